What follows belongs to an exercise in optimizing a design on an open flow for small area, a short achievable clock period and few clock cycles per item; a production flow would make more cautious choices. RTL that was checked went through simulation tests only; none was proved equivalent to the original. Runs are listed by start time; runs that overlapped did not see each other's results, and the first one shown may already differ from the original design. The series may have gaps, and a smaller design here may also do less where the tests do not look. Only the layout flow was run in runs 2 to 14; the RTL was not checked for function there. Power is estimated from default activity; no workload was simulated.

`flow/config.mk`:
```
export PLATFORM = sky130hd
export DESIGN_NAME = blk_enc
export DESIGN_NICKNAME = blk_enc
export VERILOG_FILES = /design/flow/design.v
export SDC_FILE = /design/flow/constraint.sdc
export NUM_CORES = 4
export LEC_CHECK = 0
export CAP_MARGIN = 20
export CORE_MARGIN = 2
export CORE_UTILIZATION = 40
export PLACE_DENSITY = 0.6
export SLEW_MARGIN = 20
```
`flow/constraint.sdc`:
```
create_clock -name core_clock -period 30.0 [get_ports {clk}]
set_input_delay 6.0000 -clock core_clock [delete_from_list [all_inputs] [get_ports {clk}]]
set_output_delay 6.0000 -clock core_clock [all_outputs]
set_load 0.01 [all_outputs]
```
`flow/design.v`:
```
module blk_enc (
    input  wire         clk,
    input  wire         rst_n,
    input  wire         in_valid,
    output wire         in_ready,
    input  wire [31:0]  in_data,
    input  wire [4:0]   cfg_fmt,
    input  wire [1:0]   cfg_mode,
    input  wire [31:0]  cfg_seed,
    input  wire [31:0]  cfg_idx,
    output wire         out_valid,
    input  wire         out_ready,
    output wire [15:0]  out_head,
    output wire [255:0] out_elems,
    output wire         out_overflow,
    output wire [5:0]   out_lost
);
    localparam [1:0] S_IN = 2'd0, S_PREP = 2'd1, S_ENC = 2'd2, S_OUT = 2'd3;
    localparam [1:0] MODE_RNE = 2'd0, MODE_RTZ = 2'd1, MODE_SR = 2'd2;
    reg  [1:0]  state;
    reg  [4:0]  cnt;
    reg  [4:0]  fmt;
    reg  [1:0]  mode;
    reg  [31:0] seed;
    reg  [31:0] idx0;
    reg  [31:0] buf_mem [0:31];
    reg  [30:0] fmax [0:3];
    reg         any_nan;
    reg         any_inf;
    reg  signed [9:0] blk_e;
    reg  [1:0]  shift [0:3];
    reg  [15:0]  head_r;
    reg  [255:0] elems_r;
    reg          ovf_r;
    reg  [5:0]   lost_r;
    integer i;
    wire is_bead = (fmt == 5'h0A) || (fmt == 5'h0B) || (fmt == 5'h0C);
    reg  [1:0]  p_m;         
    reg  [4:0]  p_bias;      
    reg  [3:0]  p_emax;      
    reg  [23:0] p_sigm;      
    reg  [2:0]  p_sbit;      
    always @(*) begin
        case (fmt)
            5'h0A, 5'h0D: begin p_m = 2'd3; p_bias = 5'd7;  p_emax = 4'd8;  p_sigm = 24'hE00000; p_sbit = 3'd7; end  
            5'h0E:        begin p_m = 2'd2; p_bias = 5'd15; p_emax = 4'd15; p_sigm = 24'hE00000; p_sbit = 3'd7; end  
            5'h0B, 5'h0F: begin p_m = 2'd3; p_bias = 5'd1;  p_emax = 4'd2;  p_sigm = 24'hF00000; p_sbit = 3'd5; end  
            5'h10:        begin p_m = 2'd2; p_bias = 5'd3;  p_emax = 4'd4;  p_sigm = 24'hE00000; p_sbit = 3'd5; end  
            default:      begin p_m = 2'd1; p_bias = 5'd1;  p_emax = 4'd2;  p_sigm = 24'hC00000; p_sbit = 3'd3; end  
        endcase
    end
    function [4:0] msb24;
        input [23:0] x;
        integer k;
        begin
            msb24 = 5'd0;
            for (k = 0; k < 24; k = k + 1)
                if (x[k]) msb24 = k[4:0];
        end
    endfunction
    function signed [9:0] flog2;
        input [30:0] a;
        begin
            if (a[30:23] != 8'd0)
                flog2 = $signed({2'b00, a[30:23]}) - 10'sd127;
            else
                flog2 = $signed({5'b00000, msb24({1'b0, a[22:0]})}) - 10'sd149;
        end
    endfunction
    function [23:0] nsig;
        input [30:0] a;
        reg [4:0] p;
        begin
            if (a[30:23] != 8'd0)
                nsig = {1'b1, a[22:0]};
            else begin
                p = msb24({1'b0, a[22:0]});
                nsig = {1'b0, a[22:0]} << (5'd23 - p);
            end
        end
    endfunction
    function [31:0] sr_hash;
        input [31:0] s;
        input [31:0] idx;
        reg [31:0] h;
        begin
            h = s + 32'h9E3779B9 * idx;
            h = h ^ (h >> 16);
            h = h * 32'h85EBCA6B;
            h = h ^ (h >> 13);
            h = h * 32'hC2B2AE35;
            h = h ^ (h >> 16);
            sr_hash = h;
        end
    endfunction
    wire [30:0] amax01 = (fmax[0] > fmax[1]) ? fmax[0] : fmax[1];
    wire [30:0] amax23 = (fmax[2] > fmax[3]) ? fmax[2] : fmax[3];
    wire [30:0] amax   = (amax01 > amax23) ? amax01 : amax23;
    wire signed [9:0] a_log = flog2(amax);
    wire [23:0]       a_sig = nsig(amax);
    wire signed [9:0] e_raw = a_log - $signed({6'b0, p_emax}) + ((a_sig > p_sigm) ? 10'sd1 : 10'sd0);
    wire              e_big = (e_raw > 10'sd127);
    wire signed [9:0] e_clp = (e_raw < -10'sd127) ? -10'sd127 : e_raw;
    reg  [1:0] fshift [0:3];
    reg  signed [9:0]  f_log;
    reg  signed [11:0] g;
    always @(*) begin
        for (i = 0; i < 4; i = i + 1) begin
            f_log = flog2(fmax[i]);
            g = $signed({{2{e_clp[9]}}, e_clp}) + $signed({8'b0, p_emax}) - $signed({{2{f_log[9]}}, f_log});
            if (nsig(fmax[i]) > p_sigm)
                g = g - 12'sd1;
            if (!is_bead || fmax[i] == 31'd0 || g < 12'sd0)
                fshift[i] = 2'd0;
            else if (g > 12'sd3)
                fshift[i] = 2'd3;
            else
                fshift[i] = g[1:0];
        end
    end
    wire [31:0] v      = buf_mem[cnt];
    wire        v_sign = v[31];
    wire [7:0]  v_exp  = v[30:23];
    wire [23:0] v_s    = {(v_exp != 8'd0), v[22:0]};
    wire [4:0]  v_lz   = msb24(v_s);
    wire [1:0]  v_sh   = shift[cnt[4:3]];
    wire signed [11:0] v_es = $signed({4'b0, (v_exp == 8'd0) ? 8'd1 : v_exp}) - 12'sd150;
    wire signed [11:0] v_c  = v_es + $signed({10'b0, v_sh}) - $signed({{2{blk_e[9]}}, blk_e});
    wire signed [11:0] v_t  = $signed({7'b0, v_lz}) + v_c;
    wire signed [11:0] emin = 12'sd1 - $signed({7'b0, p_bias});
    wire signed [11:0] v_u  = ((v_t > emin) ? v_t : emin) - $signed({10'b0, p_m});
    wire signed [11:0] v_d  = v_u - v_c;
    reg  [55:0] wide;
    reg  [55:0] shifted;
    reg  [5:0]  dsh;
    reg         sticky_out;
    reg  [4:0]  q;
    reg  [31:0] frac;
    reg         up;
    reg  [5:0]  q_r;
    reg  [6:0]  mag;
    reg  signed [11:0] ebase;
    reg  [7:0]  code;
    reg  [31:0] gval;
    always @(*) begin
        wide = {v_s, 32'd0};
        dsh  = 6'd0;
        if (v_d < 12'sd0) begin
            shifted    = wide << (-v_d);
            sticky_out = 1'b0;
        end else begin
            dsh        = (v_d > 12'sd56) ? 6'd56 : v_d[5:0];
            shifted    = wide >> dsh;
            sticky_out = ((wide & ((56'd1 << dsh) - 56'd1)) != 56'd0);
        end
        q    = shifted[36:32];
        frac = shifted[31:0];
        gval = sr_hash(seed, idx0 + {27'd0, cnt});
        case (mode)
            MODE_RNE: up = frac[31] && ((frac[30:0] != 31'd0) || sticky_out || q[0]);
            MODE_SR:  up = (gval < frac);
            MODE_RTZ: up = 1'b0;
            default:  up = 1'b0;
        endcase
        q_r   = {1'b0, q} + {5'd0, up};
        ebase = v_t + $signed({7'b0, p_bias}) - 12'sd1;
        if (ebase < 12'sd0)
            ebase = 12'sd0;
        mag  = (ebase[6:0] << p_m) + {1'b0, q_r};
        code = 8'd0;
        if (q_r != 6'd0) begin
            code = {1'b0, mag};
            code[p_sbit] = v_sign;
        end
    end
    wire lost_now = (q_r == 6'd0) && (v_s != 24'd0);
    assign in_ready     = (state == S_IN);
    assign out_valid    = (state == S_OUT);
    assign out_head     = head_r;
    assign out_elems    = elems_r;
    assign out_overflow = ovf_r;
    assign out_lost     = lost_r;
    wire in_fire = in_valid && in_ready;
    always @(posedge clk) begin
        if (!rst_n) begin
            state   <= S_IN;
            cnt     <= 5'd0;
            any_nan <= 1'b0;
            any_inf <= 1'b0;
            for (i = 0; i < 4; i = i + 1)
                fmax[i] <= 31'd0;
        end else begin
            case (state)
                S_IN: if (in_fire) begin
                    buf_mem[cnt] <= in_data;
                    if (cnt == 5'd0) begin
                        fmt  <= cfg_fmt;
                        mode <= cfg_mode;
                        seed <= cfg_seed;
                        idx0 <= cfg_idx;
                    end
                    if (in_data[30:23] == 8'hFF) begin
                        if (in_data[22:0] == 23'd0)
                            any_inf <= 1'b1;
                        else
                            any_nan <= 1'b1;
                    end else if (in_data[30:0] > fmax[cnt[4:3]]) begin
                        fmax[cnt[4:3]] <= in_data[30:0];
                    end
                    cnt <= cnt + 5'd1;
                    if (cnt == 5'd31)
                        state <= S_PREP;
                end
                S_PREP: begin
                    elems_r <= 256'd0;
                    lost_r  <= 6'd0;
                    ovf_r   <= 1'b0;
                    blk_e   <= e_clp;
                    for (i = 0; i < 4; i = i + 1)
                        shift[i] <= fshift[i];
                    if (any_nan || any_inf || e_big) begin
                        head_r <= 16'h00FF;
                        ovf_r  <= any_inf || (e_big && !any_nan);
                        state  <= S_OUT;
                    end else if (amax == 31'd0) begin
                        head_r <= 16'h0000;
                        state  <= S_OUT;
                    end else begin
                        head_r <= {fshift[3], fshift[2], fshift[1], fshift[0], e_clp[7:0] + 8'd127};
                        state  <= S_ENC;
                    end
                end
                S_ENC: begin
                    elems_r[{cnt, 3'b000} +: 8] <= code;
                    if (lost_now)
                        lost_r <= lost_r + 6'd1;
                    cnt <= cnt + 5'd1;
                    if (cnt == 5'd31)
                        state <= S_OUT;
                end
                S_OUT: if (out_ready) begin
                    any_nan <= 1'b0;
                    any_inf <= 1'b0;
                    for (i = 0; i < 4; i = i + 1)
                        fmax[i] <= 31'd0;
                    state <= S_IN;
                end
            endcase
        end
    end
endmodule
```
`flow/run.sh`:
```
#!/bin/bash
# synth_recipe.tcl (not shown) runs the flow's synth.tcl, then flattens the netlist and writes it again
# the make line also repeats each setting of config.mk as NAME=value (left out here)
make -C /OpenROAD-flow-scripts/flow DESIGN_CONFIG=/design/flow/config.mk WORK_HOME=/design/flow/orfs CLKGATE_MAP_FILE= SYNTH_SCRIPT=/design/flow/synth_recipe.tcl finish
```
==> results.json, run 1 <==
{
  "vias": 79385,
  "startpoint_type": "flop",
  "outcome": "complete, no violations",
  "via_per_inst": 5.71,
  "worstPathMaxFanout": 32,
  "layout.cells.non_filler": 13907,
  "maxSlewViolCount": 0,
  "die_w_um": 534,
  "synth-seq-cells": 1530,
  "crit_slowest_cell": "fa_1",
  "grt_pass1_vias": 80380,
  "clock_latency_ps": 860,
  "grt_first_pass_wirelength_um": 540000,
  "grt_antenna_before_repair": 14,
  "finalCriticalPeriod_ps": 28570,
  "rows": 194,
  "root_buffer": "clkbuf_16",
  "synth-edff-count": 1516,
  "io_pins": 388,
  "grtUsageTotal_pct": 25.5,
  "ys_warn_count": 3,
  "postCtsSetupBuffers": 0,
  "rr_endpoint": "elems_r[142]",
  "drive_gt1_share_pct": 10.5,
  "overflow": 0,
  "setup_viol": 0,
  "synth_area_um2": 112000,
  "drv_cap": 0,
  "syn_inst": 9637,
  "gp_routability_congestion": 0.958,
  "finalNetCount": 11720,
  "hold_class": "flop to flop",
  "finalSetupTns_ps": 0,
  "ys_seq_area_share_pct": 40.8,
  "start_util_pct": 40.2,
  "ys.flop_type": "edfxtp_1",
  "place_inst": 13608,
  "cpPeakStageDelay_ps": 550,
  "dieHeight_um": 534,
  "fmax_mhz": 35.0,
  "place_hpwl_um": 270000,
  "htreeDepth": 4,
  "dpl_cell_area_um2": 121000,
  "die-area_um2": 285000,
  "min_path_cells": 1,
  "finalHoldViolCount": 0,
  "path_class": "flop to flop",
  "clkTransAtPathRegs_ps": 60,
  "mostFrequentLayoutCell": "edfxtp_1",
  "avgSynthCellArea_um2": 11.6,
  "reg2reg_slack_ps": 1430,
  "crit_start": "cnt[0]",
  "relSlewSlack_pct": 12.1,
  "endpoint": "elems_r[142]",
  "fin_area_um2": 127000,
  "most-common-layout-cells": "edfxtp_1, inv_1, ha_1",
  "cp_common_cell": "fa_1",
  "ant_nets": 0,
  "worstMarginPinSlew_ps": 1310,
  "critPathArrivalTime_ps": 29090,
  "drtIter0Drc": 8054,
  "async_reset_ff_share_pct": 0,
  "rsz0062_at_grt": "no",
  "grt_max_degree": 122,
  "drt_pre_antenna_iters": 9,
  "cts.sinks": 1530,
  "cts_buffers": 171,
  "totalWireLength_um": 368000,
  "crit_required_ps": 30520,
  "clockBufferDepth": 4,
  "fin_worst_skew_ps": 80.7,
  "core-area_um2": 279000,
  "drc_errors": 0,
  "numPortBuffers": 387,
  "ys_types": 107,
  "worst_r2r_startpoint": "cnt[0]",
  "wl_per_cell_um": 26.4,
  "postCtsHoldBufs": 0,
  "cts_tree": "built",
  "critPathCaptureType": "flop",
  "areaGrowthSynthToFinish_pct": 12.9,
  "r2r_cells": 110,
  "final.period_utilization_pct": 95.2,
  "fin_util_pct": 45.4
}
-- logic make-up after synthesis --
kind of cell | count (synthesis) | synth area share (%)
and+or+nand+nor | 2195 | 9.65
AOI/OAI and AO/OA | 1641 | 9.50
adders and majority gates | 1554 | 21.5
DFF | 1530 | 40.8
muxes | 547 | 9.22
other | 1 | 0.00334
xor gates and xnor gates | 418 | 3.30
buffers and inverters | 1751 | 5.99
-- through the flow --
| stage | worst slack [ps] | hold WS, ps |
|---|---|---|
| after floorplan | 4370 | 493 |
| after global placement | 1070 | 510 |
| after detailed placement | 714 | 529 |
| after CTS | 611 | 548 |
| after global routing | 25.2 | 616 |
| final | 1430 | 556 |
-- metal layers --
layer  up-vias  wire (um)  global-route usage (%)  part of all wire, %
met3       608      25700                    3.22                  7.0
met1     40239     152000                    34.7                   41
met5         -         13                       0               0.0035
li1      35322          -                       -                    -
met2      3214     174000                    41.6                   47
met4         2      15400                    9.36                  4.2
-- cell type report --
type,instances,area (um^2)
Fill cell,25481,152000
Multi-Input combinational cell,6356,60200
Sequential cell,1530,45800
Timing Repair Buffer,620,5690
Inverter,1381,5180
Tap cell,3724,4660
Clock buffer,212,4500
Clock inverter,82,646
Antenna cell,2,5.00
-- critical path, delay by kind of cell, from the launching register on --
family | cells | cell delay, ps
compound gates | 18 | 3980
xor+xnor | 32 | 6910
fa+ha+maj | 31 | 13270
buf+inv | 18 | 1310
flops | 1 | 520
mux | 1 | 410
simple gates | 10 | 1850
-- repair_timing --
| action | CTS | global route |
|---|---|---|
| resized for setup | 0 | 15 |
| setup endpoints to repair | 0 | 261 |
| hold endpoints to repair | 0 | 0 |
-- sequential cells by signal, summed over array words and instances, names as in the netlist, named ones only --
signal and flops:
any_nan 1, fmt 5, buf_mem 1024, head_r 16, cnt 5, blk_e 10, elems_r 256, mode 2
lost_r 6, any_inf 1, shift 8, state 2, ovf_r 1, fmax 124, seed 32, idx0 32
-- worst min-delay path by stage --
stage | slack, ps | from | end
finish | 560 | state[0] | state[0]
global route | 620 | elems_r[94] | elems_r[94]
CTS | 550 | state[0] | state[0]
detailed placement | 530 | state[0] | state[0]
global placement | 510 | state[0] | state[0]
floorplan | 490 | state[0] | state[0]
-- Yosys cell counts (all sizes together), types with 150 or more instances --
| master | count | share of area (%) |
|---|---|---|
| edfxtp | 1516 | 41 |
| inv | 1372 | 4.6 |
| ha | 925 | 10 |
| nand2 | 651 | 2.2 |
| fa | 628 | 11 |
| o21ai | 509 | 2.4 |
| mux4 | 385 | 7.7 |
| a21oi | 378 | 1.7 |
| nor2 | 376 | 1.3 |
| and2 | 349 | 1.9 |
| xnor2 | 300 | 2.3 |
| clkbuf | 286 | 0.97 |
| nand3 | 240 | 1.1 |
| nor3 | 150 | 0.67 |
Testbench counts, summed over its fixed seeds: cycles 25,344, blocks 384.
Power of run 1 is not shown: default switching activity piles up to over one toggle a cycle in this logic, so the estimate is an artifact.
==> inputs of run 2 (changes only) <==
==> flow/design.v (replaced) <==
module blk_enc (
    input  wire         clk,
    input  wire         rst_n,
    input  wire         in_valid,
    output wire         in_ready,
    input  wire [31:0]  in_data,
    input  wire [4:0]   cfg_fmt,
    input  wire [1:0]   cfg_mode,
    input  wire [31:0]  cfg_seed,
    input  wire [31:0]  cfg_idx,
    output wire         out_valid,
    input  wire         out_ready,
    output wire [15:0]  out_head,
    output wire [255:0] out_elems,
    output wire         out_overflow,
    output wire [5:0]   out_lost
);
    localparam [31:0] C0 = 32'h9E3779B9;
    localparam [31:0] C1 = 32'h85EBCA6B;
    localparam [31:0] C2 = 32'hC2B2AE35;
    localparam [1:0] MODE_RNE = 2'd0, MODE_RTZ = 2'd1, MODE_SR = 2'd2;
    integer i;
    function [1:0] f_m;                      
        input [4:0] f;
        case (f)
            5'h0A, 5'h0D, 5'h0B, 5'h0F: f_m = 2'd3;
            5'h0E, 5'h10:               f_m = 2'd2;
            default:                    f_m = 2'd1;
        endcase
    endfunction
    function [3:0] f_bias;
        input [4:0] f;
        case (f)
            5'h0A, 5'h0D: f_bias = 4'd7;
            5'h0E:        f_bias = 4'd15;
            5'h10:        f_bias = 4'd3;
            default:      f_bias = 4'd1;
        endcase
    endfunction
    function [3:0] f_emax;
        input [4:0] f;
        case (f)
            5'h0A, 5'h0D: f_emax = 4'd8;
            5'h0E:        f_emax = 4'd15;
            5'h10:        f_emax = 4'd4;
            default:      f_emax = 4'd2;
        endcase
    endfunction
    function [1:0] f_sbit;                   
        input [4:0] f;
        case (f)
            5'h0A, 5'h0D, 5'h0E:        f_sbit = 2'd3;    
            5'h0B, 5'h0F, 5'h10:        f_sbit = 2'd2;    
            default:                    f_sbit = 2'd1;    
        endcase
    endfunction
    function [1:0] f_sigm;
        input [4:0] f;
        case (f)
            5'h0A, 5'h0D, 5'h0E, 5'h10: f_sigm = 2'd1;
            5'h0B, 5'h0F:               f_sigm = 2'd2;
            default:                    f_sigm = 2'd0;
        endcase
    endfunction
    function [4:0] msb24;
        input [23:0] x;
        integer k;
        begin
            msb24 = 5'd0;
            for (k = 0; k < 24; k = k + 1)
                if (x[k]) msb24 = k[4:0];
        end
    endfunction
    function [4:0] tz24;
        input [23:0] x;
        integer k;
        begin
            tz24 = 5'd24;
            for (k = 23; k >= 0; k = k - 1)
                if (x[k]) tz24 = k[4:0];
        end
    endfunction
    function signed [9:0] hfun;
        input [30:0] a;
        input [1:0]  sm;
        reg   [4:0]  p;
        reg   [23:0] ns;
        reg          gt;
        reg   signed [9:0] lg;
        begin
            if (a[30:23] != 8'd0) begin
                lg = $signed({2'b00, a[30:23]}) - 10'sd127;
                ns = {1'b1, a[22:0]};
            end else begin
                p  = msb24({1'b0, a[22:0]});
                lg = $signed({5'b00000, p}) - 10'sd149;
                ns = {1'b0, a[22:0]} << (5'd23 - p);
            end
            case (sm)
                2'd1:    gt = ns[22] & ns[21] & (ns[20:0] != 21'd0);
                2'd2:    gt = ns[22] & ns[21] & ns[20] & (ns[19:0] != 20'd0);
                default: gt = ns[22] & (ns[21:0] != 22'd0);
            endcase
            hfun = lg + {9'd0, gt};
        end
    endfunction
    reg  [4:0]  ph;           
    reg  [4:0]  in_j;         
    reg         rd_active;    
    reg  [4:0]  rd_j;         
    reg         in_ready_r;
    reg         skid_full;    
    reg         out_valid_r;
    reg  [4:0]  out_j;        
    wire adv   = !skid_full;
    wire fire  = in_valid && in_ready_r;
    wire empty = !rd_active && (in_j == 5'd0);
    wire rd_go = rd_active && (rd_j == ph) && adv;
    wire complete = fire && (in_j == 5'd31);
    reg  [1023:0] ring;
    wire [31:0]   slot0  = ring[31:0];
    wire [31:0]   slot31 = ring[1023:992];
    always @(posedge clk)
        ring <= {fire ? in_data : slot0, ring[1023:32]};
    reg  [4:0]  fmt_in;
    reg  [1:0]  mode_in;
    reg         lf;           
    reg  [4:0]  lj;           
    reg  [30:0] rmax;         
    reg         r_nan, r_inf;
    reg         f_nan, f_inf;
    reg  signed [9:0] hf [0:3];
    reg  [3:0]  zf;
    wire [30:0] w_mag  = (slot31[30:23] == 8'hFF) ? 31'd0 : slot31[30:0];
    wire        w_nan  = (slot31[30:23] == 8'hFF) && (slot31[22:0] != 23'd0);
    wire        w_inf  = (slot31[30:23] == 8'hFF) && (slot31[22:0] == 23'd0);
    wire [30:0] newmax = ((lj[2:0] == 3'd0) || (w_mag > rmax)) ? w_mag : rmax;
    wire        nnan   = ((lj == 5'd0) ? 1'b0 : r_nan) | w_nan;
    wire        ninf   = ((lj == 5'd0) ? 1'b0 : r_inf) | w_inf;
    always @(posedge clk) begin
        if (fire && in_j == 5'd0) begin
            fmt_in  <= cfg_fmt;
            mode_in <= cfg_mode;
        end
        if (lf) begin
            rmax  <= newmax;
            r_nan <= nnan;
            r_inf <= ninf;
            if (lj[2:0] == 3'd7) begin
                hf[lj[4:3]] <= hfun(newmax, f_sigm(fmt_in));
                zf[lj[4:3]] <= (newmax == 31'd0);
            end
            if (lj == 5'd31) begin
                f_nan <= nnan;
                f_inf <= ninf;
            end
        end
    end
    reg  [31:0] ma, mq;
    reg  [4:0]  mcnt;
    wire [32:0] msum = {1'b0, ma} + (mq[0] ? {1'b0, C0} : 33'd0);
    wire        mb30 = ma[0] ^ mq[0];
    wire        mb31 = (ma[1] ^ (ma[0] & mq[0])) ^ mq[1];
    wire [31:0] h_base = {mb31, mb30, mq[31:2]};
    always @(posedge clk) begin
        if (fire && in_j == 5'd0) begin
            ma   <= cfg_seed;
            mq   <= cfg_idx;
            mcnt <= 5'd0;
        end else if (mcnt != 5'd30) begin
            ma   <= msum[32:1];
            mq   <= {msum[0], mq[31:1]};
            mcnt <= mcnt + 5'd1;
        end
    end
    reg  [31:0] hpre;
    always @(posedge clk) begin
        if (complete)
            hpre <= h_base;
        else if (rd_go)
            hpre <= hpre + C0;
    end
    reg  [4:0] fmt_mid;
    reg  [1:0] mode_mid;
    always @(posedge clk)
        if (rd_go && rd_j == 5'd0) begin
            fmt_mid  <= fmt_in;
            mode_mid <= mode_in;
        end
    wire       out_free = !out_valid_r || out_ready;
    reg        v1, v2, v3;
    wire       skid_full_n = skid_full ? !out_free : (v3 && !out_free);
    wire [4:0] ph_n        = (fire && empty) ? 5'd1 : ph + 5'd1;
    wire [4:0] in_j_n      = in_j + {4'd0, fire};
    wire       rd_active_n = complete || (rd_active && !(rd_go && rd_j == 5'd31));
    wire [4:0] rd_j_n      = rd_j + {4'd0, rd_go};
    wire       empty_n     = !rd_active_n && (in_j_n == 5'd0);
    wire       in_ready_n  = empty_n ||
                             ((ph_n == in_j_n) &&
                              (!rd_active_n || (rd_j_n > in_j_n) ||
                               ((rd_j_n == in_j_n) && !skid_full_n)));
    always @(posedge clk) begin
        if (!rst_n) begin
            ph         <= 5'd0;
            in_j       <= 5'd0;
            rd_active  <= 1'b0;
            rd_j       <= 5'd0;
            in_ready_r <= 1'b0;
            skid_full  <= 1'b0;
            lf         <= 1'b0;
        end else begin
            ph         <= ph_n;
            in_j       <= in_j_n;
            rd_active  <= rd_active_n;
            rd_j       <= rd_j_n;
            in_ready_r <= in_ready_n;
            skid_full  <= skid_full_n;
            lf         <= fire;
        end
        lj <= in_j;
    end
    reg  [31:0] d1;
    reg  [31:0] g1;
    reg         first1;
    reg  [1:0]  fac1;
    wire [31:0] hx0 = hpre ^ (hpre >> 16);
    wire [31:0] hm1 = hx0 * C1;
    always @(posedge clk) begin
        if (!rst_n)
            v1 <= 1'b0;
        else if (adv)
            v1 <= rd_go;
        if (adv) begin
            d1     <= slot0;
            g1     <= hm1;
            first1 <= (rd_j == 5'd0);
            fac1   <= rd_j[4:3];
        end
    end
    reg  [15:0] c_head;
    reg         c_ovf;
    reg         c_spec;       
    reg  [8:0]  c_zb;         
    reg  [1:0]  c_m;
    reg  [1:0]  c_sbit;
    reg  [1:0]  c_mode;
    reg  signed [9:0] p_hm;
    reg               p_any;
    reg  signed [9:0] p_e;
    reg  signed [9:0] p_g;
    reg  [1:0]        p_sh [0:3];
    reg  [7:0]        p_scale;
    wire              p_bead = (fmt_mid == 5'h0A) || (fmt_mid == 5'h0B) || (fmt_mid == 5'h0C);
    wire              p_nan  = f_nan || f_inf;
    always @(*) begin
        p_hm  = -10'sd512;
        p_any = 1'b0;
        for (i = 0; i < 4; i = i + 1)
            if (!zf[i]) begin
                if (!p_any || hf[i] > p_hm) p_hm = hf[i];
                p_any = 1'b1;
            end
        p_e = p_hm - $signed({6'd0, f_emax(fmt_mid)});
        if (p_e < -10'sd127) p_e = -10'sd127;
        for (i = 0; i < 4; i = i + 1) begin
            p_g = p_e + $signed({6'd0, f_emax(fmt_mid)}) - hf[i];
            if (!p_bead || zf[i])
                p_sh[i] = 2'd0;
            else if (p_g > 10'sd3)
                p_sh[i] = 2'd3;
            else
                p_sh[i] = p_g[1:0];
        end
        p_scale = p_e[7:0] + 8'd127;
    end
    wire load_par = adv && v1 && first1;
    always @(posedge clk)
        if (load_par) begin
            if (p_nan) begin
                c_head <= 16'h00FF;
                c_ovf  <= f_inf;
                c_spec <= 1'b1;
            end else if (!p_any) begin
                c_head <= 16'h0000;
                c_ovf  <= 1'b0;
                c_spec <= 1'b1;
            end else begin
                c_head <= {p_sh[3], p_sh[2], p_sh[1], p_sh[0], p_scale};
                c_ovf  <= 1'b0;
                c_spec <= 1'b0;
            end
            c_zb   <= {1'b0, p_scale} + 9'd24 - {5'd0, f_bias(fmt_mid)};
            c_m    <= f_m(fmt_mid);
            c_sbit <= f_sbit(fmt_mid);
            c_mode <= mode_mid;
        end
    reg  [31:0] d2;
    reg  [31:0] g2;
    reg  [1:0]  fac2;
    reg         first2;
    wire [31:0] hx1 = g1 ^ (g1 >> 13);
    wire [31:0] hm2 = hx1 * C2;
    always @(posedge clk) begin
        if (!rst_n)
            v2 <= 1'b0;
        else if (adv)
            v2 <= v1;
        if (adv) begin
            d2     <= d1;
            g2     <= hm2 ^ (hm2 >> 16);
            fac2   <= fac1;
            first2 <= first1;
        end
    end
    wire        b_sign = d2[31];
    wire [7:0]  b_exp  = d2[30:23];
    wire [23:0] b_s    = {(b_exp != 8'd0), d2[22:0]};
    wire [7:0]  b_expc = (b_exp == 8'd0) ? 8'd1 : b_exp;
    wire        b_nz   = (b_s != 24'd0);
    wire [4:0]  b_lz   = msb24(b_s);
    wire [4:0]  b_tz   = tz24(b_s);
    wire [1:0]  b_sh   = c_head[8 + 2*fac2 +: 2];
    wire signed [10:0] b_dd = $signed({2'b00, c_zb}) - $signed({9'd0, b_sh}) - $signed({3'b000, b_expc});
    wire signed [10:0] b_mx = (b_dd > $signed({6'd0, b_lz})) ? b_dd : $signed({6'd0, b_lz});
    wire signed [10:0] b_s3 = b_mx + 11'sd3 - $signed({9'd0, c_m});    
    wire [5:0]  b_sa   = (b_s3 > 11'sd62) ? 6'd63 : b_s3[5:0];
    wire [58:0] b_r    = {b_s, 35'd0} >> b_sa;
    wire [3:0]  b_q    = b_r[35:32];
    wire [31:0] b_fr   = b_r[31:0];
    wire        b_rest = b_nz && ({1'b0, b_tz} + 6'd4 < b_sa);
    wire        b_upn  = b_fr[31] && (b_rest || b_q[0]);
    wire        b_ups  = (g2 < b_fr);
    wire        b_up   = (c_mode == MODE_RNE) ? b_upn :
                         (c_mode == MODE_SR)  ? b_ups : 1'b0;
    wire signed [10:0] b_eb = $signed({6'd0, b_lz}) - b_dd;
    wire [4:0]  b_ebase = (b_eb < 11'sd0) ? 5'd0 : b_eb[4:0];
    reg         s3_sign, s3_up, s3_nz, s3_spec;
    reg  [3:0]  s3_q;
    reg  [4:0]  s3_eb;
    reg  [1:0]  s3_m, s3_sbit;
    always @(posedge clk) begin
        if (!rst_n)
            v3 <= 1'b0;
        else if (adv)
            v3 <= v2;
        if (adv) begin
            s3_sign <= b_sign;
            s3_up   <= b_up;
            s3_nz   <= b_nz;
            s3_spec <= c_spec;
            s3_q    <= b_q;
            s3_eb   <= b_ebase;
            s3_m    <= c_m;
            s3_sbit <= c_sbit;
        end
    end
    wire [4:0]  c_qr  = {1'b0, s3_q} + {4'd0, s3_up};
    wire [6:0]  c_mag = ({2'b00, s3_eb} << s3_m) + {2'b00, c_qr};
    reg  [7:0]  c_code;
    always @(*) begin
        c_code = 8'd0;
        if (c_qr != 5'd0 && !s3_spec) begin
            c_code = {1'b0, c_mag};
            c_code[{s3_sbit, 1'b1}] = s3_sign;
        end
    end
    wire        c_lost = !s3_spec && s3_nz && (c_qr == 5'd0);
    reg  [7:0]   sk_code;
    reg          sk_lost;
    reg  [15:0]  head_r;
    reg  [255:0] elems_r;
    reg          ovf_r;
    reg  [5:0]   lost_r;
    wire         o_wr   = skid_full ? out_free : (v3 && out_free);
    wire [7:0]   o_code = skid_full ? sk_code : c_code;
    wire         o_lost = skid_full ? sk_lost : c_lost;
    always @(posedge clk) begin
        if (!rst_n) begin
            out_valid_r <= 1'b0;
            out_j       <= 5'd0;
        end else begin
            out_valid_r <= (o_wr && out_j == 5'd31) || (out_valid_r && !out_ready);
            if (o_wr)
                out_j <= out_j + 5'd1;
        end
        if (!skid_full && v3 && !out_free) begin
            sk_code <= c_code;
            sk_lost <= c_lost;
        end
        if (o_wr) begin
            elems_r[{out_j, 3'b000} +: 8] <= o_code;
            if (out_j == 5'd0) begin
                head_r <= c_head;
                ovf_r  <= c_ovf;
                lost_r <= {5'd0, o_lost};
            end else
                lost_r <= lost_r + {5'd0, o_lost};
        end
    end
    assign in_ready     = in_ready_r;
    assign out_valid    = out_valid_r;
    assign out_head     = head_r;
    assign out_elems    = elems_r;
    assign out_overflow = ovf_r;
    assign out_lost     = lost_r;
endmodule
==> run 2 against run 1 <==
Against the previous run: still clean on timing, DRC and antenna; design area down 27%; setup slack better by 13000 ps; synthesized cell count down 30%; first-iteration DRC count down 56%; count of clock-buffer cells in the layout up 13; area after synthesis down 29%; non-clock buffer count down 193.
==> results.json, run 2 <==
{
  "outcome": "complete, no violations",
  "ys.flop_type": "dfxtp_1",
  "finalSetupTns_ps": 0,
  "crit_slowest_cell": "xnor2_1",
  "setup_viol": 0,
  "power_per_cell_area_nw_per_um2": 66.1,
  "rsz0062_at_grt": "no",
  "place_hpwl_um": 148000,
  "async_reset_ff_share_pct": 0,
  "crit_buf_inv": 5,
  "startpoint_type": "flop",
  "start_util_pct": 40.2,
  "clockBufferDepth": 3,
  "clock_latency_ps": 840,
  "peakVddDrop_mv": 0.0553,
  "cpPeakStageDelay_ps": 730,
  "relSlewSlack_pct": 17.6,
  "grt_antenna_before_repair": 2,
  "place_inst": 9604,
  "grt_pass1_vias": 48918,
  "most-common-layout-cells": "dfxtp_1, inv_1, edfxtp_1",
  "maxSlewViolCount": 0,
  "grt_max_degree": 187,
  "via_per_inst": 4.94,
  "synth-seq-cells": 1722,
  "multiInputGateArea_um2": 34400,
  "rows": 163,
  "largest_reg_flops": 1024,
  "fin_util_pct": 46.7,
  "finalPower_w": 0.00608,
  "final.period_utilization_pct": 50.8,
  "finalHoldViolCount": 0,
  "mostFrequentLayoutCell": "dfxtp_1",
  "path_class": "flop to flop",
  "wl_per_cell_um": 19.4,
  "overflow": 0,
  "ant_nets": 0,
  "die-area_um2": 202000,
  "finalNetCount": 8280,
  "io_pins": 388,
  "cts_tree": "built",
  "vias": 49070,
  "critPathArrivalTime_ps": 15760,
  "yosysMostFrequentCell": "dfxtp_1",
  "root_buffer": "clkbuf_16",
  "htreeDepth": 4,
  "clkTransAtPathRegs_ps": 60,
  "p_leak_nw": 39.1,
  "cts_resized": 0,
  "cts_buffers": 171,
  "ff_latch_area_um2": 41100,
  "ys_types": 117,
  "synth_top_cells_by_area": "dfxtp_1, edfxtp_1, fa_1",
  "hold_slack_ps": 266,
  "drt_pre_antenna_iters": 6,
  "gp_routability_congestion": 0.928,
  "layout.cells.non_filler": 9926,
  "avgSynthCellArea_um2": 11.8,
  "drv_cap": 0,
  "postCtsHoldBufs": 0,
  "synth-edff-count": 660,
  "fmax_mhz": 65.6,
  "synth_area_um2": 79200,
  "worstPathMaxFanout": 20,
  "critPathCaptureType": "flop",
  "dieHeight_um": 449,
  "cts.sinks": 1722,
  "grt_first_pass_wirelength_um": 298000,
  "ys_warn_count": 2,
  "drc_errors": 0,
  "finalCriticalPeriod_ps": 15240,
  "totalWireLength_um": 193000,
  "top_register": "ring",
  "ys_seq_area_share_pct": 51.9,
  "die_w_um": 449,
  "grtUsageTotal_pct": 19.1,
  "crit_required_ps": 30520,
  "core-area_um2": 197000,
  "numPortBuffers": 387,
  "worstMarginPinSlew_ps": 1240,
  "postCtsSetupBuffers": 0,
  "fin_worst_skew_ps": 93.7,
  "synth_common_cells": "dfxtp_1, inv_1, edfxtp_1",
  "nFillCells": 17899,
  "synth_top_cell_area_share_pct": 26.9,
  "yosys.area.top_type": "dfxtp_1",
  "areaGrowthSynthToFinish_pct": 16.1,
  "hold_class": "flop to flop",
  "syn_inst": 6707,
  "cpLargestDelayFamily": "compound AO/OA/AOI/OAI gates",
  "drtIter0Drc": 3513,
  "drive_gt1_share_pct": 7.14
}
==> run 2: cell count changes after synthesis, sizes merged, moves of 221 or more <==
cell / change
and2: -297
fa: -221
dfxtp: +1048
edfxtp: -856
ha: -296
inv: -543
mux4: -382
==> run 2: worst reg2reg max path, delay by kind of cell, from the launching register on <==
kind	cells	cell delay (ps)
AO/OA/AOI/OAI	22	5030
XOR/XNOR	2	810
buffers and inverters	5	710
adder cells (fa/ha/maj)	7	2550
multiplexers	1	440
flip-flops	1	670
AND/OR/NAND/NOR	20	4790
==> run 2: metal layers <==
metal | share of wire (%) | global-route usage [%] | routed length, um | up-vias
met5 | 0 | 0 | 0 | -
met4 | 3.1 | 6.28 | 6050 | 0
met2 | 47 | 30.9 | 89900 | 1168
li1 | - | - | - | 23663
met3 | 4.7 | 2.91 | 9080 | 263
met1 | 46 | 26.1 | 87900 | 23976
==> run 2: layout make-up <==
type,count,area share (%)
antenna,1,0.00272
clock buffer,225,5.29
clock inverter,96,1.06
inverter,831,3.40
multi-input combinational,3984,37.4
sequential,1722,44.7
tap,2640,3.59
timing repair buffer,427,4.55
==> run 2: logic make-up after synthesis <==
| group | after synthesis | share of synthesized area (%) |
|---|---|---|
| DFF | 1722 | 51.9 |
| buffers and inverters | 1001 | 4.83 |
| and+or+nand+nor | 1353 | 8.14 |
| other | 1 | 0.00474 |
| adders and majority gates | 1037 | 20.2 |
| AOI/OAI and AO/OA | 1034 | 8.13 |
| muxes | 207 | 2.82 |
| xor gates and xnor gates | 352 | 3.93 |
==> run 2: path summary, 6_finish.rpt <==
kind	from	slack [ps]	end	cells after the start
worst max-delay path	zf[0]	14760	c_head[9]	57
worst max register to register	zf[0]	14760	c_head[9]	57
worst min-delay path	ring[639]	270	ring[607]	0
worst min register to register	ring[639]	270	ring[607]	0
==> run 2: metrics by stage <==
stage / cell area [um^2] / setup WS (ps)
3_5_place_dp: 86100 / 14860
2_1_floorplan: 79200 / 15010
4_1_cts: 91900 / 14810
5_1_grt: 91900 / 13560
3_3_place_gp: 86100 / 15100
6_report: 91900 / 14760
==> run 2: power by group <==
group	internal [W]	total (W)	switching [W]
clock	0.00124	0.00216	0.000923
combinational	0.000426	0.00111	0.000689
sequential	0.00270	0.00280	0.000108
total	0.00436	0.00608	0.00172
==> inputs of run 3 (changes only) <==
==> flow/design.v (replaced) <==
module blk_enc (
    input  wire         clk,
    input  wire         rst_n,
    input  wire         in_valid,
    output wire         in_ready,
    input  wire [31:0]  in_data,
    input  wire [4:0]   cfg_fmt,
    input  wire [1:0]   cfg_mode,
    input  wire [31:0]  cfg_seed,
    input  wire [31:0]  cfg_idx,
    output wire         out_valid,
    input  wire         out_ready,
    output wire [15:0]  out_head,
    output wire [255:0] out_elems,
    output wire         out_overflow,
    output wire [5:0]   out_lost
);
    localparam [31:0] C0 = 32'h9E3779B9;
    localparam [1:0] MODE_RNE = 2'd0, MODE_RTZ = 2'd1, MODE_SR = 2'd2;
    localparam integer NC = 33;              
    integer i;
    function [1:0] f_m;                      
        input [4:0] f;
        case (f)
            5'h0A, 5'h0D, 5'h0B, 5'h0F: f_m = 2'd3;
            5'h0E, 5'h10:               f_m = 2'd2;
            default:                    f_m = 2'd1;
        endcase
    endfunction
    function [3:0] f_bias;
        input [4:0] f;
        case (f)
            5'h0A, 5'h0D: f_bias = 4'd7;
            5'h0E:        f_bias = 4'd15;
            5'h10:        f_bias = 4'd3;
            default:      f_bias = 4'd1;
        endcase
    endfunction
    function [3:0] f_emax;
        input [4:0] f;
        case (f)
            5'h0A, 5'h0D: f_emax = 4'd8;
            5'h0E:        f_emax = 4'd15;
            5'h10:        f_emax = 4'd4;
            default:      f_emax = 4'd2;
        endcase
    endfunction
    function [1:0] f_sbit;                   
        input [4:0] f;
        case (f)
            5'h0A, 5'h0D, 5'h0E:        f_sbit = 2'd3;
            5'h0B, 5'h0F, 5'h10:        f_sbit = 2'd2;
            default:                    f_sbit = 2'd1;
        endcase
    endfunction
    function [1:0] f_sigm;
        input [4:0] f;
        case (f)
            5'h0A, 5'h0D, 5'h0E, 5'h10: f_sigm = 2'd1;
            5'h0B, 5'h0F:               f_sigm = 2'd2;
            default:                    f_sigm = 2'd0;
        endcase
    endfunction
    function f_bead;
        input [4:0] f;
        f_bead = (f == 5'h0A) || (f == 5'h0B) || (f == 5'h0C);
    endfunction
    function [4:0] msb24;
        input [23:0] x;
        integer k;
        begin
            msb24 = 5'd0;
            for (k = 0; k < 24; k = k + 1)
                if (x[k]) msb24 = k[4:0];
        end
    endfunction
    function [4:0] tz24;
        input [23:0] x;
        integer k;
        begin
            tz24 = 5'd24;
            for (k = 23; k >= 0; k = k - 1)
                if (x[k]) tz24 = k[4:0];
        end
    endfunction
    function gtfrac;
        input [22:0] f;
        input [1:0]  sm;
        case (sm)
            2'd1:    gtfrac = f[22] & f[21] & (f[20:0] != 21'd0);
            2'd2:    gtfrac = f[22] & f[21] & f[20] & (f[19:0] != 20'd0);
            default: gtfrac = f[22] & (f[21:0] != 22'd0);
        endcase
    endfunction
    function [8:0] keyf;
        input [30:0] a;
        input [1:0]  sm;
        reg   [4:0]  p;
        reg   [22:0] fr;
        begin
            if (a[30:23] != 8'd0)
                keyf = {1'b0, a[30:23]} + 9'd22 + {8'd0, gtfrac(a[22:0], sm)};
            else begin
                p  = msb24({1'b0, a[22:0]});
                fr = a[22:0] << (5'd23 - p);
                keyf = {4'd0, p} + {8'd0, gtfrac(fr, sm)};
            end
        end
    endfunction
    function [31:0] mul_c1;                  
        input [31:0] x;
        reg   [31:0] nx;
        begin
            nx = ~x;
            mul_c1 = (nx << 0) + (nx << 2) + (nx << 4) + (x << 7) + (x << 9) + (x << 11)
                   + (nx << 14) + (nx << 18) + (nx << 20) + (nx << 25) + (x << 27) + (x << 31)
                   + 32'h02144015;
        end
    endfunction
    function [31:0] mul_c2;                  
        input [31:0] x;
        reg   [31:0] nx;
        begin
            nx = ~x;
            mul_c2 = (x << 0) + (x << 2) + (nx << 4) + (x << 6) + (nx << 9) + (nx << 12)
                   + (nx << 14) + (nx << 16) + (x << 18) + (nx << 20) + (nx << 22) + (nx << 24)
                   + (x << 26) + (nx << 30) + 32'h41515210;
        end
    endfunction
    reg  [5:0]  ph;           
    reg  [5:0]  in_lab;       
    reg  [5:0]  rd_lab;       
    reg  [5:0]  cnt;          
    reg  [4:0]  in_j;         
    reg  [4:0]  rd_j;         
    reg         in_ready_r;
    reg         skid_full;    
    reg         out_valid_r;
    reg  [4:0]  out_j;        
    wire adv      = !skid_full;
    wire fire     = in_valid && in_ready_r;
    wire rd_go    = (cnt > {1'b0, in_j}) && (ph == rd_lab) && adv;
    wire w0       = (in_j == 5'd0);
    wire complete = fire && (in_j == 5'd31);
    wire [5:0] ph_inc = (ph == NC - 1) ? 6'd0 : ph + 6'd1;
    reg  [32*NC-1:0] ring;
    wire [31:0]      slot0 = ring[31:0];
    wire [31:0]      slotl = ring[32*NC-1 -: 32];
    always @(posedge clk)
        ring <= {fire ? in_data : slot0, ring[32*NC-1:32]};
    reg  [4:0]  fmt_in, fmt_blk;
    reg  [1:0]  mode_in, mode_blk;
    reg         lf;           
    reg  [4:0]  lj;           
    reg  [8:0]  fmx, bmx;     
    reg         fnz, bnz;     
    reg         r_nan, r_inf;
    reg  [8:0]  hk [0:3];     
    reg  [3:0]  zf;           
    reg  [8:0]  hm;           
    reg         f_any, f_nan, f_inf;
    wire        w_ff  = (slotl[30:23] == 8'hFF);
    wire        w_nan = w_ff && (slotl[22:0] != 23'd0);
    wire        w_inf = w_ff && (slotl[22:0] == 23'd0);
    wire        w_nz  = !w_ff && (slotl[30:0] != 31'd0);
    wire [8:0]  w_key = keyf(slotl[30:0], f_sigm(fmt_in));
    wire        ff    = (lj[2:0] == 3'd0);
    wire        fb    = (lj == 5'd0);
    wire        nfnz  = (!ff && fnz) || w_nz;
    wire        nbnz  = (!fb && bnz) || w_nz;
    wire [8:0]  nfmx  = (w_nz && (ff || !fnz || w_key > fmx)) ? w_key : fmx;
    wire [8:0]  nbmx  = (w_nz && (fb || !bnz || w_key > bmx)) ? w_key : bmx;
    wire        nnan  = (!fb && r_nan) || w_nan;
    wire        ninf  = (!fb && r_inf) || w_inf;
    always @(posedge clk) begin
        if (fire && w0) begin
            fmt_in  <= cfg_fmt;
            mode_in <= cfg_mode;
        end
        if (complete) begin
            fmt_blk  <= fmt_in;
            mode_blk <= mode_in;
        end
        if (lf) begin
            fmx   <= nfmx;
            fnz   <= nfnz;
            bmx   <= nbmx;
            bnz   <= nbnz;
            r_nan <= nnan;
            r_inf <= ninf;
            if (lj[2:0] == 3'd7) begin
                hk[lj[4:3]] <= nfmx;
                zf[lj[4:3]] <= !nfnz;
            end
            if (lj == 5'd31) begin
                hm    <= nbmx;
                f_any <= nbnz;
                f_nan <= nnan;
                f_inf <= ninf;
            end
        end
    end
    reg  [31:0] ma, mq;
    reg  [4:0]  mcnt;
    wire [32:0] msum = {1'b0, ma} + (mq[0] ? {1'b0, C0} : 33'd0);
    wire        mb30 = ma[0] ^ mq[0];
    wire        mb31 = (ma[1] ^ (ma[0] & mq[0])) ^ mq[1];
    wire [31:0] h_base = {mb31, mb30, mq[31:2]};
    always @(posedge clk) begin
        if (fire && w0) begin
            ma   <= cfg_seed;
            mq   <= cfg_idx;
            mcnt <= 5'd0;
        end else if (mcnt != 5'd30) begin
            ma   <= msum[32:1];
            mq   <= {msum[0], mq[31:1]};
            mcnt <= mcnt + 5'd1;
        end
    end
    reg  [31:0] hpre;
    wire        ld_hpre = (rd_go && rd_j == 5'd31 && cnt == NC) || (complete && cnt == 6'd31);
    always @(posedge clk) begin
        if (ld_hpre)
            hpre <= h_base;
        else if (rd_go)
            hpre <= hpre + C0;
    end
    wire       out_free = !out_valid_r || out_ready;
    reg        v1, v2, v3;
    wire       skid_full_n = skid_full ? !out_free : (v3 && !out_free);
    wire [5:0] cnt_n       = cnt + {5'd0, fire} - {5'd0, rd_go};
    wire [5:0] in_lab_n    = fire ? ph_inc : in_lab;
    wire [5:0] rd_lab_n    = rd_go ? ph_inc : ((fire && cnt == 6'd0) ? ph : rd_lab);
    wire       in_ready_n  = (cnt_n == 6'd0) ||
                             ((ph_inc == in_lab_n) && ((cnt_n != NC) || !skid_full_n));
    always @(posedge clk) begin
        if (!rst_n) begin
            ph         <= 6'd0;
            in_lab     <= 6'd0;
            rd_lab     <= 6'd0;
            cnt        <= 6'd0;
            in_j       <= 5'd0;
            rd_j       <= 5'd0;
            in_ready_r <= 1'b0;
            skid_full  <= 1'b0;
            lf         <= 1'b0;
        end else begin
            ph         <= ph_inc;
            in_lab     <= in_lab_n;
            rd_lab     <= rd_lab_n;
            cnt        <= cnt_n;
            in_j       <= in_j + {4'd0, fire};
            rd_j       <= rd_j + {4'd0, rd_go};
            in_ready_r <= in_ready_n;
            skid_full  <= skid_full_n;
            lf         <= fire;
        end
        lj <= in_j;
    end
    reg  [15:0] c_head;
    reg         c_ovf;
    reg         c_spec;       
    reg  [8:0]  c_zbm;        
    reg  [1:0]  c_m3;         
    reg  [1:0]  c_m;
    reg  [1:0]  c_sbit;
    reg  [1:0]  c_mode;
    wire [3:0]  p_emax = f_emax(fmt_blk);
    wire [8:0]  p_lk   = {5'd0, p_emax} + 9'd22;
    wire [8:0]  p_hc   = (hm > p_lk) ? hm : p_lk;           
    wire [7:0]  p_scale = p_hc[7:0] - 8'd22 - {4'd0, p_emax};
    reg  [1:0]  p_sh [0:3];
    reg  [8:0]  p_dif;
    always @(*)
        for (i = 0; i < 4; i = i + 1) begin
            p_dif = p_hc - hk[i];
            if (!f_bead(fmt_blk) || zf[i])
                p_sh[i] = 2'd0;
            else if (p_dif > 9'd3)
                p_sh[i] = 2'd3;
            else
                p_sh[i] = p_dif[1:0];
        end
    always @(posedge clk)
        if (rd_go && rd_j == 5'd0) begin
            if (f_nan || f_inf) begin
                c_head <= 16'h00FF;
                c_ovf  <= f_inf;
                c_spec <= 1'b1;
            end else if (!f_any) begin
                c_head <= 16'h0000;
                c_ovf  <= 1'b0;
                c_spec <= 1'b1;
            end else begin
                c_head <= {p_sh[3], p_sh[2], p_sh[1], p_sh[0], p_scale};
                c_ovf  <= 1'b0;
                c_spec <= 1'b0;
            end
            c_zbm  <= p_hc + 9'd5 - {5'd0, p_emax} - {5'd0, f_bias(fmt_blk)} - {7'd0, f_m(fmt_blk)};
            c_m3   <= 2'd3 - f_m(fmt_blk);
            c_m    <= f_m(fmt_blk);
            c_sbit <= f_sbit(fmt_blk);
            c_mode <= mode_blk;
        end
    reg  [31:0] d1;
    reg  [31:0] g1;
    reg  [1:0]  fac1;
    wire [31:0] hx0 = hpre ^ (hpre >> 16);
    always @(posedge clk) begin
        if (!rst_n)
            v1 <= 1'b0;
        else if (adv)
            v1 <= rd_go;
        if (adv) begin
            d1   <= slot0;
            g1   <= mul_c1(hx0);
            fac1 <= rd_j[4:3];
        end
    end
    wire        a_sign = d1[31];
    wire [7:0]  a_exp  = d1[30:23];
    wire [23:0] a_s    = {(a_exp != 8'd0), d1[22:0]};
    wire [7:0]  a_expc = (a_exp == 8'd0) ? 8'd1 : a_exp;
    wire        a_nz   = (a_s != 24'd0);
    wire [4:0]  a_lz   = msb24(a_s);
    wire [4:0]  a_tz   = tz24(a_s);
    wire [1:0]  a_sh   = c_head[8 + 2*fac1 +: 2];
    wire signed [10:0] a_dd = $signed({2'b00, c_zbm}) - $signed({9'd0, a_sh}) - $signed({3'b000, a_expc});
    wire signed [10:0] a_lm = $signed({6'd0, a_lz}) + $signed({9'd0, c_m3});
    wire signed [10:0] a_mx = (a_dd > a_lm) ? a_dd : a_lm;
    wire [5:0]  a_sa   = (a_mx > 11'sd62) ? 6'd63 : a_mx[5:0];
    wire signed [10:0] a_eb = a_lm - a_dd;
    wire [4:0]  a_ebase = (a_eb < 11'sd0) ? 5'd0 : a_eb[4:0];
    wire        a_rest = a_nz && ({1'b0, a_tz} + 6'd4 < a_sa);
    wire [31:0] hx1 = g1 ^ (g1 >> 13);
    wire [31:0] hm2 = mul_c2(hx1);
    reg  [23:0] s2_s;
    reg         s2_sign, s2_rest, s2_nz, s2_spec;
    reg  [5:0]  s2_sa;
    reg  [6:0]  s2_eb;
    reg  [1:0]  s2_mode, s2_sbit;
    reg  [31:0] g2;
    always @(posedge clk) begin
        if (!rst_n)
            v2 <= 1'b0;
        else if (adv)
            v2 <= v1;
        if (adv) begin
            s2_s    <= a_s;
            s2_sign <= a_sign;
            s2_rest <= a_rest;
            s2_nz   <= a_nz;
            s2_spec <= c_spec;
            s2_sa   <= a_sa;
            s2_eb   <= {2'b00, a_ebase} << c_m;
            s2_mode <= c_mode;
            s2_sbit <= c_sbit;
            g2      <= hm2 ^ (hm2 >> 16);
        end
    end
    wire [58:0] b_r    = {s2_s, 35'd0} >> s2_sa;
    wire [3:0]  b_q    = b_r[35:32];
    wire [31:0] b_fr   = b_r[31:0];
    wire        b_upn  = b_fr[31] && (s2_rest || b_q[0]);
    wire        b_ups  = (g2 < b_fr);
    wire        b_up   = (s2_mode == MODE_RNE) ? b_upn :
                         (s2_mode == MODE_SR)  ? b_ups : 1'b0;
    reg         s3_sign, s3_up, s3_nz, s3_spec;
    reg  [3:0]  s3_q;
    reg  [6:0]  s3_eb;
    reg  [1:0]  s3_sbit;
    always @(posedge clk) begin
        if (!rst_n)
            v3 <= 1'b0;
        else if (adv)
            v3 <= v2;
        if (adv) begin
            s3_sign <= s2_sign;
            s3_up   <= b_up;
            s3_nz   <= s2_nz;
            s3_spec <= s2_spec;
            s3_q    <= b_q;
            s3_eb   <= s2_eb;
            s3_sbit <= s2_sbit;
        end
    end
    wire [4:0]  c_qr  = {1'b0, s3_q} + {4'd0, s3_up};
    wire [6:0]  c_mag = s3_eb + {2'b00, c_qr};
    reg  [7:0]  c_code;
    always @(*) begin
        c_code = 8'd0;
        if (c_qr != 5'd0 && !s3_spec) begin
            c_code = {1'b0, c_mag};
            c_code[{s3_sbit, 1'b1}] = s3_sign;
        end
    end
    wire        c_lost = !s3_spec && s3_nz && (c_qr == 5'd0);
    reg  [7:0]   sk_code;
    reg          sk_lost;
    reg  [15:0]  head_r;
    reg  [255:0] elems_r;
    reg          ovf_r;
    reg  [5:0]   lost_r;
    wire         o_wr   = out_free && (skid_full || v3);
    wire [7:0]   o_code = skid_full ? sk_code : c_code;
    wire         o_lost = skid_full ? sk_lost : c_lost;
    always @(posedge clk) begin
        if (!rst_n) begin
            out_valid_r <= 1'b0;
            out_j       <= 5'd0;
        end else begin
            out_valid_r <= (o_wr && out_j == 5'd31) || (out_valid_r && !out_ready);
            if (o_wr)
                out_j <= out_j + 5'd1;
        end
        if (!skid_full && v3 && !out_free) begin
            sk_code <= c_code;
            sk_lost <= c_lost;
        end
        if (o_wr) begin
            elems_r <= {o_code, elems_r[255:8]};
            if (out_j == 5'd0) begin
                head_r <= c_head;
                ovf_r  <= c_ovf;
                lost_r <= {5'd0, o_lost};
            end else
                lost_r <= lost_r + {5'd0, o_lost};
        end
    end
    assign in_ready     = in_ready_r;
    assign out_valid    = out_valid_r;
    assign out_head     = head_r;
    assign out_elems    = elems_r;
    assign out_overflow = ovf_r;
    assign out_lost     = lost_r;
endmodule
==> run 3 against run 2 <==
Against the previous run: area after synthesis fell by 13%; register-to-register slack improved by 7900 ps; die area fell by 13%; fmax rose by 69%; via count fell by 23%; sequential share of layout area rose by 7.4 points; sequential cell count rose by 57; largest cell class unchanged; final cell count fell by 20%; design area fell by 12%; still clean on timing, DRC and antenna; routed wire length fell by 27%; clock skew rose by 1.7 ps.
==> results.json, run 3 <==
{
  "grt_pass1_vias": 37988,
  "hold_class": "flop to flop",
  "top_register": "ring",
  "mostFrequentLayoutCell": "dfxtp_1",
  "clockBufferDepth": 3,
  "overflow": 0,
  "most-common-layout-cells": "dfxtp_1, edfxtp_1, inv_1",
  "cp_cell_sequence": "clkdlybuf4s50_1 -> nand2b_1 -> nor2b_4 -> buf_4 -> buf_12",
  "cts_tree": "built",
  "holdPathEnd": "ring[923]",
  "maxSlewViolCount": 0,
  "dieHeight_um": 418,
  "ant_nets": 0,
  "critPathCaptureType": "flop",
  "yosysMostFrequentCell": "dfxtp_1",
  "ys_seq_area_share_pct": 61.7,
  "wl_per_cell_um": 17.9,
  "syn_inst": 5036,
  "worstPathMaxFanout": 171,
  "drc_errors": 0,
  "gp_routability_congestion": 0.899,
  "synth_area_um2": 68500,
  "startpoint_type": "input pin",
  "setup_viol": 0,
  "grt_first_pass_wirelength_um": 220000,
  "r2r_cells": 26,
  "via_per_inst": 4.76,
  "outcome": "complete, no violations",
  "drive_gt1_share_pct": 7.87,
  "largest_reg_flops": 1056,
  "grt_max_degree": 172,
  "vias": 37687,
  "cts.sinks": 1779,
  "synth_top_cells_by_area": "dfxtp_1, edfxtp_1, fa_1",
  "totalWireLength_um": 141000,
  "drv_cap": 0,
  "place_hpwl_um": 104000,
  "grt_antenna_before_repair": 6,
  "root_buffer": "clkbuf_16",
  "crit_slowest_cell": "buf_4",
  "worstMarginPinSlew_ps": 1210,
  "start_util_pct": 40.4,
  "n_antenna_cell": 0,
  "cts_buffers": 176,
  "synth_top_cell_area_share_pct": 32.5,
  "finalNetCount": 6379,
  "min_path_cells": 0,
  "drt_pre_antenna_iters": 5,
  "htreeDepth": 4,
  "ys_types": 90,
  "crit_required_ps": 30400,
  "synth-seq-cells": 1779,
  "synth-edff-count": 667,
  "die_w_um": 418,
  "async_reset_ff_share_pct": 0,
  "numPortBuffers": 387,
  "ys_warn_count": 2,
  "grtUsageTotal_pct": 16.3,
  "postCtsHoldBufs": 0,
  "clkTransAtPathRegs_ps": 60,
  "critPathArrivalTime_ps": 9390,
  "fin_worst_skew_ps": 95.4,
  "hold_slack_ps": 274,
  "finalHoldViolCount": 0,
  "die-area_um2": 175000,
  "rr_endpoint": "fmx[1]",
  "hp-start": "ring[955]",
  "yosys.area.top_type": "dfxtp_1",
  "io_pins": 388,
  "fmax_mhz": 111,
  "clock_latency_ps": 820,
  "worst_r2r_startpoint": "ring[1039]",
  "rows": 151,
  "cpPeakStageDelay_ps": 860,
  "reg2reg_slack_ps": 22680,
  "areaGrowthSynthToFinish_pct": 18.6,
  "path_class": "input pin to flop",
  "finalCriticalPeriod_ps": 8990,
  "finalSetupTns_ps": 0,
  "cts_resized": 0,
  "ys.flop_type": "dfxtp_1",
  "relSlewSlack_pct": 18.8,
  "drtIter0Drc": 2265,
  "final.period_utilization_pct": 30.0,
  "avgSynthCellArea_um2": 13.6,
  "postCtsSetupBuffers": 0,
  "synth_common_cells": "dfxtp_1, edfxtp_1, inv_1",
  "core-area_um2": 170000,
  "rsz0062_at_grt": "no"
}
[run 3: changes by cell type after synthesis, moves of 30 or more]
cell      before   now
inv_1        825   511
fa_1         407   314
xnor2_1      225   174
nand2_1      521   322
and2_1        51    21
ha_1         629   409
nor3_1       100    48
a21oi_1      210   143
clkbuf_1     143    64
dfxtp_1     1062  1112
mux2i_1      106    55
o21ai_0      409   156
nor2_1       257   192
nand3_1      110    53
[run 3: worst max-delay path by stage]
stage	start	end	slack [ps]	cells after the start
after CTS	out_ready	elems_r[228]	21100	5
final	out_ready	elems_r[118]	21010	5
after floorplan	out_ready	head_r[0]	14960	4
after global placement	out_ready	elems_r[236]	20260	5
after detailed placement	out_ready	elems_r[227]	20210	5
after global routing	out_ready	elems_r[242]	20920	5
[run 3: final cells by class]
cell class	count	area [um^2]
fillers	14791	88400
flip-flops and latches	1779	42300
multi-input cells	2655	24000
clock buffers	252	5100
repair buffers	419	4130
well taps	2218	2780
inverters	518	1950
clock inverters	70	963
[run 3: logic make-up (layout without fill, tap and decap cells)]
logic type,count (synthesis),after routing,synth area share (%)
compound gates,640,640,6.14
xor+xnor,293,293,3.75
fa+ha+maj,723,723,16.7
buf+inv,603,1259,3.32
flops,1779,1779,61.7
mux,145,145,2.55
other cells,1,2,0.00548
simple gates,852,852,5.84
[run 3: metal layers]
layer,track usage (%),up-vias,wire length [um]
li1,-,18221,-
met1,20.7,18450,61100
met2,27.4,799,68800
met3,3.07,217,6570
met4,6.29,0,4900
met5,0,-,0
[run 3: metrics by stage]
stage / worst slack, ps / std cells / area [um^2] / utilization (%)
global placement: 20260 / 7589 / 75100 / 44.3
CTS: 21100 / 7911 / 81200 / 47.9
global route: 20920 / 7911 / 81200 / 47.9
finish: 21010 / 7911 / 81200 / 47.9
floorplan: 14960 / 5037 / 68500 / -
detailed placement: 20210 / 7589 / 75100 / 44.3
[run 3: critical path: cells and delay by family]
kind / cells / cell delay [ps]
buffers and inverters: 3 / 1960
AND/OR/NAND/NOR: 2 / 1130
Power of run 3 is not shown: default switching activity piles up to over one toggle a cycle in this logic, so the estimate is an artifact.
==> inputs of run 4 (changes only) <==
--- a/flow/design.v
+++ b/flow/design.v
@@ -174,9 +174,9 @@
     wire        ninf  = (!fb && r_inf) || w_inf;
     always @(posedge clk) begin
-        if (fire && w0) begin
+        if (w0) begin
             fmt_in  <= cfg_fmt;
             mode_in <= cfg_mode;
         end
-        if (complete) begin
+        if (lf && lj == 5'd31) begin
             fmt_blk  <= fmt_in;
             mode_blk <= mode_in;
@@ -203,4 +203,7 @@
     reg  [31:0] ma, mq;
     reg  [4:0]  mcnt;
+    reg         hb_pend;      
+    wire        ld_hpre;
+    wire        m_load = w0 && (!hb_pend || ld_hpre);
     wire [32:0] msum = {1'b0, ma} + (mq[0] ? {1'b0, C0} : 33'd0);
     wire        mb30 = ma[0] ^ mq[0];
@@ -208,9 +211,9 @@
     wire [31:0] h_base = {mb31, mb30, mq[31:2]};
     always @(posedge clk) begin
-        if (fire && w0) begin
+        if (m_load) begin
             ma   <= cfg_seed;
             mq   <= cfg_idx;
             mcnt <= 5'd0;
-        end else if (mcnt != 5'd30) begin
+        end else if (!w0 && mcnt != 5'd30) begin
             ma   <= msum[32:1];
             mq   <= {msum[0], mq[31:1]};
@@ -219,5 +222,5 @@
     end
     reg  [31:0] hpre;
-    wire        ld_hpre = (rd_go && rd_j == 5'd31 && cnt == NC) || (complete && cnt == 6'd31);
+    assign      ld_hpre = (rd_go && rd_j == 5'd31 && cnt == NC) || (lf && lj == 5'd31 && cnt == 6'd32);
     always @(posedge clk) begin
         if (ld_hpre)
@@ -228,10 +231,16 @@
     wire       out_free = !out_valid_r || out_ready;
     reg        v1, v2, v3;
-    wire       skid_full_n = skid_full ? !out_free : (v3 && !out_free);
-    wire [5:0] cnt_n       = cnt + {5'd0, fire} - {5'd0, rd_go};
+    wire       sk_hold     = out_valid_r && (skid_full || v3);    
+    wire       skid_full_n = sk_hold && !out_ready;
+    wire [5:0] cnt_p0      = cnt - {5'd0, rd_go};
+    wire [5:0] cnt_p1      = cnt + 6'd1 - {5'd0, rd_go};
+    wire [5:0] cnt_n       = fire ? cnt_p1 : cnt_p0;
     wire [5:0] in_lab_n    = fire ? ph_inc : in_lab;
-    wire [5:0] rd_lab_n    = rd_go ? ph_inc : ((fire && cnt == 6'd0) ? ph : rd_lab);
-    wire       in_ready_n  = (cnt_n == 6'd0) ||
-                             ((ph_inc == in_lab_n) && ((cnt_n != NC) || !skid_full_n));
+    wire [5:0] rd_lab_n    = rd_go ? ph_inc : ((cnt == 6'd0) ? ph : rd_lab);
+    wire       ir_f1       = (cnt_p1 != NC) || !sk_hold;                  
+    wire       ir_f0       = (cnt_p0 == 6'd0) ||
+                             ((ph_inc == in_lab) && ((cnt_p0 != NC) || !sk_hold));
+    wire       ir_f0r      = (cnt_p0 == 6'd0) || (ph_inc == in_lab);
+    wire       in_ready_n  = fire ? (ir_f1 || out_ready) : (out_ready ? ir_f0r : ir_f0);
     always @(posedge clk) begin
         if (!rst_n) begin
@@ -245,4 +254,5 @@
             skid_full  <= 1'b0;
             lf         <= 1'b0;
+            hb_pend    <= 1'b0;
         end else begin
             ph         <= ph_inc;
@@ -251,4 +261,5 @@
             cnt        <= cnt_n;
             in_j       <= in_j + {4'd0, fire};
+            hb_pend    <= complete || (hb_pend && !ld_hpre);
             rd_j       <= rd_j + {4'd0, rd_go};
             in_ready_r <= in_ready_n;
@@ -402,5 +413,6 @@
     reg          ovf_r;
     reg  [5:0]   lost_r;
-    wire         o_wr   = out_free && (skid_full || v3);
+    wire         o_any  = skid_full || v3;
+    wire         o_wr   = (out_j == 5'd0) ? (out_free && o_any) : o_any;
     wire [7:0]   o_code = skid_full ? sk_code : c_code;
     wire         o_lost = skid_full ? sk_lost : c_lost;
@@ -418,6 +430,8 @@
             sk_lost <= c_lost;
         end
+        for (i = 0; i < 32; i = i + 1)
+            if (o_wr && out_j == i)
+                elems_r[8*i +: 8] <= o_code;
         if (o_wr) begin
-            elems_r <= {o_code, elems_r[255:8]};
             if (out_j == 5'd0) begin
                 head_r <= c_head;
==> run 4 against run 3 <==
Against the previous run: first-iteration DRC count up 4.8%; worst hold slack worse by 8.7 ps; count of clock-buffer cells in the layout down 15; largest cell class unchanged.
==> results.json, run 4 <==
{
  "outcome": "complete, no violations",
  "postCtsSetupBuffers": 0,
  "grtUsageTotal_pct": 16.9,
  "overflow": 0,
  "crit_slowest_cell": "clkdlybuf4s50_1",
  "ys_types": 90,
  "holdPathEnd": "ring[146]",
  "dieHeight_um": 420,
  "reg2reg_slack_ps": 22530,
  "drt_pre_antenna_iters": 7,
  "ys.flop_type": "dfxtp_1",
  "grt_max_degree": 97,
  "most-common-layout-cells": "dfxtp_1, edfxtp_1, inv_1",
  "rsz0062_at_grt": "no",
  "ys_warn_count": 2,
  "gp_routability_congestion": 0.884,
  "place_hpwl_um": 108000,
  "mostFrequentLayoutCell": "dfxtp_1",
  "synth_common_cells": "dfxtp_1, edfxtp_1, inv_1",
  "largest_reg_flops": 1056,
  "cts.sinks": 1780,
  "path_class": "flop to output pin",
  "drive_gt1_share_pct": 7.69,
  "syn_inst": 5242,
  "nFillCells": 15049,
  "final.period_utilization_pct": 26.3,
  "finalCriticalPeriod_ps": 7880,
  "root_buffer": "clkbuf_16",
  "synth_top_cells_by_area": "dfxtp_1, edfxtp_1, fa_1",
  "numPortBuffers": 387,
  "avgSynthCellArea_um2": 13.2,
  "io_pins": 388,
  "layout.cells.non_filler": 8210,
  "critPathArrivalTime_ps": 1880,
  "startpoint_type": "flop",
  "clock_latency_ps": 830,
  "synth_top_cell_area_share_pct": 32.2,
  "place_inst": 7882,
  "totalWireLength_um": 149000,
  "cpLargestDelayFamily": "buffers and inverters",
  "top_register": "ring",
  "cts_tree": "built",
  "clockBufferDepth": 3,
  "fin_area_um2": 82200,
  "synth_xor_area_share_pct": 3.83,
  "grt_first_pass_wirelength_um": 228000,
  "maxSlewViolCount": 0,
  "htreeDepth": 4,
  "drc_errors": 0,
  "die-area_um2": 176000,
  "synth_fa_ha_area_share_pct": 16.7,
  "cp_cell_sequence": "clkdlybuf4s50_1",
  "fmax_mhz": 127,
  "hp-start": "ring[178]",
  "cpPeakStageDelay_ps": 600,
  "critPathCaptureType": "output pin",
  "areaGrowthSynthToFinish_pct": 18.7,
  "die_w_um": 420,
  "relSlewSlack_pct": 30.0,
  "hold_class": "flop to flop",
  "core-area_um2": 172000,
  "async_reset_ff_share_pct": 0,
  "synth-edff-count": 667,
  "synth-simple-area-share_pct": 6.86,
  "dpl_cell_area_um2": 76100,
  "vias": 38844,
  "via_per_inst": 4.73,
  "drv_cap": 0,
  "ant_nets": 0,
  "finalSetupTns_ps": 0,
  "synth_comb_area_leader": "adder cells",
  "crit_required_ps": 24000,
  "synth-compound-area-share_pct": 6.03,
  "start_util_pct": 40.3,
  "crit_buf_inv": 1,
  "fin_worst_skew_ps": 63.0,
  "wl_per_cell_um": 18.1,
  "synth-seq-cells": 1780,
  "yosys.area.top_type": "dfxtp_1",
  "synth_area_um2": 69300,
  "clkTransAtPathRegs_ps": 60,
  "yosysMostFrequentCell": "dfxtp_1",
  "setup_viol": 0,
  "grt_pass1_vias": 39118,
  "finalHoldViolCount": 0,
  "rows": 152,
  "rr_endpoint": "hk[2][3]",
  "synthMuxAreaShare_pct": 2.01,
  "ys_seq_area_share_pct": 61.1,
  "worst_r2r_startpoint": "ring[1029]",
  "hold_slack_ps": 265,
  "cts_resized": 0,
  "r2r_cells": 30,
  "worstMarginPinSlew_ps": 1050,
  "worstPathMaxFanout": 3,
  "drtIter0Drc": 2373,
  "postCtsHoldBufs": 0,
  "min_path_cells": 0,
  "finalNetCount": 6590,
  "cts_buffers": 175,
  "grt_antenna_before_repair": 17,
  "crit_start": "in_ready_r"
}
-- run 4: how the worst max path moves through the flow --
stage | end | cells past startpoint
floorplan | elems_r[0] | 3
global placement | in_j[4] | 9
detailed placement | elems_r[249] | 6
CTS | in_ready | 1
global route | elems_r[252] | 6
finish | in_ready | 1
-- run 4: layout make-up --
type / count / area (um^2) / area share [%]
clock buffers: 237 / 5050 / 6.15
flip-flops and latches: 1780 / 42300 / 51.5
inverters: 532 / 2000 / 2.44
clock inverters: 85 / 1010 / 1.23
well taps: 2310 / 2890 / 3.52
diodes: 6 / 15.0 / 0.0183
multi-input cells: 2829 / 24700 / 30.1
repair buffers: 431 / 4200 / 5.12
-- run 4: stage by stage --
| step | util [%] | setup slack (ps) |
|---|---|---|
| 3_5_place_dp | 44.3 | 21270 |
| 6_report | 47.9 | 22120 |
| 2_1_floorplan | - | 22190 |
| 5_1_grt | 47.8 | 21900 |
| 4_1_cts | 47.8 | 22000 |
| 3_3_place_gp | 44.3 | 21250 |
-- run 4: logic make-up (layout without fill, tap and decap cells) --
family | after synthesis | in the layout
AND/OR/NAND/NOR | 1024 | 1024
buffers and inverters | 634 | 1285
XOR/XNOR | 303 | 303
flip-flops | 1780 | 1780
multiplexers | 118 | 118
other | 1 | 8
adder cells (fa/ha/maj) | 734 | 734
AO/OA/AOI/OAI | 648 | 648
-- run 4: layer usage --
metal  wire length, um  share of wire, %  up-vias  GRT usage [%]
li1                  -                 -    18802              -
met1             67500                45    18854           22.7
met2             69100                46      933           27.1
met3              7930               5.3      253           3.35
met4              4250               2.9        2           5.76
met5                13            0.0087        -              0
Power of run 4 is left out for the same reason.
==> inputs of run 5 (changes only) <==
--- a/flow/config.mk
+++ b/flow/config.mk
@@ -9,4 +9,5 @@
 export CORE_MARGIN = 2
 export CORE_UTILIZATION = 40
+export CTS_BUF_LIST = sky130_fd_sc_hd__clkbuf_4 sky130_fd_sc_hd__clkbuf_8
 export PLACE_DENSITY = 0.6
 export SLEW_MARGIN = 20
==> run 5 against run 4 <==
Against the previous run: still clean; critical path type unchanged; area after synthesis stayed put; critical endpoint unchanged; setup slack worse by 150 ps; sequential share of layout area is 0.082 points higher; worst hold slack worse by 4.6 ps; final cell count is 2.1% higher; count of clock-buffer cells in the layout is 189 higher; routed wire length is 1.0% higher; non-clock buffer count stayed put; first-iteration DRC count is 9.3% lower; sequential cell count stayed put.
==> results.json, run 5 <==
{
  "grt_pass1_vias": 40095,
  "avgSynthCellArea_um2": 13.2,
  "finalHoldViolCount": 0,
  "drive_gt1_share_pct": 10.6,
  "top_register": "ring",
  "start_util_pct": 40.3,
  "most-common-layout-cells": "dfxtp_1, edfxtp_1, inv_1",
  "drc_errors": 0,
  "grtUsageTotal_pct": 17.0,
  "synth_top_cell_area_share_pct": 32.2,
  "holdPathEnd": "ring[307]",
  "cts.sinks": 1780,
  "r2r_cells": 30,
  "gp_routability_congestion": 0.884,
  "postCtsHoldBufs": 0,
  "mostFrequentLayoutCell": "dfxtp_1",
  "relSlewSlack_pct": 30.4,
  "worst_r2r_startpoint": "ring[1029]",
  "root_buffer": "clkbuf_8",
  "final.period_utilization_pct": 26.8,
  "rows": 152,
  "via_per_inst": 4.70,
  "layout.cells.non_filler": 8386,
  "ys_warn_count": 2,
  "grt_max_degree": 97,
  "place_hpwl_um": 108000,
  "synth_top_cells_by_area": "dfxtp_1, edfxtp_1, fa_1",
  "cts_tree": "built",
  "fmax_mhz": 125,
  "overflow": 0,
  "reg2reg_slack_ps": 22490,
  "path_class": "flop to output pin",
  "ant_nets": 0,
  "crit_buf_inv": 1,
  "nFillCells": 15126,
  "worstPathMaxFanout": 3,
  "postCtsSetupBuffers": 0,
  "synth_common_cells": "dfxtp_1, edfxtp_1, inv_1",
  "finalCriticalPeriod_ps": 8030,
  "outcome": "complete, no violations",
  "yosysMostFrequentCell": "dfxtp_1",
  "synth_area_um2": 69300,
  "worstMarginPinSlew_ps": 1040,
  "areaGrowthSynthToFinish_pct": 18.5,
  "crit_slowest_cell": "clkdlybuf4s50_1",
  "setup_viol": 0,
  "drtIter0Drc": 2153,
  "maxSlewViolCount": 0,
  "drt_pre_antenna_iters": 6,
  "cpPeakStageDelay_ps": 590,
  "crit_required_ps": 24000,
  "cpLargestDelayFamily": "buffers and inverters",
  "critPathArrivalTime_ps": 2030,
  "fin_worst_skew_ps": 92.1,
  "critPathCaptureType": "output pin",
  "hp-start": "ring[339]",
  "totalWireLength_um": 150000,
  "cts_resized": 0,
  "io_pins": 388,
  "ys_seq_area_share_pct": 61.1,
  "largest_reg_flops": 1056,
  "die-area_um2": 176000,
  "die_w_um": 420,
  "synth-edff-count": 667,
  "vias": 39431,
  "clockBufferDepth": 4,
  "async_reset_ff_share_pct": 0,
  "grt_first_pass_wirelength_um": 231000,
  "min_path_cells": 0,
  "rsz0062_at_grt": "no",
  "cp_cell_sequence": "clkdlybuf4s50_1",
  "wl_per_cell_um": 17.9,
  "rr_endpoint": "fmx[3]",
  "dieHeight_um": 420,
  "place_inst": 7882,
  "clkTransAtPathRegs_ps": 60,
  "core-area_um2": 172000,
  "startpoint_type": "flop",
  "ys.flop_type": "dfxtp_1",
  "numPortBuffers": 387,
  "finalSetupTns_ps": 0,
  "grt_antenna_before_repair": 18,
  "clock_latency_ps": 980,
  "syn_inst": 5242,
  "hold_class": "flop to flop",
  "hold_slack_ps": 261,
  "htreeDepth": 5,
  "finalNetCount": 6708,
  "ys_types": 90,
  "synth-seq-cells": 1780,
  "yosys.area.top_type": "dfxtp_1",
  "drv_cap": 0,
  "cts_buffers": 293
}
-- run 5: area by class of cell --
class	count	area, um^2	area share [%]
sequential	1780	42300	51.6
antenna	10	25.0	0.0305
multi-input combinational	2829	24700	30.1
inverter	532	2000	2.44
clock buffer	426	5280	6.44
timing repair buffer	431	4200	5.12
tap	2310	2890	3.52
clock inverter	68	636	0.775
-- run 5: cell families (layout without fill, tap and decap cells) --
logic type	count (synthesis)	after routing	share of synthesized area, %
flip-flops	1780	1780	61.1
AND/OR/NAND/NOR	1024	1024	6.86
adder cells (fa/ha/maj)	734	734	16.7
AO/OA/AOI/OAI	648	648	6.03
buffers and inverters	634	1457	3.47
XOR/XNOR	303	303	3.83
multiplexers	118	118	2.01
other	1	12	0.00541
-- run 5: stage by stage --
step | instance area, um^2 | util (%) | setup slack, ps
floorplan | 69300 | - | 22190
global placement | 76100 | 44.3 | 21250
detailed placement | 76100 | 44.3 | 21270
CTS | 82000 | 47.8 | 21790
global route | 82000 | 47.8 | 21820
finish | 82000 | 47.8 | 21970
-- run 5: metal layers --
layer,wire [um],GRT usage (%)
met5,0,0
met4,4570,5.82
met3,8990,4.02
met2,69600,27.4
met1,67200,22.5
-- run 5: worst max path at each step --
| stage | start | end | slack [ps] | depth (start not counted) |
|---|---|---|---|---|
| floorplan | out_ready | elems_r[0] | 22190 | 3 |
| global placement | in_valid | in_j[4] | 21250 | 9 |
| detailed placement | out_ready | elems_r[249] | 21270 | 6 |
| CTS | in_ready_r | in_ready | 21790 | 1 |
| global route | in_ready_r | in_ready | 21820 | 1 |
| finish | in_ready_r | in_ready | 21970 | 1 |
Power of run 5 is left out for the same reason.
==> inputs of run 6 (changes only) <==
==> flow/flow/run.sh (new file) <==
#!/bin/bash
# Standard layout (standard.sh: standard synthesis, floorplan, place,
# CTS, route), with the port buffers made of sky130_fd_sc_hd__buf_1 cells
# instead of the resizer's default pick.
set -euo pipefail
export BUFFER_PORTS_ARGS="-buffer_cell sky130_fd_sc_hd__buf_1"
bash standard.sh > standard_flow.log 2>&1
==> flow/standard.sh (new file) <==
#!/bin/bash
# synth_recipe.tcl (not shown) runs the flow's synth.tcl, then flattens the netlist and writes it again
# the make line also repeats each setting of config.mk as NAME=value (left out here)
make -C /OpenROAD-flow-scripts/flow DESIGN_CONFIG=/design/flow/config.mk WORK_HOME=/design/flow/orfs CLKGATE_MAP_FILE= SYNTH_SCRIPT=/design/flow/synth_recipe.tcl "${@:-finish}"
--- a/flow/config.mk
+++ b/flow/config.mk
@@ -9,5 +9,4 @@
 export CORE_MARGIN = 2
 export CORE_UTILIZATION = 40
-export CTS_BUF_LIST = sky130_fd_sc_hd__clkbuf_4 sky130_fd_sc_hd__clkbuf_8
 export PLACE_DENSITY = 0.6
 export SLEW_MARGIN = 20
removed: flow/run.sh
==> run 6 against run 5 <==
Against the previous run: still clean; setup slack improved by 450 ps; via count decreased by 1.7%; final cell count decreased by 2.1%; register-to-register slack got worse by 30 ps; design area decreased by 2.7%; sequential share of layout area increased by 1.4 points; sequential cell count unchanged; count of clock-buffer cells in the layout decreased by 210; worst hold slack improved by 46 ps; global-route usage decreased by 0.46 points; first-iteration DRC count increased by 0.74%; critical path depth increased by 5; largest cell class unchanged.
==> results.json, run 6 <==
{
  "grtUsageTotal_pct": 16.6,
  "rsz0062_at_grt": "no",
  "finalHoldViolCount": 0,
  "crit_required_ps": 30510,
  "via_per_inst": 4.72,
  "numPortBuffers": 387,
  "outcome": "complete, no violations",
  "synth_common_cells": "dfxtp_1, edfxtp_1, inv_1",
  "cpPeakStageDelay_ps": 650,
  "worst_r2r_startpoint": "ring[1038]",
  "worstPathMaxFanout": 12,
  "mostFrequentLayoutCell": "dfxtp_1",
  "avgSynthCellArea_um2": 13.2,
  "crit_start": "out_ready",
  "rr_endpoint": "bmx[8]",
  "synth_top_cell_area_share_pct": 32.2,
  "dp_slack_ps": 21610,
  "ys_warn_count": 2,
  "place_inst": 7883,
  "endpoint": "elems_r[248]",
  "maxSlewViolCount": 0,
  "cpLargestDelayFamily": "buffers and inverters",
  "setup_viol": 0,
  "drtIter0Drc": 2169,
  "overflow": 0,
  "clkTransAtPathRegs_ps": 60,
  "gp_routability_congestion": 0.881,
  "relSlewSlack_pct": 25.1,
  "grt_pass1_vias": 38869,
  "min_path_cells": 0,
  "critPathArrivalTime_ps": 8090,
  "synth_area_um2": 69300,
  "grt_antenna_before_repair": 25,
  "postCtsHoldBufs": 0,
  "yosysMostFrequentCell": "dfxtp_1",
  "drc_errors": 0,
  "die-area_um2": 176000,
  "vias": 38778,
  "wl_per_cell_um": 17.8,
  "drive_gt1_share_pct": 7.94,
  "postCtsSetupBuffers": 0,
  "dieHeight_um": 420,
  "totalWireLength_um": 147000,
  "grt_first_pass_wirelength_um": 225000,
  "top_register": "ring",
  "clockBufferDepth": 3,
  "most-common-layout-cells": "dfxtp_1, edfxtp_1, inv_1",
  "final.period_utilization_pct": 25.3,
  "cp_cell_sequence": "buf_1 -> nand2b_1 -> o22ai_1 -> clkinv_1 -> nand2_1 -> inv_1",
  "async_reset_ff_share_pct": 0,
  "reg2reg_slack_ps": 22460,
  "startpoint_type": "input pin",
  "cts_buffers": 175,
  "drt_pre_antenna_iters": 5,
  "hold_class": "flop to flop",
  "crit_slowest_cell": "o22ai_1",
  "fin_worst_skew_ps": 46.0,
  "path_class": "input pin to flop",
  "synth-edff-count": 667,
  "die_w_um": 420,
  "yosys.area.top_type": "dfxtp_1",
  "fin_util_pct": 46.5,
  "crit_cells": 6,
  "syn_inst": 5242,
  "largest_reg_flops": 1056,
  "worstMarginPinSlew_ps": 1120,
  "synth-seq-cells": 1780,
  "place_hpwl_um": 107000,
  "fmax_mhz": 132,
  "cts_resized": 0,
  "drv_cap": 0,
  "areaGrowthSynthToFinish_pct": 15.3,
  "finalSetupTns_ps": 0,
  "core-area_um2": 172000,
  "rows": 152,
  "htreeDepth": 4,
  "critPathCaptureType": "flop",
  "root_buffer": "clkbuf_16",
  "layout.cells.non_filler": 8214,
  "finalCriticalPeriod_ps": 7580,
  "crit_buf_inv": 3,
  "ys.flop_type": "dfxtp_1",
  "synth_top_cells_by_area": "dfxtp_1, edfxtp_1, fa_1",
  "finalNetCount": 6591,
  "cts_tree": "built",
  "nFillCells": 15368,
  "cts.sinks": 1780,
  "io_pins": 388,
  "ys_types": 90,
  "start_util_pct": 40.3,
  "r2r_cells": 29,
  "clock_latency_ps": 810,
  "ant_nets": 0,
  "grt_max_degree": 99,
  "fin_ws_ps": 22420,
  "ys_seq_area_share_pct": 61.1
}
[run 6: per-layer routing]
metal / vias to the layer above / global-route usage, % / part of all wire, %
met2: 971 / 26.4 / 46
met3: 276 / 3.48 / 5.6
met4: 12 / 6.62 / 3.4
met5: - / 0 / 0.055
met1: 18717 / 22.0 / 45
li1: 18802 / - / -
[run 6: cell families (layout without fill, tap and decap cells)]
family	count (synthesis)	count (layout)	synth area share (%)
AND/OR/NAND/NOR	1024	1024	6.86
other	1	10	0.00541
flip-flops	1780	1780	61.1
AO/OA/AOI/OAI	648	648	6.03
multiplexers	118	118	2.01
buffers and inverters	634	1287	3.47
XOR/XNOR	303	303	3.83
adder cells (fa/ha/maj)	734	734	16.7
[run 6: worst reg2reg max path, delay by kind of cell, from the launching register on]
family / cells / cell delay [ps]
AO/OA/AOI/OAI: 17 / 4030
adder cells (fa/ha/maj): 3 / 830
buffers and inverters: 2 / 840
flip-flops: 1 / 580
multiplexers: 1 / 340
AND/OR/NAND/NOR: 6 / 660
[run 6: through the flow]
stage	instance area, um^2	hold WS [ps]
floorplan	69300	310
global placement	73700	309
detailed placement	73700	312
CTS	79800	308
global route	79800	317
finish	79800	306
[run 6: worst min path at each step]
stage	startpoint	slack, ps	end
detailed placement	ring[51]	310	ring[19]
floorplan	ring[32]	310	ring[0]
global placement	ring[333]	310	ring[301]
finish	ring[431]	310	ring[399]
global route	ring[159]	320	ring[127]
CTS	ring[431]	310	ring[399]
[run 6: final cells by class]
type,instances,area (um^2),share of cell area (%)
Sequential cell,1780,42300,53.0
Multi-Input combinational cell,2829,24700,30.9
Clock buffer,216,4880,6.11
Tap cell,2310,2890,3.62
Inverter,532,2000,2.51
Timing Repair Buffer,432,1790,2.24
Clock inverter,107,1250,1.57
Antenna cell,8,20.0,0.0251
Power of run 6 is left out for the same reason.
==> inputs of run 7 (changes only) <==
==> flow/flow/run.sh (replaced) <==
#!/bin/bash
# Standard layout (standard.sh: standard synthesis, floorplan, place,
# CTS, route), with the port buffers made of sky130_fd_sc_hd__buf_2 cells
# instead of the resizer's default pick.
set -euo pipefail
export BUFFER_PORTS_ARGS="-buffer_cell sky130_fd_sc_hd__buf_2"
bash standard.sh > standard_flow.log 2>&1
==> run 7 against run 6 <==
Against the previous run: still clean; non-clock buffer count unchanged; routed wire length down 0.26%; worst hold slack worse by 21 ps; fmax rose by 1.4%; final cell count is essentially flat; setup slack improved by 100 ps; design area is 0.40% higher; largest cell class unchanged.
==> results.json, run 7 <==
{
  "ant_nets": 0,
  "ys_warn_count": 2,
  "die_w_um": 420,
  "clock_latency_ps": 820,
  "ys_seq_area_share_pct": 61.1,
  "totalWireLength_um": 146000,
  "multiInputGateArea_um2": 24700,
  "rsz0062_at_grt": "no",
  "critPathCaptureType": "flop",
  "worst_r2r_startpoint": "ring[1038]",
  "postCtsHoldBufs": 0,
  "synth_top_cell_area_share_pct": 32.2,
  "start_util_pct": 40.3,
  "ys_types": 90,
  "htreeDepth": 4,
  "gp_routability_congestion": 0.872,
  "grt_antenna_before_repair": 26,
  "worstMarginPinSlew_ps": 1080,
  "grt_first_pass_wirelength_um": 225000,
  "drt_pre_antenna_iters": 6,
  "cts_buffers": 175,
  "synth-seq-cells": 1780,
  "cts_tree": "built",
  "fmax_mhz": 134,
  "r2r_cells": 28,
  "io_pins": 388,
  "avgSynthCellArea_um2": 13.2,
  "ys.flop_type": "dfxtp_1",
  "dieHeight_um": 420,
  "clkTransAtPathRegs_ps": 60,
  "hold_class": "flop to flop",
  "postCtsSetupBuffers": 0,
  "setup_viol": 0,
  "drc_errors": 0,
  "die-area_um2": 176000,
  "synth_common_cells": "dfxtp_1, edfxtp_1, inv_1",
  "drv_cap": 0,
  "ff_latch_area_um2": 42300,
  "cts_resized": 0,
  "holdPathEnd": "ring[105]",
  "root_buffer": "clkbuf_16",
  "finalCriticalPeriod_ps": 7480,
  "rr_endpoint": "hk[1][0]",
  "path_class": "input pin to flop",
  "largest_reg_flops": 1056,
  "yosysMostFrequentCell": "dfxtp_1",
  "synth_top_cells_by_area": "dfxtp_1, edfxtp_1, fa_1",
  "startpoint_type": "input pin",
  "grtUsageTotal_pct": 16.6,
  "wl_per_cell_um": 17.8,
  "rows": 152,
  "areaGrowthSynthToFinish_pct": 15.7,
  "dp_slack_ps": 21700,
  "synth_area_um2": 69300,
  "clockBufferDepth": 3,
  "crit_start": "out_ready",
  "mostFrequentLayoutCell": "dfxtp_1",
  "nFillCells": 15175,
  "syn_inst": 5242,
  "place_hpwl_um": 107000,
  "worstPathMaxFanout": 12,
  "critPathArrivalTime_ps": 7990,
  "vias": 39013,
  "drive_gt1_share_pct": 14.3,
  "numPortBuffers": 387,
  "core-area_um2": 172000,
  "maxSlewViolCount": 0,
  "final.period_utilization_pct": 24.9,
  "finalNetCount": 6591,
  "via_per_inst": 4.75,
  "most-common-layout-cells": "dfxtp_1, edfxtp_1, inv_1",
  "min_path_cells": 0,
  "overflow": 0,
  "yosys.area.top_type": "dfxtp_1",
  "grt_max_degree": 95,
  "cts.sinks": 1780,
  "finalSetupTns_ps": 0,
  "fin_worst_skew_ps": 46.7,
  "finalHoldViolCount": 0,
  "grt_pass1_vias": 39024,
  "hp-start": "ring[137]",
  "crit_required_ps": 30510,
  "top_register": "ring",
  "async_reset_ff_share_pct": 0,
  "relSlewSlack_pct": 27.8,
  "outcome": "complete, no violations",
  "reg2reg_slack_ps": 22570,
  "synth-edff-count": 667,
  "drtIter0Drc": 2144,
  "fin_ws_ps": 22520
}
-- run 7: cell counts after synthesis --
No cell type changed its count.
-- run 7: cell type report --
cell class	count	share of cell area (%)
flip-flops and latches	1780	52.8
multi-input cells	2829	30.8
clock buffers	229	6.23
well taps	2310	3.61
repair buffers	432	2.84
inverters	532	2.50
clock inverters	92	1.24
diodes	2	0.00624
-- run 7: worst max path at each step --
stage                    end  slack [ps]  depth (start not counted)
2_1_floorplan     elems_r[0]       22190                          3
3_3_place_gp    elems_r[248]       21700                          6
3_5_place_dp    elems_r[248]       21700                          6
4_1_cts        out_elems[97]       22380                          1
5_1_grt             hk[1][0]       22170                         28
6_report        elems_r[254]       22520                          6
-- run 7: critical path: stages --
cell	delay, ps
buf_2	90
nand2b_1	220
o22ai_1	560
clkinv_1	570
nand2_1	330
inv_1	210
-- run 7: per-stage QoR --
step | hold slack, ps | utilization (%) | cell area [um^2] | instances
floorplan | 310 | - | 69300 | 5243
global placement | 310 | 43.2 | 74100 | 7883
detailed placement | 312 | 43.2 | 74100 | 7883
CTS | 278 | 46.7 | 80100 | 8204
global route | 292 | 46.7 | 80100 | 8206
finish | 285 | 46.7 | 80100 | 8206
-- run 7: logic make-up after synthesis --
| logic type | after synthesis | share of synthesized area [%] |
|---|---|---|
| xor+xnor | 303 | 3.83 |
| other cells | 1 | 0.00541 |
| simple gates | 1024 | 6.86 |
| mux | 118 | 2.01 |
| buf+inv | 634 | 3.47 |
| compound gates | 648 | 6.03 |
| fa+ha+maj | 734 | 16.7 |
| flops | 1780 | 61.1 |
-- run 7: metal layers --
layer / share of wire [%] / vias up / global-route usage (%)
met3: 5.9 / 243 / 3.35
met2: 47 / 947 / 27.1
met1: 44 / 19017 / 22.1
met5: 0.040 / - / 0
li1: - / 18794 / -
met4: 2.4 / 12 / 5.15
Power of run 7 is left out for the same reason.
==> inputs of run 8 (changes only) <==
--- a/flow/design.v
+++ b/flow/design.v
@@ -108,22 +108,916 @@
         end
     endfunction
-    function [31:0] mul_c1;                  
+    function [31:0] add32;
+        input [31:0] a, b;
+        reg [31:0] p, g, gg, pp;
+        begin
+            p = a ^ b;
+            g = a & b;
+            gg = g; pp = p;
+            gg[1] = gg[1] | (pp[1] & gg[0]); pp[1] = pp[1] & pp[0];
+            gg[3] = gg[3] | (pp[3] & gg[2]); pp[3] = pp[3] & pp[2];
+            gg[5] = gg[5] | (pp[5] & gg[4]); pp[5] = pp[5] & pp[4];
+            gg[7] = gg[7] | (pp[7] & gg[6]); pp[7] = pp[7] & pp[6];
+            gg[9] = gg[9] | (pp[9] & gg[8]); pp[9] = pp[9] & pp[8];
+            gg[11] = gg[11] | (pp[11] & gg[10]); pp[11] = pp[11] & pp[10];
+            gg[13] = gg[13] | (pp[13] & gg[12]); pp[13] = pp[13] & pp[12];
+            gg[15] = gg[15] | (pp[15] & gg[14]); pp[15] = pp[15] & pp[14];
+            gg[17] = gg[17] | (pp[17] & gg[16]); pp[17] = pp[17] & pp[16];
+            gg[19] = gg[19] | (pp[19] & gg[18]); pp[19] = pp[19] & pp[18];
+            gg[21] = gg[21] | (pp[21] & gg[20]); pp[21] = pp[21] & pp[20];
+            gg[23] = gg[23] | (pp[23] & gg[22]); pp[23] = pp[23] & pp[22];
+            gg[25] = gg[25] | (pp[25] & gg[24]); pp[25] = pp[25] & pp[24];
+            gg[27] = gg[27] | (pp[27] & gg[26]); pp[27] = pp[27] & pp[26];
+            gg[29] = gg[29] | (pp[29] & gg[28]); pp[29] = pp[29] & pp[28];
+            gg[31] = gg[31] | (pp[31] & gg[30]); pp[31] = pp[31] & pp[30];
+            gg[3] = gg[3] | (pp[3] & gg[1]); pp[3] = pp[3] & pp[1];
+            gg[7] = gg[7] | (pp[7] & gg[5]); pp[7] = pp[7] & pp[5];
+            gg[11] = gg[11] | (pp[11] & gg[9]); pp[11] = pp[11] & pp[9];
+            gg[15] = gg[15] | (pp[15] & gg[13]); pp[15] = pp[15] & pp[13];
+            gg[19] = gg[19] | (pp[19] & gg[17]); pp[19] = pp[19] & pp[17];
+            gg[23] = gg[23] | (pp[23] & gg[21]); pp[23] = pp[23] & pp[21];
+            gg[27] = gg[27] | (pp[27] & gg[25]); pp[27] = pp[27] & pp[25];
+            gg[31] = gg[31] | (pp[31] & gg[29]); pp[31] = pp[31] & pp[29];
+            gg[7] = gg[7] | (pp[7] & gg[3]); pp[7] = pp[7] & pp[3];
+            gg[15] = gg[15] | (pp[15] & gg[11]); pp[15] = pp[15] & pp[11];
+            gg[23] = gg[23] | (pp[23] & gg[19]); pp[23] = pp[23] & pp[19];
+            gg[31] = gg[31] | (pp[31] & gg[27]); pp[31] = pp[31] & pp[27];
+            gg[15] = gg[15] | (pp[15] & gg[7]); pp[15] = pp[15] & pp[7];
+            gg[31] = gg[31] | (pp[31] & gg[23]); pp[31] = pp[31] & pp[23];
+            gg[31] = gg[31] | (pp[31] & gg[15]); pp[31] = pp[31] & pp[15];
+            gg[23] = gg[23] | (pp[23] & gg[15]); pp[23] = pp[23] & pp[15];
+            gg[11] = gg[11] | (pp[11] & gg[7]); pp[11] = pp[11] & pp[7];
+            gg[19] = gg[19] | (pp[19] & gg[15]); pp[19] = pp[19] & pp[15];
+            gg[27] = gg[27] | (pp[27] & gg[23]); pp[27] = pp[27] & pp[23];
+            gg[5] = gg[5] | (pp[5] & gg[3]); pp[5] = pp[5] & pp[3];
+            gg[9] = gg[9] | (pp[9] & gg[7]); pp[9] = pp[9] & pp[7];
+            gg[13] = gg[13] | (pp[13] & gg[11]); pp[13] = pp[13] & pp[11];
+            gg[17] = gg[17] | (pp[17] & gg[15]); pp[17] = pp[17] & pp[15];
+            gg[21] = gg[21] | (pp[21] & gg[19]); pp[21] = pp[21] & pp[19];
+            gg[25] = gg[25] | (pp[25] & gg[23]); pp[25] = pp[25] & pp[23];
+            gg[29] = gg[29] | (pp[29] & gg[27]); pp[29] = pp[29] & pp[27];
+            gg[2] = gg[2] | (pp[2] & gg[1]); pp[2] = pp[2] & pp[1];
+            gg[4] = gg[4] | (pp[4] & gg[3]); pp[4] = pp[4] & pp[3];
+            gg[6] = gg[6] | (pp[6] & gg[5]); pp[6] = pp[6] & pp[5];
+            gg[8] = gg[8] | (pp[8] & gg[7]); pp[8] = pp[8] & pp[7];
+            gg[10] = gg[10] | (pp[10] & gg[9]); pp[10] = pp[10] & pp[9];
+            gg[12] = gg[12] | (pp[12] & gg[11]); pp[12] = pp[12] & pp[11];
+            gg[14] = gg[14] | (pp[14] & gg[13]); pp[14] = pp[14] & pp[13];
+            gg[16] = gg[16] | (pp[16] & gg[15]); pp[16] = pp[16] & pp[15];
+            gg[18] = gg[18] | (pp[18] & gg[17]); pp[18] = pp[18] & pp[17];
+            gg[20] = gg[20] | (pp[20] & gg[19]); pp[20] = pp[20] & pp[19];
+            gg[22] = gg[22] | (pp[22] & gg[21]); pp[22] = pp[22] & pp[21];
+            gg[24] = gg[24] | (pp[24] & gg[23]); pp[24] = pp[24] & pp[23];
+            gg[26] = gg[26] | (pp[26] & gg[25]); pp[26] = pp[26] & pp[25];
+            gg[28] = gg[28] | (pp[28] & gg[27]); pp[28] = pp[28] & pp[27];
+            gg[30] = gg[30] | (pp[30] & gg[29]); pp[30] = pp[30] & pp[29];
+            add32 = p ^ {gg[30:0], 1'b0};
+        end
+    endfunction
+    function [32:0] add33;
+        input [31:0] a, b;
+        input ci;
+        reg [31:0] p, g, gg, pp;
+        begin
+            p = a ^ b;
+            g = a & b;
+            g[0] = g[0] | (p[0] & ci);
+            gg = g; pp = p;
+            gg[1] = gg[1] | (pp[1] & gg[0]); pp[1] = pp[1] & pp[0];
+            gg[3] = gg[3] | (pp[3] & gg[2]); pp[3] = pp[3] & pp[2];
+            gg[5] = gg[5] | (pp[5] & gg[4]); pp[5] = pp[5] & pp[4];
+            gg[7] = gg[7] | (pp[7] & gg[6]); pp[7] = pp[7] & pp[6];
+            gg[9] = gg[9] | (pp[9] & gg[8]); pp[9] = pp[9] & pp[8];
+            gg[11] = gg[11] | (pp[11] & gg[10]); pp[11] = pp[11] & pp[10];
+            gg[13] = gg[13] | (pp[13] & gg[12]); pp[13] = pp[13] & pp[12];
+            gg[15] = gg[15] | (pp[15] & gg[14]); pp[15] = pp[15] & pp[14];
+            gg[17] = gg[17] | (pp[17] & gg[16]); pp[17] = pp[17] & pp[16];
+            gg[19] = gg[19] | (pp[19] & gg[18]); pp[19] = pp[19] & pp[18];
+            gg[21] = gg[21] | (pp[21] & gg[20]); pp[21] = pp[21] & pp[20];
+            gg[23] = gg[23] | (pp[23] & gg[22]); pp[23] = pp[23] & pp[22];
+            gg[25] = gg[25] | (pp[25] & gg[24]); pp[25] = pp[25] & pp[24];
+            gg[27] = gg[27] | (pp[27] & gg[26]); pp[27] = pp[27] & pp[26];
+            gg[29] = gg[29] | (pp[29] & gg[28]); pp[29] = pp[29] & pp[28];
+            gg[31] = gg[31] | (pp[31] & gg[30]); pp[31] = pp[31] & pp[30];
+            gg[3] = gg[3] | (pp[3] & gg[1]); pp[3] = pp[3] & pp[1];
+            gg[7] = gg[7] | (pp[7] & gg[5]); pp[7] = pp[7] & pp[5];
+            gg[11] = gg[11] | (pp[11] & gg[9]); pp[11] = pp[11] & pp[9];
+            gg[15] = gg[15] | (pp[15] & gg[13]); pp[15] = pp[15] & pp[13];
+            gg[19] = gg[19] | (pp[19] & gg[17]); pp[19] = pp[19] & pp[17];
+            gg[23] = gg[23] | (pp[23] & gg[21]); pp[23] = pp[23] & pp[21];
+            gg[27] = gg[27] | (pp[27] & gg[25]); pp[27] = pp[27] & pp[25];
+            gg[31] = gg[31] | (pp[31] & gg[29]); pp[31] = pp[31] & pp[29];
+            gg[7] = gg[7] | (pp[7] & gg[3]); pp[7] = pp[7] & pp[3];
+            gg[15] = gg[15] | (pp[15] & gg[11]); pp[15] = pp[15] & pp[11];
+            gg[23] = gg[23] | (pp[23] & gg[19]); pp[23] = pp[23] & pp[19];
+            gg[31] = gg[31] | (pp[31] & gg[27]); pp[31] = pp[31] & pp[27];
+            gg[15] = gg[15] | (pp[15] & gg[7]); pp[15] = pp[15] & pp[7];
+            gg[31] = gg[31] | (pp[31] & gg[23]); pp[31] = pp[31] & pp[23];
+            gg[31] = gg[31] | (pp[31] & gg[15]); pp[31] = pp[31] & pp[15];
+            gg[23] = gg[23] | (pp[23] & gg[15]); pp[23] = pp[23] & pp[15];
+            gg[11] = gg[11] | (pp[11] & gg[7]); pp[11] = pp[11] & pp[7];
+            gg[19] = gg[19] | (pp[19] & gg[15]); pp[19] = pp[19] & pp[15];
+            gg[27] = gg[27] | (pp[27] & gg[23]); pp[27] = pp[27] & pp[23];
+            gg[5] = gg[5] | (pp[5] & gg[3]); pp[5] = pp[5] & pp[3];
+            gg[9] = gg[9] | (pp[9] & gg[7]); pp[9] = pp[9] & pp[7];
+            gg[13] = gg[13] | (pp[13] & gg[11]); pp[13] = pp[13] & pp[11];
+            gg[17] = gg[17] | (pp[17] & gg[15]); pp[17] = pp[17] & pp[15];
+            gg[21] = gg[21] | (pp[21] & gg[19]); pp[21] = pp[21] & pp[19];
+            gg[25] = gg[25] | (pp[25] & gg[23]); pp[25] = pp[25] & pp[23];
+            gg[29] = gg[29] | (pp[29] & gg[27]); pp[29] = pp[29] & pp[27];
+            gg[2] = gg[2] | (pp[2] & gg[1]); pp[2] = pp[2] & pp[1];
+            gg[4] = gg[4] | (pp[4] & gg[3]); pp[4] = pp[4] & pp[3];
+            gg[6] = gg[6] | (pp[6] & gg[5]); pp[6] = pp[6] & pp[5];
+            gg[8] = gg[8] | (pp[8] & gg[7]); pp[8] = pp[8] & pp[7];
+            gg[10] = gg[10] | (pp[10] & gg[9]); pp[10] = pp[10] & pp[9];
+            gg[12] = gg[12] | (pp[12] & gg[11]); pp[12] = pp[12] & pp[11];
+            gg[14] = gg[14] | (pp[14] & gg[13]); pp[14] = pp[14] & pp[13];
+            gg[16] = gg[16] | (pp[16] & gg[15]); pp[16] = pp[16] & pp[15];
+            gg[18] = gg[18] | (pp[18] & gg[17]); pp[18] = pp[18] & pp[17];
+            gg[20] = gg[20] | (pp[20] & gg[19]); pp[20] = pp[20] & pp[19];
+            gg[22] = gg[22] | (pp[22] & gg[21]); pp[22] = pp[22] & pp[21];
+            gg[24] = gg[24] | (pp[24] & gg[23]); pp[24] = pp[24] & pp[23];
+            gg[26] = gg[26] | (pp[26] & gg[25]); pp[26] = pp[26] & pp[25];
+            gg[28] = gg[28] | (pp[28] & gg[27]); pp[28] = pp[28] & pp[27];
+            gg[30] = gg[30] | (pp[30] & gg[29]); pp[30] = pp[30] & pp[29];
+            add33 = {gg[31], p ^ {gg[30:0], ci}};
+        end
+    endfunction
+    function lt32;
+        input [31:0] a, b;
+        reg [31:0] p, g, gg, pp;
+        begin
+            p = a ^ ~b;
+            g = a & ~b;
+            g[0] = g[0] | p[0];
+            gg = g; pp = p;
+            gg[1] = gg[1] | (pp[1] & gg[0]); pp[1] = pp[1] & pp[0];
+            gg[3] = gg[3] | (pp[3] & gg[2]); pp[3] = pp[3] & pp[2];
+            gg[5] = gg[5] | (pp[5] & gg[4]); pp[5] = pp[5] & pp[4];
+            gg[7] = gg[7] | (pp[7] & gg[6]); pp[7] = pp[7] & pp[6];
+            gg[9] = gg[9] | (pp[9] & gg[8]); pp[9] = pp[9] & pp[8];
+            gg[11] = gg[11] | (pp[11] & gg[10]); pp[11] = pp[11] & pp[10];
+            gg[13] = gg[13] | (pp[13] & gg[12]); pp[13] = pp[13] & pp[12];
+            gg[15] = gg[15] | (pp[15] & gg[14]); pp[15] = pp[15] & pp[14];
+            gg[17] = gg[17] | (pp[17] & gg[16]); pp[17] = pp[17] & pp[16];
+            gg[19] = gg[19] | (pp[19] & gg[18]); pp[19] = pp[19] & pp[18];
+            gg[21] = gg[21] | (pp[21] & gg[20]); pp[21] = pp[21] & pp[20];
+            gg[23] = gg[23] | (pp[23] & gg[22]); pp[23] = pp[23] & pp[22];
+            gg[25] = gg[25] | (pp[25] & gg[24]); pp[25] = pp[25] & pp[24];
+            gg[27] = gg[27] | (pp[27] & gg[26]); pp[27] = pp[27] & pp[26];
+            gg[29] = gg[29] | (pp[29] & gg[28]); pp[29] = pp[29] & pp[28];
+            gg[31] = gg[31] | (pp[31] & gg[30]); pp[31] = pp[31] & pp[30];
+            gg[3] = gg[3] | (pp[3] & gg[1]); pp[3] = pp[3] & pp[1];
+            gg[7] = gg[7] | (pp[7] & gg[5]); pp[7] = pp[7] & pp[5];
+            gg[11] = gg[11] | (pp[11] & gg[9]); pp[11] = pp[11] & pp[9];
+            gg[15] = gg[15] | (pp[15] & gg[13]); pp[15] = pp[15] & pp[13];
+            gg[19] = gg[19] | (pp[19] & gg[17]); pp[19] = pp[19] & pp[17];
+            gg[23] = gg[23] | (pp[23] & gg[21]); pp[23] = pp[23] & pp[21];
+            gg[27] = gg[27] | (pp[27] & gg[25]); pp[27] = pp[27] & pp[25];
+            gg[31] = gg[31] | (pp[31] & gg[29]); pp[31] = pp[31] & pp[29];
+            gg[7] = gg[7] | (pp[7] & gg[3]); pp[7] = pp[7] & pp[3];
+            gg[15] = gg[15] | (pp[15] & gg[11]); pp[15] = pp[15] & pp[11];
+            gg[23] = gg[23] | (pp[23] & gg[19]); pp[23] = pp[23] & pp[19];
+            gg[31] = gg[31] | (pp[31] & gg[27]); pp[31] = pp[31] & pp[27];
+            gg[15] = gg[15] | (pp[15] & gg[7]); pp[15] = pp[15] & pp[7];
+            gg[31] = gg[31] | (pp[31] & gg[23]); pp[31] = pp[31] & pp[23];
+            gg[31] = gg[31] | (pp[31] & gg[15]); pp[31] = pp[31] & pp[15];
+            lt32 = !gg[31];
+        end
+    endfunction
+    function [31:0] mul_c1;
         input [31:0] x;
-        reg   [31:0] nx;
+        reg [31:0] nx, a, b;
+        reg t1, t2, t3, t4, t5, t6, t7, t8, t9, t10, t11, t12, t13, t14, t15, t16, t17, t18, t19, t20, t21, t22, t23, t24, t25, t26, t27, t28, t29, t30, t31, t32, t33, t34, t35, t36, t37, t38, t39, t40, t41, t42, t43, t44, t45, t46, t47, t48, t49, t50, t51, t52, t53, t54, t55, t56, t57, t58, t59, t60, t61, t62, t63, t64, t65, t66, t67, t68, t69, t70, t71, t72, t73, t74, t75, t76, t77, t78, t79, t80, t81, t82, t83, t84, t85, t86, t87, t88, t89, t90, t91, t92, t93, t94, t95, t96, t97, t98, t99, t100, t101, t102, t103, t104, t105, t106, t107, t108, t109, t110, t111, t112, t113, t114, t115, t116, t117, t118, t119, t120, t121, t122, t123, t124, t125, t126, t127, t128, t129, t130, t131, t132, t133, t134, t135, t136, t137, t138, t139, t140, t141, t142, t143, t144, t145, t146, t147, t148, t149, t150, t151, t152, t153, t154, t155, t156, t157, t158, t159, t160, t161, t162, t163, t164, t165, t166, t167, t168, t169, t170, t171, t172, t173, t174, t175, t176, t177, t178, t179, t180, t181, t182, t183, t184, t185, t186, t187, t188, t189, t190, t191, t192, t193, t194, t195, t196, t197, t198, t199, t200, t201, t202, t203, t204, t205, t206, t207, t208, t209, t210, t211, t212, t213, t214, t215, t216, t217, t218, t219, t220, t221, t222, t223, t224, t225, t226, t227, t228, t229, t230, t231, t232, t233, t234, t235, t236, t237, t238, t239, t240, t241, t242, t243, t244, t245, t246, t247, t248, t249, t250, t251, t252, t253, t254, t255, t256, t257, t258, t259, t260, t261, t262, t263, t264, t265, t266, t267, t268, t269, t270, t271, t272, t273, t274, t275, t276, t277, t278, t279, t280, t281, t282, t283, t284, t285, t286, t287, t288, t289, t290, t291, t292, t293, t294, t295, t296, t297, t298, t299, t300, t301, t302, t303, t304, t305, t306, t307, t308, t309, t310, t311, t312, t313, t314, t315, t316, t317, t318, t319, t320, t321, t322, t323, t324, t325, t326, t327, t328, t329, t330, t331, t332;
         begin
             nx = ~x;
-            mul_c1 = (nx << 0) + (nx << 2) + (nx << 4) + (x << 7) + (x << 9) + (x << 11)
-                   + (nx << 14) + (nx << 18) + (nx << 20) + (nx << 25) + (x << 27) + (x << 31)
-                   + 32'h02144015;
+            t1 = nx[20] ^ nx[18];
+            t2 = nx[20] & nx[18];
+            t3 = nx[21] ^ nx[19];
+            t4 = nx[21] & nx[19];
+            t5 = nx[22] ^ nx[20];
+            t6 = nx[22] & nx[20];
+            t7 = nx[23] ^ nx[21];
+            t8 = nx[23] & nx[21];
+            t9 = nx[24] ^ nx[22];
+            t10 = nx[24] & nx[22];
+            t11 = nx[25] ^ nx[23] ^ nx[21];
+            t12 = (nx[25] & nx[23]) | (nx[21] & (nx[25] ^ nx[23]));
+            t13 = x[18] ^ x[16];
+            t14 = x[18] & x[16];
+            t15 = nx[26] ^ nx[24] ^ nx[22];
+            t16 = (nx[26] & nx[24]) | (nx[22] & (nx[26] ^ nx[24]));
+            t17 = x[19] ^ x[17];
+            t18 = x[19] & x[17];
+            t19 = nx[27] ^ nx[25] ^ nx[23];
+            t20 = (nx[27] & nx[25]) | (nx[23] & (nx[27] ^ nx[25]));
+            t21 = x[20] ^ x[18] ^ x[16];
+            t22 = (x[20] & x[18]) | (x[16] & (x[20] ^ x[18]));
+            t23 = nx[28] ^ nx[26] ^ nx[24];
+            t24 = (nx[28] & nx[26]) | (nx[24] & (nx[28] ^ nx[26]));
+            t25 = x[21] ^ x[19] ^ x[17];
+            t26 = (x[21] & x[19]) | (x[17] & (x[21] ^ x[19]));
+            t27 = nx[29] ^ nx[27] ^ nx[25];
+            t28 = (nx[29] & nx[27]) | (nx[25] & (nx[29] ^ nx[27]));
+            t29 = x[22] ^ x[20] ^ x[18];
+            t30 = (x[22] & x[20]) | (x[18] & (x[22] ^ x[20]));
+            t31 = nx[30] ^ nx[28] ^ nx[26];
+            t32 = (nx[30] & nx[28]) | (nx[26] & (nx[30] ^ nx[28]));
+            t33 = x[23] ^ x[21] ^ x[19];
+            t34 = (x[23] & x[21]) | (x[19] & (x[23] ^ x[21]));
+            t35 = nx[31] ^ nx[29] ^ nx[27];
+            t36 = (nx[31] & nx[29]) | (nx[27] & (nx[31] ^ nx[29]));
+            t37 = x[24] ^ x[22] ^ x[20];
+            t38 = (x[24] & x[22]) | (x[20] & (x[24] ^ x[22]));
+            t39 = nx[17] ^ nx[13];
+            t40 = nx[17] & nx[13];
+            t41 = nx[14] ^ nx[12] ^ nx[10];
+            t42 = (nx[14] & nx[12]) | (nx[10] & (nx[14] ^ nx[12]));
+            t43 = nx[15] ^ nx[13] ^ nx[11];
+            t44 = (nx[15] & nx[13]) | (nx[11] & (nx[15] ^ nx[13]));
+            t45 = nx[16] ^ nx[14] ^ nx[12];
+            t46 = (nx[16] & nx[14]) | (nx[12] & (nx[16] ^ nx[14]));
+            t47 = nx[17] ^ nx[15] ^ nx[13];
+            t48 = (nx[17] & nx[15]) | (nx[13] & (nx[17] ^ nx[15]));
+            t49 = nx[18] ^ nx[16] ^ nx[14];
+            t50 = (nx[18] & nx[16]) | (nx[14] & (nx[18] ^ nx[16]));
+            t51 = x[11] ^ x[9] ^ x[7];
+            t52 = (x[11] & x[9]) | (x[7] & (x[11] ^ x[9]));
+            t53 = nx[19] ^ nx[17] ^ nx[15];
+            t54 = (nx[19] & nx[17]) | (nx[15] & (nx[19] ^ nx[17]));
+            t55 = x[12] ^ x[10] ^ x[8];
+            t56 = (x[12] & x[10]) | (x[8] & (x[12] ^ x[10]));
+            t57 = nx[16] ^ x[13] ^ x[11];
+            t58 = (nx[16] & x[13]) | (x[11] & (nx[16] ^ x[13]));
+            t59 = x[9] ^ nx[6] ^ nx[2];
+            t60 = (x[9] & nx[6]) | (nx[2] & (x[9] ^ nx[6]));
+            t61 = nx[0] ^ 1'b1;
+            t62 = nx[0] & 1'b1;
+            t63 = nx[17] ^ x[14] ^ x[12];
+            t64 = (nx[17] & x[14]) | (x[12] & (nx[17] ^ x[14]));
+            t65 = x[10] ^ nx[7] ^ nx[3];
+            t66 = (x[10] & nx[7]) | (nx[3] & (x[10] ^ nx[7]));
+            t67 = nx[1] ^ t2 ^ t3;
+            t68 = (nx[1] & t2) | (t3 & (nx[1] ^ t2));
+            t69 = nx[18] ^ x[15] ^ x[13];
+            t70 = (nx[18] & x[15]) | (x[13] & (nx[18] ^ x[15]));
+            t71 = x[11] ^ nx[8] ^ nx[4];
+            t72 = (x[11] & nx[8]) | (nx[4] & (x[11] ^ nx[8]));
+            t73 = nx[2] ^ t4 ^ t5;
+            t74 = (nx[2] & t4) | (t5 & (nx[2] ^ t4));
+            t75 = nx[19] ^ x[16] ^ x[14];
+            t76 = (nx[19] & x[16]) | (x[14] & (nx[19] ^ x[16]));
+            t77 = x[12] ^ nx[9] ^ nx[5];
+            t78 = (x[12] & nx[9]) | (nx[5] & (x[12] ^ nx[9]));
+            t79 = nx[3] ^ t6 ^ t7;
+            t80 = (nx[3] & t6) | (t7 & (nx[3] ^ t6));
+            t81 = nx[20] ^ x[17] ^ x[15];
+            t82 = (nx[20] & x[17]) | (x[15] & (nx[20] ^ x[17]));
+            t83 = x[13] ^ nx[10] ^ nx[6];
+            t84 = (x[13] & nx[10]) | (nx[6] & (x[13] ^ nx[10]));
+            t85 = nx[4] ^ t8 ^ t9;
+            t86 = (nx[4] & t8) | (t9 & (nx[4] ^ t8));
+            t87 = x[14] ^ nx[11] ^ nx[7];
+            t88 = (x[14] & nx[11]) | (nx[7] & (x[14] ^ nx[11]));
+            t89 = nx[5] ^ nx[0] ^ 1'b1;
+            t90 = (nx[5] & nx[0]) | (1'b1 & (nx[5] ^ nx[0]));
+            t91 = t10 ^ t11 ^ t13;
+            t92 = (t10 & t11) | (t13 & (t10 ^ t11));
+            t93 = x[15] ^ nx[12] ^ nx[8];
+            t94 = (x[15] & nx[12]) | (nx[8] & (x[15] ^ nx[12]));
+            t95 = nx[6] ^ nx[1] ^ t12;
+            t96 = (nx[6] & nx[1]) | (t12 & (nx[6] ^ nx[1]));
+            t97 = t14 ^ t15 ^ t17;
+            t98 = (t14 & t15) | (t17 & (t14 ^ t15));
+            t99 = nx[13] ^ nx[9] ^ nx[7];
+            t100 = (nx[13] & nx[9]) | (nx[7] & (nx[13] ^ nx[9]));
+            t101 = nx[2] ^ x[0] ^ t16;
+            t102 = (nx[2] & x[0]) | (t16 & (nx[2] ^ x[0]));
+            t103 = t18 ^ t19 ^ t21;
+            t104 = (t18 & t19) | (t21 & (t18 ^ t19));
+            t105 = nx[14] ^ nx[10] ^ nx[8];
+            t106 = (nx[14] & nx[10]) | (nx[8] & (nx[14] ^ nx[10]));
+            t107 = nx[3] ^ x[1] ^ t20;
+            t108 = (nx[3] & x[1]) | (t20 & (nx[3] ^ x[1]));
+            t109 = t22 ^ t23 ^ t25;
+            t110 = (t22 & t23) | (t25 & (t22 ^ t23));
+            t111 = nx[15] ^ nx[11] ^ nx[9];
+            t112 = (nx[15] & nx[11]) | (nx[9] & (nx[15] ^ nx[11]));
+            t113 = nx[4] ^ x[2] ^ t24;
+            t114 = (nx[4] & x[2]) | (t24 & (nx[4] ^ x[2]));
+            t115 = t26 ^ t27 ^ t29;
+            t116 = (t26 & t27) | (t29 & (t26 ^ t27));
+            t117 = nx[16] ^ nx[12] ^ nx[10];
+            t118 = (nx[16] & nx[12]) | (nx[10] & (nx[16] ^ nx[12]));
+            t119 = nx[5] ^ x[3] ^ t28;
+            t120 = (nx[5] & x[3]) | (t28 & (nx[5] ^ x[3]));
+            t121 = t30 ^ t31 ^ t33;
+            t122 = (t30 & t31) | (t33 & (t30 ^ t31));
+            t123 = nx[11] ^ nx[6] ^ x[4];
+            t124 = (nx[11] & nx[6]) | (x[4] & (nx[11] ^ nx[6]));
+            t125 = x[0] ^ t32 ^ t34;
+            t126 = (x[0] & t32) | (t34 & (x[0] ^ t32));
+            t127 = t35 ^ t37 ^ t39;
+            t128 = (t35 & t37) | (t39 & (t35 ^ t37));
+            t129 = nx[9] ^ nx[7];
+            t130 = nx[9] & nx[7];
+            t131 = nx[10] ^ nx[8] ^ nx[6];
+            t132 = (nx[10] & nx[8]) | (nx[6] & (nx[10] ^ nx[8]));
+            t133 = nx[11] ^ nx[9] ^ nx[7];
+            t134 = (nx[11] & nx[9]) | (nx[7] & (nx[11] ^ nx[9]));
+            t135 = x[4] ^ x[2];
+            t136 = x[4] & x[2];
+            t137 = nx[12] ^ nx[10] ^ nx[8];
+            t138 = (nx[12] & nx[10]) | (nx[8] & (nx[12] ^ nx[10]));
+            t139 = x[5] ^ x[3] ^ x[1];
+            t140 = (x[5] & x[3]) | (x[1] & (x[5] ^ x[3]));
+            t141 = nx[13] ^ nx[11] ^ nx[9];
+            t142 = (nx[13] & nx[11]) | (nx[9] & (nx[13] ^ nx[11]));
+            t143 = x[6] ^ x[4] ^ x[2];
+            t144 = (x[6] & x[4]) | (x[2] & (x[6] ^ x[4]));
+            t145 = x[7] ^ x[5] ^ x[3];
+            t146 = (x[7] & x[5]) | (x[3] & (x[7] ^ x[5]));
+            t147 = nx[0] ^ 1'b1 ^ t41;
+            t148 = (nx[0] & 1'b1) | (t41 & (nx[0] ^ 1'b1));
+            t149 = x[8] ^ x[6] ^ x[4];
+            t150 = (x[8] & x[6]) | (x[4] & (x[8] ^ x[6]));
+            t151 = nx[1] ^ t42 ^ t43;
+            t152 = (nx[1] & t42) | (t43 & (nx[1] ^ t42));
+            t153 = x[9] ^ x[7] ^ x[5];
+            t154 = (x[9] & x[7]) | (x[5] & (x[9] ^ x[7]));
+            t155 = nx[2] ^ t44 ^ t45;
+            t156 = (nx[2] & t44) | (t45 & (nx[2] ^ t44));
+            t157 = x[10] ^ x[8] ^ x[6];
+            t158 = (x[10] & x[8]) | (x[6] & (x[10] ^ x[8]));
+            t159 = nx[3] ^ t46 ^ t47;
+            t160 = (nx[3] & t46) | (t47 & (nx[3] ^ t46));
+            t161 = nx[4] ^ nx[0] ^ 1'b1;
+            t162 = (nx[4] & nx[0]) | (1'b1 & (nx[4] ^ nx[0]));
+            t163 = t48 ^ t49 ^ t51;
+            t164 = (t48 & t49) | (t51 & (t48 ^ t49));
+            t165 = nx[5] ^ nx[1] ^ t50;
+            t166 = (nx[5] & nx[1]) | (t50 & (nx[5] ^ nx[1]));
+            t167 = t52 ^ t53 ^ t55;
+            t168 = (t52 & t53) | (t55 & (t52 ^ t53));
+            t169 = t1 ^ t54 ^ t56;
+            t170 = (t1 & t54) | (t56 & (t1 ^ t54));
+            t171 = t57 ^ t59 ^ t61;
+            t172 = (t57 & t59) | (t61 & (t57 ^ t59));
+            t173 = t58 ^ t60 ^ t62;
+            t174 = (t58 & t60) | (t62 & (t58 ^ t60));
+            t175 = t63 ^ t65 ^ t67;
+            t176 = (t63 & t65) | (t67 & (t63 ^ t65));
+            t177 = t64 ^ t66 ^ t68;
+            t178 = (t64 & t66) | (t68 & (t64 ^ t66));
+            t179 = t69 ^ t71 ^ t73;
+            t180 = (t69 & t71) | (t73 & (t69 ^ t71));
+            t181 = t70 ^ t72 ^ t74;
+            t182 = (t70 & t72) | (t74 & (t70 ^ t72));
+            t183 = t75 ^ t77 ^ t79;
+            t184 = (t75 & t77) | (t79 & (t75 ^ t77));
+            t185 = t76 ^ t78 ^ t80;
+            t186 = (t76 & t78) | (t80 & (t76 ^ t78));
+            t187 = t81 ^ t83 ^ t85;
+            t188 = (t81 & t83) | (t85 & (t81 ^ t83));
+            t189 = t82 ^ t84 ^ t86;
+            t190 = (t82 & t84) | (t86 & (t82 ^ t84));
+            t191 = t87 ^ t89 ^ t91;
+            t192 = (t87 & t89) | (t91 & (t87 ^ t89));
+            t193 = t88 ^ t90 ^ t92;
+            t194 = (t88 & t90) | (t92 & (t88 ^ t90));
+            t195 = t93 ^ t95 ^ t97;
+            t196 = (t93 & t95) | (t97 & (t93 ^ t95));
+            t197 = t94 ^ t96 ^ t98;
+            t198 = (t94 & t96) | (t98 & (t94 ^ t96));
+            t199 = t99 ^ t101 ^ t103;
+            t200 = (t99 & t101) | (t103 & (t99 ^ t101));
+            t201 = t100 ^ t102 ^ t104;
+            t202 = (t100 & t102) | (t104 & (t100 ^ t102));
+            t203 = t105 ^ t107 ^ t109;
+            t204 = (t105 & t107) | (t109 & (t105 ^ t107));
+            t205 = t106 ^ t108 ^ t110;
+            t206 = (t106 & t108) | (t110 & (t106 ^ t108));
+            t207 = t111 ^ t113 ^ t115;
+            t208 = (t111 & t113) | (t115 & (t111 ^ t113));
+            t209 = t112 ^ t114 ^ t116;
+            t210 = (t112 & t114) | (t116 & (t112 ^ t114));
+            t211 = t117 ^ t119 ^ t121;
+            t212 = (t117 & t119) | (t121 & (t117 ^ t119));
+            t213 = t118 ^ t120 ^ t122;
+            t214 = (t118 & t120) | (t122 & (t118 ^ t120));
+            t215 = t123 ^ t125 ^ t127;
+            t216 = (t123 & t125) | (t127 & (t123 ^ t125));
+            t217 = nx[4] ^ nx[2];
+            t218 = nx[4] & nx[2];
+            t219 = nx[5] ^ nx[3];
+            t220 = nx[5] & nx[3];
+            t221 = nx[6] ^ nx[4];
+            t222 = nx[6] & nx[4];
+            t223 = nx[7] ^ nx[5] ^ nx[3];
+            t224 = (nx[7] & nx[5]) | (nx[3] & (nx[7] ^ nx[5]));
+            t225 = nx[8] ^ nx[6] ^ nx[4];
+            t226 = (nx[8] & nx[6]) | (nx[4] & (nx[8] ^ nx[6]));
+            t227 = nx[5] ^ x[2] ^ x[0];
+            t228 = (nx[5] & x[2]) | (x[0] & (nx[5] ^ x[2]));
+            t229 = x[3] ^ x[1] ^ t130;
+            t230 = (x[3] & x[1]) | (t130 & (x[3] ^ x[1]));
+            t231 = x[0] ^ t132 ^ t133;
+            t232 = (x[0] & t132) | (t133 & (x[0] ^ t132));
+            t233 = t134 ^ t136 ^ t137;
+            t234 = (t134 & t136) | (t137 & (t134 ^ t136));
+            t235 = t138 ^ t140 ^ t141;
+            t236 = (t138 & t140) | (t141 & (t138 ^ t140));
+            t237 = t142 ^ t144 ^ t145;
+            t238 = (t142 & t144) | (t145 & (t142 ^ t144));
+            t239 = t146 ^ t148 ^ t149;
+            t240 = (t146 & t148) | (t149 & (t146 ^ t148));
+            t241 = t150 ^ t152 ^ t153;
+            t242 = (t150 & t152) | (t153 & (t150 ^ t152));
+            t243 = t154 ^ t156 ^ t157;
+            t244 = (t154 & t156) | (t157 & (t154 ^ t156));
+            t245 = t158 ^ t160 ^ t161;
+            t246 = (t158 & t160) | (t161 & (t158 ^ t160));
+            t247 = t162 ^ t164 ^ t165;
+            t248 = (t162 & t164) | (t165 & (t162 ^ t164));
+            t249 = t166 ^ t168 ^ t169;
+            t250 = (t166 & t168) | (t169 & (t166 ^ t168));
+            t251 = t170 ^ t172 ^ t173;
+            t252 = (t170 & t172) | (t173 & (t170 ^ t172));
+            t253 = t174 ^ t176 ^ t177;
+            t254 = (t174 & t176) | (t177 & (t174 ^ t176));
+            t255 = t178 ^ t180 ^ t181;
+            t256 = (t178 & t180) | (t181 & (t178 ^ t180));
+            t257 = t182 ^ t184 ^ t185;
+            t258 = (t182 & t184) | (t185 & (t182 ^ t184));
+            t259 = t186 ^ t188 ^ t189;
+            t260 = (t186 & t188) | (t189 & (t186 ^ t188));
+            t261 = t190 ^ t192 ^ t193;
+            t262 = (t190 & t192) | (t193 & (t190 ^ t192));
+            t263 = t194 ^ t196 ^ t197;
+            t264 = (t194 & t196) | (t197 & (t194 ^ t196));
+            t265 = t198 ^ t200 ^ t201;
+            t266 = (t198 & t200) | (t201 & (t198 ^ t200));
+            t267 = t202 ^ t204 ^ t205;
+            t268 = (t202 & t204) | (t205 & (t202 ^ t204));
+            t269 = t206 ^ t208 ^ t209;
+            t270 = (t206 & t208) | (t209 & (t206 ^ t208));
+            t271 = t210 ^ t212 ^ t213;
+            t272 = (t210 & t212) | (t213 & (t210 ^ t212));
+            t273 = nx[2] ^ nx[0];
+            t274 = nx[2] & nx[0];
+            t275 = nx[3] ^ nx[1];
+            t276 = nx[3] & nx[1];
+            t277 = nx[0] ^ 1'b1 ^ t217;
+            t278 = (nx[0] & 1'b1) | (t217 & (nx[0] ^ 1'b1));
+            t279 = nx[1] ^ t218 ^ t219;
+            t280 = (nx[1] & t218) | (t219 & (nx[1] ^ t218));
+            t281 = nx[2] ^ t220 ^ t221;
+            t282 = (nx[2] & t220) | (t221 & (nx[2] ^ t220));
+            t283 = x[0] ^ t222 ^ t223;
+            t284 = (x[0] & t222) | (t223 & (x[0] ^ t222));
+            t285 = x[1] ^ t224 ^ t225;
+            t286 = (x[1] & t224) | (t225 & (x[1] ^ t224));
+            t287 = t129 ^ t226 ^ t227;
+            t288 = (t129 & t226) | (t227 & (t129 ^ t226));
+            t289 = t131 ^ t228 ^ t229;
+            t290 = (t131 & t228) | (t229 & (t131 ^ t228));
+            t291 = t135 ^ t230 ^ t231;
+            t292 = (t135 & t230) | (t231 & (t135 ^ t230));
+            t293 = t139 ^ t232 ^ t233;
+            t294 = (t139 & t232) | (t233 & (t139 ^ t232));
+            t295 = t143 ^ t234 ^ t235;
+            t296 = (t143 & t234) | (t235 & (t143 ^ t234));
+            t297 = t147 ^ t236 ^ t237;
+            t298 = (t147 & t236) | (t237 & (t147 ^ t236));
+            t299 = t151 ^ t238 ^ t239;
+            t300 = (t151 & t238) | (t239 & (t151 ^ t238));
+            t301 = t155 ^ t240 ^ t241;
+            t302 = (t155 & t240) | (t241 & (t155 ^ t240));
+            t303 = t159 ^ t242 ^ t243;
+            t304 = (t159 & t242) | (t243 & (t159 ^ t242));
+            t305 = t163 ^ t244 ^ t245;
+            t306 = (t163 & t244) | (t245 & (t163 ^ t244));
+            t307 = t167 ^ t246 ^ t247;
+            t308 = (t167 & t246) | (t247 & (t167 ^ t246));
+            t309 = t171 ^ t248 ^ t249;
+            t310 = (t171 & t248) | (t249 & (t171 ^ t248));
+            t311 = t175 ^ t250 ^ t251;
+            t312 = (t175 & t250) | (t251 & (t175 ^ t250));
+            t313 = t179 ^ t252 ^ t253;
+            t314 = (t179 & t252) | (t253 & (t179 ^ t252));
+            t315 = t183 ^ t254 ^ t255;
+            t316 = (t183 & t254) | (t255 & (t183 ^ t254));
+            t317 = t187 ^ t256 ^ t257;
+            t318 = (t187 & t256) | (t257 & (t187 ^ t256));
+            t319 = t191 ^ t258 ^ t259;
+            t320 = (t191 & t258) | (t259 & (t191 ^ t258));
+            t321 = t195 ^ t260 ^ t261;
+            t322 = (t195 & t260) | (t261 & (t195 ^ t260));
+            t323 = t199 ^ t262 ^ t263;
+            t324 = (t199 & t262) | (t263 & (t199 ^ t262));
+            t325 = t203 ^ t264 ^ t265;
+            t326 = (t203 & t264) | (t265 & (t203 ^ t264));
+            t327 = t207 ^ t266 ^ t267;
+            t328 = (t207 & t266) | (t267 & (t207 ^ t266));
+            t329 = t211 ^ t268 ^ t269;
+            t330 = (t211 & t268) | (t269 & (t211 ^ t268));
+            t331 = t215 ^ t270 ^ t271;
+            t332 = (t215 & t270) | (t271 & (t215 ^ t270));
+            a = {t330, t328, t326, t324, t322, t320, t318, t316, t314, t312, t310, t308, t306, t304, t302, t300, t298, t296, t294, t292, t290, t288, t286, t284, t282, t280, t278, t276, t274, 1'b1, nx[1], nx[0]};
+            b = {t331, t329, t327, t325, t323, t321, t319, t317, t315, t313, t311, t309, t307, t305, t303, t301, t299, t297, t295, t293, t291, t289, t287, t285, t283, t281, t279, t277, t275, t273, 1'b0, 1'b1};
+            mul_c1 = add32(a, b);
         end
     endfunction
-    function [31:0] mul_c2;                  
+    function [31:0] mul_c2;
         input [31:0] x;
-        reg   [31:0] nx;
+        reg [31:0] nx, a, b;
+        reg t1, t2, t3, t4, t5, t6, t7, t8, t9, t10, t11, t12, t13, t14, t15, t16, t17, t18, t19, t20, t21, t22, t23, t24, t25, t26, t27, t28, t29, t30, t31, t32, t33, t34, t35, t36, t37, t38, t39, t40, t41, t42, t43, t44, t45, t46, t47, t48, t49, t50, t51, t52, t53, t54, t55, t56, t57, t58, t59, t60, t61, t62, t63, t64, t65, t66, t67, t68, t69, t70, t71, t72, t73, t74, t75, t76, t77, t78, t79, t80, t81, t82, t83, t84, t85, t86, t87, t88, t89, t90, t91, t92, t93, t94, t95, t96, t97, t98, t99, t100, t101, t102, t103, t104, t105, t106, t107, t108, t109, t110, t111, t112, t113, t114, t115, t116, t117, t118, t119, t120, t121, t122, t123, t124, t125, t126, t127, t128, t129, t130, t131, t132, t133, t134, t135, t136, t137, t138, t139, t140, t141, t142, t143, t144, t145, t146, t147, t148, t149, t150, t151, t152, t153, t154, t155, t156, t157, t158, t159, t160, t161, t162, t163, t164, t165, t166, t167, t168, t169, t170, t171, t172, t173, t174, t175, t176, t177, t178, t179, t180, t181, t182, t183, t184, t185, t186, t187, t188, t189, t190, t191, t192, t193, t194, t195, t196, t197, t198, t199, t200, t201, t202, t203, t204, t205, t206, t207, t208, t209, t210, t211, t212, t213, t214, t215, t216, t217, t218, t219, t220, t221, t222, t223, t224, t225, t226, t227, t228, t229, t230, t231, t232, t233, t234, t235, t236, t237, t238, t239, t240, t241, t242, t243, t244, t245, t246, t247, t248, t249, t250, t251, t252, t253, t254, t255, t256, t257, t258, t259, t260, t261, t262, t263, t264, t265, t266, t267, t268, t269, t270, t271, t272, t273, t274, t275, t276, t277, t278, t279, t280, t281, t282, t283, t284, t285, t286, t287, t288, t289, t290, t291, t292, t293, t294, t295, t296, t297, t298, t299, t300, t301, t302, t303, t304, t305, t306, t307, t308, t309, t310, t311, t312, t313, t314, t315, t316, t317, t318, t319, t320, t321, t322, t323, t324, t325, t326, t327, t328, t329, t330, t331, t332, t333, t334, t335, t336, t337, t338, t339, t340, t341, t342, t343, t344, t345, t346, t347, t348, t349, t350, t351, t352, t353, t354, t355, t356, t357, t358, t359, t360, t361, t362, t363, t364, t365, t366, t367, t368, t369, t370, t371, t372, t373, t374, t375, t376, t377, t378, t379, t380, t381, t382;
         begin
             nx = ~x;
-            mul_c2 = (x << 0) + (x << 2) + (nx << 4) + (x << 6) + (nx << 9) + (nx << 12)
-                   + (nx << 14) + (nx << 16) + (x << 18) + (nx << 20) + (nx << 22) + (nx << 24)
-                   + (x << 26) + (nx << 30) + 32'h41515210;
+            t1 = x[30] ^ x[28] ^ nx[26];
+            t2 = (x[30] & x[28]) | (nx[26] & (x[30] ^ x[28]));
+            t3 = x[31] ^ x[29] ^ nx[27];
+            t4 = (x[31] & x[29]) | (nx[27] & (x[31] ^ x[29]));
+            t5 = x[20] ^ x[18] ^ nx[16];
+            t6 = (x[20] & x[18]) | (nx[16] & (x[20] ^ x[18]));
+            t7 = x[21] ^ x[19] ^ nx[17];
+            t8 = (x[21] & x[19]) | (nx[17] & (x[21] ^ x[19]));
+            t9 = x[22] ^ x[20] ^ nx[18];
+            t10 = (x[22] & x[20]) | (nx[18] & (x[22] ^ x[20]));
+            t11 = x[16] ^ nx[13] ^ nx[10];
+            t12 = (x[16] & nx[13]) | (nx[10] & (x[16] ^ nx[13]));
+            t13 = x[23] ^ x[21] ^ nx[19];
+            t14 = (x[23] & x[21]) | (nx[19] & (x[23] ^ x[21]));
+            t15 = x[17] ^ nx[14] ^ nx[11];
+            t16 = (x[17] & nx[14]) | (nx[11] & (x[17] ^ nx[14]));
+            t17 = x[24] ^ x[22] ^ nx[20];
+            t18 = (x[24] & x[22]) | (nx[20] & (x[24] ^ x[22]));
+            t19 = x[18] ^ nx[15] ^ nx[12];
+            t20 = (x[18] & nx[15]) | (nx[12] & (x[18] ^ nx[15]));
+            t21 = nx[10] ^ nx[8] ^ x[6];
+            t22 = (nx[10] & nx[8]) | (x[6] & (nx[10] ^ nx[8]));
+            t23 = x[25] ^ x[23] ^ nx[21];
+            t24 = (x[25] & x[23]) | (nx[21] & (x[25] ^ x[23]));
+            t25 = x[19] ^ nx[16] ^ nx[13];
+            t26 = (x[19] & nx[16]) | (nx[13] & (x[19] ^ nx[16]));
+            t27 = nx[11] ^ nx[9] ^ x[7];
+            t28 = (nx[11] & nx[9]) | (x[7] & (nx[11] ^ nx[9]));
+            t29 = x[26] ^ x[24] ^ nx[22];
+            t30 = (x[26] & x[24]) | (nx[22] & (x[26] ^ x[24]));
+            t31 = x[20] ^ nx[17] ^ nx[14];
+            t32 = (x[20] & nx[17]) | (nx[14] & (x[20] ^ nx[17]));
+            t33 = nx[12] ^ nx[10] ^ x[8];
+            t34 = (nx[12] & nx[10]) | (x[8] & (nx[12] ^ nx[10]));
+            t35 = nx[6] ^ nx[4];
+            t36 = nx[6] & nx[4];
+            t37 = x[27] ^ x[25] ^ nx[23];
+            t38 = (x[27] & x[25]) | (nx[23] & (x[27] ^ x[25]));
+            t39 = x[21] ^ nx[18] ^ nx[15];
+            t40 = (x[21] & nx[18]) | (nx[15] & (x[21] ^ nx[18]));
+            t41 = nx[13] ^ nx[11] ^ x[9];
+            t42 = (nx[13] & nx[11]) | (x[9] & (nx[13] ^ nx[11]));
+            t43 = nx[7] ^ nx[5] ^ nx[3];
+            t44 = (nx[7] & nx[5]) | (nx[3] & (nx[7] ^ nx[5]));
+            t45 = x[28] ^ x[26] ^ nx[24];
+            t46 = (x[28] & x[26]) | (nx[24] & (x[28] ^ x[26]));
+            t47 = x[22] ^ nx[19] ^ nx[16];
+            t48 = (x[22] & nx[19]) | (nx[16] & (x[22] ^ nx[19]));
+            t49 = nx[14] ^ nx[12] ^ x[10];
+            t50 = (nx[14] & nx[12]) | (x[10] & (nx[14] ^ nx[12]));
+            t51 = nx[8] ^ nx[6] ^ nx[4];
+            t52 = (nx[8] & nx[6]) | (nx[4] & (nx[8] ^ nx[6]));
+            t53 = x[29] ^ x[27] ^ nx[25];
+            t54 = (x[29] & x[27]) | (nx[25] & (x[29] ^ x[27]));
+            t55 = x[23] ^ nx[20] ^ nx[17];
+            t56 = (x[23] & nx[20]) | (nx[17] & (x[23] ^ nx[20]));
+            t57 = nx[15] ^ nx[13] ^ x[11];
+            t58 = (nx[15] & nx[13]) | (x[11] & (nx[15] ^ nx[13]));
+            t59 = nx[9] ^ nx[7] ^ nx[5];
+            t60 = (nx[9] & nx[7]) | (nx[5] & (nx[9] ^ nx[7]));
+            t61 = x[24] ^ nx[21] ^ nx[18];
+            t62 = (x[24] & nx[21]) | (nx[18] & (x[24] ^ nx[21]));
+            t63 = nx[16] ^ nx[14] ^ x[12];
+            t64 = (nx[16] & nx[14]) | (x[12] & (nx[16] ^ nx[14]));
+            t65 = nx[10] ^ nx[8] ^ nx[6];
+            t66 = (nx[10] & nx[8]) | (nx[6] & (nx[10] ^ nx[8]));
+            t67 = x[4] ^ nx[0] ^ 1'b1;
+            t68 = (x[4] & nx[0]) | (1'b1 & (x[4] ^ nx[0]));
+            t69 = x[25] ^ nx[22] ^ nx[19];
+            t70 = (x[25] & nx[22]) | (nx[19] & (x[25] ^ nx[22]));
+            t71 = nx[17] ^ nx[15] ^ x[13];
+            t72 = (nx[17] & nx[15]) | (x[13] & (nx[17] ^ nx[15]));
+            t73 = nx[11] ^ nx[9] ^ nx[7];
+            t74 = (nx[11] & nx[9]) | (nx[7] & (nx[11] ^ nx[9]));
+            t75 = x[5] ^ nx[1] ^ t2;
+            t76 = (x[5] & nx[1]) | (t2 & (x[5] ^ nx[1]));
+            t77 = x[12] ^ x[10];
+            t78 = x[12] & x[10];
+            t79 = x[13] ^ x[11];
+            t80 = x[13] & x[11];
+            t81 = x[14] ^ x[12] ^ nx[10];
+            t82 = (x[14] & x[12]) | (nx[10] & (x[14] ^ x[12]));
+            t83 = x[8] ^ nx[5];
+            t84 = x[8] & nx[5];
+            t85 = x[15] ^ x[13] ^ nx[11];
+            t86 = (x[15] & x[13]) | (nx[11] & (x[15] ^ x[13]));
+            t87 = x[9] ^ nx[6];
+            t88 = x[9] & nx[6];
+            t89 = x[16] ^ x[14] ^ nx[12];
+            t90 = (x[16] & x[14]) | (nx[12] & (x[16] ^ x[14]));
+            t91 = x[10] ^ nx[7] ^ nx[4];
+            t92 = (x[10] & nx[7]) | (nx[4] & (x[10] ^ nx[7]));
+            t93 = nx[2] ^ nx[0];
+            t94 = nx[2] & nx[0];
+            t95 = x[17] ^ x[15] ^ nx[13];
+            t96 = (x[17] & x[15]) | (nx[13] & (x[17] ^ x[15]));
+            t97 = x[11] ^ nx[8] ^ nx[5];
+            t98 = (x[11] & nx[8]) | (nx[5] & (x[11] ^ nx[8]));
+            t99 = nx[3] ^ nx[1];
+            t100 = nx[3] & nx[1];
+            t101 = x[18] ^ x[16] ^ nx[14];
+            t102 = (x[18] & x[16]) | (nx[14] & (x[18] ^ x[16]));
+            t103 = x[12] ^ nx[9] ^ nx[6];
+            t104 = (x[12] & nx[9]) | (nx[6] & (x[12] ^ nx[9]));
+            t105 = nx[4] ^ nx[2] ^ x[0];
+            t106 = (nx[4] & nx[2]) | (x[0] & (nx[4] ^ nx[2]));
+            t107 = x[19] ^ x[17] ^ nx[15];
+            t108 = (x[19] & x[17]) | (nx[15] & (x[19] ^ x[17]));
+            t109 = x[13] ^ nx[10] ^ nx[7];
+            t110 = (x[13] & nx[10]) | (nx[7] & (x[13] ^ nx[10]));
+            t111 = nx[5] ^ nx[3] ^ x[1];
+            t112 = (nx[5] & nx[3]) | (x[1] & (nx[5] ^ nx[3]));
+            t113 = x[14] ^ nx[11] ^ nx[8];
+            t114 = (x[14] & nx[11]) | (nx[8] & (x[14] ^ nx[11]));
+            t115 = nx[6] ^ nx[4] ^ x[2];
+            t116 = (nx[6] & nx[4]) | (x[2] & (nx[6] ^ nx[4]));
+            t117 = nx[0] ^ 1'b1 ^ t5;
+            t118 = (nx[0] & 1'b1) | (t5 & (nx[0] ^ 1'b1));
+            t119 = x[15] ^ nx[12] ^ nx[9];
+            t120 = (x[15] & nx[12]) | (nx[9] & (x[15] ^ nx[12]));
+            t121 = nx[7] ^ nx[5] ^ x[3];
+            t122 = (nx[7] & nx[5]) | (x[3] & (nx[7] ^ nx[5]));
+            t123 = nx[1] ^ t6 ^ t7;
+            t124 = (nx[1] & t6) | (t7 & (nx[1] ^ t6));
+            t125 = nx[8] ^ nx[6] ^ x[4];
+            t126 = (nx[8] & nx[6]) | (x[4] & (nx[8] ^ nx[6]));
+            t127 = nx[2] ^ nx[0] ^ 1'b1;
+            t128 = (nx[2] & nx[0]) | (1'b1 & (nx[2] ^ nx[0]));
+            t129 = t8 ^ t9 ^ t11;
+            t130 = (t8 & t9) | (t11 & (t8 ^ t9));
+            t131 = nx[9] ^ nx[7] ^ x[5];
+            t132 = (nx[9] & nx[7]) | (x[5] & (nx[9] ^ nx[7]));
+            t133 = nx[3] ^ nx[1] ^ t10;
+            t134 = (nx[3] & nx[1]) | (t10 & (nx[3] ^ nx[1]));
+            t135 = t12 ^ t13 ^ t15;
+            t136 = (t12 & t13) | (t15 & (t12 ^ t13));
+            t137 = nx[4] ^ nx[2] ^ nx[0];
+            t138 = (nx[4] & nx[2]) | (nx[0] & (nx[4] ^ nx[2]));
+            t139 = 1'b1 ^ t14 ^ t16;
+            t140 = (1'b1 & t14) | (t16 & (1'b1 ^ t14));
+            t141 = t17 ^ t19 ^ t21;
+            t142 = (t17 & t19) | (t21 & (t17 ^ t19));
+            t143 = nx[5] ^ nx[3] ^ nx[1];
+            t144 = (nx[5] & nx[3]) | (nx[1] & (nx[5] ^ nx[3]));
+            t145 = t18 ^ t20 ^ t22;
+            t146 = (t18 & t20) | (t22 & (t18 ^ t20));
+            t147 = t23 ^ t25 ^ t27;
+            t148 = (t23 & t25) | (t27 & (t23 ^ t25));
+            t149 = nx[2] ^ x[0] ^ t24;
+            t150 = (nx[2] & x[0]) | (t24 & (nx[2] ^ x[0]));
+            t151 = t26 ^ t28 ^ t29;
+            t152 = (t26 & t28) | (t29 & (t26 ^ t28));
+            t153 = t31 ^ t33 ^ t35;
+            t154 = (t31 & t33) | (t35 & (t31 ^ t33));
+            t155 = x[1] ^ t30 ^ t32;
+            t156 = (x[1] & t30) | (t32 & (x[1] ^ t30));
+            t157 = t34 ^ t36 ^ t37;
+            t158 = (t34 & t36) | (t37 & (t34 ^ t36));
+            t159 = t39 ^ t41 ^ t43;
+            t160 = (t39 & t41) | (t43 & (t39 ^ t41));
+            t161 = x[2] ^ t38 ^ t40;
+            t162 = (x[2] & t38) | (t40 & (x[2] ^ t38));
+            t163 = t42 ^ t44 ^ t45;
+            t164 = (t42 & t44) | (t45 & (t42 ^ t44));
+            t165 = t47 ^ t49 ^ t51;
+            t166 = (t47 & t49) | (t51 & (t47 ^ t49));
+            t167 = x[3] ^ t46 ^ t48;
+            t168 = (x[3] & t46) | (t48 & (x[3] ^ t46));
+            t169 = t50 ^ t52 ^ t53;
+            t170 = (t50 & t52) | (t53 & (t50 ^ t52));
+            t171 = t55 ^ t57 ^ t59;
+            t172 = (t55 & t57) | (t59 & (t55 ^ t57));
+            t173 = t1 ^ t54 ^ t56;
+            t174 = (t1 & t54) | (t56 & (t1 ^ t54));
+            t175 = t58 ^ t60 ^ t61;
+            t176 = (t58 & t60) | (t61 & (t58 ^ t60));
+            t177 = t63 ^ t65 ^ t67;
+            t178 = (t63 & t65) | (t67 & (t63 ^ t65));
+            t179 = t3 ^ t62 ^ t64;
+            t180 = (t3 & t62) | (t64 & (t3 ^ t62));
+            t181 = t66 ^ t68 ^ t69;
+            t182 = (t66 & t68) | (t69 & (t66 ^ t68));
+            t183 = t71 ^ t73 ^ t75;
+            t184 = (t71 & t73) | (t75 & (t71 ^ t73));
+            t185 = x[9] ^ x[7] ^ nx[5];
+            t186 = (x[9] & x[7]) | (nx[5] & (x[9] ^ x[7]));
+            t187 = x[10] ^ x[8] ^ nx[6];
+            t188 = (x[10] & x[8]) | (nx[6] & (x[10] ^ x[8]));
+            t189 = x[11] ^ x[9] ^ nx[7];
+            t190 = (x[11] & x[9]) | (nx[7] & (x[11] ^ x[9]));
+            t191 = nx[8] ^ x[6] ^ nx[3];
+            t192 = (nx[8] & x[6]) | (nx[3] & (nx[8] ^ x[6]));
+            t193 = nx[0] ^ 1'b1;
+            t194 = nx[0] & 1'b1;
+            t195 = nx[9] ^ x[7] ^ nx[4];
+            t196 = (nx[9] & x[7]) | (nx[4] & (nx[9] ^ x[7]));
+            t197 = nx[1] ^ t78 ^ t79;
+            t198 = (nx[1] & t78) | (t79 & (nx[1] ^ t78));
+            t199 = nx[2] ^ nx[0] ^ 1'b1;
+            t200 = (nx[2] & nx[0]) | (1'b1 & (nx[2] ^ nx[0]));
+            t201 = t80 ^ t81 ^ t83;
+            t202 = (t80 & t81) | (t83 & (t80 ^ t81));
+            t203 = nx[3] ^ nx[1] ^ t82;
+            t204 = (nx[3] & nx[1]) | (t82 & (nx[3] ^ nx[1]));
+            t205 = t84 ^ t85 ^ t87;
+            t206 = (t84 & t85) | (t87 & (t84 ^ t85));
+            t207 = 1'b1 ^ t86 ^ t88;
+            t208 = (1'b1 & t86) | (t88 & (1'b1 ^ t86));
+            t209 = t89 ^ t91 ^ t93;
+            t210 = (t89 & t91) | (t93 & (t89 ^ t91));
+            t211 = t90 ^ t92 ^ t94;
+            t212 = (t90 & t92) | (t94 & (t90 ^ t92));
+            t213 = t95 ^ t97 ^ t99;
+            t214 = (t95 & t97) | (t99 & (t95 ^ t97));
+            t215 = t96 ^ t98 ^ t100;
+            t216 = (t96 & t98) | (t100 & (t96 ^ t98));
+            t217 = t101 ^ t103 ^ t105;
+            t218 = (t101 & t103) | (t105 & (t101 ^ t103));
+            t219 = t102 ^ t104 ^ t106;
+            t220 = (t102 & t104) | (t106 & (t102 ^ t104));
+            t221 = t107 ^ t109 ^ t111;
+            t222 = (t107 & t109) | (t111 & (t107 ^ t109));
+            t223 = t108 ^ t110 ^ t112;
+            t224 = (t108 & t110) | (t112 & (t108 ^ t110));
+            t225 = t113 ^ t115 ^ t117;
+            t226 = (t113 & t115) | (t117 & (t113 ^ t115));
+            t227 = t114 ^ t116 ^ t118;
+            t228 = (t114 & t116) | (t118 & (t114 ^ t116));
+            t229 = t119 ^ t121 ^ t123;
+            t230 = (t119 & t121) | (t123 & (t119 ^ t121));
+            t231 = t120 ^ t122 ^ t124;
+            t232 = (t120 & t122) | (t124 & (t120 ^ t122));
+            t233 = t125 ^ t127 ^ t129;
+            t234 = (t125 & t127) | (t129 & (t125 ^ t127));
+            t235 = t126 ^ t128 ^ t130;
+            t236 = (t126 & t128) | (t130 & (t126 ^ t128));
+            t237 = t131 ^ t133 ^ t135;
+            t238 = (t131 & t133) | (t135 & (t131 ^ t133));
+            t239 = t132 ^ t134 ^ t136;
+            t240 = (t132 & t134) | (t136 & (t132 ^ t134));
+            t241 = t137 ^ t139 ^ t141;
+            t242 = (t137 & t139) | (t141 & (t137 ^ t139));
+            t243 = t138 ^ t140 ^ t142;
+            t244 = (t138 & t140) | (t142 & (t138 ^ t140));
+            t245 = t143 ^ t145 ^ t147;
+            t246 = (t143 & t145) | (t147 & (t143 ^ t145));
+            t247 = t144 ^ t146 ^ t148;
+            t248 = (t144 & t146) | (t148 & (t144 ^ t146));
+            t249 = t149 ^ t151 ^ t153;
+            t250 = (t149 & t151) | (t153 & (t149 ^ t151));
+            t251 = t150 ^ t152 ^ t154;
+            t252 = (t150 & t152) | (t154 & (t150 ^ t152));
+            t253 = t155 ^ t157 ^ t159;
+            t254 = (t155 & t157) | (t159 & (t155 ^ t157));
+            t255 = t156 ^ t158 ^ t160;
+            t256 = (t156 & t158) | (t160 & (t156 ^ t158));
+            t257 = t161 ^ t163 ^ t165;
+            t258 = (t161 & t163) | (t165 & (t161 ^ t163));
+            t259 = t162 ^ t164 ^ t166;
+            t260 = (t162 & t164) | (t166 & (t162 ^ t164));
+            t261 = t167 ^ t169 ^ t171;
+            t262 = (t167 & t169) | (t171 & (t167 ^ t169));
+            t263 = t168 ^ t170 ^ t172;
+            t264 = (t168 & t170) | (t172 & (t168 ^ t170));
+            t265 = t173 ^ t175 ^ t177;
+            t266 = (t173 & t175) | (t177 & (t173 ^ t175));
+            t267 = t174 ^ t176 ^ t178;
+            t268 = (t174 & t176) | (t178 & (t174 ^ t176));
+            t269 = t179 ^ t181 ^ t183;
+            t270 = (t179 & t181) | (t183 & (t179 ^ t181));
+            t271 = x[4] ^ x[2];
+            t272 = x[4] & x[2];
+            t273 = x[5] ^ x[3];
+            t274 = x[5] & x[3];
+            t275 = x[6] ^ x[4] ^ nx[2];
+            t276 = (x[6] & x[4]) | (nx[2] & (x[6] ^ x[4]));
+            t277 = x[7] ^ x[5] ^ nx[3];
+            t278 = (x[7] & x[5]) | (nx[3] & (x[7] ^ x[5]));
+            t279 = x[8] ^ x[6] ^ nx[4];
+            t280 = (x[8] & x[6]) | (nx[4] & (x[8] ^ x[6]));
+            t281 = x[3] ^ nx[0] ^ 1'b1;
+            t282 = (x[3] & nx[0]) | (1'b1 & (x[3] ^ nx[0]));
+            t283 = x[4] ^ nx[1] ^ t186;
+            t284 = (x[4] & nx[1]) | (t186 & (x[4] ^ nx[1]));
+            t285 = x[5] ^ nx[2] ^ t188;
+            t286 = (x[5] & nx[2]) | (t188 & (x[5] ^ nx[2]));
+            t287 = t77 ^ t190 ^ t191;
+            t288 = (t77 & t190) | (t191 & (t77 ^ t190));
+            t289 = t192 ^ t194 ^ t195;
+            t290 = (t192 & t194) | (t195 & (t192 ^ t194));
+            t291 = t196 ^ t198 ^ t199;
+            t292 = (t196 & t198) | (t199 & (t196 ^ t198));
+            t293 = t200 ^ t202 ^ t203;
+            t294 = (t200 & t202) | (t203 & (t200 ^ t202));
+            t295 = t204 ^ t206 ^ t207;
+            t296 = (t204 & t206) | (t207 & (t204 ^ t206));
+            t297 = t208 ^ t210 ^ t211;
+            t298 = (t208 & t210) | (t211 & (t208 ^ t210));
+            t299 = t212 ^ t214 ^ t215;
+            t300 = (t212 & t214) | (t215 & (t212 ^ t214));
+            t301 = t216 ^ t218 ^ t219;
+            t302 = (t216 & t218) | (t219 & (t216 ^ t218));
+            t303 = t220 ^ t222 ^ t223;
+            t304 = (t220 & t222) | (t223 & (t220 ^ t222));
+            t305 = t224 ^ t226 ^ t227;
+            t306 = (t224 & t226) | (t227 & (t224 ^ t226));
+            t307 = t228 ^ t230 ^ t231;
+            t308 = (t228 & t230) | (t231 & (t228 ^ t230));
+            t309 = t232 ^ t234 ^ t235;
+            t310 = (t232 & t234) | (t235 & (t232 ^ t234));
+            t311 = t236 ^ t238 ^ t239;
+            t312 = (t236 & t238) | (t239 & (t236 ^ t238));
+            t313 = t240 ^ t242 ^ t243;
+            t314 = (t240 & t242) | (t243 & (t240 ^ t242));
+            t315 = t244 ^ t246 ^ t247;
+            t316 = (t244 & t246) | (t247 & (t244 ^ t246));
+            t317 = t248 ^ t250 ^ t251;
+            t318 = (t248 & t250) | (t251 & (t248 ^ t250));
+            t319 = t252 ^ t254 ^ t255;
+            t320 = (t252 & t254) | (t255 & (t252 ^ t254));
+            t321 = t256 ^ t258 ^ t259;
+            t322 = (t256 & t258) | (t259 & (t256 ^ t258));
+            t323 = t260 ^ t262 ^ t263;
+            t324 = (t260 & t262) | (t263 & (t260 ^ t262));
+            t325 = t264 ^ t266 ^ t267;
+            t326 = (t264 & t266) | (t267 & (t264 ^ t266));
+            t327 = nx[0] ^ 1'b1;
+            t328 = nx[0] & 1'b1;
+            t329 = nx[1] ^ t272 ^ t273;
+            t330 = (nx[1] & t272) | (t273 & (nx[1] ^ t272));
+            t331 = x[0] ^ t274 ^ t275;
+            t332 = (x[0] & t274) | (t275 & (x[0] ^ t274));
+            t333 = x[1] ^ t276 ^ t277;
+            t334 = (x[1] & t276) | (t277 & (x[1] ^ t276));
+            t335 = x[2] ^ t278 ^ t279;
+            t336 = (x[2] & t278) | (t279 & (x[2] ^ t278));
+            t337 = t185 ^ t280 ^ t281;
+            t338 = (t185 & t280) | (t281 & (t185 ^ t280));
+            t339 = t187 ^ t282 ^ t283;
+            t340 = (t187 & t282) | (t283 & (t187 ^ t282));
+            t341 = t189 ^ t284 ^ t285;
+            t342 = (t189 & t284) | (t285 & (t189 ^ t284));
+            t343 = t193 ^ t286 ^ t287;
+            t344 = (t193 & t286) | (t287 & (t193 ^ t286));
+            t345 = t197 ^ t288 ^ t289;
+            t346 = (t197 & t288) | (t289 & (t197 ^ t288));
+            t347 = t201 ^ t290 ^ t291;
+            t348 = (t201 & t290) | (t291 & (t201 ^ t290));
+            t349 = t205 ^ t292 ^ t293;
+            t350 = (t205 & t292) | (t293 & (t205 ^ t292));
+            t351 = t209 ^ t294 ^ t295;
+            t352 = (t209 & t294) | (t295 & (t209 ^ t294));
+            t353 = t213 ^ t296 ^ t297;
+            t354 = (t213 & t296) | (t297 & (t213 ^ t296));
+            t355 = t217 ^ t298 ^ t299;
+            t356 = (t217 & t298) | (t299 & (t217 ^ t298));
+            t357 = t221 ^ t300 ^ t301;
+            t358 = (t221 & t300) | (t301 & (t221 ^ t300));
+            t359 = t225 ^ t302 ^ t303;
+            t360 = (t225 & t302) | (t303 & (t225 ^ t302));
+            t361 = t229 ^ t304 ^ t305;
+            t362 = (t229 & t304) | (t305 & (t229 ^ t304));
+            t363 = t233 ^ t306 ^ t307;
+            t364 = (t233 & t306) | (t307 & (t233 ^ t306));
+            t365 = t237 ^ t308 ^ t309;
+            t366 = (t237 & t308) | (t309 & (t237 ^ t308));
+            t367 = t241 ^ t310 ^ t311;
+            t368 = (t241 & t310) | (t311 & (t241 ^ t310));
+            t369 = t245 ^ t312 ^ t313;
+            t370 = (t245 & t312) | (t313 & (t245 ^ t312));
+            t371 = t249 ^ t314 ^ t315;
+            t372 = (t249 & t314) | (t315 & (t249 ^ t314));
+            t373 = t253 ^ t316 ^ t317;
+            t374 = (t253 & t316) | (t317 & (t253 ^ t316));
+            t375 = t257 ^ t318 ^ t319;
+            t376 = (t257 & t318) | (t319 & (t257 ^ t318));
+            t377 = t261 ^ t320 ^ t321;
+            t378 = (t261 & t320) | (t321 & (t261 ^ t320));
+            t379 = t265 ^ t322 ^ t323;
+            t380 = (t265 & t322) | (t323 & (t265 ^ t322));
+            t381 = t269 ^ t324 ^ t325;
+            t382 = (t269 & t324) | (t325 & (t269 ^ t324));
+            a = {t380, t378, t376, t374, t372, t370, t368, t366, t364, t362, t360, t358, t356, t354, t352, t350, t348, t346, t344, t342, t340, t338, t336, t334, t332, t330, t328, t271, x[3], x[2], x[1], x[0]};
+            b = {t381, t379, t377, t375, t373, t371, t369, t367, t365, t363, t361, t359, t357, t355, t353, t351, t349, t347, t345, t343, t341, t339, t337, t335, t333, t331, t329, t327, x[1], x[0], 1'b0, 1'b0};
+            mul_c2 = add32(a, b);
         end
     endfunction
@@ -206,5 +1100,5 @@
     wire        ld_hpre;
     wire        m_load = w0 && (!hb_pend || ld_hpre);
-    wire [32:0] msum = {1'b0, ma} + (mq[0] ? {1'b0, C0} : 33'd0);
+    wire [32:0] msum = add33(ma, mq[0] ? C0 : 32'd0, 1'b0);
     wire        mb30 = ma[0] ^ mq[0];
     wire        mb31 = (ma[1] ^ (ma[0] & mq[0])) ^ mq[1];
@@ -227,5 +1121,5 @@
             hpre <= h_base;
         else if (rd_go)
-            hpre <= hpre + C0;
+            hpre <= add32(hpre, C0);
     end
     wire       out_free = !out_valid_r || out_ready;
@@ -260,5 +1154,5 @@
             rd_lab     <= rd_lab_n;
             cnt        <= cnt_n;
-            in_j       <= in_j + {4'd0, fire};
+            in_j       <= fire ? in_j + 5'd1 : in_j;
             hb_pend    <= complete || (hb_pend && !ld_hpre);
             rd_j       <= rd_j + {4'd0, rd_go};
@@ -374,5 +1268,5 @@
     wire [31:0] b_fr   = b_r[31:0];
     wire        b_upn  = b_fr[31] && (s2_rest || b_q[0]);
-    wire        b_ups  = (g2 < b_fr);
+    wire        b_ups  = lt32(g2, b_fr);
     wire        b_up   = (s2_mode == MODE_RNE) ? b_upn :
                          (s2_mode == MODE_SR)  ? b_ups : 1'b0;
@@ -430,6 +1324,8 @@
             sk_lost <= c_lost;
         end
-        for (i = 0; i < 32; i = i + 1)
-            if (o_wr && out_j == i)
+        if (out_j == 5'd0 && out_free && o_any)
+            elems_r[7:0] <= o_code;
+        for (i = 1; i < 32; i = i + 1)
+            if (o_any && out_j == i)
                 elems_r[8*i +: 8] <= o_code;
         if (o_wr) begin
--- a/flow/config.mk
+++ b/flow/config.mk
@@ -8,5 +8,5 @@
 export CAP_MARGIN = 20
 export CORE_MARGIN = 2
-export CORE_UTILIZATION = 40
-export PLACE_DENSITY = 0.6
+export CORE_UTILIZATION = 60
+export PLACE_DENSITY = 0.75
 export SLEW_MARGIN = 20
==> run 8 against run 7 <==
Against the previous run: clock skew rose by 20 ps; first-iteration DRC count grew 31%; fmax is 4.6% lower.
==> results.json, run 8 <==
{
  "outcome": "complete, no violations",
  "critPathArrivalTime_ps": 8320,
  "synth_area_um2": 67700,
  "ys_warn_count": 2,
  "ys_seq_area_share_pct": 62.5,
  "r2r_cells": 25,
  "die-area_um2": 116000,
  "top_register": "ring",
  "fin_worst_skew_ps": 66.7,
  "synth_top_cells_by_area": "dfxtp_1, edfxtp_1, fa_1",
  "most-common-layout-cells": "dfxtp_1, edfxtp_1, inv_1",
  "cts.sinks": 1780,
  "cts_tree": "built",
  "fmax_mhz": 128,
  "grtUsageTotal_pct": 24.1,
  "rsz0062_at_grt": "no",
  "drive_gt1_share_pct": 15.6,
  "ys_types": 95,
  "cts_resized": 0,
  "start_util_pct": 60.4,
  "min_path_cells": 0,
  "async_reset_ff_share_pct": 0,
  "areaGrowthSynthToFinish_pct": 14.1,
  "dieHeight_um": 340,
  "place_hpwl_um": 98800,
  "worst_r2r_startpoint": "ring[1043]",
  "drtIter0Drc": 2804,
  "mostFrequentLayoutCell": "dfxtp_1",
  "finalHoldViolCount": 0,
  "synth-edff-count": 667,
  "crit_required_ps": 30480,
  "final.period_utilization_pct": 26.1,
  "htreeDepth": 4,
  "ys.flop_type": "dfxtp_1",
  "fin_util_pct": 68.9,
  "core-area_um2": 112000,
  "layout.cells.non_filler": 7045,
  "gp_routability_congestion": 0.926,
  "drt_pre_antenna_iters": 5,
  "overflow": 0,
  "drv_cap": 0,
  "syn_inst": 4901,
  "wl_per_cell_um": 19.6,
  "clkTransAtPathRegs_ps": 70,
  "drc_errors": 0,
  "synth_common_cells": "dfxtp_1, edfxtp_1, inv_1",
  "grt_max_degree": 100,
  "vias": 37251,
  "hold_slack_ps": 287,
  "setup_viol": 0,
  "hold_class": "flop to flop",
  "die_w_um": 340,
  "synth-seq-cells": 1780,
  "finalNetCount": 6186,
  "cts_buffers": 161,
  "grt_first_pass_wirelength_um": 214000,
  "rr_endpoint": "bmx[0]",
  "maxSlewViolCount": 0,
  "clock_latency_ps": 780,
  "yosys.area.top_type": "dfxtp_1",
  "hp-start": "ring[262]",
  "relSlewSlack_pct": 30.9,
  "finalCriticalPeriod_ps": 7840,
  "startpoint_type": "flop",
  "yosysMostFrequentCell": "dfxtp_1",
  "totalWireLength_um": 138000,
  "grt_pass1_vias": 37853,
  "reg2reg_slack_ps": 22160,
  "ant_nets": 0,
  "numPortBuffers": 387,
  "clockBufferDepth": 3,
  "io_pins": 388,
  "avgSynthCellArea_um2": 13.8,
  "holdPathEnd": "ring[230]",
  "postCtsHoldBufs": 0,
  "worstPathMaxFanout": 17,
  "grt_antenna_before_repair": 7,
  "synth_top_cell_area_share_pct": 32.9,
  "place_inst": 6743,
  "largest_reg_flops": 1056,
  "path_class": "flop to flop",
  "finalSetupTns_ps": 0,
  "root_buffer": "clkbuf_16",
  "rows": 123,
  "critPathCaptureType": "flop",
  "postCtsSetupBuffers": 0,
  "worstMarginPinSlew_ps": 1030,
  "via_per_inst": 5.29
}
## run 8: final cells by class
cell class | count | area [um^2]
diodes | 3 | 7.51
clock buffers | 220 | 4600
clock inverters | 79 | 1000
fillers | 7754 | 34900
inverters | 534 | 2010
multi-input cells | 2492 | 23200
flip-flops and latches | 1780 | 42300
well taps | 1500 | 1880
repair buffers | 437 | 2310
## run 8: critical path: stages, from the launching register on
cell      delay [ps]
dfxtp_1          450
nor4_1           470
o21ai_1          280
a21oi_4          470
clkinv_1         630
mux2_2           420
nor4b_1          470
o221ai_1         220
a22oi_1          220
o21ai_1          100
ha_1             220
ha_1             280
nor2_1            50
a21oi_1          420
ha_1             340
nor2b_1          130
o21a_1           160
o21a_1           170
o21a_1           160
o21a_1           160
o21a_1           170
o21a_1           160
o21ai_0          140
a21oi_1           80
o21bai_1         720
mux2_2           430
## run 8: metal layers
metal | track usage [%] | wire length [um] | vias up
met4 | 8.67 | 4500 | 2
met1 | 32.3 | 59500 | 18194
met5 | 0 | 8 | -
met3 | 4.07 | 8120 | 250
met2 | 39.8 | 66100 | 1192
li1 | - | - | 17613
## run 8: worst max-delay path by stage
stage                      end  slack, ps  cells after the start       start
global route          hk[2][0]      21710                     27  ring[1043]
finish                  bmx[0]      22160                     25  ring[1043]
CTS                     bmx[0]      22350                     25  ring[1043]
global placement    sk_code[5]      22110                      4   out_ready
floorplan             out_j[3]      22680                      5   out_ready
detailed placement  sk_code[6]      21960                      4   out_ready
## run 8: per-stage QoR
| stage | instance area [um^2] | worst slack (ps) |
|---|---|---|
| 6_report | 77300 | 22160 |
| 5_1_grt | 77300 | 21710 |
| 4_1_cts | 77300 | 22350 |
| 3_5_place_dp | 71700 | 21960 |
| 3_3_place_gp | 71700 | 22110 |
| 2_1_floorplan | 67700 | 22680 |
## run 8: kinds of logic (layout without fill, tap and decap cells)
kind of cell | after synthesis | in the layout | synth area share, %
xor gates and xnor gates | 265 | 265 | 3.43
DFF | 1780 | 1780 | 62.5
adders and majority gates | 673 | 673 | 16.2
AOI/OAI and AO/OA | 594 | 594 | 5.86
and+or+nand+nor | 798 | 798 | 5.70
muxes | 160 | 160 | 2.81
other | 1 | 5 | 0.00554
buffers and inverters | 630 | 1270 | 3.55
Power of run 8 is left out for the same reason.
==> inputs of run 9 (changes only) <==
--- a/flow/design.v
+++ b/flow/design.v
@@ -1124,6 +1124,6 @@
     end
     wire       out_free = !out_valid_r || out_ready;
-    reg        v1, v2, v3;
-    wire       sk_hold     = out_valid_r && (skid_full || v3);    
+    reg        v1, v2;
+    wire       sk_hold     = out_valid_r && (skid_full || v2);    
     wire       skid_full_n = sk_hold && !out_ready;
     wire [5:0] cnt_p0      = cnt - {5'd0, rd_go};
@@ -1271,34 +1271,21 @@
     wire        b_up   = (s2_mode == MODE_RNE) ? b_upn :
                          (s2_mode == MODE_SR)  ? b_ups : 1'b0;
-    reg         s3_sign, s3_up, s3_nz, s3_spec;
-    reg  [3:0]  s3_q;
-    reg  [6:0]  s3_eb;
-    reg  [1:0]  s3_sbit;
-    always @(posedge clk) begin
-        if (!rst_n)
-            v3 <= 1'b0;
-        else if (adv)
-            v3 <= v2;
-        if (adv) begin
-            s3_sign <= s2_sign;
-            s3_up   <= b_up;
-            s3_nz   <= s2_nz;
-            s3_spec <= s2_spec;
-            s3_q    <= b_q;
-            s3_eb   <= s2_eb;
-            s3_sbit <= s2_sbit;
-        end
-    end
-    wire [4:0]  c_qr  = {1'b0, s3_q} + {4'd0, s3_up};
-    wire [6:0]  c_mag = s3_eb + {2'b00, c_qr};
-    reg  [7:0]  c_code;
+    wire [6:0]  c_mag0 = s2_eb + {3'b000, b_q};
+    wire [6:0]  c_mag1 = s2_eb + {3'b000, b_q} + 7'd1;
+    reg  [7:0]  c_code0, c_code1;
     always @(*) begin
-        c_code = 8'd0;
-        if (c_qr != 5'd0 && !s3_spec) begin
-            c_code = {1'b0, c_mag};
-            c_code[{s3_sbit, 1'b1}] = s3_sign;
+        c_code0 = 8'd0;
+        c_code1 = 8'd0;
+        if (!s2_spec) begin
+            if (b_q != 4'd0) begin
+                c_code0 = {1'b0, c_mag0};
+                c_code0[{s2_sbit, 1'b1}] = s2_sign;
+            end
+            c_code1 = {1'b0, c_mag1};
+            c_code1[{s2_sbit, 1'b1}] = s2_sign;
         end
     end
-    wire        c_lost = !s3_spec && s3_nz && (c_qr == 5'd0);
+    wire [7:0]  c_code = b_up ? c_code1 : c_code0;
+    wire        c_lost = !s2_spec && s2_nz && (b_q == 4'd0) && !b_up;
     reg  [7:0]   sk_code;
     reg          sk_lost;
@@ -1307,6 +1294,9 @@
     reg          ovf_r;
     reg  [5:0]   lost_r;
-    wire         o_any  = skid_full || v3;
-    wire         o_wr   = (out_j == 5'd0) ? (out_free && o_any) : o_any;
+    wire         o_any  = skid_full || v2;
+    wire         o_j0   = (out_j == 5'd0);
+    wire         o_wr0  = o_j0 && o_any && out_free;       
+    wire         o_wrn  = !o_j0 && o_any;                  
+    wire         o_wr   = o_wr0 || o_wrn;
     wire [7:0]   o_code = skid_full ? sk_code : c_code;
     wire         o_lost = skid_full ? sk_lost : c_lost;
@@ -1316,25 +1306,24 @@
             out_j       <= 5'd0;
         end else begin
-            out_valid_r <= (o_wr && out_j == 5'd31) || (out_valid_r && !out_ready);
+            out_valid_r <= (o_any && out_j == 5'd31) || (out_valid_r && !out_ready);
             if (o_wr)
                 out_j <= out_j + 5'd1;
         end
-        if (!skid_full && v3 && !out_free) begin
+        if (!skid_full && v2 && !out_free) begin
             sk_code <= c_code;
             sk_lost <= c_lost;
         end
-        if (out_j == 5'd0 && out_free && o_any)
+        if (o_wr0)
             elems_r[7:0] <= o_code;
         for (i = 1; i < 32; i = i + 1)
             if (o_any && out_j == i)
                 elems_r[8*i +: 8] <= o_code;
-        if (o_wr) begin
-            if (out_j == 5'd0) begin
-                head_r <= c_head;
-                ovf_r  <= c_ovf;
-                lost_r <= {5'd0, o_lost};
-            end else
-                lost_r <= lost_r + {5'd0, o_lost};
+        if (o_wr0) begin
+            head_r <= c_head;
+            ovf_r  <= c_ovf;
+            lost_r <= {5'd0, o_lost};
         end
+        if (o_wrn)
+            lost_r <= lost_r + {5'd0, o_lost};
     end
     assign in_ready     = in_ready_r;
--- a/flow/config.mk
+++ b/flow/config.mk
@@ -8,5 +8,5 @@
 export CAP_MARGIN = 20
 export CORE_MARGIN = 2
-export CORE_UTILIZATION = 60
-export PLACE_DENSITY = 0.75
+export CORE_UTILIZATION = 40
+export PLACE_DENSITY = 0.6
 export SLEW_MARGIN = 20
==> run 9 against run 8 <==
Against the previous run: setup slack improved by 190 ps; die area grew 49%; clock skew fell by 2.7 ps; first-iteration DRC count decreased by 25%; via count fell by 0.35%.
==> results.json, run 9 <==
{
  "most-common-layout-cells": "dfxtp_1, edfxtp_1, inv_1",
  "yosysMostFrequentCell": "dfxtp_1",
  "setup_viol": 0,
  "cts_resized": 0,
  "finalCriticalPeriod_ps": 7650,
  "grt_max_degree": 93,
  "cts_tree": "built",
  "finalSetupTns_ps": 0,
  "syn_inst": 4903,
  "cpLargestDelayFamily": "compound AO/OA/AOI/OAI gates",
  "htreeDepth": 4,
  "drv_cap": 0,
  "ys_types": 93,
  "fin_util_pct": 46.7,
  "die-area_um2": 172000,
  "ant_nets": 0,
  "synth_top_cells_by_area": "dfxtp_1, edfxtp_1, fa_1",
  "numPortBuffers": 387,
  "grt_antenna_before_repair": 7,
  "worstMarginPinSlew_ps": 1090,
  "postCtsSetupBuffers": 0,
  "avgSynthCellArea_um2": 13.8,
  "yosys.area.top_type": "dfxtp_1",
  "drtIter0Drc": 2111,
  "start_util_pct": 40.3,
  "cts_buffers": 173,
  "core-area_um2": 167000,
  "postCtsHoldBufs": 0,
  "synth-edff-count": 650,
  "cts.sinks": 1762,
  "overflow": 0,
  "totalWireLength_um": 145000,
  "grtUsageTotal_pct": 16.9,
  "areaGrowthSynthToFinish_pct": 15.9,
  "mostFrequentLayoutCell": "dfxtp_1",
  "clkTransAtPathRegs_ps": 70,
  "critPathArrivalTime_ps": 8240,
  "ys.flop_type": "dfxtp_1",
  "finalNetCount": 6200,
  "die_w_um": 415,
  "crit_buf_inv": 2,
  "clock_latency_ps": 840,
  "outcome": "complete, no violations",
  "crit_required_ps": 30590,
  "cpPeakStageDelay_ps": 740,
  "worstPathMaxFanout": 6,
  "top_register": "ring",
  "drive_gt1_share_pct": 16.1,
  "maxSlewViolCount": 0,
  "root_buffer": "clkbuf_16",
  "relSlewSlack_pct": 26.9,
  "gp_routability_congestion": 0.886,
  "fin_worst_skew_ps": 64.0,
  "wl_per_cell_um": 18.7,
  "layout.cells.non_filler": 7771,
  "vias": 37122,
  "ys_seq_area_share_pct": 61.9,
  "synth-seq-cells": 1762,
  "dieHeight_um": 415,
  "crit_slowest_cell": "o41ai_1",
  "finalHoldViolCount": 0,
  "clockBufferDepth": 3,
  "place_inst": 7451,
  "drt_pre_antenna_iters": 6,
  "final.period_utilization_pct": 25.5,
  "fmax_mhz": 131,
  "drc_errors": 0,
  "rows": 150,
  "cp_cell_sequence": "xor2_1 -> inv_1 -> fa_1 -> fa_1 -> inv_1 -> fa_1 -> ha_1 -> nand4_1 -> a21oi_1 -> a221o_1 -> a2111oi_2 -> o21ai_0 -> o211a_1 -> o41ai_1 -> o21ai_0 -> o41ai_1 -> o21a_1 -> fa_1 -> xnor2_1 -> xnor2_1 -> xnor2_1 -> xnor2_1 -> xnor2_1",
  "critPathCaptureType": "flop",
  "rsz0062_at_grt": "no",
  "grt_pass1_vias": 37551,
  "grt_first_pass_wirelength_um": 223000,
  "ys_warn_count": 2,
  "io_pins": 388,
  "cp_common_cell": "xnor2_1",
  "place_hpwl_um": 106000,
  "synth_top_cell_area_share_pct": 33.0,
  "path_class": "flop to flop",
  "via_per_inst": 4.78,
  "largest_reg_flops": 1056,
  "synth_area_um2": 67500,
  "hold_class": "flop to flop",
  "async_reset_ff_share_pct": 0,
  "synth_common_cells": "dfxtp_1, edfxtp_1, inv_1",
  "startpoint_type": "flop"
}
-- run 9: cell families (layout without fill, tap and decap cells) --
| logic type | Yosys count | after routing | share of synthesized area, % |
|---|---|---|---|
| mux | 171 | 171 | 3.12 |
| other cells | 1 | 3 | 0.00556 |
| simple gates | 813 | 813 | 5.72 |
| fa+ha+maj | 671 | 671 | 16.2 |
| flops | 1762 | 1762 | 61.9 |
| compound gates | 599 | 599 | 6.05 |
| buf+inv | 624 | 1286 | 3.55 |
| xor+xnor | 262 | 262 | 3.40 |
-- run 9: final timing paths --
check,start,to,slack [ps],depth (start not counted)
max,g1[23],g2[15],22350,23
min,ring[667],ring[635],320,0
max reg2reg,g1[23],g2[15],22350,23
min reg2reg,ring[667],ring[635],320,0
-- run 9: final cells by class --
type	instances	area, um^2
fillers	14782	89300
flip-flops and latches	1762	41800
multi-input cells	2518	23400
clock buffers	234	4940
well taps	2204	2760
repair buffers	438	2320
inverters	529	1990
clock inverters	85	991
diodes	1	2.50
-- run 9: through the flow --
stage / hold WS (ps) / area (um^2) / setup slack [ps]
2_1_floorplan: 310 / 67500 / 21720
3_3_place_gp: 310 / 72200 / 22050
3_5_place_dp: 312 / 72200 / 22080
4_1_cts: 317 / 78200 / 22340
5_1_grt: 324 / 78200 / 21850
6_report: 316 / 78200 / 22350
-- run 9: per-layer routing --
layer | up-vias | global-route usage (%) | wire length [um]
met1 | 18258 | 22.5 | 65300
met4 | 6 | 5.57 | 3980
li1 | 17698 | - | -
met5 | - | 0 | 39
met2 | 934 | 27.5 | 68400
met3 | 226 | 3.45 | 7440
-- run 9: worst reg2reg max path, stage by stage, from the launching register on --
cell       delay (ps)
edfxtp_1          480
xor2_1            680
inv_1             330
fa_1              560
fa_1              510
inv_1              50
fa_1              440
ha_1              350
nand4_1           110
a21oi_1            40
a221o_1           440
a2111oi_2         400
o21ai_0           160
o211a_1           160
o41ai_1           740
o21ai_0           270
o41ai_1           500
o21a_1            250
fa_1              200
xnor2_1           130
xnor2_1           150
xnor2_1           100
xnor2_1           250
xnor2_1           110
Power of run 9 is left out for the same reason.
==> inputs of run 10 (changes only) <==
--- a/flow/config.mk
+++ b/flow/config.mk
@@ -9,4 +9,6 @@
 export CORE_MARGIN = 2
 export CORE_UTILIZATION = 40
+export CTS_CLUSTER_DIAMETER = 100
+export CTS_CLUSTER_SIZE = 20
 export PLACE_DENSITY = 0.6
 export SLEW_MARGIN = 20
==> run 10 against run 9 <==
Against the previous run: critical path depth did not move; sequential share of layout area rose by 2.0 points; still clean; critical path type unchanged; area after synthesis did not move; first-iteration DRC count fell by 0.47%; clock skew rose by 14 ps; register-to-register slack got worse by 30 ps; routed wire length fell by 1.2%; final cell count fell by 2.1%; worst hold slack got worse by 6.6 ps; utilization fell by 1.7 points; die area did not move; sequential cell count did not move.
==> results.json, run 10 <==
{
  "outcome": "complete, no violations",
  "yosys.area.top_type": "dfxtp_1",
  "ant_nets": 0,
  "place_hpwl_um": 106000,
  "relSlewSlack_pct": 28.2,
  "drtIter0Drc": 2101,
  "rsz0062_at_grt": "no",
  "areaGrowthSynthToFinish_pct": 11.7,
  "synth_top_cell_area_share_pct": 33.0,
  "drc_errors": 0,
  "cpPeakStageDelay_ps": 700,
  "most-common-layout-cells": "dfxtp_1, edfxtp_1, inv_1",
  "grt_antenna_before_repair": 7,
  "gp_routability_congestion": 0.886,
  "crit_slowest_cell": "o41ai_1",
  "crit_required_ps": 30460,
  "dieHeight_um": 415,
  "nFillCells": 15043,
  "synth_top_cells_by_area": "dfxtp_1, edfxtp_1, fa_1",
  "syn_inst": 4903,
  "async_reset_ff_share_pct": 0,
  "fin_ws_ps": 22320,
  "critPathCaptureType": "flop",
  "grt_first_pass_wirelength_um": 220000,
  "synth_common_cells": "dfxtp_1, edfxtp_1, inv_1",
  "dp_slack_ps": 22080,
  "top_register": "ring",
  "core-area_um2": 167000,
  "maxSlewViolCount": 0,
  "clkTransAtPathRegs_ps": 80,
  "synth-seq-cells": 1762,
  "grt_max_degree": 93,
  "ys_seq_area_share_pct": 61.9,
  "mostFrequentLayoutCell": "dfxtp_1",
  "cts.sinks": 1762,
  "startpoint_type": "flop",
  "drive_gt1_share_pct": 13.8,
  "finalNetCount": 6131,
  "start_util_pct": 40.3,
  "ys_types": 93,
  "grtUsageTotal_pct": 16.6,
  "rows": 150,
  "hold_class": "flop to flop",
  "io_pins": 388,
  "postCtsSetupBuffers": 0,
  "worstPathMaxFanout": 6,
  "postCtsHoldBufs": 0,
  "ys_warn_count": 2,
  "grt_pass1_vias": 36498,
  "worstMarginPinSlew_ps": 1080,
  "synth-edff-count": 650,
  "setup_viol": 0,
  "avgSynthCellArea_um2": 13.8,
  "final.period_utilization_pct": 25.6,
  "finalHoldViolCount": 0,
  "path_class": "flop to flop",
  "clock_latency_ps": 790,
  "finalSetupTns_ps": 0,
  "finalCriticalPeriod_ps": 7680,
  "die_w_um": 415,
  "die-area_um2": 172000,
  "cp_cell_sequence": "xor2_1 -> inv_1 -> fa_1 -> fa_1 -> inv_1 -> fa_1 -> ha_1 -> nand4_1 -> a21oi_1 -> a221o_1 -> a2111oi_2 -> o21ai_0 -> o211a_1 -> o41ai_1 -> o21ai_0 -> o41ai_1 -> o21a_1 -> fa_1 -> xnor2_1 -> xnor2_1 -> xnor2_1 -> xnor2_1 -> xnor2_1",
  "cts_buffers": 104,
  "synth_area_um2": 67500,
  "fmax_mhz": 130,
  "yosysMostFrequentCell": "dfxtp_1",
  "drt_pre_antenna_iters": 5,
  "ys.flop_type": "dfxtp_1",
  "largest_reg_flops": 1056,
  "via_per_inst": 4.78,
  "critPathArrivalTime_ps": 8140,
  "htreeDepth": 3,
  "wl_per_cell_um": 18.9,
  "clockBufferDepth": 3,
  "vias": 36325,
  "cp_common_cell": "xnor2_1",
  "overflow": 0,
  "numPortBuffers": 387,
  "root_buffer": "clkbuf_16",
  "totalWireLength_um": 143000,
  "fin_worst_skew_ps": 78.1,
  "cts_resized": 0,
  "drv_cap": 0,
  "cts_tree": "built"
}
==> run 10: cell counts after synthesis <==
No cell type changed its count.
==> run 10: final cells by class <==
| cell class | count | area, um^2 | area share [%] |
|---|---|---|---|
| antenna | 1 | 2.50 | 0.00332 |
| clock buffer | 134 | 2770 | 3.67 |
| clock inverter | 19 | 342 | 0.453 |
| inverter | 529 | 1990 | 2.64 |
| multi-input combinational | 2518 | 23400 | 31.0 |
| sequential | 1762 | 41800 | 55.5 |
| tap | 2204 | 2760 | 3.66 |
| timing repair buffer | 438 | 2320 | 3.08 |
==> run 10: per-layer routing <==
metal	GRT usage, %	wire length [um]
met1	22.5	65500
met3	2.62	6820
met2	27.3	67600
met5	0	39
met4	5.25	3470
==> run 10: cells by family after synthesis <==
kind of cell / count (synthesis) / share of synthesized area (%)
and+or+nand+nor: 813 / 5.72
AOI/OAI and AO/OA: 599 / 6.05
DFF: 1762 / 61.9
buffers and inverters: 624 / 3.55
other: 1 / 0.00556
xor gates and xnor gates: 262 / 3.40
muxes: 171 / 3.12
adders and majority gates: 671 / 16.2
==> run 10: path summary, 6_finish.rpt <==
check | from | end | slack [ps] | cells after the start
min reg2reg | ring[82] | ring[50] | 310 | 0
max | g1[23] | g2[15] | 22320 | 23
min | ring[82] | ring[50] | 310 | 0
max reg2reg | g1[23] | g2[15] | 22320 | 23
==> run 10: per-stage QoR <==
stage	utilization, %	std cells	hold slack (ps)	cell area, um^2
floorplan	-	4904	310	67500
global placement	43.1	7451	310	72200
detailed placement	43.1	7451	312	72200
CTS	45.0	7604	311	75300
global route	45.0	7605	321	75300
finish	45.0	7605	309	75300
==> run 10: critical path: cells and delay by family (launching register included) <==
kind | cells | cell delay, ps
fa+ha+maj | 5 | 2050
simple gates | 1 | 110
flops | 1 | 480
buf+inv | 2 | 380
compound gates | 9 | 2910
xor+xnor | 6 | 1440
Power of run 10 is left out for the same reason.
==> inputs of run 11 (changes only) <==
--- a/flow/design.v
+++ b/flow/design.v
@@ -93,5 +93,5 @@
         endcase
     endfunction
-    function [8:0] keyf;
+    function [9:0] okeyf;
         input [30:0] a;
         input [1:0]  sm;
@@ -100,12 +100,17 @@
         begin
             if (a[30:23] != 8'd0)
-                keyf = {1'b0, a[30:23]} + 9'd22 + {8'd0, gtfrac(a[22:0], sm)};
+                okeyf = {1'b1, a[30:23], gtfrac(a[22:0], sm)};
             else begin
                 p  = msb24({1'b0, a[22:0]});
                 fr = a[22:0] << (5'd23 - p);
-                keyf = {4'd0, p} + {8'd0, gtfrac(fr, sm)};
+                okeyf = {4'b0000, p, gtfrac(fr, sm)};
             end
         end
     endfunction
+    function [8:0] dkey;
+        input [9:0] k;
+        dkey = k[9] ? {1'b0, k[8:1]} + 9'd22 + {8'd0, k[0]}
+                    : {4'd0, k[5:1]} + {8'd0, k[0]};
+    endfunction
     function [31:0] add32;
         input [31:0] a, b;
@@ -1047,5 +1052,5 @@
     reg         lf;           
     reg  [4:0]  lj;           
-    reg  [8:0]  fmx, bmx;     
+    reg  [9:0]  fmx, bmx;     
     reg         fnz, bnz;     
     reg         r_nan, r_inf;
@@ -1058,11 +1063,16 @@
     wire        w_inf = w_ff && (slotl[22:0] == 23'd0);
     wire        w_nz  = !w_ff && (slotl[30:0] != 31'd0);
-    wire [8:0]  w_key = keyf(slotl[30:0], f_sigm(fmt_in));
+    wire [9:0]  w_key = okeyf(slotl[30:0], f_sigm(fmt_in));
     wire        ff    = (lj[2:0] == 3'd0);
     wire        fb    = (lj == 5'd0);
     wire        nfnz  = (!ff && fnz) || w_nz;
     wire        nbnz  = (!fb && bnz) || w_nz;
-    wire [8:0]  nfmx  = (w_nz && (ff || !fnz || w_key > fmx)) ? w_key : fmx;
-    wire [8:0]  nbmx  = (w_nz && (fb || !bnz || w_key > bmx)) ? w_key : bmx;
+    wire        fsel  = w_nz && (ff || !fnz || w_key > fmx);
+    wire        bsel  = w_nz && (fb || !bnz || w_key > bmx);
+    wire [9:0]  nfmx  = fsel ? w_key : fmx;
+    wire [9:0]  nbmx  = bsel ? w_key : bmx;
+    wire [8:0]  w_dk  = dkey(w_key);
+    wire [8:0]  nfdk  = fsel ? w_dk : dkey(fmx);
+    wire [8:0]  nbdk  = bsel ? w_dk : dkey(bmx);
     wire        nnan  = (!fb && r_nan) || w_nan;
     wire        ninf  = (!fb && r_inf) || w_inf;
@@ -1084,9 +1094,9 @@
             r_inf <= ninf;
             if (lj[2:0] == 3'd7) begin
-                hk[lj[4:3]] <= nfmx;
+                hk[lj[4:3]] <= nfdk;
                 zf[lj[4:3]] <= !nfnz;
             end
             if (lj == 5'd31) begin
-                hm    <= nbmx;
+                hm    <= nbdk;
                 f_any <= nbnz;
                 f_nan <= nnan;
--- a/flow/config.mk
+++ b/flow/config.mk
@@ -9,6 +9,4 @@
 export CORE_MARGIN = 2
 export CORE_UTILIZATION = 40
-export CTS_CLUSTER_DIAMETER = 100
-export CTS_CLUSTER_SIZE = 20
 export PLACE_DENSITY = 0.6
 export SLEW_MARGIN = 20
==> run 11 against run 10 <==
Against the previous run: via count is 4.0% higher; synthesized cell count is 2.3% higher; non-clock buffer count is 6 higher; sequential cell count is 2 higher; largest cell class unchanged; worst hold slack worse by 8.5 ps; critical endpoint is now in_ready; clock skew is 16 ps lower; setup slack better by 200 ps; utilization is 1.5 points higher; die area is 0.68% higher; register-to-register slack better by 700 ps; count of clock-buffer cells in the layout is 89 higher; first-iteration DRC count is 25% higher.
==> results.json, run 11 <==
{
  "cts.sinks": 1764,
  "synth-edff-count": 652,
  "ys.flop_type": "dfxtp_1",
  "grtUsageTotal_pct": 16.7,
  "synth_top_cell_area_share_pct": 32.8,
  "nFillCells": 14893,
  "ant_nets": 0,
  "postCtsHoldBufs": 0,
  "synth_common_cells": "dfxtp_1, edfxtp_1, inv_1",
  "synth_top_cells_by_area": "dfxtp_1, edfxtp_1, fa_1",
  "rr_endpoint": "s2_rest",
  "fmax_mhz": 134,
  "mostFrequentLayoutCell": "dfxtp_1",
  "numPortBuffers": 387,
  "synth-seq-cells": 1764,
  "r2r_cells": 32,
  "io_pins": 388,
  "cp_cell_sequence": "buf_2",
  "dieHeight_um": 416,
  "top_register": "ring",
  "start_util_pct": 40.2,
  "drtIter0Drc": 2629,
  "path_class": "flop to output pin",
  "ys_warn_count": 2,
  "syn_inst": 5014,
  "synth_area_um2": 67900,
  "place_inst": 7571,
  "place_hpwl_um": 107000,
  "vias": 37788,
  "yosys.area.top_type": "dfxtp_1",
  "drt_pre_antenna_iters": 5,
  "layout.cells.non_filler": 7896,
  "areaGrowthSynthToFinish_pct": 15.7,
  "critPathArrivalTime_ps": 1480,
  "cts_buffers": 171,
  "maxSlewViolCount": 0,
  "hp-start": "ring[232]",
  "outcome": "complete, no violations",
  "wl_per_cell_um": 18.4,
  "rows": 151,
  "crit_slowest_cell": "dfxtp_1",
  "worstPathMaxFanout": 4,
  "rsz0062_at_grt": "no",
  "crit_required_ps": 24000,
  "totalWireLength_um": 145000,
  "cts_tree": "built",
  "htreeDepth": 4,
  "reg2reg_slack_ps": 23020,
  "clock_latency_ps": 800,
  "drc_errors": 0,
  "yosysMostFrequentCell": "dfxtp_1",
  "root_buffer": "clkbuf_16",
  "cts_resized": 0,
  "crit_buf_inv": 1,
  "worst_r2r_startpoint": "d1[2]",
  "grt_first_pass_wirelength_um": 225000,
  "finalNetCount": 6305,
  "relSlewSlack_pct": 25.6,
  "grt_antenna_before_repair": 17,
  "setup_viol": 0,
  "worstMarginPinSlew_ps": 1120,
  "finalCriticalPeriod_ps": 7480,
  "postCtsSetupBuffers": 0,
  "largest_reg_flops": 1056,
  "overflow": 0,
  "holdPathEnd": "ring[200]",
  "grt_max_degree": 80,
  "min_path_cells": 0,
  "grt_pass1_vias": 38471,
  "clockBufferDepth": 3,
  "via_per_inst": 4.79,
  "cpLargestDelayFamily": "flip-flops",
  "async_reset_ff_share_pct": 0,
  "ys_seq_area_share_pct": 61.6,
  "core-area_um2": 169000,
  "avgSynthCellArea_um2": 13.5,
  "finalSetupTns_ps": 0,
  "cpPeakStageDelay_ps": 430,
  "clkTransAtPathRegs_ps": 60,
  "fin_worst_skew_ps": 62.2,
  "startpoint_type": "flop",
  "drv_cap": 0,
  "finalHoldViolCount": 0,
  "final.period_utilization_pct": 24.9,
  "drive_gt1_share_pct": 15.7,
  "ys_types": 88,
  "die_w_um": 416,
  "hold_class": "flop to flop",
  "critPathCaptureType": "output pin",
  "gp_routability_congestion": 0.883,
  "die-area_um2": 173000,
  "most-common-layout-cells": "dfxtp_1, edfxtp_1, inv_1"
}
## run 11: through the flow
step | instance area (um^2) | setup WS (ps) | util, % | hold slack, ps
3_5_place_dp | 72700 | 22090 | 43.0 | 312
3_3_place_gp | 72700 | 22090 | 43.0 | 310
5_1_grt | 78600 | 22430 | 46.5 | 313
4_1_cts | 78600 | 22420 | 46.5 | 301
6_report | 78600 | 22520 | 46.5 | 300
2_1_floorplan | 67900 | 21720 | - | 310
## run 11: final cells by class
class / instances / area [um^2] / area share, %
Antenna cell: 5 / 12.5 / 0.0159
Clock buffer: 223 / 4730 / 6.02
Clock inverter: 97 / 1100 / 1.40
Inverter: 526 / 1980 / 2.52
Multi-Input combinational cell: 2619 / 23800 / 30.3
Sequential cell: 1764 / 41800 / 53.2
Tap cell: 2218 / 2780 / 3.53
Timing Repair Buffer: 444 / 2360 / 3.01
## run 11: per-layer routing
metal	vias to the layer above	global-route usage (%)	part of all wire, %	wire length (um)
met5	-	0	0	0
met4	0	6.68	3.6	5280
met3	284	3.01	5.0	7270
met2	1062	27.8	48	69100
met1	18339	21.6	44	63500
li1	18103	-	-	-
## run 11: worst reg2reg max path, delay by kind of cell, from the launching register on
kind | cells | cell delay (ps)
simple gates | 8 | 1120
compound gates | 18 | 3190
buf+inv | 1 | 140
fa+ha+maj | 5 | 1770
flops | 1 | 520
## run 11: how the worst max path moves through the flow
stage / from / to / slack, ps / cells past startpoint
global placement: out_ready / out_j[3] / 22090 / 7
detailed placement: out_ready / out_j[3] / 22090 / 7
CTS: in_ready_r / in_ready / 22420 / 1
floorplan: out_ready / elems_r[0] / 21720 / 2
finish: in_ready_r / in_ready / 22520 / 1
global route: in_ready_r / in_ready / 22430 / 1
## run 11: cells by family after synthesis
kind of cell,Yosys count,synth area share (%)
flip-flops,1764,61.6
AND/OR/NAND/NOR,867,6.01
adder cells (fa/ha/maj),672,16.1
AO/OA/AOI/OAI,658,6.44
buffers and inverters,632,3.58
XOR/XNOR,271,3.49
multiplexers,149,2.74
other,1,0.00552
Power of run 11 is left out for the same reason.
==> inputs of run 12 (changes only) <==
--- a/flow/config.mk
+++ b/flow/config.mk
@@ -9,4 +9,6 @@
 export CORE_MARGIN = 2
 export CORE_UTILIZATION = 40
+export CTS_CLUSTER_DIAMETER = 100
+export CTS_CLUSTER_SIZE = 24
 export PLACE_DENSITY = 0.6
 export SLEW_MARGIN = 20
==> run 12 against run 11 <==
Against the previous run: setup slack improved by 39 ps; highest routed layer unchanged; register-to-register slack improved by 60 ps; sequential share of layout area rose by 2.2 points.
==> results.json, run 12 <==
{
  "outcome": "complete, no violations",
  "avgSynthCellArea_um2": 13.5,
  "cp_cell_sequence": "buf_2",
  "multiInputGateArea_um2": 23800,
  "maxSlewViolCount": 0,
  "setup_viol": 0,
  "final.period_utilization_pct": 24.8,
  "fin_worst_skew_ps": 56.0,
  "grtUsageTotal_pct": 16.4,
  "grt_pass1_vias": 37473,
  "rsz0062_at_grt": "no",
  "clockBufferDepth": 3,
  "cts_resized": 0,
  "gp_routability_congestion": 0.883,
  "dieHeight_um": 416,
  "cts.sinks": 1764,
  "start_util_pct": 40.2,
  "synth_common_cells": "dfxtp_1, edfxtp_1, inv_1",
  "synth-edff-count": 652,
  "postCtsHoldBufs": 0,
  "io_pins": 388,
  "synth-seq-cells": 1764,
  "ff_latch_area_um2": 41800,
  "drv_cap": 0,
  "drc_errors": 0,
  "via_per_inst": 4.82,
  "cpPeakStageDelay_ps": 440,
  "root_buffer": "clkbuf_16",
  "drt_pre_antenna_iters": 6,
  "ys.flop_type": "dfxtp_1",
  "startpoint_type": "flop",
  "drive_gt1_share_pct": 13.1,
  "die-area_um2": 173000,
  "nFillCells": 15208,
  "routed.top_layer": "met4",
  "yosys.area.top_type": "dfxtp_1",
  "clkTransAtPathRegs_ps": 100,
  "finalNetCount": 6224,
  "vias": 37156,
  "worstMarginPinSlew_ps": 1110,
  "synth_top_cells_by_area": "dfxtp_1, edfxtp_1, fa_1",
  "overflow": 0,
  "grt_first_pass_wirelength_um": 220000,
  "drtIter0Drc": 2509,
  "top_register": "ring",
  "path_class": "flop to output pin",
  "finalHoldViolCount": 0,
  "route.met3.wl_um": 6950,
  "synth_area_um2": 67900,
  "cts_tree": "built",
  "place_hpwl_um": 107000,
  "largest_reg_flops": 1056,
  "fmax_mhz": 134,
  "areaGrowthSynthToFinish_pct": 11.1,
  "mostFrequentLayoutCell": "dfxtp_1",
  "synth_top_cell_area_share_pct": 32.8,
  "htreeDepth": 3,
  "numPortBuffers": 387,
  "relSlewSlack_pct": 26.0,
  "ys_warn_count": 2,
  "cts_buffers": 89,
  "core-area_um2": 169000,
  "critPathCaptureType": "output pin",
  "yosysMostFrequentCell": "dfxtp_1",
  "crit_required_ps": 24000,
  "postCtsSetupBuffers": 0,
  "routed-wl-met2_um": 68000,
  "die_w_um": 416,
  "cpLargestDelayFamily": "flip-flops",
  "dp_slack_ps": 22090,
  "crit_slowest_cell": "dfxtp_1",
  "ys_seq_area_share_pct": 61.6,
  "fin_ws_ps": 22560,
  "grt_max_degree": 80,
  "clock_latency_ps": 750,
  "most-common-layout-cells": "dfxtp_1, edfxtp_1, inv_1",
  "worstPathMaxFanout": 4,
  "crit_buf_inv": 1,
  "async_reset_ff_share_pct": 0,
  "finalCriticalPeriod_ps": 7440,
  "rows": 151,
  "syn_inst": 5014,
  "wl_per_cell_um": 18.5,
  "ys_types": 88,
  "drt-met1-wl_um": 62900,
  "hold_class": "flop to flop",
  "totalWireLength_um": 143000,
  "ant_nets": 0,
  "grt_antenna_before_repair": 16,
  "critPathArrivalTime_ps": 1440,
  "finalSetupTns_ps": 0
}
## run 12: metal layers
layer,vias up,GRT usage (%)
met5,-,0
met4,0,5.95
met3,228,2.66
met2,1011,27.5
met1,18094,21.5
li1,17823,-
## run 12: cell type report
cell class / count / area share (%)
Multi-Input combinational cell: 2619 / 31.5
Timing Repair Buffer: 445 / 3.14
Sequential cell: 1764 / 55.5
Antenna cell: 5 / 0.0166
Clock buffer: 115 / 3.09
Inverter: 526 / 2.62
Tap cell: 2218 / 3.68
Clock inverter: 19 / 0.436
## run 12: logic make-up (layout without fill, tap and decap cells)
group | count (synthesis) | count (layout) | synth area share, %
AOI/OAI and AO/OA | 658 | 658 | 6.44
xor gates and xnor gates | 271 | 271 | 3.49
adders and majority gates | 672 | 672 | 16.1
buffers and inverters | 632 | 1105 | 3.58
DFF | 1764 | 1764 | 61.6
muxes | 149 | 149 | 2.74
other | 1 | 7 | 0.00552
and+or+nand+nor | 867 | 867 | 6.01
## run 12: worst paths after layout
path	start	endpoint	slack (ps)	depth (start not counted)
worst min register to register	ring[130]	ring[98]	300	0
worst max-delay path	in_ready_r	in_ready	22560	1
worst min-delay path	ring[130]	ring[98]	300	0
worst max register to register	d1[2]	s2_rest	23080	32
## run 12: metrics by stage
| stage | cells | utilization, % | instance area, um^2 | hold WS [ps] |
|---|---|---|---|---|
| after CTS | 7705 | 44.6 | 75400 | 306 |
| after global placement | 7571 | 43.0 | 72700 | 310 |
| final | 7711 | 44.6 | 75400 | 299 |
| after floorplan | 5015 | - | 67900 | 310 |
| after global routing | 7709 | 44.6 | 75400 | 306 |
| after detailed placement | 7571 | 43.0 | 72700 | 312 |
Power of run 12 is left out for the same reason.
==> inputs of run 13 (changes only) <==
--- a/flow/design.v
+++ b/flow/design.v
@@ -18,5 +18,5 @@
     localparam [31:0] C0 = 32'h9E3779B9;
     localparam [1:0] MODE_RNE = 2'd0, MODE_RTZ = 2'd1, MODE_SR = 2'd2;
-    localparam integer NC = 33;              
+    localparam integer NC = 34;              
     integer i;
     function [1:0] f_m;                      
@@ -1028,24 +1028,30 @@
     endfunction
     reg  [5:0]  ph;           
+    reg  [5:0]  wl;           
     reg  [5:0]  in_lab;       
     reg  [5:0]  rd_lab;       
     reg  [5:0]  cnt;          
+    reg  [5:0]  cav;          
     reg  [4:0]  in_j;         
     reg  [4:0]  rd_j;         
     reg         in_ready_r;
-    reg         skid_full;    
     reg         out_valid_r;
     reg  [4:0]  out_j;        
-    wire adv      = !skid_full;
-    wire fire     = in_valid && in_ready_r;
-    wire rd_go    = (cnt > {1'b0, in_j}) && (ph == rd_lab) && adv;
-    wire w0       = (in_j == 5'd0);
-    wire complete = fire && (in_j == 5'd31);
-    wire [5:0] ph_inc = (ph == NC - 1) ? 6'd0 : ph + 6'd1;
+    reg  [1:0]  sk_cnt;       
+    reg         v1, v2;       
+    wire       room     = !((sk_cnt == 2'd3) || (sk_cnt == 2'd2 && (v1 || v2)) ||
+                            (sk_cnt == 2'd1 && v1 && v2));
+    wire       fire     = in_valid && in_ready_r;
+    wire       rd_go    = (cav != 6'd0) && (ph == rd_lab) && room;
+    wire       w0       = (in_j == 5'd0);
+    wire       complete = fire && (in_j == 5'd31);
+    wire [5:0] ph_inc   = (ph == NC - 1) ? 6'd0 : ph + 6'd1;
+    wire [5:0] wl_inc   = (wl == NC - 1) ? 6'd0 : wl + 6'd1;
     reg  [32*NC-1:0] ring;
     wire [31:0]      slot0 = ring[31:0];
-    wire [31:0]      slotl = ring[32*NC-1 -: 32];
+    wire [31:0]      slotl = ring[32*NC-1 -: 32];         
+    wire [31:0]      slotw = ring[32*NC-33 -: 32];        
     always @(posedge clk)
-        ring <= {fire ? in_data : slot0, ring[32*NC-1:32]};
+        ring <= {slot0, fire ? in_data : slotl, ring[32*NC-33:32]};
     reg  [4:0]  fmt_in, fmt_blk;
     reg  [1:0]  mode_in, mode_blk;
@@ -1059,9 +1065,9 @@
     reg  [8:0]  hm;           
     reg         f_any, f_nan, f_inf;
-    wire        w_ff  = (slotl[30:23] == 8'hFF);
-    wire        w_nan = w_ff && (slotl[22:0] != 23'd0);
-    wire        w_inf = w_ff && (slotl[22:0] == 23'd0);
-    wire        w_nz  = !w_ff && (slotl[30:0] != 31'd0);
-    wire [9:0]  w_key = okeyf(slotl[30:0], f_sigm(fmt_in));
+    wire        w_ff  = (slotw[30:23] == 8'hFF);
+    wire        w_nan = w_ff && (slotw[22:0] != 23'd0);
+    wire        w_inf = w_ff && (slotw[22:0] == 23'd0);
+    wire        w_nz  = !w_ff && (slotw[30:0] != 31'd0);
+    wire [9:0]  w_key = okeyf(slotw[30:0], f_sigm(fmt_in));
     wire        ff    = (lj[2:0] == 3'd0);
     wire        fb    = (lj == 5'd0);
@@ -1126,5 +1132,7 @@
     end
     reg  [31:0] hpre;
-    assign      ld_hpre = (rd_go && rd_j == 5'd31 && cnt == NC) || (lf && lj == 5'd31 && cnt == 6'd32);
+    wire        ld_a = rd_go && rd_j == 5'd31 && cav == 6'd33;
+    wire        ld_b = lf && lj == 5'd31 && cav == 6'd32;
+    assign      ld_hpre = ld_a || ld_b;
     always @(posedge clk) begin
         if (ld_hpre)
@@ -1134,40 +1142,54 @@
     end
     wire       out_free = !out_valid_r || out_ready;
-    reg        v1, v2;
-    wire       sk_hold     = out_valid_r && (skid_full || v2);    
-    wire       skid_full_n = sk_hold && !out_ready;
-    wire [5:0] cnt_p0      = cnt - {5'd0, rd_go};
-    wire [5:0] cnt_p1      = cnt + 6'd1 - {5'd0, rd_go};
-    wire [5:0] cnt_n       = fire ? cnt_p1 : cnt_p0;
-    wire [5:0] in_lab_n    = fire ? ph_inc : in_lab;
-    wire [5:0] rd_lab_n    = rd_go ? ph_inc : ((cnt == 6'd0) ? ph : rd_lab);
-    wire       ir_f1       = (cnt_p1 != NC) || !sk_hold;                  
-    wire       ir_f0       = (cnt_p0 == 6'd0) ||
-                             ((ph_inc == in_lab) && ((cnt_p0 != NC) || !sk_hold));
-    wire       ir_f0r      = (cnt_p0 == 6'd0) || (ph_inc == in_lab);
-    wire       in_ready_n  = fire ? (ir_f1 || out_ready) : (out_ready ? ir_f0r : ir_f0);
+    wire       o_j0     = (out_j == 5'd0);
+    wire       out_can  = !o_j0 || out_free;
+    wire       sk_any   = (sk_cnt != 2'd0);
+    wire       sk_pop   = sk_any && out_can;
+    wire       sk_push  = v2 && (sk_any || !out_can);
+    wire [5:0] cnt_p0   = cnt - {5'd0, rd_go};
+    wire [5:0] cnt_p1   = cnt + 6'd1 - {5'd0, rd_go};
+    wire [5:0] cnt_n    = fire ? cnt_p1 : cnt_p0;
+    wire [5:0] in_lab_n = fire ? wl_inc : in_lab;
+    wire [5:0] rd_lab_n = rd_go ? ph_inc : ((cnt == 6'd0) ? wl : rd_lab);
+    wire [4:0] in_j_n   = fire ? in_j + 5'd1 : in_j;
+    wire [4:0] rd_j_n   = rd_go ? rd_j + 5'd1 : rd_j;
+    wire       hb_pend_n = complete || (hb_pend && !ld_hpre);
+    wire [5:0] cav_n    = cav + (complete ? 6'd32 : 6'd0) - {5'd0, rd_go};
+    wire [1:0] sk_max_n = sk_cnt + {1'b0, v2 && (sk_any || (o_j0 && out_valid_r))}
+                                 - {1'b0, sk_any && !o_j0};
+    wire       room_p   = !((sk_max_n == 2'd3) || (sk_max_n == 2'd2 && (rd_go || v1)) ||
+                            (sk_max_n == 2'd1 && rd_go && v1));
+    wire       ldb_n    = complete && (cav_n == 6'd32);
+    wire       w0_ok    = !(in_j_n == 5'd0) || !hb_pend_n || room_p || ldb_n;
+    wire       in_ready_n = ((cnt_n == 6'd0) || ((wl_inc == in_lab_n) && (cnt_n != NC))) && w0_ok;
     always @(posedge clk) begin
         if (!rst_n) begin
             ph         <= 6'd0;
+            wl         <= NC - 1;
             in_lab     <= 6'd0;
             rd_lab     <= 6'd0;
             cnt        <= 6'd0;
+            cav        <= 6'd0;
             in_j       <= 5'd0;
             rd_j       <= 5'd0;
             in_ready_r <= 1'b0;
-            skid_full  <= 1'b0;
             lf         <= 1'b0;
             hb_pend    <= 1'b0;
+            v1         <= 1'b0;
+            v2         <= 1'b0;
         end else begin
             ph         <= ph_inc;
+            wl         <= wl_inc;
             in_lab     <= in_lab_n;
             rd_lab     <= rd_lab_n;
             cnt        <= cnt_n;
-            in_j       <= fire ? in_j + 5'd1 : in_j;
-            hb_pend    <= complete || (hb_pend && !ld_hpre);
-            rd_j       <= rd_j + {4'd0, rd_go};
+            cav        <= cav_n;
+            in_j       <= in_j_n;
+            rd_j       <= rd_j_n;
             in_ready_r <= in_ready_n;
-            skid_full  <= skid_full_n;
             lf         <= fire;
+            hb_pend    <= hb_pend_n;
+            v1         <= rd_go;
+            v2         <= v1;
         end
         lj <= in_j;
@@ -1218,22 +1240,15 @@
             c_mode <= mode_blk;
         end
-    reg  [31:0] d1;
     reg  [31:0] g1;
     reg  [1:0]  fac1;
     wire [31:0] hx0 = hpre ^ (hpre >> 16);
+    wire [31:0] hm1 = mul_c1(hx0);
     always @(posedge clk) begin
-        if (!rst_n)
-            v1 <= 1'b0;
-        else if (adv)
-            v1 <= rd_go;
-        if (adv) begin
-            d1   <= slot0;
-            g1   <= mul_c1(hx0);
-            fac1 <= rd_j[4:3];
-        end
+        g1   <= hm1 ^ (hm1 >> 13);
+        fac1 <= rd_j[4:3];
     end
-    wire        a_sign = d1[31];
-    wire [7:0]  a_exp  = d1[30:23];
-    wire [23:0] a_s    = {(a_exp != 8'd0), d1[22:0]};
+    wire        a_sign = slotl[31];
+    wire [7:0]  a_exp  = slotl[30:23];
+    wire [23:0] a_s    = {(a_exp != 8'd0), slotl[22:0]};
     wire [7:0]  a_expc = (a_exp == 8'd0) ? 8'd1 : a_exp;
     wire        a_nz   = (a_s != 24'd0);
@@ -1248,6 +1263,5 @@
     wire [4:0]  a_ebase = (a_eb < 11'sd0) ? 5'd0 : a_eb[4:0];
     wire        a_rest = a_nz && ({1'b0, a_tz} + 6'd4 < a_sa);
-    wire [31:0] hx1 = g1 ^ (g1 >> 13);
-    wire [31:0] hm2 = mul_c2(hx1);
+    wire [31:0] hm2 = mul_c2(g1);
     reg  [23:0] s2_s;
     reg         s2_sign, s2_rest, s2_nz, s2_spec;
@@ -1257,20 +1271,14 @@
     reg  [31:0] g2;
     always @(posedge clk) begin
-        if (!rst_n)
-            v2 <= 1'b0;
-        else if (adv)
-            v2 <= v1;
-        if (adv) begin
-            s2_s    <= a_s;
-            s2_sign <= a_sign;
-            s2_rest <= a_rest;
-            s2_nz   <= a_nz;
-            s2_spec <= c_spec;
-            s2_sa   <= a_sa;
-            s2_eb   <= {2'b00, a_ebase} << c_m;
-            s2_mode <= c_mode;
-            s2_sbit <= c_sbit;
-            g2      <= hm2 ^ (hm2 >> 16);
-        end
+        s2_s    <= a_s;
+        s2_sign <= a_sign;
+        s2_rest <= a_rest;
+        s2_nz   <= a_nz;
+        s2_spec <= c_spec;
+        s2_sa   <= a_sa;
+        s2_eb   <= {2'b00, a_ebase} << c_m;
+        s2_mode <= c_mode;
+        s2_sbit <= c_sbit;
+        g2      <= hm2;
     end
     wire [58:0] b_r    = {s2_s, 35'd0} >> s2_sa;
@@ -1278,5 +1286,6 @@
     wire [31:0] b_fr   = b_r[31:0];
     wire        b_upn  = b_fr[31] && (s2_rest || b_q[0]);
-    wire        b_ups  = lt32(g2, b_fr);
+    wire [31:0] b_g    = g2 ^ (g2 >> 16);        
+    wire        b_ups  = lt32(b_g, b_fr);
     wire        b_up   = (s2_mode == MODE_RNE) ? b_upn :
                          (s2_mode == MODE_SR)  ? b_ups : 1'b0;
@@ -1298,34 +1307,41 @@
     wire [7:0]  c_code = b_up ? c_code1 : c_code0;
     wire        c_lost = !s2_spec && s2_nz && (b_q == 4'd0) && !b_up;
-    reg  [7:0]   sk_code;
-    reg          sk_lost;
+    reg  [8:0]   sk [0:2];
+    reg  [1:0]   sk_rp, sk_wp;
     reg  [15:0]  head_r;
     reg  [255:0] elems_r;
     reg          ovf_r;
     reg  [5:0]   lost_r;
-    wire         o_any  = skid_full || v2;
-    wire         o_j0   = (out_j == 5'd0);
+    wire [8:0]   sk_head = sk[sk_rp];
+    wire         o_any  = sk_any || v2;
     wire         o_wr0  = o_j0 && o_any && out_free;       
     wire         o_wrn  = !o_j0 && o_any;                  
     wire         o_wr   = o_wr0 || o_wrn;
-    wire [7:0]   o_code = skid_full ? sk_code : c_code;
-    wire         o_lost = skid_full ? sk_lost : c_lost;
+    wire [7:0]   o_code = sk_any ? sk_head[8:1] : c_code;
+    wire         o_lost = sk_any ? sk_head[0]   : c_lost;
     always @(posedge clk) begin
         if (!rst_n) begin
             out_valid_r <= 1'b0;
             out_j       <= 5'd0;
+            sk_cnt      <= 2'd0;
+            sk_rp       <= 2'd0;
+            sk_wp       <= 2'd0;
         end else begin
             out_valid_r <= (o_any && out_j == 5'd31) || (out_valid_r && !out_ready);
             if (o_wr)
                 out_j <= out_j + 5'd1;
+            sk_cnt <= sk_cnt + {1'b0, sk_push} - {1'b0, sk_pop};
+            if (sk_push)
+                sk_wp <= (sk_wp == 2'd2) ? 2'd0 : sk_wp + 2'd1;
+            if (sk_pop)
+                sk_rp <= (sk_rp == 2'd2) ? 2'd0 : sk_rp + 2'd1;
         end
-        if (!skid_full && v2 && !out_free) begin
-            sk_code <= c_code;
-            sk_lost <= c_lost;
-        end
+        for (i = 0; i < 3; i = i + 1)
+            if (sk_push && sk_wp == i)
+                sk[i] <= {c_code, c_lost};
         if (o_wr0)
             elems_r[7:0] <= o_code;
         for (i = 1; i < 32; i = i + 1)
-            if (o_any && out_j == i)
+            if (o_wrn && out_j == i)
                 elems_r[8*i +: 8] <= o_code;
         if (o_wr0) begin
--- a/flow/config.mk
+++ b/flow/config.mk
@@ -10,5 +10,5 @@
 export CORE_UTILIZATION = 40
 export CTS_CLUSTER_DIAMETER = 100
-export CTS_CLUSTER_SIZE = 24
+export CTS_CLUSTER_SIZE = 20
 export PLACE_DENSITY = 0.6
 export SLEW_MARGIN = 20
==> run 13 against run 12 <==
Against the previous run: still clean on timing, DRC and antenna; setup slack lost 13 ps; final cell count grew 2.5%; critical path depth is the same; largest cell class unchanged.
==> results.json, run 13 <==
{
  "outcome": "complete, no violations",
  "use_met3_pct": 2.57,
  "io_pins": 388,
  "drc_errors": 0,
  "synth_top_cell_area_share_pct": 37.6,
  "setup_viol": 0,
  "ant_nets": 0,
  "holdPathEnd": "ring[308]",
  "syn_inst": 5229,
  "finalHoldViolCount": 0,
  "mostFrequentLayoutCell": "dfxtp_1",
  "yosysMostFrequentCell": "dfxtp_1",
  "critPathCaptureType": "output pin",
  "relSlewSlack_pct": 27.5,
  "hold_class": "flop to flop",
  "path_class": "flop to output pin",
  "numPortBuffers": 387,
  "totalWireLength_um": 142000,
  "async_reset_ff_share_pct": 0,
  "finalCriticalPeriod_ps": 7450,
  "cpPeakStageDelay_ps": 480,
  "cts_resized": 0,
  "start_util_pct": 40.4,
  "final.period_utilization_pct": 24.8,
  "worstPathMaxFanout": 1,
  "avgSynthCellArea_um2": 12.9,
  "clockBufferDepth": 3,
  "dieHeight_um": 415,
  "rr_endpoint": "g1[18]",
  "postCtsHoldBufs": 0,
  "htreeDepth": 3,
  "maxSlewViolCount": 0,
  "largest_reg_flops": 1088,
  "grt_first_pass_wirelength_um": 220000,
  "startpoint_type": "flop",
  "synth_top_cells_by_area": "dfxtp_1, edfxtp_1, fa_1",
  "ys_warn_count": 3,
  "postCtsSetupBuffers": 0,
  "hp-start": "ring[340]",
  "busiest_layer": "met2",
  "via_per_inst": 4.77,
  "layout.cells.non_filler": 7906,
  "fmax_mhz": 134,
  "yosys.area.top_type": "dfxtp_1",
  "critPathArrivalTime_ps": 1450,
  "cts_buffers": 102,
  "worstMarginPinSlew_ps": 1080,
  "grt_pass1_vias": 38164,
  "overflow": 0,
  "grtUsageTotal_pct": 16.4,
  "drt_pre_antenna_iters": 5,
  "cts.sinks": 1799,
  "rsz0062_at_grt": "no",
  "synth_common_cells": "dfxtp_1, inv_1, edfxtp_1",
  "clkTransAtPathRegs_ps": 90,
  "ys.flop_type": "dfxtp_1",
  "most-common-layout-cells": "dfxtp_1, inv_1, edfxtp_1",
  "die-area_um2": 172000,
  "drtIter0Drc": 2303,
  "reg2reg_slack_ps": 22600,
  "worst_r2r_startpoint": "hpre[27]",
  "root_buffer": "clkbuf_16",
  "cpLargestDelayFamily": "flip-flops",
  "nFillCells": 15097,
  "finalNetCount": 6449,
  "synth-seq-cells": 1799,
  "ys_types": 82,
  "rows": 150,
  "r2r_cells": 26,
  "grt_antenna_before_repair": 5,
  "grt_max_degree": 80,
  "crit_required_ps": 24000,
  "synth_area_um2": 67600,
  "min_path_cells": 0,
  "crit_slowest_cell": "edfxtp_1",
  "place_hpwl_um": 106000,
  "die_w_um": 415,
  "core-area_um2": 168000,
  "grtUsageMet2_pct": 27.4,
  "place_inst": 7753,
  "gp_routability_congestion": 0.897,
  "synth-edff-count": 527,
  "top_register": "ring",
  "areaGrowthSynthToFinish_pct": 11.3,
  "fin_worst_skew_ps": 44.6,
  "wl_per_cell_um": 18.0,
  "drv_cap": 0,
  "cp_cell_sequence": "buf_2",
  "cts_tree": "built",
  "use_met1_pct": 21.3,
  "ys_seq_area_share_pct": 61.0,
  "vias": 37695,
  "finalSetupTns_ps": 0,
  "drive_gt1_share_pct": 11.3,
  "clock_latency_ps": 750,
  "crit_buf_inv": 1
}
==> run 13: changes by cell type after synthesis, moves of 13 or more <==
| cell | before | now |
|---|---|---|
| mux2_2 | 84 | 42 |
| nor2b_1 | 53 | 40 |
| dfxtp_1 | 1112 | 1272 |
| inv_1 | 523 | 540 |
| nand2_1 | 295 | 405 |
| ha_1 | 334 | 347 |
| nor2_1 | 215 | 276 |
| a21oi_1 | 169 | 189 |
| edfxtp_1 | 652 | 527 |
| a211oi_1 | 31 | 48 |
| o21ai_0 | 136 | 160 |
| mux2i_1 | 44 | 58 |
==> run 13: worst max path at each step <==
stage	slack (ps)	cells after the start	from	end
final	22550	1	elems_r[0]	out_elems[0]
after global routing	22080	26	hpre[27]	g1[18]
after CTS	22390	1	elems_r[0]	out_elems[0]
after detailed placement	21920	9	in_valid	in_ready_r
after global placement	21910	5	out_ready	sk[2][3]
after floorplan	21540	2	out_ready	elems_r[0]
==> run 13: layout make-up <==
| type | instances | area [um^2] | share of cell area, % |
|---|---|---|---|
| Clock buffer | 138 | 2770 | 3.68 |
| Sequential cell | 1799 | 41300 | 54.8 |
| Multi-Input combinational cell | 2778 | 24000 | 31.8 |
| Tap cell | 2204 | 2760 | 3.66 |
| Timing Repair Buffer | 427 | 2240 | 2.97 |
| Inverter | 545 | 2050 | 2.72 |
| Clock inverter | 11 | 216 | 0.287 |
| Antenna cell | 4 | 10.0 | 0.0133 |
==> run 13: cells by family after synthesis <==
logic type,synth area share (%)
buf+inv,3.68
compound gates,6.48
mux,1.91
fa+ha+maj,16.5
xor+xnor,3.52
simple gates,6.83
flops,61.0
other cells,0.00554
==> run 13: routing by layer <==
metal | wire, um | part of all wire, %
met5 | 0 | 0
met4 | 4890 | 3.4
met3 | 6740 | 4.7
met2 | 67200 | 47
met1 | 63200 | 44
==> run 13: metrics by stage <==
stage	util [%]	worst slack (ps)	hold WS [ps]	cell area, um^2
after floorplan	-	21540	310	67700
after global placement	43.1	21910	310	72300
after detailed placement	43.1	21920	312	72300
after CTS	44.9	22390	299	75300
after global routing	44.9	22080	308	75300
final	44.9	22550	299	75300
Power of run 13 is left out for the same reason.
==> inputs of run 14 (changes only) <==
--- a/flow/design.v
+++ b/flow/design.v
@@ -18,5 +18,5 @@
     localparam [31:0] C0 = 32'h9E3779B9;
     localparam [1:0] MODE_RNE = 2'd0, MODE_RTZ = 2'd1, MODE_SR = 2'd2;
-    localparam integer NC = 34;              
+    localparam integer NC = 33;              
     integer i;
     function [1:0] f_m;                      
@@ -1028,30 +1028,24 @@
     endfunction
     reg  [5:0]  ph;           
-    reg  [5:0]  wl;           
     reg  [5:0]  in_lab;       
     reg  [5:0]  rd_lab;       
     reg  [5:0]  cnt;          
-    reg  [5:0]  cav;          
     reg  [4:0]  in_j;         
     reg  [4:0]  rd_j;         
     reg         in_ready_r;
+    reg         skid_full;    
     reg         out_valid_r;
     reg  [4:0]  out_j;        
-    reg  [1:0]  sk_cnt;       
-    reg         v1, v2;       
-    wire       room     = !((sk_cnt == 2'd3) || (sk_cnt == 2'd2 && (v1 || v2)) ||
-                            (sk_cnt == 2'd1 && v1 && v2));
-    wire       fire     = in_valid && in_ready_r;
-    wire       rd_go    = (cav != 6'd0) && (ph == rd_lab) && room;
-    wire       w0       = (in_j == 5'd0);
-    wire       complete = fire && (in_j == 5'd31);
-    wire [5:0] ph_inc   = (ph == NC - 1) ? 6'd0 : ph + 6'd1;
-    wire [5:0] wl_inc   = (wl == NC - 1) ? 6'd0 : wl + 6'd1;
+    wire adv      = !skid_full;
+    wire fire     = in_valid && in_ready_r;
+    wire rd_go    = (cnt > {1'b0, in_j}) && (ph == rd_lab) && adv;
+    wire w0       = (in_j == 5'd0);
+    wire complete = fire && (in_j == 5'd31);
+    wire [5:0] ph_inc = (ph == NC - 1) ? 6'd0 : ph + 6'd1;
     reg  [32*NC-1:0] ring;
     wire [31:0]      slot0 = ring[31:0];
-    wire [31:0]      slotl = ring[32*NC-1 -: 32];         
-    wire [31:0]      slotw = ring[32*NC-33 -: 32];        
+    wire [31:0]      slotl = ring[32*NC-1 -: 32];
     always @(posedge clk)
-        ring <= {slot0, fire ? in_data : slotl, ring[32*NC-33:32]};
+        ring <= {fire ? in_data : slot0, ring[32*NC-1:32]};
     reg  [4:0]  fmt_in, fmt_blk;
     reg  [1:0]  mode_in, mode_blk;
@@ -1061,13 +1055,13 @@
     reg         fnz, bnz;     
     reg         r_nan, r_inf;
-    reg  [8:0]  hk [0:3];     
+    reg  [1:0]  hg [0:3];     
     reg  [3:0]  zf;           
     reg  [8:0]  hm;           
     reg         f_any, f_nan, f_inf;
-    wire        w_ff  = (slotw[30:23] == 8'hFF);
-    wire        w_nan = w_ff && (slotw[22:0] != 23'd0);
-    wire        w_inf = w_ff && (slotw[22:0] == 23'd0);
-    wire        w_nz  = !w_ff && (slotw[30:0] != 31'd0);
-    wire [9:0]  w_key = okeyf(slotw[30:0], f_sigm(fmt_in));
+    wire        w_ff  = (slotl[30:23] == 8'hFF);
+    wire        w_nan = w_ff && (slotl[22:0] != 23'd0);
+    wire        w_inf = w_ff && (slotl[22:0] == 23'd0);
+    wire        w_nz  = !w_ff && (slotl[30:0] != 31'd0);
+    wire [9:0]  w_key = okeyf(slotl[30:0], f_sigm(fmt_in));
     wire        ff    = (lj[2:0] == 3'd0);
     wire        fb    = (lj == 5'd0);
@@ -1081,4 +1075,9 @@
     wire [8:0]  nfdk  = fsel ? w_dk : dkey(fmx);
     wire [8:0]  nbdk  = bsel ? w_dk : dkey(bmx);
+    wire [8:0]  bdk   = dkey(bmx);
+    wire [8:0]  w_up  = w_dk - bdk;
+    wire [1:0]  g_up  = (!bsel || fb || !bnz) ? 2'd0 : ((w_up > 9'd3) ? 2'd3 : w_up[1:0]);
+    wire [8:0]  f_gap = nbdk - nfdk;
+    wire [1:0]  g_end = (f_gap > 9'd3) ? 2'd3 : f_gap[1:0];
     wire        nnan  = (!fb && r_nan) || w_nan;
     wire        ninf  = (!fb && r_inf) || w_inf;
@@ -1099,6 +1098,9 @@
             r_nan <= nnan;
             r_inf <= ninf;
+            for (i = 0; i < 3; i = i + 1)
+                if (i < lj[4:3])
+                    hg[i] <= ({1'b0, hg[i]} + {1'b0, g_up} > 3'd3) ? 2'd3 : hg[i] + g_up;
             if (lj[2:0] == 3'd7) begin
-                hk[lj[4:3]] <= nfdk;
+                hg[lj[4:3]] <= g_end;
                 zf[lj[4:3]] <= !nfnz;
             end
@@ -1132,7 +1134,5 @@
     end
     reg  [31:0] hpre;
-    wire        ld_a = rd_go && rd_j == 5'd31 && cav == 6'd33;
-    wire        ld_b = lf && lj == 5'd31 && cav == 6'd32;
-    assign      ld_hpre = ld_a || ld_b;
+    assign      ld_hpre = (rd_go && rd_j == 5'd31 && cnt == NC) || (lf && lj == 5'd31 && cnt == 6'd32);
     always @(posedge clk) begin
         if (ld_hpre)
@@ -1142,54 +1142,40 @@
     end
     wire       out_free = !out_valid_r || out_ready;
-    wire       o_j0     = (out_j == 5'd0);
-    wire       out_can  = !o_j0 || out_free;
-    wire       sk_any   = (sk_cnt != 2'd0);
-    wire       sk_pop   = sk_any && out_can;
-    wire       sk_push  = v2 && (sk_any || !out_can);
-    wire [5:0] cnt_p0   = cnt - {5'd0, rd_go};
-    wire [5:0] cnt_p1   = cnt + 6'd1 - {5'd0, rd_go};
-    wire [5:0] cnt_n    = fire ? cnt_p1 : cnt_p0;
-    wire [5:0] in_lab_n = fire ? wl_inc : in_lab;
-    wire [5:0] rd_lab_n = rd_go ? ph_inc : ((cnt == 6'd0) ? wl : rd_lab);
-    wire [4:0] in_j_n   = fire ? in_j + 5'd1 : in_j;
-    wire [4:0] rd_j_n   = rd_go ? rd_j + 5'd1 : rd_j;
-    wire       hb_pend_n = complete || (hb_pend && !ld_hpre);
-    wire [5:0] cav_n    = cav + (complete ? 6'd32 : 6'd0) - {5'd0, rd_go};
-    wire [1:0] sk_max_n = sk_cnt + {1'b0, v2 && (sk_any || (o_j0 && out_valid_r))}
-                                 - {1'b0, sk_any && !o_j0};
-    wire       room_p   = !((sk_max_n == 2'd3) || (sk_max_n == 2'd2 && (rd_go || v1)) ||
-                            (sk_max_n == 2'd1 && rd_go && v1));
-    wire       ldb_n    = complete && (cav_n == 6'd32);
-    wire       w0_ok    = !(in_j_n == 5'd0) || !hb_pend_n || room_p || ldb_n;
-    wire       in_ready_n = ((cnt_n == 6'd0) || ((wl_inc == in_lab_n) && (cnt_n != NC))) && w0_ok;
+    reg        v1, v2;
+    wire       sk_hold     = out_valid_r && (skid_full || v2);    
+    wire       skid_full_n = sk_hold && !out_ready;
+    wire [5:0] cnt_p0      = cnt - {5'd0, rd_go};
+    wire [5:0] cnt_p1      = cnt + 6'd1 - {5'd0, rd_go};
+    wire [5:0] cnt_n       = fire ? cnt_p1 : cnt_p0;
+    wire [5:0] in_lab_n    = fire ? ph_inc : in_lab;
+    wire [5:0] rd_lab_n    = rd_go ? ph_inc : ((cnt == 6'd0) ? ph : rd_lab);
+    wire       ir_f1       = (cnt_p1 != NC) || !sk_hold;                  
+    wire       ir_f0       = (cnt_p0 == 6'd0) ||
+                             ((ph_inc == in_lab) && ((cnt_p0 != NC) || !sk_hold));
+    wire       ir_f0r      = (cnt_p0 == 6'd0) || (ph_inc == in_lab);
+    wire       in_ready_n  = fire ? (ir_f1 || out_ready) : (out_ready ? ir_f0r : ir_f0);
     always @(posedge clk) begin
         if (!rst_n) begin
             ph         <= 6'd0;
-            wl         <= NC - 1;
             in_lab     <= 6'd0;
             rd_lab     <= 6'd0;
             cnt        <= 6'd0;
-            cav        <= 6'd0;
             in_j       <= 5'd0;
             rd_j       <= 5'd0;
             in_ready_r <= 1'b0;
+            skid_full  <= 1'b0;
             lf         <= 1'b0;
             hb_pend    <= 1'b0;
-            v1         <= 1'b0;
-            v2         <= 1'b0;
         end else begin
             ph         <= ph_inc;
-            wl         <= wl_inc;
             in_lab     <= in_lab_n;
             rd_lab     <= rd_lab_n;
             cnt        <= cnt_n;
-            cav        <= cav_n;
-            in_j       <= in_j_n;
-            rd_j       <= rd_j_n;
+            in_j       <= fire ? in_j + 5'd1 : in_j;
+            hb_pend    <= complete || (hb_pend && !ld_hpre);
+            rd_j       <= rd_j + {4'd0, rd_go};
             in_ready_r <= in_ready_n;
+            skid_full  <= skid_full_n;
             lf         <= fire;
-            hb_pend    <= hb_pend_n;
-            v1         <= rd_go;
-            v2         <= v1;
         end
         lj <= in_j;
@@ -1207,15 +1193,15 @@
     wire [8:0]  p_hc   = (hm > p_lk) ? hm : p_lk;           
     wire [7:0]  p_scale = p_hc[7:0] - 8'd22 - {4'd0, p_emax};
+    wire [8:0]  p_lg   = p_lk - hm;
+    wire [1:0]  p_hcd  = (hm >= p_lk) ? 2'd0 : ((p_lg > 9'd3) ? 2'd3 : p_lg[1:0]);
     reg  [1:0]  p_sh [0:3];
-    reg  [8:0]  p_dif;
     always @(*)
         for (i = 0; i < 4; i = i + 1) begin
-            p_dif = p_hc - hk[i];
             if (!f_bead(fmt_blk) || zf[i])
                 p_sh[i] = 2'd0;
-            else if (p_dif > 9'd3)
+            else if ({1'b0, p_hcd} + {1'b0, hg[i]} > 3'd3)
                 p_sh[i] = 2'd3;
             else
-                p_sh[i] = p_dif[1:0];
+                p_sh[i] = p_hcd + hg[i];
         end
     always @(posedge clk)
@@ -1240,4 +1226,5 @@
             c_mode <= mode_blk;
         end
+    reg  [31:0] d1;
     reg  [31:0] g1;
     reg  [1:0]  fac1;
@@ -1245,10 +1232,17 @@
     wire [31:0] hm1 = mul_c1(hx0);
     always @(posedge clk) begin
-        g1   <= hm1 ^ (hm1 >> 13);
-        fac1 <= rd_j[4:3];
+        if (!rst_n)
+            v1 <= 1'b0;
+        else if (adv)
+            v1 <= rd_go;
+        if (adv) begin
+            d1   <= slot0;
+            g1   <= hm1 ^ (hm1 >> 13);
+            fac1 <= rd_j[4:3];
+        end
     end
-    wire        a_sign = slotl[31];
-    wire [7:0]  a_exp  = slotl[30:23];
-    wire [23:0] a_s    = {(a_exp != 8'd0), slotl[22:0]};
+    wire        a_sign = d1[31];
+    wire [7:0]  a_exp  = d1[30:23];
+    wire [23:0] a_s    = {(a_exp != 8'd0), d1[22:0]};
     wire [7:0]  a_expc = (a_exp == 8'd0) ? 8'd1 : a_exp;
     wire        a_nz   = (a_s != 24'd0);
@@ -1271,14 +1265,20 @@
     reg  [31:0] g2;
     always @(posedge clk) begin
-        s2_s    <= a_s;
-        s2_sign <= a_sign;
-        s2_rest <= a_rest;
-        s2_nz   <= a_nz;
-        s2_spec <= c_spec;
-        s2_sa   <= a_sa;
-        s2_eb   <= {2'b00, a_ebase} << c_m;
-        s2_mode <= c_mode;
-        s2_sbit <= c_sbit;
-        g2      <= hm2;
+        if (!rst_n)
+            v2 <= 1'b0;
+        else if (adv)
+            v2 <= v1;
+        if (adv) begin
+            s2_s    <= a_s;
+            s2_sign <= a_sign;
+            s2_rest <= a_rest;
+            s2_nz   <= a_nz;
+            s2_spec <= c_spec;
+            s2_sa   <= a_sa;
+            s2_eb   <= {2'b00, a_ebase} << c_m;
+            s2_mode <= c_mode;
+            s2_sbit <= c_sbit;
+            g2      <= hm2;
+        end
     end
     wire [58:0] b_r    = {s2_s, 35'd0} >> s2_sa;
@@ -1307,41 +1307,34 @@
     wire [7:0]  c_code = b_up ? c_code1 : c_code0;
     wire        c_lost = !s2_spec && s2_nz && (b_q == 4'd0) && !b_up;
-    reg  [8:0]   sk [0:2];
-    reg  [1:0]   sk_rp, sk_wp;
+    reg  [7:0]   sk_code;
+    reg          sk_lost;
     reg  [15:0]  head_r;
     reg  [255:0] elems_r;
     reg          ovf_r;
     reg  [5:0]   lost_r;
-    wire [8:0]   sk_head = sk[sk_rp];
-    wire         o_any  = sk_any || v2;
+    wire         o_any  = skid_full || v2;
+    wire         o_j0   = (out_j == 5'd0);
     wire         o_wr0  = o_j0 && o_any && out_free;       
     wire         o_wrn  = !o_j0 && o_any;                  
     wire         o_wr   = o_wr0 || o_wrn;
-    wire [7:0]   o_code = sk_any ? sk_head[8:1] : c_code;
-    wire         o_lost = sk_any ? sk_head[0]   : c_lost;
+    wire [7:0]   o_code = skid_full ? sk_code : c_code;
+    wire         o_lost = skid_full ? sk_lost : c_lost;
     always @(posedge clk) begin
         if (!rst_n) begin
             out_valid_r <= 1'b0;
             out_j       <= 5'd0;
-            sk_cnt      <= 2'd0;
-            sk_rp       <= 2'd0;
-            sk_wp       <= 2'd0;
         end else begin
             out_valid_r <= (o_any && out_j == 5'd31) || (out_valid_r && !out_ready);
             if (o_wr)
                 out_j <= out_j + 5'd1;
-            sk_cnt <= sk_cnt + {1'b0, sk_push} - {1'b0, sk_pop};
-            if (sk_push)
-                sk_wp <= (sk_wp == 2'd2) ? 2'd0 : sk_wp + 2'd1;
-            if (sk_pop)
-                sk_rp <= (sk_rp == 2'd2) ? 2'd0 : sk_rp + 2'd1;
         end
-        for (i = 0; i < 3; i = i + 1)
-            if (sk_push && sk_wp == i)
-                sk[i] <= {c_code, c_lost};
+        if (!skid_full && v2 && !out_free) begin
+            sk_code <= c_code;
+            sk_lost <= c_lost;
+        end
         if (o_wr0)
             elems_r[7:0] <= o_code;
         for (i = 1; i < 32; i = i + 1)
-            if (o_wrn && out_j == i)
+            if (o_any && out_j == i)
                 elems_r[8*i +: 8] <= o_code;
         if (o_wr0) begin
==> run 14 against run 13 <==
Against the previous run: global-route usage up 0.26 points; first-iteration DRC count up 3.2%; area after synthesis down 0.91%; count of clock-buffer cells in the layout increased by 3; largest cell class unchanged.
==> results.json, run 14 <==
{
  "fin_util_pct": 44.9,
  "gp_routability_congestion": 0.889,
  "ys.flop_type": "dfxtp_1",
  "hold_slack_ps": 303,
  "startpoint_type": "flop",
  "critPathCaptureType": "flop",
  "hp-start": "ring[548]",
  "grt_first_pass_wirelength_um": 218000,
  "crit_slowest_cell": "fa_1",
  "relSlewSlack_pct": 28.9,
  "root_buffer": "clkbuf_16",
  "dieHeight_um": 413,
  "synth_xor_area_share_pct": 3.40,
  "cts_buffers": 102,
  "cts_tree": "built",
  "layout.cells.non_filler": 7677,
  "hold_class": "flop to flop",
  "ys_types": 91,
  "start_util_pct": 40.2,
  "cpLargestDelayFamily": "compound AO/OA/AOI/OAI gates",
  "synth_area_um2": 67000,
  "synth-edff-count": 624,
  "drtIter0Drc": 2376,
  "finalSetupTns_ps": 0,
  "place_hpwl_um": 107000,
  "finalNetCount": 6201,
  "drive_gt1_share_pct": 12.7,
  "outcome": "complete, no violations",
  "synth_common_cells": "dfxtp_1, edfxtp_1, inv_1",
  "grt_antenna_before_repair": 10,
  "mostFrequentLayoutCell": "dfxtp_1",
  "maxSlewViolCount": 0,
  "synth_fa_ha_area_share_pct": 16.6,
  "avgSynthCellArea_um2": 13.5,
  "die_w_um": 413,
  "rows": 150,
  "ys_seq_area_share_pct": 61.2,
  "crit_buf_inv": 1,
  "synth-simple-area-share_pct": 6.29,
  "clockBufferDepth": 3,
  "htreeDepth": 3,
  "totalWireLength_um": 143000,
  "yosys.area.top_type": "dfxtp_1",
  "postCtsSetupBuffers": 0,
  "worstPathMaxFanout": 12,
  "finalHoldViolCount": 0,
  "crit_start": "ring[1043]",
  "syn_inst": 4977,
  "io_pins": 388,
  "top_register": "ring",
  "finalCriticalPeriod_ps": 8100,
  "synthMuxAreaShare_pct": 2.64,
  "fin_worst_skew_ps": 60.8,
  "drc_errors": 0,
  "grt_pass1_vias": 36619,
  "postCtsHoldBufs": 0,
  "overflow": 0,
  "via_per_inst": 4.82,
  "synth-compound-area-share_pct": 6.41,
  "synth_top_cells_by_area": "dfxtp_1, edfxtp_1, fa_1",
  "die-area_um2": 171000,
  "cts_resized": 0,
  "worstMarginPinSlew_ps": 1060,
  "async_reset_ff_share_pct": 0,
  "clkTransAtPathRegs_ps": 90,
  "core-area_um2": 167000,
  "synth_top_cell_area_share_pct": 33.2,
  "setup_viol": 0,
  "most-common-layout-cells": "dfxtp_1, edfxtp_1, inv_1",
  "grtUsageTotal_pct": 16.6,
  "vias": 36979,
  "nFillCells": 15027,
  "grt_max_degree": 82,
  "cpPeakStageDelay_ps": 460,
  "rsz0062_at_grt": "no",
  "clock_latency_ps": 770,
  "synth_comb_area_leader": "adder cells",
  "cts.sinks": 1736,
  "fmax_mhz": 124,
  "yosysMostFrequentCell": "dfxtp_1",
  "ant_nets": 0,
  "place_inst": 7514,
  "ys_warn_count": 2,
  "crit_required_ps": 30500,
  "cp_common_cell": "a21oi_1",
  "areaGrowthSynthToFinish_pct": 11.7,
  "wl_per_cell_um": 18.7,
  "drt_pre_antenna_iters": 7,
  "worst_r2r_startpoint": "ring[1043]",
  "numPortBuffers": 387,
  "synth-seq-cells": 1736,
  "largest_reg_flops": 1056,
  "final.period_utilization_pct": 27.0,
  "drv_cap": 0,
  "critPathArrivalTime_ps": 8600,
  "path_class": "flop to flop"
}
## run 14: cell type report
class / count / area [um^2] / share of cell area [%]
clock inverter: 19 / 337 / 0.450
multi-input combinational: 2615 / 23800 / 31.8
sequential: 1736 / 41000 / 54.8
antenna: 2 / 5.00 / 0.00669
clock buffer: 141 / 2720 / 3.63
tap: 2204 / 2760 / 3.68
timing repair buffer: 427 / 2260 / 3.02
inverter: 533 / 2010 / 2.68
## run 14: worst paths after layout
kind,to,slack (ps),depth (start not counted)
worst min-delay path,ring[516],300,0
worst min register to register,ring[516],300,0
worst max register to register,hg[1][1],21900,31
worst max-delay path,hg[1][1],21900,31
## run 14: kinds of logic after synthesis
| kind of cell | count (synthesis) |
|---|---|
| adders and majority gates | 679 |
| AOI/OAI and AO/OA | 642 |
| buffers and inverters | 627 |
| muxes | 137 |
| and+or+nand+nor | 896 |
| xor gates and xnor gates | 259 |
| DFF | 1736 |
| other | 1 |
## run 14: routing by layer
| layer | wire length, um | part of all wire, % | global-route usage [%] |
|---|---|---|---|
| met2 | 65600 | 46 | 26.7 |
| met4 | 3120 | 2.2 | 4.74 |
| met1 | 67500 | 47 | 23.3 |
| met5 | 21 | 0.015 | 0 |
| met3 | 7030 | 4.9 | 2.62 |
## run 14: metrics by stage
| step | area (um^2) | worst slack, ps |
|---|---|---|
| 3_5_place_dp | 71800 | 21950 |
| 3_3_place_gp | 71800 | 21940 |
| 2_1_floorplan | 67000 | 21720 |
| 4_1_cts | 74800 | 21910 |
| 5_1_grt | 74800 | 21210 |
| 6_report | 74800 | 21900 |
Power of run 14 is left out for the same reason.

-- separate check: timing with driven ports --
In the flow no input, the clock included, has a driving cell. The finished layouts below were timed again as built, in two steps.
Step 1, drivers: a clkbuf_16 drives clk and a buf_2 each remaining input, both assumed.
Step 2, shift: input delay + t, output delay - t, t = (earliest + latest rising clock arrival at the registers) / 2. This alone moves slack from input paths to output paths.
Slacks: no drivers / after step 1 / after step 2; pairs: no drivers / after step 1.
| run | shift t [ns] | slack for setup (ns) | slew at the worst register clock pin (ns) |
|---|---|---|---|
| run 1 | 0.916 | 1.429 / 1.429 / 1.429 | 0.06 / 0.06 |
| run 2 | 0.877 | 14.760 / 14.760 / 14.760 | 0.08 / 0.08 |
| run 3 | 0.858 | 21.009 / 21.061 / 20.203 | 0.07 / 0.07 |
| run 4 | 0.879 | 22.116 / 22.036 / 21.318 | 0.07 / 0.07 |
| run 5 | 1.017 | 21.970 / 21.897 / 21.324 | 0.07 / 0.07 |
| run 6 | 0.867 | 22.417 / 22.422 / 21.612 | 0.07 / 0.07 |
| run 7 | 0.875 | 22.520 / 22.450 / 21.695 | 0.07 / 0.07 |
| run 8 | 0.820 | 22.159 / 22.159 / 22.159 | 0.07 / 0.07 |
| run 9 | 0.882 | 22.353 / 22.353 / 22.208 | 0.07 / 0.07 |
| run 10 | 0.821 | 22.322 / 22.322 / 22.209 | 0.10 / 0.10 |
| run 11 | 0.847 | 22.525 / 22.452 / 22.339 | 0.07 / 0.07 |
| run 12 | 0.796 | 22.564 / 22.491 / 22.360 | 0.10 / 0.10 |
| run 13 | 0.814 | 22.551 / 22.470 / 21.901 | 0.09 / 0.09 |
| run 14 | 0.819 | 21.904 / 21.904 / 21.904 | 0.09 / 0.09 |
After both steps every run listed still meets setup and hold. For run 7, which loses most, drivers alone change the setup slack by -0.070 ns; drivers and shift together by -0.825 ns.
